This is an optimization exercise on Yosys and OpenROAD, whose aim is small area, a short achievable clock period and few clock cycles per item, not a production implementation.
Function was checked by simulation only, so behaviour that the tests miss may differ from the original.
Runs are listed by start time; runs that overlapped did not see each other's results, and the first one shown may already differ from the original design.
Some runs may be left out. An edit can pass the tests and still lose a function that they never use.
No activity file was given, so power comes from the tool's default toggle rates.

<file path="flow/design.v">
module trtcm_meter_bank (
    input  wire        clk,
    input  wire        rst,
    input  wire        in_valid,
    output wire        in_ready,
    input  wire        in_cfg,
    input  wire [3:0]  in_idx,
    input  wire [13:0] in_len,
    input  wire [39:0] in_ts,
    input  wire [27:0] in_cir,
    input  wire [27:0] in_pir,
    input  wire [23:0] in_cbs,
    input  wire [23:0] in_pbs,
    output reg         out_valid,
    output reg  [1:0]  out_colour
);
    localparam int NM = 8;
    localparam logic [1:0] GREEN       = 2'b00;
    localparam logic [1:0] YELLOW      = 2'b01;
    localparam logic [1:0] RED         = 2'b10;
    localparam logic [1:0] NOT_METERED = 2'b11;
    logic ready_q;
    assign in_ready = ready_q;
    logic       s1_v;
    logic [1:0] s1_k;           
    wire        hold = s1_v & (s1_k != 2'd0);
    logic         s0_v;
    logic         s0_cfg;
    logic [3:0]   s0_idx;
    logic [103:0] s0_w;
    always_ff @(posedge clk) begin
        if (rst) s0_v <= 1'b0;
        else if (!hold) s0_v <= in_valid & ready_q;
    end
    wire [103:0] cfg_in   = {in_cir, in_pir, in_cbs, in_pbs};
    wire [53:0]  frame_in = {in_len, in_ts};
    always_ff @(posedge clk) begin
        if (!hold) begin
            s0_cfg       <= in_cfg;
            s0_idx       <= in_idx;
            s0_w[103:54] <= cfg_in[103:54];
            s0_w[53:0]   <= in_cfg ? cfg_in[53:0] : frame_in;
        end
    end
    logic [NM-1:0][27:0] cir_q;
    logic [NM-1:0][27:0] pir_q;
    logic [NM-1:0][23:0] cbs_q;
    logic [NM-1:0][23:0] pbs_q;
    logic [NM-1:0]       cfg_ok;    
    logic [NM-1:0][39:0] last_q;
    logic [NM-1:0]       last_ok;   
    wire [2:0]  m1   = s0_idx[2:0];
    wire        met1 = ~s0_idx[3];
    wire [39:0] ts1  = s0_w[39:0];
    wire [13:0] len1 = s0_w[53:40];
    wire        cw1  = s0_v &  s0_cfg & met1 & ~hold;
    wire        fr1  = s0_v & ~s0_cfg & met1;
    wire        lw1  = fr1 & ~hold;
    always_ff @(posedge clk) begin
        for (int i = 0; i < NM; i++) begin
            if (cw1 && m1 == i) begin
                cir_q[i] <= s0_w[103:76];
                pir_q[i] <= s0_w[75:48];
                cbs_q[i] <= s0_w[47:24];
                pbs_q[i] <= s0_w[23:0];
            end
            if (lw1 && m1 == i) last_q[i] <= ts1;
        end
    end
    always_ff @(posedge clk) begin
        if (rst) begin
            cfg_ok  <= '0;
            last_ok <= '0;
        end else begin
            if (cw1) cfg_ok[m1]  <= 1'b1;
            if (lw1) last_ok[m1] <= 1'b1;
        end
    end
    wire        ok1   = cfg_ok[m1];
    wire [39:0] last1 = last_q[m1] & {40{last_ok[m1]}};
    wire [27:0] cir1  = cir_q[m1] & {28{ok1}};
    wire [27:0] pir1  = pir_q[m1] & {28{ok1}};
    wire [23:0] cbs1  = cbs_q[m1] & {24{ok1}};
    wire [23:0] pbs1  = pbs_q[m1] & {24{ok1}};
    wire [39:0] dt1   = ts1 - last1;
    wire [1:0]  k1 = ~fr1          ? 2'd0 :
                     (|dt1[39:36]) ? 2'd2 :
                     (|dt1[35:18]) ? 2'd1 : 2'd0;
    logic               s1_first;   
    logic               s1_cfg;
    logic               s1_met;
    logic [2:0]         s1_m;
    logic [39:0]        s1_dt;
    logic [27:0]        s1_cir;
    logic [27:0]        s1_pir;
    logic [24:0]        s1_qc;      
    logic [24:0]        s1_qp;      
    logic [13:0]        s1_len;
    always_ff @(posedge clk) begin
        if (rst) begin
            s1_v    <= 1'b0;
            s1_k    <= 2'd0;
            ready_q <= 1'b1;
        end else if (hold) begin
            s1_k    <= s1_k - 2'd1;
            ready_q <= (s1_k == 2'd1);
        end else begin
            s1_v    <= s0_v;
            s1_k    <= k1;
            ready_q <= (k1 == 2'd0);
        end
    end
    always_ff @(posedge clk) begin
        s1_first <= ~hold;
        if (!hold) begin
            s1_cfg <= s0_cfg;
            s1_met <= met1;
            s1_m   <= m1;
            s1_dt  <= dt1;
            s1_cir <= cir1;
            s1_pir <= pir1;
            s1_qc  <= {1'b0, cbs1} - {11'd0, len1};
            s1_qp  <= {1'b0, pbs1} - {11'd0, len1};
            s1_len <= len1;
        end
    end
    wire [17:0] chunk = (s1_k == 2'd2) ? {14'd0, s1_dt[39:36]} :
                        (s1_k == 2'd1) ? s1_dt[35:18] : s1_dt[17:0];
    wire [45:0] xc, yc, xp, yp;
    mul_cs u_mul_c (.a(s1_cir), .b(chunk), .x(xc), .y(yc));
    mul_cs u_mul_p (.a(s1_pir), .b(chunk), .x(xp), .y(yp));
    wire [27:0]        lx   = {14'd0, s1_len};
    wire [27:0]        b15  = (lx << 14) - (lx << 10) + (lx << 8) + (lx << 3) + lx;
    wire [38:0]        qcx  = {{14{s1_qc[24]}}, s1_qc};
    wire [38:0]        qpx  = {{14{s1_qp[24]}}, s1_qp};
    wire [38:0]        qc15 = (qcx << 14) - (qcx << 10) + (qcx << 8) + (qcx << 3) + qcx;
    wire [38:0]        qp15 = (qpx << 14) - (qpx << 10) + (qpx << 8) + (qpx << 3) + qpx;
    logic               s2_v;       
    logic               s2_first;
    logic               s2_cfg;
    logic               s2_met;
    logic [2:0]         s2_m;
    logic [45:0]        s2_xc, s2_yc, s2_xp, s2_yp;
    logic [36:0]        s2_b;       
    logic [47:0]        s2_qc;      
    logic [47:0]        s2_qp;      
    always_ff @(posedge clk) begin
        if (rst) s2_v <= 1'b0;
        else     s2_v <= s1_v & ~hold;
    end
    always_ff @(posedge clk) begin
        s2_first <= s1_first;
        s2_cfg   <= s1_cfg;
        s2_met   <= s1_met;
        s2_m     <= s1_m;
        s2_xc    <= xc;
        s2_yc    <= yc;
        s2_xp    <= xp;
        s2_yp    <= yp;
        s2_b     <= {b15, 9'd0};
        s2_qc    <= {qc15, 9'd0};
        s2_qp    <= {qp15, 9'd0};
    end
    logic [NM-1:0][46:0] d_q;       
    logic [NM-1:0][46:0] e_q;       
    logic [NM-1:0]       de_ok;     
    logic               s3_v;
    logic               s3_cfg;
    logic               s3_met;
    logic [2:0]         s3_m;
    logic [46:0]        s3_gc, s3_gp;
    logic [46:0]        s3_d, s3_e;
    logic [36:0]        s3_b;
    logic [47:0]        s3_qc;
    logic [47:0]        s3_qp;
    wire [46:0] acc_c = s2_first ? 47'd0 : {s3_gc[28:0], 18'd0};
    wire [46:0] acc_p = s2_first ? 47'd0 : {s3_gp[28:0], 18'd0};
    wire        sat_c = ~s2_first & (|s3_gc[46:29]);
    wire        sat_p = ~s2_first & (|s3_gp[46:29]);
    wire [47:0] sum_c = {1'b0, acc_c} + {2'd0, s2_xc} + {2'd0, s2_yc};
    wire [47:0] sum_p = {1'b0, acc_p} + {2'd0, s2_xp} + {2'd0, s2_yp};
    logic [46:0] d_new, e_new;
    logic        fr4, cfg4;
    wire        fwd = (s2_m == s3_m);
    wire        ok2 = de_ok[s2_m];
    wire [46:0] d2  = (fwd & fr4)  ? d_new :
                      (fwd & cfg4) ? 47'd0 : d_q[s2_m] & {47{ok2}};
    wire [46:0] e2  = (fwd & fr4)  ? e_new :
                      (fwd & cfg4) ? 47'd0 : e_q[s2_m] & {47{ok2}};
    always_ff @(posedge clk) begin
        if (rst) s3_v <= 1'b0;
        else     s3_v <= s2_v;
    end
    always_ff @(posedge clk) begin
        s3_cfg <= s2_cfg;
        s3_met <= s2_met;
        s3_m   <= s2_m;
        s3_gc  <= (sat_c | sum_c[47]) ? {47{1'b1}} : sum_c[46:0];
        s3_gp  <= (sat_p | sum_p[47]) ? {47{1'b1}} : sum_p[46:0];
        s3_d   <= d2;
        s3_e   <= e2;
        s3_b   <= s2_b;
        s3_qc  <= s2_qc;
        s3_qp  <= s2_qp;
    end
    wire [48:0]        dsub = {2'd0, s3_d} - {2'd0, s3_gc};
    wire [48:0]        esub = {2'd0, s3_e} - {2'd0, s3_gp};
    wire [46:0]        dadd = s3_d - s3_gc + 47'(s3_b);
    wire [46:0]        eadd = s3_e - s3_gp + 47'(s3_b);
    wire [49:0]        dcmp = {3'd0, s3_d} - {3'd0, s3_gc} - {{2{s3_qc[47]}}, s3_qc} - 50'd1;
    wire [49:0]        ecmp = {3'd0, s3_e} - {3'd0, s3_gp} - {{2{s3_qp[47]}}, s3_qp} - 50'd1;
    wire dge   = ~dsub[48];                           
    wire ege   = ~esub[48];
    wire ylw   = dge ? ~dcmp[49] : s3_qc[47];         
    wire red   = ege ? ~ecmp[49] : s3_qp[47];         
    wire green = ~red & ~ylw;
    assign d_new = dge ? (green ? dadd : dsub[46:0]) : (green ? 47'(s3_b) : 47'd0);
    assign e_new = ege ? (red ? esub[46:0] : eadd)   : (red ? 47'd0 : 47'(s3_b));
    assign fr4  = s3_v & ~s3_cfg & s3_met;
    assign cfg4 = s3_v &  s3_cfg & s3_met;
    always_ff @(posedge clk) begin
        for (int i = 0; i < NM; i++) begin
            if (fr4 && s3_m == i) begin
                d_q[i] <= d_new;
                e_q[i] <= e_new;
            end
        end
    end
    always_ff @(posedge clk) begin
        if (rst) de_ok <= '0;
        else if (cfg4) de_ok[s3_m] <= 1'b0;
        else if (fr4)  de_ok[s3_m] <= 1'b1;
    end
    always_ff @(posedge clk) begin
        if (rst) begin
            out_valid  <= 1'b0;
            out_colour <= 2'b00;
        end else begin
            out_valid  <= s3_v & ~s3_cfg;
            out_colour <= ~s3_met ? NOT_METERED :
                          red     ? RED :
                          ylw     ? YELLOW : GREEN;
        end
    end
endmodule
module mul_cs (
    input  wire [27:0] a,
    input  wire [17:0] b,
    output wire [45:0] x,
    output wire [45:0] y
);
    wire t1;
    wire t2;
    wire t3;
    wire t4;
    wire t5;
    wire t6;
    wire t7;
    wire t8;
    wire t9;
    wire t10;
    wire t11;
    wire t12;
    wire t13;
    wire t14;
    wire t15;
    wire t16;
    wire t17;
    wire t18;
    wire t19;
    wire t20;
    wire t21;
    wire t22;
    wire t23;
    wire t24;
    wire t25;
    wire t26;
    wire t27;
    wire t28;
    wire t29;
    wire t30;
    wire t31;
    wire t32;
    wire t33;
    wire t34;
    wire t35;
    wire t36;
    wire t37;
    wire t38;
    wire t39;
    wire t40;
    wire t41;
    wire t42;
    wire t43;
    wire t44;
    wire t45;
    wire t46;
    wire t47;
    wire t48;
    wire t49;
    wire t50;
    wire t51;
    wire t52;
    wire t53;
    wire t54;
    wire t55;
    wire t56;
    wire t57;
    wire t58;
    wire t59;
    wire t60;
    wire t61;
    wire t62;
    wire t63;
    wire t64;
    wire t65;
    wire t66;
    wire t67;
    wire t68;
    wire t69;
    wire t70;
    wire t71;
    wire t72;
    wire t73;
    wire t74;
    wire t75;
    wire t76;
    wire t77;
    wire t78;
    wire t79;
    wire t80;
    wire t81;
    wire t82;
    wire t83;
    wire t84;
    wire t85;
    wire t86;
    wire t87;
    wire t88;
    wire t89;
    wire t90;
    wire t91;
    wire t92;
    wire t93;
    wire t94;
    wire t95;
    wire t96;
    wire t97;
    wire t98;
    wire t99;
    wire t100;
    wire t101;
    wire t102;
    wire t103;
    wire t104;
    wire t105;
    wire t106;
    wire t107;
    wire t108;
    wire t109;
    wire t110;
    wire t111;
    wire t112;
    wire t113;
    wire t114;
    wire t115;
    wire t116;
    wire t117;
    wire t118;
    wire t119;
    wire t120;
    wire t121;
    wire t122;
    wire t123;
    wire t124;
    wire t125;
    wire t126;
    wire t127;
    wire t128;
    wire t129;
    wire t130;
    wire t131;
    wire t132;
    wire t133;
    wire t134;
    wire t135;
    wire t136;
    wire t137;
    wire t138;
    wire t139;
    wire t140;
    wire t141;
    wire t142;
    wire t143;
    wire t144;
    wire t145;
    wire t146;
    wire t147;
    wire t148;
    wire t149;
    wire t150;
    wire t151;
    wire t152;
    wire t153;
    wire t154;
    wire t155;
    wire t156;
    wire t157;
    wire t158;
    wire t159;
    wire t160;
    wire t161;
    wire t162;
    wire t163;
    wire t164;
    wire t165;
    wire t166;
    wire t167;
    wire t168;
    wire t169;
    wire t170;
    wire t171;
    wire t172;
    wire t173;
    wire t174;
    wire t175;
    wire t176;
    wire t177;
    wire t178;
    wire t179;
    wire t180;
    wire t181;
    wire t182;
    wire t183;
    wire t184;
    wire t185;
    wire t186;
    wire t187;
    wire t188;
    wire t189;
    wire t190;
    wire t191;
    wire t192;
    wire t193;
    wire t194;
    wire t195;
    wire t196;
    wire t197;
    wire t198;
    wire t199;
    wire t200;
    wire t201;
    wire t202;
    wire t203;
    wire t204;
    wire t205;
    wire t206;
    wire t207;
    wire t208;
    wire t209;
    wire t210;
    wire t211;
    wire t212;
    wire t213;
    wire t214;
    wire t215;
    wire t216;
    wire t217;
    wire t218;
    wire t219;
    wire t220;
    wire t221;
    wire t222;
    wire t223;
    wire t224;
    wire t225;
    wire t226;
    wire t227;
    wire t228;
    wire t229;
    wire t230;
    wire t231;
    wire t232;
    wire t233;
    wire t234;
    wire t235;
    wire t236;
    wire t237;
    wire t238;
    wire t239;
    wire t240;
    wire t241;
    wire t242;
    wire t243;
    wire t244;
    wire t245;
    wire t246;
    wire t247;
    wire t248;
    wire t249;
    wire t250;
    wire t251;
    wire t252;
    wire t253;
    wire t254;
    wire t255;
    wire t256;
    wire t257;
    wire t258;
    wire t259;
    wire t260;
    wire t261;
    wire t262;
    wire t263;
    wire t264;
    wire t265;
    wire t266;
    wire t267;
    wire t268;
    wire t269;
    wire t270;
    wire t271;
    wire t272;
    wire t273;
    wire t274;
    wire t275;
    wire t276;
    wire t277;
    wire t278;
    wire t279;
    wire t280;
    wire t281;
    wire t282;
    wire t283;
    wire t284;
    wire t285;
    wire t286;
    wire t287;
    wire t288;
    wire t289;
    wire t290;
    wire t291;
    wire t292;
    wire t293;
    wire t294;
    wire t295;
    wire t296;
    wire t297;
    wire t298;
    wire t299;
    wire t300;
    wire t301;
    wire t302;
    wire t303;
    wire t304;
    wire t305;
    wire t306;
    wire t307;
    wire t308;
    wire t309;
    wire t310;
    wire t311;
    wire t312;
    wire t313;
    wire t314;
    wire t315;
    wire t316;
    wire t317;
    wire t318;
    wire t319;
    wire t320;
    wire t321;
    wire t322;
    wire t323;
    wire t324;
    wire t325;
    wire t326;
    wire t327;
    wire t328;
    wire t329;
    wire t330;
    wire t331;
    wire t332;
    wire t333;
    wire t334;
    wire t335;
    wire t336;
    wire t337;
    wire t338;
    wire t339;
    wire t340;
    wire t341;
    wire t342;
    wire t343;
    wire t344;
    wire t345;
    wire t346;
    wire t347;
    wire t348;
    wire t349;
    wire t350;
    wire t351;
    wire t352;
    wire t353;
    wire t354;
    wire t355;
    wire t356;
    wire t357;
    wire t358;
    wire t359;
    wire t360;
    wire t361;
    wire t362;
    wire t363;
    wire t364;
    wire t365;
    wire t366;
    wire t367;
    wire t368;
    wire t369;
    wire t370;
    wire t371;
    wire t372;
    wire t373;
    wire t374;
    wire t375;
    wire t376;
    wire t377;
    wire t378;
    wire t379;
    wire t380;
    wire t381;
    wire t382;
    wire t383;
    wire t384;
    wire t385;
    wire t386;
    wire t387;
    wire t388;
    wire t389;
    wire t390;
    wire t391;
    wire t392;
    wire t393;
    wire t394;
    wire t395;
    wire t396;
    wire t397;
    wire t398;
    wire t399;
    wire t400;
    wire t401;
    wire t402;
    wire t403;
    wire t404;
    wire t405;
    wire t406;
    wire t407;
    wire t408;
    wire t409;
    wire t410;
    wire t411;
    wire t412;
    wire t413;
    wire t414;
    wire t415;
    wire t416;
    wire t417;
    wire t418;
    wire t419;
    wire t420;
    wire t421;
    wire t422;
    wire t423;
    wire t424;
    wire t425;
    wire t426;
    wire t427;
    wire t428;
    wire t429;
    wire t430;
    wire t431;
    wire t432;
    wire t433;
    wire t434;
    wire t435;
    wire t436;
    wire t437;
    wire t438;
    wire t439;
    wire t440;
    wire t441;
    wire t442;
    wire t443;
    wire t444;
    wire t445;
    wire t446;
    wire t447;
    wire t448;
    wire t449;
    wire t450;
    wire t451;
    wire t452;
    wire t453;
    wire t454;
    wire t455;
    wire t456;
    wire t457;
    wire t458;
    wire t459;
    wire t460;
    wire t461;
    wire t462;
    wire t463;
    wire t464;
    wire t465;
    wire t466;
    wire t467;
    wire t468;
    wire t469;
    wire t470;
    wire t471;
    wire t472;
    wire t473;
    wire t474;
    wire t475;
    wire t476;
    wire t477;
    wire t478;
    wire t479;
    wire t480;
    wire t481;
    wire t482;
    wire t483;
    wire t484;
    wire t485;
    wire t486;
    wire t487;
    wire t488;
    wire t489;
    wire t490;
    wire t491;
    wire t492;
    wire t493;
    wire t494;
    wire t495;
    wire t496;
    wire t497;
    wire t498;
    wire t499;
    wire t500;
    wire t501;
    wire t502;
    wire t503;
    wire t504;
    wire t505;
    wire t506;
    wire t507;
    wire t508;
    wire t509;
    wire t510;
    wire t511;
    wire t512;
    wire t513;
    wire t514;
    wire t515;
    wire t516;
    wire t517;
    wire t518;
    wire t519;
    wire t520;
    wire t521;
    wire t522;
    wire t523;
    wire t524;
    wire t525;
    wire t526;
    wire t527;
    wire t528;
    wire t529;
    wire t530;
    wire t531;
    wire t532;
    wire t533;
    wire t534;
    wire t535;
    wire t536;
    wire t537;
    wire t538;
    wire t539;
    wire t540;
    wire t541;
    wire t542;
    wire t543;
    wire t544;
    wire t545;
    wire t546;
    wire t547;
    wire t548;
    wire t549;
    wire t550;
    wire t551;
    wire t552;
    wire t553;
    wire t554;
    wire t555;
    wire t556;
    wire t557;
    wire t558;
    wire t559;
    wire t560;
    wire t561;
    wire t562;
    wire t563;
    wire t564;
    wire t565;
    wire t566;
    wire t567;
    wire t568;
    wire t569;
    wire t570;
    wire t571;
    wire t572;
    wire t573;
    wire t574;
    wire t575;
    wire t576;
    wire t577;
    wire t578;
    wire t579;
    wire t580;
    wire t581;
    wire t582;
    wire t583;
    wire t584;
    wire t585;
    wire t586;
    wire t587;
    wire t588;
    wire t589;
    wire t590;
    wire t591;
    wire t592;
    wire t593;
    wire t594;
    wire t595;
    wire t596;
    wire t597;
    wire t598;
    wire t599;
    wire t600;
    wire t601;
    wire t602;
    wire t603;
    wire t604;
    wire t605;
    wire t606;
    wire t607;
    wire t608;
    wire t609;
    wire t610;
    wire t611;
    wire t612;
    wire t613;
    wire t614;
    wire t615;
    wire t616;
    wire t617;
    wire t618;
    wire t619;
    wire t620;
    wire t621;
    wire t622;
    wire t623;
    wire t624;
    wire t625;
    wire t626;
    wire t627;
    wire t628;
    wire t629;
    wire t630;
    wire t631;
    wire t632;
    wire t633;
    wire t634;
    wire t635;
    wire t636;
    wire t637;
    wire t638;
    wire t639;
    wire t640;
    wire t641;
    wire t642;
    wire t643;
    wire t644;
    wire t645;
    wire t646;
    wire t647;
    wire t648;
    wire t649;
    wire t650;
    wire t651;
    wire t652;
    wire t653;
    wire t654;
    wire t655;
    wire t656;
    wire t657;
    wire t658;
    wire t659;
    wire t660;
    wire t661;
    wire t662;
    wire t663;
    wire t664;
    wire t665;
    wire t666;
    wire t667;
    wire t668;
    wire t669;
    wire t670;
    wire t671;
    wire t672;
    wire t673;
    wire t674;
    wire t675;
    wire t676;
    wire t677;
    wire t678;
    wire t679;
    wire t680;
    wire t681;
    wire t682;
    wire t683;
    wire t684;
    wire t685;
    wire t686;
    wire t687;
    wire t688;
    wire t689;
    wire t690;
    wire t691;
    wire t692;
    wire t693;
    wire t694;
    wire t695;
    wire t696;
    wire t697;
    wire t698;
    wire t699;
    wire t700;
    wire t701;
    wire t702;
    wire t703;
    wire t704;
    wire t705;
    wire t706;
    wire t707;
    wire t708;
    wire t709;
    wire t710;
    wire t711;
    wire t712;
    wire t713;
    wire t714;
    wire t715;
    wire t716;
    wire t717;
    wire t718;
    wire t719;
    wire t720;
    wire t721;
    wire t722;
    wire t723;
    wire t724;
    wire t725;
    wire t726;
    wire t727;
    wire t728;
    wire t729;
    wire t730;
    wire t731;
    wire t732;
    wire t733;
    wire t734;
    wire t735;
    wire t736;
    wire t737;
    wire t738;
    wire t739;
    wire t740;
    wire t741;
    wire t742;
    wire t743;
    wire t744;
    wire t745;
    wire t746;
    wire t747;
    wire t748;
    wire t749;
    wire t750;
    wire t751;
    wire t752;
    wire t753;
    wire t754;
    wire t755;
    wire t756;
    wire t757;
    wire t758;
    wire t759;
    wire t760;
    wire t761;
    wire t762;
    wire t763;
    wire t764;
    wire t765;
    wire t766;
    wire t767;
    wire t768;
    wire t769;
    wire t770;
    wire t771;
    wire t772;
    wire t773;
    wire t774;
    wire t775;
    wire t776;
    wire t777;
    wire t778;
    wire t779;
    wire t780;
    wire t781;
    wire t782;
    wire t783;
    wire t784;
    wire t785;
    wire t786;
    wire t787;
    wire t788;
    wire t789;
    wire t790;
    wire t791;
    wire t792;
    wire t793;
    wire t794;
    wire t795;
    wire t796;
    wire t797;
    wire t798;
    wire t799;
    wire t800;
    wire t801;
    wire t802;
    wire t803;
    wire t804;
    wire t805;
    wire t806;
    wire t807;
    wire t808;
    wire t809;
    wire t810;
    wire t811;
    wire t812;
    wire t813;
    wire t814;
    wire t815;
    wire t816;
    wire t817;
    wire t818;
    wire t819;
    wire t820;
    wire t821;
    wire t822;
    wire t823;
    wire t824;
    wire t825;
    wire t826;
    wire t827;
    wire t828;
    wire t829;
    wire t830;
    wire t831;
    wire t832;
    wire t833;
    wire t834;
    wire t835;
    wire t836;
    wire t837;
    wire t838;
    wire t839;
    wire t840;
    wire t841;
    wire t842;
    wire t843;
    wire t844;
    wire t845;
    wire t846;
    wire t847;
    wire t848;
    wire t849;
    wire t850;
    wire t851;
    wire t852;
    wire t853;
    wire t854;
    wire t855;
    wire t856;
    wire t857;
    wire t858;
    wire t859;
    wire t860;
    wire t861;
    wire t862;
    wire t863;
    wire t864;
    wire t865;
    wire t866;
    wire t867;
    wire t868;
    wire t869;
    wire t870;
    wire t871;
    wire t872;
    wire t873;
    wire t874;
    wire t875;
    wire t876;
    wire t877;
    wire t878;
    wire t879;
    wire t880;
    wire t881;
    wire t882;
    wire t883;
    wire t884;
    wire t885;
    wire t886;
    wire t887;
    wire t888;
    wire t889;
    wire t890;
    wire t891;
    wire t892;
    wire t893;
    wire t894;
    wire t895;
    wire t896;
    wire t897;
    wire t898;
    wire t899;
    wire t900;
    wire t901;
    wire t902;
    wire t903;
    wire t904;
    wire t905;
    wire t906;
    wire t907;
    wire t908;
    wire t909;
    wire t910;
    wire t911;
    wire t912;
    wire t913;
    wire t914;
    wire t915;
    wire t916;
    wire t917;
    wire t918;
    wire t919;
    wire t920;
    wire t921;
    wire t922;
    wire t923;
    wire t924;
    wire t925;
    wire t926;
    wire t927;
    wire t928;
    wire t929;
    wire t930;
    wire t931;
    wire t932;
    wire t933;
    wire t934;
    wire t935;
    wire t936;
    wire t937;
    wire t938;
    wire t939;
    wire t940;
    wire t941;
    wire t942;
    wire t943;
    wire t944;
    wire t945;
    wire t946;
    wire t947;
    wire t948;
    wire t949;
    wire t950;
    wire t951;
    wire t952;
    wire t953;
    wire t954;
    wire t955;
    wire t956;
    wire t957;
    wire t958;
    wire t959;
    wire t960;
    wire t961;
    wire t962;
    wire t963;
    wire t964;
    wire t965;
    wire t966;
    wire t967;
    wire t968;
    wire t969;
    wire t970;
    wire t971;
    wire t972;
    wire t973;
    wire t974;
    wire t975;
    wire t976;
    wire t977;
    wire t978;
    wire t979;
    wire t980;
    wire t981;
    wire t982;
    wire t983;
    wire t984;
    wire t985;
    wire t986;
    wire t987;
    wire t988;
    wire t989;
    wire t990;
    wire t991;
    wire t992;
    wire t993;
    wire t994;
    wire t995;
    wire t996;
    wire t997;
    wire t998;
    wire t999;
    wire t1000;
    wire t1001;
    wire t1002;
    wire t1003;
    wire t1004;
    wire t1005;
    wire t1006;
    wire t1007;
    wire t1008;
    wire t1009;
    wire t1010;
    wire t1011;
    wire t1012;
    wire t1013;
    wire t1014;
    wire t1015;
    wire t1016;
    wire t1017;
    wire t1018;
    wire t1019;
    wire t1020;
    wire t1021;
    wire t1022;
    wire t1023;
    wire t1024;
    wire t1025;
    wire t1026;
    wire t1027;
    wire t1028;
    wire t1029;
    wire t1030;
    wire t1031;
    wire t1032;
    wire t1033;
    wire t1034;
    wire t1035;
    wire t1036;
    wire t1037;
    wire t1038;
    wire t1039;
    wire t1040;
    wire t1041;
    wire t1042;
    wire t1043;
    wire t1044;
    wire t1045;
    wire t1046;
    wire t1047;
    wire t1048;
    wire t1049;
    wire t1050;
    wire t1051;
    wire t1052;
    wire t1053;
    wire t1054;
    wire t1055;
    wire t1056;
    wire t1057;
    wire t1058;
    wire t1059;
    wire t1060;
    wire t1061;
    wire t1062;
    wire t1063;
    wire t1064;
    wire t1065;
    wire t1066;
    wire t1067;
    wire t1068;
    wire t1069;
    wire t1070;
    wire t1071;
    wire t1072;
    wire t1073;
    wire t1074;
    wire t1075;
    wire t1076;
    wire t1077;
    wire t1078;
    wire t1079;
    wire t1080;
    wire t1081;
    wire t1082;
    wire t1083;
    wire t1084;
    wire t1085;
    wire t1086;
    wire t1087;
    wire t1088;
    wire t1089;
    wire t1090;
    wire t1091;
    wire t1092;
    wire t1093;
    wire t1094;
    wire t1095;
    wire t1096;
    wire t1097;
    wire t1098;
    wire t1099;
    wire t1100;
    wire t1101;
    wire t1102;
    wire t1103;
    wire t1104;
    wire t1105;
    wire t1106;
    wire t1107;
    wire t1108;
    wire t1109;
    wire t1110;
    wire t1111;
    wire t1112;
    wire t1113;
    wire t1114;
    wire t1115;
    wire t1116;
    wire t1117;
    wire t1118;
    wire t1119;
    wire t1120;
    wire t1121;
    wire t1122;
    wire t1123;
    wire t1124;
    wire t1125;
    wire t1126;
    wire t1127;
    wire t1128;
    wire t1129;
    wire t1130;
    wire t1131;
    wire t1132;
    wire t1133;
    wire t1134;
    wire t1135;
    wire t1136;
    wire t1137;
    wire t1138;
    wire t1139;
    wire t1140;
    wire t1141;
    wire t1142;
    wire t1143;
    wire t1144;
    wire t1145;
    wire t1146;
    wire t1147;
    wire t1148;
    wire t1149;
    wire t1150;
    wire t1151;
    wire t1152;
    wire t1153;
    wire t1154;
    wire t1155;
    wire t1156;
    wire t1157;
    wire t1158;
    wire t1159;
    wire t1160;
    wire t1161;
    wire t1162;
    wire t1163;
    wire t1164;
    wire t1165;
    wire t1166;
    wire t1167;
    wire t1168;
    wire t1169;
    wire t1170;
    wire t1171;
    wire t1172;
    wire t1173;
    wire t1174;
    wire t1175;
    wire t1176;
    wire t1177;
    wire t1178;
    wire t1179;
    wire t1180;
    wire t1181;
    wire t1182;
    wire t1183;
    wire t1184;
    wire t1185;
    wire t1186;
    wire t1187;
    wire t1188;
    wire t1189;
    wire t1190;
    wire t1191;
    wire t1192;
    wire t1193;
    wire t1194;
    wire t1195;
    wire t1196;
    wire t1197;
    wire t1198;
    wire t1199;
    wire t1200;
    wire t1201;
    wire t1202;
    wire t1203;
    wire t1204;
    wire t1205;
    wire t1206;
    wire t1207;
    wire t1208;
    wire t1209;
    wire t1210;
    wire t1211;
    wire t1212;
    wire t1213;
    wire t1214;
    wire t1215;
    wire t1216;
    wire t1217;
    wire t1218;
    wire t1219;
    wire t1220;
    wire t1221;
    wire t1222;
    wire t1223;
    wire t1224;
    wire t1225;
    wire t1226;
    wire t1227;
    wire t1228;
    wire t1229;
    wire t1230;
    wire t1231;
    wire t1232;
    wire t1233;
    wire t1234;
    wire t1235;
    wire t1236;
    wire t1237;
    wire t1238;
    wire t1239;
    wire t1240;
    wire t1241;
    wire t1242;
    wire t1243;
    wire t1244;
    wire t1245;
    wire t1246;
    wire t1247;
    wire t1248;
    wire t1249;
    wire t1250;
    wire t1251;
    wire t1252;
    wire t1253;
    wire t1254;
    wire t1255;
    wire t1256;
    wire t1257;
    wire t1258;
    wire t1259;
    wire t1260;
    wire t1261;
    wire t1262;
    wire t1263;
    wire t1264;
    wire t1265;
    wire t1266;
    wire t1267;
    wire t1268;
    wire t1269;
    wire t1270;
    wire t1271;
    wire t1272;
    wire t1273;
    wire t1274;
    wire t1275;
    wire t1276;
    wire t1277;
    wire t1278;
    wire t1279;
    wire t1280;
    wire t1281;
    wire t1282;
    wire t1283;
    wire t1284;
    wire t1285;
    wire t1286;
    wire t1287;
    wire t1288;
    wire t1289;
    wire t1290;
    wire t1291;
    wire t1292;
    wire t1293;
    wire t1294;
    wire t1295;
    wire t1296;
    wire t1297;
    wire t1298;
    wire t1299;
    wire t1300;
    wire t1301;
    wire t1302;
    wire t1303;
    wire t1304;
    wire t1305;
    wire t1306;
    wire t1307;
    wire t1308;
    wire t1309;
    wire t1310;
    wire t1311;
    wire t1312;
    wire t1313;
    wire t1314;
    wire t1315;
    wire t1316;
    wire t1317;
    wire t1318;
    wire t1319;
    wire t1320;
    wire t1321;
    wire t1322;
    wire t1323;
    wire t1324;
    wire t1325;
    wire t1326;
    wire t1327;
    wire t1328;
    wire t1329;
    wire t1330;
    wire t1331;
    wire t1332;
    wire t1333;
    wire t1334;
    wire t1335;
    wire t1336;
    wire t1337;
    wire t1338;
    wire t1339;
    wire t1340;
    wire t1341;
    wire t1342;
    wire t1343;
    wire t1344;
    wire t1345;
    wire t1346;
    wire t1347;
    wire t1348;
    wire t1349;
    wire t1350;
    wire t1351;
    wire t1352;
    wire t1353;
    wire t1354;
    wire t1355;
    wire t1356;
    wire t1357;
    wire t1358;
    wire t1359;
    wire t1360;
    wire t1361;
    wire t1362;
    wire t1363;
    wire t1364;
    wire t1365;
    wire t1366;
    wire t1367;
    wire t1368;
    assign t1 = a[0] & b[0];
    assign t2 = a[0] & b[1];
    assign t3 = a[0] & b[2];
    assign t4 = a[0] & b[3];
    assign t5 = a[0] & b[4];
    assign t6 = a[0] & b[5];
    assign t7 = a[0] & b[6];
    assign t8 = a[0] & b[7];
    assign t9 = a[0] & b[8];
    assign t10 = a[0] & b[9];
    assign t11 = a[0] & b[10];
    assign t12 = a[0] & b[11];
    assign t13 = a[0] & b[12];
    assign t14 = a[0] & b[13];
    assign t15 = a[0] & b[14];
    assign t16 = a[0] & b[15];
    assign t17 = a[0] & b[16];
    assign t18 = a[0] & b[17];
    assign t19 = a[1] & b[0];
    assign t20 = a[1] & b[1];
    assign t21 = a[1] & b[2];
    assign t22 = a[1] & b[3];
    assign t23 = a[1] & b[4];
    assign t24 = a[1] & b[5];
    assign t25 = a[1] & b[6];
    assign t26 = a[1] & b[7];
    assign t27 = a[1] & b[8];
    assign t28 = a[1] & b[9];
    assign t29 = a[1] & b[10];
    assign t30 = a[1] & b[11];
    assign t31 = a[1] & b[12];
    assign t32 = a[1] & b[13];
    assign t33 = a[1] & b[14];
    assign t34 = a[1] & b[15];
    assign t35 = a[1] & b[16];
    assign t36 = a[1] & b[17];
    assign t37 = a[2] & b[0];
    assign t38 = a[2] & b[1];
    assign t39 = a[2] & b[2];
    assign t40 = a[2] & b[3];
    assign t41 = a[2] & b[4];
    assign t42 = a[2] & b[5];
    assign t43 = a[2] & b[6];
    assign t44 = a[2] & b[7];
    assign t45 = a[2] & b[8];
    assign t46 = a[2] & b[9];
    assign t47 = a[2] & b[10];
    assign t48 = a[2] & b[11];
    assign t49 = a[2] & b[12];
    assign t50 = a[2] & b[13];
    assign t51 = a[2] & b[14];
    assign t52 = a[2] & b[15];
    assign t53 = a[2] & b[16];
    assign t54 = a[2] & b[17];
    assign t55 = a[3] & b[0];
    assign t56 = a[3] & b[1];
    assign t57 = a[3] & b[2];
    assign t58 = a[3] & b[3];
    assign t59 = a[3] & b[4];
    assign t60 = a[3] & b[5];
    assign t61 = a[3] & b[6];
    assign t62 = a[3] & b[7];
    assign t63 = a[3] & b[8];
    assign t64 = a[3] & b[9];
    assign t65 = a[3] & b[10];
    assign t66 = a[3] & b[11];
    assign t67 = a[3] & b[12];
    assign t68 = a[3] & b[13];
    assign t69 = a[3] & b[14];
    assign t70 = a[3] & b[15];
    assign t71 = a[3] & b[16];
    assign t72 = a[3] & b[17];
    assign t73 = a[4] & b[0];
    assign t74 = a[4] & b[1];
    assign t75 = a[4] & b[2];
    assign t76 = a[4] & b[3];
    assign t77 = a[4] & b[4];
    assign t78 = a[4] & b[5];
    assign t79 = a[4] & b[6];
    assign t80 = a[4] & b[7];
    assign t81 = a[4] & b[8];
    assign t82 = a[4] & b[9];
    assign t83 = a[4] & b[10];
    assign t84 = a[4] & b[11];
    assign t85 = a[4] & b[12];
    assign t86 = a[4] & b[13];
    assign t87 = a[4] & b[14];
    assign t88 = a[4] & b[15];
    assign t89 = a[4] & b[16];
    assign t90 = a[4] & b[17];
    assign t91 = a[5] & b[0];
    assign t92 = a[5] & b[1];
    assign t93 = a[5] & b[2];
    assign t94 = a[5] & b[3];
    assign t95 = a[5] & b[4];
    assign t96 = a[5] & b[5];
    assign t97 = a[5] & b[6];
    assign t98 = a[5] & b[7];
    assign t99 = a[5] & b[8];
    assign t100 = a[5] & b[9];
    assign t101 = a[5] & b[10];
    assign t102 = a[5] & b[11];
    assign t103 = a[5] & b[12];
    assign t104 = a[5] & b[13];
    assign t105 = a[5] & b[14];
    assign t106 = a[5] & b[15];
    assign t107 = a[5] & b[16];
    assign t108 = a[5] & b[17];
    assign t109 = a[6] & b[0];
    assign t110 = a[6] & b[1];
    assign t111 = a[6] & b[2];
    assign t112 = a[6] & b[3];
    assign t113 = a[6] & b[4];
    assign t114 = a[6] & b[5];
    assign t115 = a[6] & b[6];
    assign t116 = a[6] & b[7];
    assign t117 = a[6] & b[8];
    assign t118 = a[6] & b[9];
    assign t119 = a[6] & b[10];
    assign t120 = a[6] & b[11];
    assign t121 = a[6] & b[12];
    assign t122 = a[6] & b[13];
    assign t123 = a[6] & b[14];
    assign t124 = a[6] & b[15];
    assign t125 = a[6] & b[16];
    assign t126 = a[6] & b[17];
    assign t127 = a[7] & b[0];
    assign t128 = a[7] & b[1];
    assign t129 = a[7] & b[2];
    assign t130 = a[7] & b[3];
    assign t131 = a[7] & b[4];
    assign t132 = a[7] & b[5];
    assign t133 = a[7] & b[6];
    assign t134 = a[7] & b[7];
    assign t135 = a[7] & b[8];
    assign t136 = a[7] & b[9];
    assign t137 = a[7] & b[10];
    assign t138 = a[7] & b[11];
    assign t139 = a[7] & b[12];
    assign t140 = a[7] & b[13];
    assign t141 = a[7] & b[14];
    assign t142 = a[7] & b[15];
    assign t143 = a[7] & b[16];
    assign t144 = a[7] & b[17];
    assign t145 = a[8] & b[0];
    assign t146 = a[8] & b[1];
    assign t147 = a[8] & b[2];
    assign t148 = a[8] & b[3];
    assign t149 = a[8] & b[4];
    assign t150 = a[8] & b[5];
    assign t151 = a[8] & b[6];
    assign t152 = a[8] & b[7];
    assign t153 = a[8] & b[8];
    assign t154 = a[8] & b[9];
    assign t155 = a[8] & b[10];
    assign t156 = a[8] & b[11];
    assign t157 = a[8] & b[12];
    assign t158 = a[8] & b[13];
    assign t159 = a[8] & b[14];
    assign t160 = a[8] & b[15];
    assign t161 = a[8] & b[16];
    assign t162 = a[8] & b[17];
    assign t163 = a[9] & b[0];
    assign t164 = a[9] & b[1];
    assign t165 = a[9] & b[2];
    assign t166 = a[9] & b[3];
    assign t167 = a[9] & b[4];
    assign t168 = a[9] & b[5];
    assign t169 = a[9] & b[6];
    assign t170 = a[9] & b[7];
    assign t171 = a[9] & b[8];
    assign t172 = a[9] & b[9];
    assign t173 = a[9] & b[10];
    assign t174 = a[9] & b[11];
    assign t175 = a[9] & b[12];
    assign t176 = a[9] & b[13];
    assign t177 = a[9] & b[14];
    assign t178 = a[9] & b[15];
    assign t179 = a[9] & b[16];
    assign t180 = a[9] & b[17];
    assign t181 = a[10] & b[0];
    assign t182 = a[10] & b[1];
    assign t183 = a[10] & b[2];
    assign t184 = a[10] & b[3];
    assign t185 = a[10] & b[4];
    assign t186 = a[10] & b[5];
    assign t187 = a[10] & b[6];
    assign t188 = a[10] & b[7];
    assign t189 = a[10] & b[8];
    assign t190 = a[10] & b[9];
    assign t191 = a[10] & b[10];
    assign t192 = a[10] & b[11];
    assign t193 = a[10] & b[12];
    assign t194 = a[10] & b[13];
    assign t195 = a[10] & b[14];
    assign t196 = a[10] & b[15];
    assign t197 = a[10] & b[16];
    assign t198 = a[10] & b[17];
    assign t199 = a[11] & b[0];
    assign t200 = a[11] & b[1];
    assign t201 = a[11] & b[2];
    assign t202 = a[11] & b[3];
    assign t203 = a[11] & b[4];
    assign t204 = a[11] & b[5];
    assign t205 = a[11] & b[6];
    assign t206 = a[11] & b[7];
    assign t207 = a[11] & b[8];
    assign t208 = a[11] & b[9];
    assign t209 = a[11] & b[10];
    assign t210 = a[11] & b[11];
    assign t211 = a[11] & b[12];
    assign t212 = a[11] & b[13];
    assign t213 = a[11] & b[14];
    assign t214 = a[11] & b[15];
    assign t215 = a[11] & b[16];
    assign t216 = a[11] & b[17];
    assign t217 = a[12] & b[0];
    assign t218 = a[12] & b[1];
    assign t219 = a[12] & b[2];
    assign t220 = a[12] & b[3];
    assign t221 = a[12] & b[4];
    assign t222 = a[12] & b[5];
    assign t223 = a[12] & b[6];
    assign t224 = a[12] & b[7];
    assign t225 = a[12] & b[8];
    assign t226 = a[12] & b[9];
    assign t227 = a[12] & b[10];
    assign t228 = a[12] & b[11];
    assign t229 = a[12] & b[12];
    assign t230 = a[12] & b[13];
    assign t231 = a[12] & b[14];
    assign t232 = a[12] & b[15];
    assign t233 = a[12] & b[16];
    assign t234 = a[12] & b[17];
    assign t235 = a[13] & b[0];
    assign t236 = a[13] & b[1];
    assign t237 = a[13] & b[2];
    assign t238 = a[13] & b[3];
    assign t239 = a[13] & b[4];
    assign t240 = a[13] & b[5];
    assign t241 = a[13] & b[6];
    assign t242 = a[13] & b[7];
    assign t243 = a[13] & b[8];
    assign t244 = a[13] & b[9];
    assign t245 = a[13] & b[10];
    assign t246 = a[13] & b[11];
    assign t247 = a[13] & b[12];
    assign t248 = a[13] & b[13];
    assign t249 = a[13] & b[14];
    assign t250 = a[13] & b[15];
    assign t251 = a[13] & b[16];
    assign t252 = a[13] & b[17];
    assign t253 = a[14] & b[0];
    assign t254 = a[14] & b[1];
    assign t255 = a[14] & b[2];
    assign t256 = a[14] & b[3];
    assign t257 = a[14] & b[4];
    assign t258 = a[14] & b[5];
    assign t259 = a[14] & b[6];
    assign t260 = a[14] & b[7];
    assign t261 = a[14] & b[8];
    assign t262 = a[14] & b[9];
    assign t263 = a[14] & b[10];
    assign t264 = a[14] & b[11];
    assign t265 = a[14] & b[12];
    assign t266 = a[14] & b[13];
    assign t267 = a[14] & b[14];
    assign t268 = a[14] & b[15];
    assign t269 = a[14] & b[16];
    assign t270 = a[14] & b[17];
    assign t271 = a[15] & b[0];
    assign t272 = a[15] & b[1];
    assign t273 = a[15] & b[2];
    assign t274 = a[15] & b[3];
    assign t275 = a[15] & b[4];
    assign t276 = a[15] & b[5];
    assign t277 = a[15] & b[6];
    assign t278 = a[15] & b[7];
    assign t279 = a[15] & b[8];
    assign t280 = a[15] & b[9];
    assign t281 = a[15] & b[10];
    assign t282 = a[15] & b[11];
    assign t283 = a[15] & b[12];
    assign t284 = a[15] & b[13];
    assign t285 = a[15] & b[14];
    assign t286 = a[15] & b[15];
    assign t287 = a[15] & b[16];
    assign t288 = a[15] & b[17];
    assign t289 = a[16] & b[0];
    assign t290 = a[16] & b[1];
    assign t291 = a[16] & b[2];
    assign t292 = a[16] & b[3];
    assign t293 = a[16] & b[4];
    assign t294 = a[16] & b[5];
    assign t295 = a[16] & b[6];
    assign t296 = a[16] & b[7];
    assign t297 = a[16] & b[8];
    assign t298 = a[16] & b[9];
    assign t299 = a[16] & b[10];
    assign t300 = a[16] & b[11];
    assign t301 = a[16] & b[12];
    assign t302 = a[16] & b[13];
    assign t303 = a[16] & b[14];
    assign t304 = a[16] & b[15];
    assign t305 = a[16] & b[16];
    assign t306 = a[16] & b[17];
    assign t307 = a[17] & b[0];
    assign t308 = a[17] & b[1];
    assign t309 = a[17] & b[2];
    assign t310 = a[17] & b[3];
    assign t311 = a[17] & b[4];
    assign t312 = a[17] & b[5];
    assign t313 = a[17] & b[6];
    assign t314 = a[17] & b[7];
    assign t315 = a[17] & b[8];
    assign t316 = a[17] & b[9];
    assign t317 = a[17] & b[10];
    assign t318 = a[17] & b[11];
    assign t319 = a[17] & b[12];
    assign t320 = a[17] & b[13];
    assign t321 = a[17] & b[14];
    assign t322 = a[17] & b[15];
    assign t323 = a[17] & b[16];
    assign t324 = a[17] & b[17];
    assign t325 = a[18] & b[0];
    assign t326 = a[18] & b[1];
    assign t327 = a[18] & b[2];
    assign t328 = a[18] & b[3];
    assign t329 = a[18] & b[4];
    assign t330 = a[18] & b[5];
    assign t331 = a[18] & b[6];
    assign t332 = a[18] & b[7];
    assign t333 = a[18] & b[8];
    assign t334 = a[18] & b[9];
    assign t335 = a[18] & b[10];
    assign t336 = a[18] & b[11];
    assign t337 = a[18] & b[12];
    assign t338 = a[18] & b[13];
    assign t339 = a[18] & b[14];
    assign t340 = a[18] & b[15];
    assign t341 = a[18] & b[16];
    assign t342 = a[18] & b[17];
    assign t343 = a[19] & b[0];
    assign t344 = a[19] & b[1];
    assign t345 = a[19] & b[2];
    assign t346 = a[19] & b[3];
    assign t347 = a[19] & b[4];
    assign t348 = a[19] & b[5];
    assign t349 = a[19] & b[6];
    assign t350 = a[19] & b[7];
    assign t351 = a[19] & b[8];
    assign t352 = a[19] & b[9];
    assign t353 = a[19] & b[10];
    assign t354 = a[19] & b[11];
    assign t355 = a[19] & b[12];
    assign t356 = a[19] & b[13];
    assign t357 = a[19] & b[14];
    assign t358 = a[19] & b[15];
    assign t359 = a[19] & b[16];
    assign t360 = a[19] & b[17];
    assign t361 = a[20] & b[0];
    assign t362 = a[20] & b[1];
    assign t363 = a[20] & b[2];
    assign t364 = a[20] & b[3];
    assign t365 = a[20] & b[4];
    assign t366 = a[20] & b[5];
    assign t367 = a[20] & b[6];
    assign t368 = a[20] & b[7];
    assign t369 = a[20] & b[8];
    assign t370 = a[20] & b[9];
    assign t371 = a[20] & b[10];
    assign t372 = a[20] & b[11];
    assign t373 = a[20] & b[12];
    assign t374 = a[20] & b[13];
    assign t375 = a[20] & b[14];
    assign t376 = a[20] & b[15];
    assign t377 = a[20] & b[16];
    assign t378 = a[20] & b[17];
    assign t379 = a[21] & b[0];
    assign t380 = a[21] & b[1];
    assign t381 = a[21] & b[2];
    assign t382 = a[21] & b[3];
    assign t383 = a[21] & b[4];
    assign t384 = a[21] & b[5];
    assign t385 = a[21] & b[6];
    assign t386 = a[21] & b[7];
    assign t387 = a[21] & b[8];
    assign t388 = a[21] & b[9];
    assign t389 = a[21] & b[10];
    assign t390 = a[21] & b[11];
    assign t391 = a[21] & b[12];
    assign t392 = a[21] & b[13];
    assign t393 = a[21] & b[14];
    assign t394 = a[21] & b[15];
    assign t395 = a[21] & b[16];
    assign t396 = a[21] & b[17];
    assign t397 = a[22] & b[0];
    assign t398 = a[22] & b[1];
    assign t399 = a[22] & b[2];
    assign t400 = a[22] & b[3];
    assign t401 = a[22] & b[4];
    assign t402 = a[22] & b[5];
    assign t403 = a[22] & b[6];
    assign t404 = a[22] & b[7];
    assign t405 = a[22] & b[8];
    assign t406 = a[22] & b[9];
    assign t407 = a[22] & b[10];
    assign t408 = a[22] & b[11];
    assign t409 = a[22] & b[12];
    assign t410 = a[22] & b[13];
    assign t411 = a[22] & b[14];
    assign t412 = a[22] & b[15];
    assign t413 = a[22] & b[16];
    assign t414 = a[22] & b[17];
    assign t415 = a[23] & b[0];
    assign t416 = a[23] & b[1];
    assign t417 = a[23] & b[2];
    assign t418 = a[23] & b[3];
    assign t419 = a[23] & b[4];
    assign t420 = a[23] & b[5];
    assign t421 = a[23] & b[6];
    assign t422 = a[23] & b[7];
    assign t423 = a[23] & b[8];
    assign t424 = a[23] & b[9];
    assign t425 = a[23] & b[10];
    assign t426 = a[23] & b[11];
    assign t427 = a[23] & b[12];
    assign t428 = a[23] & b[13];
    assign t429 = a[23] & b[14];
    assign t430 = a[23] & b[15];
    assign t431 = a[23] & b[16];
    assign t432 = a[23] & b[17];
    assign t433 = a[24] & b[0];
    assign t434 = a[24] & b[1];
    assign t435 = a[24] & b[2];
    assign t436 = a[24] & b[3];
    assign t437 = a[24] & b[4];
    assign t438 = a[24] & b[5];
    assign t439 = a[24] & b[6];
    assign t440 = a[24] & b[7];
    assign t441 = a[24] & b[8];
    assign t442 = a[24] & b[9];
    assign t443 = a[24] & b[10];
    assign t444 = a[24] & b[11];
    assign t445 = a[24] & b[12];
    assign t446 = a[24] & b[13];
    assign t447 = a[24] & b[14];
    assign t448 = a[24] & b[15];
    assign t449 = a[24] & b[16];
    assign t450 = a[24] & b[17];
    assign t451 = a[25] & b[0];
    assign t452 = a[25] & b[1];
    assign t453 = a[25] & b[2];
    assign t454 = a[25] & b[3];
    assign t455 = a[25] & b[4];
    assign t456 = a[25] & b[5];
    assign t457 = a[25] & b[6];
    assign t458 = a[25] & b[7];
    assign t459 = a[25] & b[8];
    assign t460 = a[25] & b[9];
    assign t461 = a[25] & b[10];
    assign t462 = a[25] & b[11];
    assign t463 = a[25] & b[12];
    assign t464 = a[25] & b[13];
    assign t465 = a[25] & b[14];
    assign t466 = a[25] & b[15];
    assign t467 = a[25] & b[16];
    assign t468 = a[25] & b[17];
    assign t469 = a[26] & b[0];
    assign t470 = a[26] & b[1];
    assign t471 = a[26] & b[2];
    assign t472 = a[26] & b[3];
    assign t473 = a[26] & b[4];
    assign t474 = a[26] & b[5];
    assign t475 = a[26] & b[6];
    assign t476 = a[26] & b[7];
    assign t477 = a[26] & b[8];
    assign t478 = a[26] & b[9];
    assign t479 = a[26] & b[10];
    assign t480 = a[26] & b[11];
    assign t481 = a[26] & b[12];
    assign t482 = a[26] & b[13];
    assign t483 = a[26] & b[14];
    assign t484 = a[26] & b[15];
    assign t485 = a[26] & b[16];
    assign t486 = a[26] & b[17];
    assign t487 = a[27] & b[0];
    assign t488 = a[27] & b[1];
    assign t489 = a[27] & b[2];
    assign t490 = a[27] & b[3];
    assign t491 = a[27] & b[4];
    assign t492 = a[27] & b[5];
    assign t493 = a[27] & b[6];
    assign t494 = a[27] & b[7];
    assign t495 = a[27] & b[8];
    assign t496 = a[27] & b[9];
    assign t497 = a[27] & b[10];
    assign t498 = a[27] & b[11];
    assign t499 = a[27] & b[12];
    assign t500 = a[27] & b[13];
    assign t501 = a[27] & b[14];
    assign t502 = a[27] & b[15];
    assign t503 = a[27] & b[16];
    assign t504 = a[27] & b[17];
    assign t505 = t14 ^ t31;
    assign t506 = t14 & t31;
    assign t507 = t15 ^ t32 ^ t49;
    assign t508 = (t15 & t32) | (t49 & (t15 ^ t32));
    assign t509 = t66 ^ t83;
    assign t510 = t66 & t83;
    assign t511 = t16 ^ t33 ^ t50;
    assign t512 = (t16 & t33) | (t50 & (t16 ^ t33));
    assign t513 = t67 ^ t84 ^ t101;
    assign t514 = (t67 & t84) | (t101 & (t67 ^ t84));
    assign t515 = t118 ^ t135;
    assign t516 = t118 & t135;
    assign t517 = t17 ^ t34 ^ t51;
    assign t518 = (t17 & t34) | (t51 & (t17 ^ t34));
    assign t519 = t68 ^ t85 ^ t102;
    assign t520 = (t68 & t85) | (t102 & (t68 ^ t85));
    assign t521 = t119 ^ t136 ^ t153;
    assign t522 = (t119 & t136) | (t153 & (t119 ^ t136));
    assign t523 = t170 ^ t187;
    assign t524 = t170 & t187;
    assign t525 = t18 ^ t35 ^ t52;
    assign t526 = (t18 & t35) | (t52 & (t18 ^ t35));
    assign t527 = t69 ^ t86 ^ t103;
    assign t528 = (t69 & t86) | (t103 & (t69 ^ t86));
    assign t529 = t120 ^ t137 ^ t154;
    assign t530 = (t120 & t137) | (t154 & (t120 ^ t137));
    assign t531 = t171 ^ t188 ^ t205;
    assign t532 = (t171 & t188) | (t205 & (t171 ^ t188));
    assign t533 = t222 ^ t239;
    assign t534 = t222 & t239;
    assign t535 = t36 ^ t53 ^ t70;
    assign t536 = (t36 & t53) | (t70 & (t36 ^ t53));
    assign t537 = t87 ^ t104 ^ t121;
    assign t538 = (t87 & t104) | (t121 & (t87 ^ t104));
    assign t539 = t138 ^ t155 ^ t172;
    assign t540 = (t138 & t155) | (t172 & (t138 ^ t155));
    assign t541 = t189 ^ t206 ^ t223;
    assign t542 = (t189 & t206) | (t223 & (t189 ^ t206));
    assign t543 = t240 ^ t257 ^ t274;
    assign t544 = (t240 & t257) | (t274 & (t240 ^ t257));
    assign t545 = t54 ^ t71 ^ t88;
    assign t546 = (t54 & t71) | (t88 & (t54 ^ t71));
    assign t547 = t105 ^ t122 ^ t139;
    assign t548 = (t105 & t122) | (t139 & (t105 ^ t122));
    assign t549 = t156 ^ t173 ^ t190;
    assign t550 = (t156 & t173) | (t190 & (t156 ^ t173));
    assign t551 = t207 ^ t224 ^ t241;
    assign t552 = (t207 & t224) | (t241 & (t207 ^ t224));
    assign t553 = t258 ^ t275 ^ t292;
    assign t554 = (t258 & t275) | (t292 & (t258 ^ t275));
    assign t555 = t72 ^ t89 ^ t106;
    assign t556 = (t72 & t89) | (t106 & (t72 ^ t89));
    assign t557 = t123 ^ t140 ^ t157;
    assign t558 = (t123 & t140) | (t157 & (t123 ^ t140));
    assign t559 = t174 ^ t191 ^ t208;
    assign t560 = (t174 & t191) | (t208 & (t174 ^ t191));
    assign t561 = t225 ^ t242 ^ t259;
    assign t562 = (t225 & t242) | (t259 & (t225 ^ t242));
    assign t563 = t276 ^ t293 ^ t310;
    assign t564 = (t276 & t293) | (t310 & (t276 ^ t293));
    assign t565 = t90 ^ t107 ^ t124;
    assign t566 = (t90 & t107) | (t124 & (t90 ^ t107));
    assign t567 = t141 ^ t158 ^ t175;
    assign t568 = (t141 & t158) | (t175 & (t141 ^ t158));
    assign t569 = t192 ^ t209 ^ t226;
    assign t570 = (t192 & t209) | (t226 & (t192 ^ t209));
    assign t571 = t243 ^ t260 ^ t277;
    assign t572 = (t243 & t260) | (t277 & (t243 ^ t260));
    assign t573 = t294 ^ t311 ^ t328;
    assign t574 = (t294 & t311) | (t328 & (t294 ^ t311));
    assign t575 = t108 ^ t125 ^ t142;
    assign t576 = (t108 & t125) | (t142 & (t108 ^ t125));
    assign t577 = t159 ^ t176 ^ t193;
    assign t578 = (t159 & t176) | (t193 & (t159 ^ t176));
    assign t579 = t210 ^ t227 ^ t244;
    assign t580 = (t210 & t227) | (t244 & (t210 ^ t227));
    assign t581 = t261 ^ t278 ^ t295;
    assign t582 = (t261 & t278) | (t295 & (t261 ^ t278));
    assign t583 = t312 ^ t329 ^ t346;
    assign t584 = (t312 & t329) | (t346 & (t312 ^ t329));
    assign t585 = t126 ^ t143 ^ t160;
    assign t586 = (t126 & t143) | (t160 & (t126 ^ t143));
    assign t587 = t177 ^ t194 ^ t211;
    assign t588 = (t177 & t194) | (t211 & (t177 ^ t194));
    assign t589 = t228 ^ t245 ^ t262;
    assign t590 = (t228 & t245) | (t262 & (t228 ^ t245));
    assign t591 = t279 ^ t296 ^ t313;
    assign t592 = (t279 & t296) | (t313 & (t279 ^ t296));
    assign t593 = t330 ^ t347 ^ t364;
    assign t594 = (t330 & t347) | (t364 & (t330 ^ t347));
    assign t595 = t144 ^ t161 ^ t178;
    assign t596 = (t144 & t161) | (t178 & (t144 ^ t161));
    assign t597 = t195 ^ t212 ^ t229;
    assign t598 = (t195 & t212) | (t229 & (t195 ^ t212));
    assign t599 = t246 ^ t263 ^ t280;
    assign t600 = (t246 & t263) | (t280 & (t246 ^ t263));
    assign t601 = t297 ^ t314 ^ t331;
    assign t602 = (t297 & t314) | (t331 & (t297 ^ t314));
    assign t603 = t348 ^ t365 ^ t382;
    assign t604 = (t348 & t365) | (t382 & (t348 ^ t365));
    assign t605 = t162 ^ t179 ^ t196;
    assign t606 = (t162 & t179) | (t196 & (t162 ^ t179));
    assign t607 = t213 ^ t230 ^ t247;
    assign t608 = (t213 & t230) | (t247 & (t213 ^ t230));
    assign t609 = t264 ^ t281 ^ t298;
    assign t610 = (t264 & t281) | (t298 & (t264 ^ t281));
    assign t611 = t315 ^ t332 ^ t349;
    assign t612 = (t315 & t332) | (t349 & (t315 ^ t332));
    assign t613 = t366 ^ t383 ^ t400;
    assign t614 = (t366 & t383) | (t400 & (t366 ^ t383));
    assign t615 = t180 ^ t197 ^ t214;
    assign t616 = (t180 & t197) | (t214 & (t180 ^ t197));
    assign t617 = t231 ^ t248 ^ t265;
    assign t618 = (t231 & t248) | (t265 & (t231 ^ t248));
    assign t619 = t282 ^ t299 ^ t316;
    assign t620 = (t282 & t299) | (t316 & (t282 ^ t299));
    assign t621 = t333 ^ t350 ^ t367;
    assign t622 = (t333 & t350) | (t367 & (t333 ^ t350));
    assign t623 = t384 ^ t401 ^ t418;
    assign t624 = (t384 & t401) | (t418 & (t384 ^ t401));
    assign t625 = t198 ^ t215 ^ t232;
    assign t626 = (t198 & t215) | (t232 & (t198 ^ t215));
    assign t627 = t249 ^ t266 ^ t283;
    assign t628 = (t249 & t266) | (t283 & (t249 ^ t266));
    assign t629 = t300 ^ t317 ^ t334;
    assign t630 = (t300 & t317) | (t334 & (t300 ^ t317));
    assign t631 = t351 ^ t368 ^ t385;
    assign t632 = (t351 & t368) | (t385 & (t351 ^ t368));
    assign t633 = t402 ^ t419 ^ t436;
    assign t634 = (t402 & t419) | (t436 & (t402 ^ t419));
    assign t635 = t216 ^ t233 ^ t250;
    assign t636 = (t216 & t233) | (t250 & (t216 ^ t233));
    assign t637 = t267 ^ t284 ^ t301;
    assign t638 = (t267 & t284) | (t301 & (t267 ^ t284));
    assign t639 = t318 ^ t335 ^ t352;
    assign t640 = (t318 & t335) | (t352 & (t318 ^ t335));
    assign t641 = t369 ^ t386 ^ t403;
    assign t642 = (t369 & t386) | (t403 & (t369 ^ t386));
    assign t643 = t420 ^ t437;
    assign t644 = t420 & t437;
    assign t645 = t234 ^ t251 ^ t268;
    assign t646 = (t234 & t251) | (t268 & (t234 ^ t251));
    assign t647 = t285 ^ t302 ^ t319;
    assign t648 = (t285 & t302) | (t319 & (t285 ^ t302));
    assign t649 = t336 ^ t353 ^ t370;
    assign t650 = (t336 & t353) | (t370 & (t336 ^ t353));
    assign t651 = t387 ^ t404 ^ t421;
    assign t652 = (t387 & t404) | (t421 & (t387 ^ t404));
    assign t653 = t252 ^ t269 ^ t286;
    assign t654 = (t252 & t269) | (t286 & (t252 ^ t269));
    assign t655 = t303 ^ t320 ^ t337;
    assign t656 = (t303 & t320) | (t337 & (t303 ^ t320));
    assign t657 = t354 ^ t371 ^ t388;
    assign t658 = (t354 & t371) | (t388 & (t354 ^ t371));
    assign t659 = t270 ^ t287 ^ t304;
    assign t660 = (t270 & t287) | (t304 & (t270 ^ t287));
    assign t661 = t321 ^ t338 ^ t355;
    assign t662 = (t321 & t338) | (t355 & (t321 ^ t338));
    assign t663 = t288 ^ t305 ^ t322;
    assign t664 = (t288 & t305) | (t322 & (t288 ^ t305));
    assign t665 = t10 ^ t27;
    assign t666 = t10 & t27;
    assign t667 = t11 ^ t28 ^ t45;
    assign t668 = (t11 & t28) | (t45 & (t11 ^ t28));
    assign t669 = t62 ^ t79;
    assign t670 = t62 & t79;
    assign t671 = t12 ^ t29 ^ t46;
    assign t672 = (t12 & t29) | (t46 & (t12 ^ t29));
    assign t673 = t63 ^ t80 ^ t97;
    assign t674 = (t63 & t80) | (t97 & (t63 ^ t80));
    assign t675 = t114 ^ t131;
    assign t676 = t114 & t131;
    assign t677 = t13 ^ t30 ^ t47;
    assign t678 = (t13 & t30) | (t47 & (t13 ^ t30));
    assign t679 = t64 ^ t81 ^ t98;
    assign t680 = (t64 & t81) | (t98 & (t64 ^ t81));
    assign t681 = t115 ^ t132 ^ t149;
    assign t682 = (t115 & t132) | (t149 & (t115 ^ t132));
    assign t683 = t166 ^ t183;
    assign t684 = t166 & t183;
    assign t685 = t505 ^ t48 ^ t65;
    assign t686 = (t505 & t48) | (t65 & (t505 ^ t48));
    assign t687 = t82 ^ t99 ^ t116;
    assign t688 = (t82 & t99) | (t116 & (t82 ^ t99));
    assign t689 = t133 ^ t150 ^ t167;
    assign t690 = (t133 & t150) | (t167 & (t133 ^ t150));
    assign t691 = t184 ^ t201 ^ t218;
    assign t692 = (t184 & t201) | (t218 & (t184 ^ t201));
    assign t693 = t506 ^ t507 ^ t509;
    assign t694 = (t506 & t507) | (t509 & (t506 ^ t507));
    assign t695 = t100 ^ t117 ^ t134;
    assign t696 = (t100 & t117) | (t134 & (t100 ^ t117));
    assign t697 = t151 ^ t168 ^ t185;
    assign t698 = (t151 & t168) | (t185 & (t151 ^ t168));
    assign t699 = t202 ^ t219 ^ t236;
    assign t700 = (t202 & t219) | (t236 & (t202 ^ t219));
    assign t701 = t508 ^ t510 ^ t511;
    assign t702 = (t508 & t510) | (t511 & (t508 ^ t510));
    assign t703 = t513 ^ t515 ^ t152;
    assign t704 = (t513 & t515) | (t152 & (t513 ^ t515));
    assign t705 = t169 ^ t186 ^ t203;
    assign t706 = (t169 & t186) | (t203 & (t169 ^ t186));
    assign t707 = t220 ^ t237 ^ t254;
    assign t708 = (t220 & t237) | (t254 & (t220 ^ t237));
    assign t709 = t512 ^ t514 ^ t516;
    assign t710 = (t512 & t514) | (t516 & (t512 ^ t514));
    assign t711 = t517 ^ t519 ^ t521;
    assign t712 = (t517 & t519) | (t521 & (t517 ^ t519));
    assign t713 = t523 ^ t204 ^ t221;
    assign t714 = (t523 & t204) | (t221 & (t523 ^ t204));
    assign t715 = t238 ^ t255 ^ t272;
    assign t716 = (t238 & t255) | (t272 & (t238 ^ t255));
    assign t717 = t518 ^ t520 ^ t522;
    assign t718 = (t518 & t520) | (t522 & (t518 ^ t520));
    assign t719 = t524 ^ t525 ^ t527;
    assign t720 = (t524 & t525) | (t527 & (t524 ^ t525));
    assign t721 = t529 ^ t531 ^ t533;
    assign t722 = (t529 & t531) | (t533 & (t529 ^ t531));
    assign t723 = t256 ^ t273 ^ t290;
    assign t724 = (t256 & t273) | (t290 & (t256 ^ t273));
    assign t725 = t526 ^ t528 ^ t530;
    assign t726 = (t526 & t528) | (t530 & (t526 ^ t528));
    assign t727 = t532 ^ t534 ^ t535;
    assign t728 = (t532 & t534) | (t535 & (t532 ^ t534));
    assign t729 = t537 ^ t539 ^ t541;
    assign t730 = (t537 & t539) | (t541 & (t537 ^ t539));
    assign t731 = t543 ^ t291 ^ t308;
    assign t732 = (t543 & t291) | (t308 & (t543 ^ t291));
    assign t733 = t536 ^ t538 ^ t540;
    assign t734 = (t536 & t538) | (t540 & (t536 ^ t538));
    assign t735 = t542 ^ t544 ^ t545;
    assign t736 = (t542 & t544) | (t545 & (t542 ^ t544));
    assign t737 = t547 ^ t549 ^ t551;
    assign t738 = (t547 & t549) | (t551 & (t547 ^ t549));
    assign t739 = t553 ^ t309 ^ t326;
    assign t740 = (t553 & t309) | (t326 & (t553 ^ t309));
    assign t741 = t546 ^ t548 ^ t550;
    assign t742 = (t546 & t548) | (t550 & (t546 ^ t548));
    assign t743 = t552 ^ t554 ^ t555;
    assign t744 = (t552 & t554) | (t555 & (t552 ^ t554));
    assign t745 = t557 ^ t559 ^ t561;
    assign t746 = (t557 & t559) | (t561 & (t557 ^ t559));
    assign t747 = t563 ^ t327 ^ t344;
    assign t748 = (t563 & t327) | (t344 & (t563 ^ t327));
    assign t749 = t556 ^ t558 ^ t560;
    assign t750 = (t556 & t558) | (t560 & (t556 ^ t558));
    assign t751 = t562 ^ t564 ^ t565;
    assign t752 = (t562 & t564) | (t565 & (t562 ^ t564));
    assign t753 = t567 ^ t569 ^ t571;
    assign t754 = (t567 & t569) | (t571 & (t567 ^ t569));
    assign t755 = t573 ^ t345 ^ t362;
    assign t756 = (t573 & t345) | (t362 & (t573 ^ t345));
    assign t757 = t566 ^ t568 ^ t570;
    assign t758 = (t566 & t568) | (t570 & (t566 ^ t568));
    assign t759 = t572 ^ t574 ^ t575;
    assign t760 = (t572 & t574) | (t575 & (t572 ^ t574));
    assign t761 = t577 ^ t579 ^ t581;
    assign t762 = (t577 & t579) | (t581 & (t577 ^ t579));
    assign t763 = t583 ^ t363 ^ t380;
    assign t764 = (t583 & t363) | (t380 & (t583 ^ t363));
    assign t765 = t576 ^ t578 ^ t580;
    assign t766 = (t576 & t578) | (t580 & (t576 ^ t578));
    assign t767 = t582 ^ t584 ^ t585;
    assign t768 = (t582 & t584) | (t585 & (t582 ^ t584));
    assign t769 = t587 ^ t589 ^ t591;
    assign t770 = (t587 & t589) | (t591 & (t587 ^ t589));
    assign t771 = t593 ^ t381 ^ t398;
    assign t772 = (t593 & t381) | (t398 & (t593 ^ t381));
    assign t773 = t586 ^ t588 ^ t590;
    assign t774 = (t586 & t588) | (t590 & (t586 ^ t588));
    assign t775 = t592 ^ t594 ^ t595;
    assign t776 = (t592 & t594) | (t595 & (t592 ^ t594));
    assign t777 = t597 ^ t599 ^ t601;
    assign t778 = (t597 & t599) | (t601 & (t597 ^ t599));
    assign t779 = t603 ^ t399 ^ t416;
    assign t780 = (t603 & t399) | (t416 & (t603 ^ t399));
    assign t781 = t596 ^ t598 ^ t600;
    assign t782 = (t596 & t598) | (t600 & (t596 ^ t598));
    assign t783 = t602 ^ t604 ^ t605;
    assign t784 = (t602 & t604) | (t605 & (t602 ^ t604));
    assign t785 = t607 ^ t609 ^ t611;
    assign t786 = (t607 & t609) | (t611 & (t607 ^ t609));
    assign t787 = t613 ^ t417 ^ t434;
    assign t788 = (t613 & t417) | (t434 & (t613 ^ t417));
    assign t789 = t606 ^ t608 ^ t610;
    assign t790 = (t606 & t608) | (t610 & (t606 ^ t608));
    assign t791 = t612 ^ t614 ^ t615;
    assign t792 = (t612 & t614) | (t615 & (t612 ^ t614));
    assign t793 = t617 ^ t619 ^ t621;
    assign t794 = (t617 & t619) | (t621 & (t617 ^ t619));
    assign t795 = t623 ^ t435 ^ t452;
    assign t796 = (t623 & t435) | (t452 & (t623 ^ t435));
    assign t797 = t616 ^ t618 ^ t620;
    assign t798 = (t616 & t618) | (t620 & (t616 ^ t618));
    assign t799 = t622 ^ t624 ^ t625;
    assign t800 = (t622 & t624) | (t625 & (t622 ^ t624));
    assign t801 = t627 ^ t629 ^ t631;
    assign t802 = (t627 & t629) | (t631 & (t627 ^ t629));
    assign t803 = t633 ^ t453 ^ t470;
    assign t804 = (t633 & t453) | (t470 & (t633 ^ t453));
    assign t805 = t626 ^ t628 ^ t630;
    assign t806 = (t626 & t628) | (t630 & (t626 ^ t628));
    assign t807 = t632 ^ t634 ^ t635;
    assign t808 = (t632 & t634) | (t635 & (t632 ^ t634));
    assign t809 = t637 ^ t639 ^ t641;
    assign t810 = (t637 & t639) | (t641 & (t637 ^ t639));
    assign t811 = t643 ^ t454 ^ t471;
    assign t812 = (t643 & t454) | (t471 & (t643 ^ t454));
    assign t813 = t636 ^ t638 ^ t640;
    assign t814 = (t636 & t638) | (t640 & (t636 ^ t638));
    assign t815 = t642 ^ t644 ^ t645;
    assign t816 = (t642 & t644) | (t645 & (t642 ^ t644));
    assign t817 = t647 ^ t649 ^ t651;
    assign t818 = (t647 & t649) | (t651 & (t647 ^ t649));
    assign t819 = t438 ^ t455 ^ t472;
    assign t820 = (t438 & t455) | (t472 & (t438 ^ t455));
    assign t821 = t646 ^ t648 ^ t650;
    assign t822 = (t646 & t648) | (t650 & (t646 ^ t648));
    assign t823 = t652 ^ t653 ^ t655;
    assign t824 = (t652 & t653) | (t655 & (t652 ^ t653));
    assign t825 = t657 ^ t405 ^ t422;
    assign t826 = (t657 & t405) | (t422 & (t657 ^ t405));
    assign t827 = t439 ^ t456 ^ t473;
    assign t828 = (t439 & t456) | (t473 & (t439 ^ t456));
    assign t829 = t654 ^ t656 ^ t658;
    assign t830 = (t654 & t656) | (t658 & (t654 ^ t656));
    assign t831 = t659 ^ t661 ^ t372;
    assign t832 = (t659 & t661) | (t372 & (t659 ^ t661));
    assign t833 = t389 ^ t406 ^ t423;
    assign t834 = (t389 & t406) | (t423 & (t389 ^ t406));
    assign t835 = t440 ^ t457 ^ t474;
    assign t836 = (t440 & t457) | (t474 & (t440 ^ t457));
    assign t837 = t660 ^ t662 ^ t663;
    assign t838 = (t660 & t662) | (t663 & (t660 ^ t662));
    assign t839 = t339 ^ t356 ^ t373;
    assign t840 = (t339 & t356) | (t373 & (t339 ^ t356));
    assign t841 = t390 ^ t407 ^ t424;
    assign t842 = (t390 & t407) | (t424 & (t390 ^ t407));
    assign t843 = t441 ^ t458 ^ t475;
    assign t844 = (t441 & t458) | (t475 & (t441 ^ t458));
    assign t845 = t664 ^ t306 ^ t323;
    assign t846 = (t664 & t306) | (t323 & (t664 ^ t306));
    assign t847 = t340 ^ t357 ^ t374;
    assign t848 = (t340 & t357) | (t374 & (t340 ^ t357));
    assign t849 = t391 ^ t408 ^ t425;
    assign t850 = (t391 & t408) | (t425 & (t391 ^ t408));
    assign t851 = t442 ^ t459 ^ t476;
    assign t852 = (t442 & t459) | (t476 & (t442 ^ t459));
    assign t853 = t324 ^ t341 ^ t358;
    assign t854 = (t324 & t341) | (t358 & (t324 ^ t341));
    assign t855 = t375 ^ t392 ^ t409;
    assign t856 = (t375 & t392) | (t409 & (t375 ^ t392));
    assign t857 = t426 ^ t443 ^ t460;
    assign t858 = (t426 & t443) | (t460 & (t426 ^ t443));
    assign t859 = t342 ^ t359 ^ t376;
    assign t860 = (t342 & t359) | (t376 & (t342 ^ t359));
    assign t861 = t393 ^ t410 ^ t427;
    assign t862 = (t393 & t410) | (t427 & (t393 ^ t410));
    assign t863 = t360 ^ t377 ^ t394;
    assign t864 = (t360 & t377) | (t394 & (t360 ^ t377));
    assign t865 = t7 ^ t24;
    assign t866 = t7 & t24;
    assign t867 = t8 ^ t25 ^ t42;
    assign t868 = (t8 & t25) | (t42 & (t8 ^ t25));
    assign t869 = t59 ^ t76;
    assign t870 = t59 & t76;
    assign t871 = t9 ^ t26 ^ t43;
    assign t872 = (t9 & t26) | (t43 & (t9 ^ t26));
    assign t873 = t60 ^ t77 ^ t94;
    assign t874 = (t60 & t77) | (t94 & (t60 ^ t77));
    assign t875 = t111 ^ t128;
    assign t876 = t111 & t128;
    assign t877 = t665 ^ t44 ^ t61;
    assign t878 = (t665 & t44) | (t61 & (t665 ^ t44));
    assign t879 = t78 ^ t95 ^ t112;
    assign t880 = (t78 & t95) | (t112 & (t78 ^ t95));
    assign t881 = t129 ^ t146 ^ t163;
    assign t882 = (t129 & t146) | (t163 & (t129 ^ t146));
    assign t883 = t666 ^ t667 ^ t669;
    assign t884 = (t666 & t667) | (t669 & (t666 ^ t667));
    assign t885 = t96 ^ t113 ^ t130;
    assign t886 = (t96 & t113) | (t130 & (t96 ^ t113));
    assign t887 = t147 ^ t164 ^ t181;
    assign t888 = (t147 & t164) | (t181 & (t147 ^ t164));
    assign t889 = t668 ^ t670 ^ t671;
    assign t890 = (t668 & t670) | (t671 & (t668 ^ t670));
    assign t891 = t673 ^ t675 ^ t148;
    assign t892 = (t673 & t675) | (t148 & (t673 ^ t675));
    assign t893 = t165 ^ t182 ^ t199;
    assign t894 = (t165 & t182) | (t199 & (t165 ^ t182));
    assign t895 = t672 ^ t674 ^ t676;
    assign t896 = (t672 & t674) | (t676 & (t672 ^ t674));
    assign t897 = t677 ^ t679 ^ t681;
    assign t898 = (t677 & t679) | (t681 & (t677 ^ t679));
    assign t899 = t683 ^ t200 ^ t217;
    assign t900 = (t683 & t200) | (t217 & (t683 ^ t200));
    assign t901 = t678 ^ t680 ^ t682;
    assign t902 = (t678 & t680) | (t682 & (t678 ^ t680));
    assign t903 = t684 ^ t685 ^ t687;
    assign t904 = (t684 & t685) | (t687 & (t684 ^ t685));
    assign t905 = t689 ^ t691 ^ t235;
    assign t906 = (t689 & t691) | (t235 & (t689 ^ t691));
    assign t907 = t686 ^ t688 ^ t690;
    assign t908 = (t686 & t688) | (t690 & (t686 ^ t688));
    assign t909 = t692 ^ t693 ^ t695;
    assign t910 = (t692 & t693) | (t695 & (t692 ^ t693));
    assign t911 = t697 ^ t699 ^ t253;
    assign t912 = (t697 & t699) | (t253 & (t697 ^ t699));
    assign t913 = t694 ^ t696 ^ t698;
    assign t914 = (t694 & t696) | (t698 & (t694 ^ t696));
    assign t915 = t700 ^ t701 ^ t703;
    assign t916 = (t700 & t701) | (t703 & (t700 ^ t701));
    assign t917 = t705 ^ t707 ^ t271;
    assign t918 = (t705 & t707) | (t271 & (t705 ^ t707));
    assign t919 = t702 ^ t704 ^ t706;
    assign t920 = (t702 & t704) | (t706 & (t702 ^ t704));
    assign t921 = t708 ^ t709 ^ t711;
    assign t922 = (t708 & t709) | (t711 & (t708 ^ t709));
    assign t923 = t713 ^ t715 ^ t289;
    assign t924 = (t713 & t715) | (t289 & (t713 ^ t715));
    assign t925 = t710 ^ t712 ^ t714;
    assign t926 = (t710 & t712) | (t714 & (t710 ^ t712));
    assign t927 = t716 ^ t717 ^ t719;
    assign t928 = (t716 & t717) | (t719 & (t716 ^ t717));
    assign t929 = t721 ^ t723 ^ t307;
    assign t930 = (t721 & t723) | (t307 & (t721 ^ t723));
    assign t931 = t718 ^ t720 ^ t722;
    assign t932 = (t718 & t720) | (t722 & (t718 ^ t720));
    assign t933 = t724 ^ t725 ^ t727;
    assign t934 = (t724 & t725) | (t727 & (t724 ^ t725));
    assign t935 = t729 ^ t731 ^ t325;
    assign t936 = (t729 & t731) | (t325 & (t729 ^ t731));
    assign t937 = t726 ^ t728 ^ t730;
    assign t938 = (t726 & t728) | (t730 & (t726 ^ t728));
    assign t939 = t732 ^ t733 ^ t735;
    assign t940 = (t732 & t733) | (t735 & (t732 ^ t733));
    assign t941 = t737 ^ t739 ^ t343;
    assign t942 = (t737 & t739) | (t343 & (t737 ^ t739));
    assign t943 = t734 ^ t736 ^ t738;
    assign t944 = (t734 & t736) | (t738 & (t734 ^ t736));
    assign t945 = t740 ^ t741 ^ t743;
    assign t946 = (t740 & t741) | (t743 & (t740 ^ t741));
    assign t947 = t745 ^ t747 ^ t361;
    assign t948 = (t745 & t747) | (t361 & (t745 ^ t747));
    assign t949 = t742 ^ t744 ^ t746;
    assign t950 = (t742 & t744) | (t746 & (t742 ^ t744));
    assign t951 = t748 ^ t749 ^ t751;
    assign t952 = (t748 & t749) | (t751 & (t748 ^ t749));
    assign t953 = t753 ^ t755 ^ t379;
    assign t954 = (t753 & t755) | (t379 & (t753 ^ t755));
    assign t955 = t750 ^ t752 ^ t754;
    assign t956 = (t750 & t752) | (t754 & (t750 ^ t752));
    assign t957 = t756 ^ t757 ^ t759;
    assign t958 = (t756 & t757) | (t759 & (t756 ^ t757));
    assign t959 = t761 ^ t763 ^ t397;
    assign t960 = (t761 & t763) | (t397 & (t761 ^ t763));
    assign t961 = t758 ^ t760 ^ t762;
    assign t962 = (t758 & t760) | (t762 & (t758 ^ t760));
    assign t963 = t764 ^ t765 ^ t767;
    assign t964 = (t764 & t765) | (t767 & (t764 ^ t765));
    assign t965 = t769 ^ t771 ^ t415;
    assign t966 = (t769 & t771) | (t415 & (t769 ^ t771));
    assign t967 = t766 ^ t768 ^ t770;
    assign t968 = (t766 & t768) | (t770 & (t766 ^ t768));
    assign t969 = t772 ^ t773 ^ t775;
    assign t970 = (t772 & t773) | (t775 & (t772 ^ t773));
    assign t971 = t777 ^ t779 ^ t433;
    assign t972 = (t777 & t779) | (t433 & (t777 ^ t779));
    assign t973 = t774 ^ t776 ^ t778;
    assign t974 = (t774 & t776) | (t778 & (t774 ^ t776));
    assign t975 = t780 ^ t781 ^ t783;
    assign t976 = (t780 & t781) | (t783 & (t780 ^ t781));
    assign t977 = t785 ^ t787 ^ t451;
    assign t978 = (t785 & t787) | (t451 & (t785 ^ t787));
    assign t979 = t782 ^ t784 ^ t786;
    assign t980 = (t782 & t784) | (t786 & (t782 ^ t784));
    assign t981 = t788 ^ t789 ^ t791;
    assign t982 = (t788 & t789) | (t791 & (t788 ^ t789));
    assign t983 = t793 ^ t795 ^ t469;
    assign t984 = (t793 & t795) | (t469 & (t793 ^ t795));
    assign t985 = t790 ^ t792 ^ t794;
    assign t986 = (t790 & t792) | (t794 & (t790 ^ t792));
    assign t987 = t796 ^ t797 ^ t799;
    assign t988 = (t796 & t797) | (t799 & (t796 ^ t797));
    assign t989 = t801 ^ t803 ^ t487;
    assign t990 = (t801 & t803) | (t487 & (t801 ^ t803));
    assign t991 = t798 ^ t800 ^ t802;
    assign t992 = (t798 & t800) | (t802 & (t798 ^ t800));
    assign t993 = t804 ^ t805 ^ t807;
    assign t994 = (t804 & t805) | (t807 & (t804 ^ t805));
    assign t995 = t809 ^ t811 ^ t488;
    assign t996 = (t809 & t811) | (t488 & (t809 ^ t811));
    assign t997 = t806 ^ t808 ^ t810;
    assign t998 = (t806 & t808) | (t810 & (t806 ^ t808));
    assign t999 = t812 ^ t813 ^ t815;
    assign t1000 = (t812 & t813) | (t815 & (t812 ^ t813));
    assign t1001 = t817 ^ t819 ^ t489;
    assign t1002 = (t817 & t819) | (t489 & (t817 ^ t819));
    assign t1003 = t814 ^ t816 ^ t818;
    assign t1004 = (t814 & t816) | (t818 & (t814 ^ t816));
    assign t1005 = t820 ^ t821 ^ t823;
    assign t1006 = (t820 & t821) | (t823 & (t820 ^ t821));
    assign t1007 = t825 ^ t827 ^ t490;
    assign t1008 = (t825 & t827) | (t490 & (t825 ^ t827));
    assign t1009 = t822 ^ t824 ^ t826;
    assign t1010 = (t822 & t824) | (t826 & (t822 ^ t824));
    assign t1011 = t828 ^ t829 ^ t831;
    assign t1012 = (t828 & t829) | (t831 & (t828 ^ t829));
    assign t1013 = t833 ^ t835 ^ t491;
    assign t1014 = (t833 & t835) | (t491 & (t833 ^ t835));
    assign t1015 = t830 ^ t832 ^ t834;
    assign t1016 = (t830 & t832) | (t834 & (t830 ^ t832));
    assign t1017 = t836 ^ t837 ^ t839;
    assign t1018 = (t836 & t837) | (t839 & (t836 ^ t837));
    assign t1019 = t841 ^ t843 ^ t492;
    assign t1020 = (t841 & t843) | (t492 & (t841 ^ t843));
    assign t1021 = t838 ^ t840 ^ t842;
    assign t1022 = (t838 & t840) | (t842 & (t838 ^ t840));
    assign t1023 = t844 ^ t845 ^ t847;
    assign t1024 = (t844 & t845) | (t847 & (t844 ^ t845));
    assign t1025 = t849 ^ t851 ^ t493;
    assign t1026 = (t849 & t851) | (t493 & (t849 ^ t851));
    assign t1027 = t846 ^ t848 ^ t850;
    assign t1028 = (t846 & t848) | (t850 & (t846 ^ t848));
    assign t1029 = t852 ^ t853 ^ t855;
    assign t1030 = (t852 & t853) | (t855 & (t852 ^ t853));
    assign t1031 = t857 ^ t477 ^ t494;
    assign t1032 = (t857 & t477) | (t494 & (t857 ^ t477));
    assign t1033 = t854 ^ t856 ^ t858;
    assign t1034 = (t854 & t856) | (t858 & (t854 ^ t856));
    assign t1035 = t859 ^ t861 ^ t444;
    assign t1036 = (t859 & t861) | (t444 & (t859 ^ t861));
    assign t1037 = t461 ^ t478 ^ t495;
    assign t1038 = (t461 & t478) | (t495 & (t461 ^ t478));
    assign t1039 = t860 ^ t862 ^ t863;
    assign t1040 = (t860 & t862) | (t863 & (t860 ^ t862));
    assign t1041 = t411 ^ t428 ^ t445;
    assign t1042 = (t411 & t428) | (t445 & (t411 ^ t428));
    assign t1043 = t462 ^ t479 ^ t496;
    assign t1044 = (t462 & t479) | (t496 & (t462 ^ t479));
    assign t1045 = t864 ^ t378 ^ t395;
    assign t1046 = (t864 & t378) | (t395 & (t864 ^ t378));
    assign t1047 = t412 ^ t429 ^ t446;
    assign t1048 = (t412 & t429) | (t446 & (t412 ^ t429));
    assign t1049 = t463 ^ t480 ^ t497;
    assign t1050 = (t463 & t480) | (t497 & (t463 ^ t480));
    assign t1051 = t396 ^ t413 ^ t430;
    assign t1052 = (t396 & t413) | (t430 & (t396 ^ t413));
    assign t1053 = t447 ^ t464 ^ t481;
    assign t1054 = (t447 & t464) | (t481 & (t447 ^ t464));
    assign t1055 = t414 ^ t431 ^ t448;
    assign t1056 = (t414 & t431) | (t448 & (t414 ^ t431));
    assign t1057 = t5 ^ t22;
    assign t1058 = t5 & t22;
    assign t1059 = t6 ^ t23 ^ t40;
    assign t1060 = (t6 & t23) | (t40 & (t6 ^ t23));
    assign t1061 = t57 ^ t74;
    assign t1062 = t57 & t74;
    assign t1063 = t865 ^ t41 ^ t58;
    assign t1064 = (t865 & t41) | (t58 & (t865 ^ t41));
    assign t1065 = t75 ^ t92 ^ t109;
    assign t1066 = (t75 & t92) | (t109 & (t75 ^ t92));
    assign t1067 = t866 ^ t867 ^ t869;
    assign t1068 = (t866 & t867) | (t869 & (t866 ^ t867));
    assign t1069 = t93 ^ t110 ^ t127;
    assign t1070 = (t93 & t110) | (t127 & (t93 ^ t110));
    assign t1071 = t868 ^ t870 ^ t871;
    assign t1072 = (t868 & t870) | (t871 & (t868 ^ t870));
    assign t1073 = t873 ^ t875 ^ t145;
    assign t1074 = (t873 & t875) | (t145 & (t873 ^ t875));
    assign t1075 = t872 ^ t874 ^ t876;
    assign t1076 = (t872 & t874) | (t876 & (t872 ^ t874));
    assign t1077 = t877 ^ t879 ^ t881;
    assign t1078 = (t877 & t879) | (t881 & (t877 ^ t879));
    assign t1079 = t878 ^ t880 ^ t882;
    assign t1080 = (t878 & t880) | (t882 & (t878 ^ t880));
    assign t1081 = t883 ^ t885 ^ t887;
    assign t1082 = (t883 & t885) | (t887 & (t883 ^ t885));
    assign t1083 = t884 ^ t886 ^ t888;
    assign t1084 = (t884 & t886) | (t888 & (t884 ^ t886));
    assign t1085 = t889 ^ t891 ^ t893;
    assign t1086 = (t889 & t891) | (t893 & (t889 ^ t891));
    assign t1087 = t890 ^ t892 ^ t894;
    assign t1088 = (t890 & t892) | (t894 & (t890 ^ t892));
    assign t1089 = t895 ^ t897 ^ t899;
    assign t1090 = (t895 & t897) | (t899 & (t895 ^ t897));
    assign t1091 = t896 ^ t898 ^ t900;
    assign t1092 = (t896 & t898) | (t900 & (t896 ^ t898));
    assign t1093 = t901 ^ t903 ^ t905;
    assign t1094 = (t901 & t903) | (t905 & (t901 ^ t903));
    assign t1095 = t902 ^ t904 ^ t906;
    assign t1096 = (t902 & t904) | (t906 & (t902 ^ t904));
    assign t1097 = t907 ^ t909 ^ t911;
    assign t1098 = (t907 & t909) | (t911 & (t907 ^ t909));
    assign t1099 = t908 ^ t910 ^ t912;
    assign t1100 = (t908 & t910) | (t912 & (t908 ^ t910));
    assign t1101 = t913 ^ t915 ^ t917;
    assign t1102 = (t913 & t915) | (t917 & (t913 ^ t915));
    assign t1103 = t914 ^ t916 ^ t918;
    assign t1104 = (t914 & t916) | (t918 & (t914 ^ t916));
    assign t1105 = t919 ^ t921 ^ t923;
    assign t1106 = (t919 & t921) | (t923 & (t919 ^ t921));
    assign t1107 = t920 ^ t922 ^ t924;
    assign t1108 = (t920 & t922) | (t924 & (t920 ^ t922));
    assign t1109 = t925 ^ t927 ^ t929;
    assign t1110 = (t925 & t927) | (t929 & (t925 ^ t927));
    assign t1111 = t926 ^ t928 ^ t930;
    assign t1112 = (t926 & t928) | (t930 & (t926 ^ t928));
    assign t1113 = t931 ^ t933 ^ t935;
    assign t1114 = (t931 & t933) | (t935 & (t931 ^ t933));
    assign t1115 = t932 ^ t934 ^ t936;
    assign t1116 = (t932 & t934) | (t936 & (t932 ^ t934));
    assign t1117 = t937 ^ t939 ^ t941;
    assign t1118 = (t937 & t939) | (t941 & (t937 ^ t939));
    assign t1119 = t938 ^ t940 ^ t942;
    assign t1120 = (t938 & t940) | (t942 & (t938 ^ t940));
    assign t1121 = t943 ^ t945 ^ t947;
    assign t1122 = (t943 & t945) | (t947 & (t943 ^ t945));
    assign t1123 = t944 ^ t946 ^ t948;
    assign t1124 = (t944 & t946) | (t948 & (t944 ^ t946));
    assign t1125 = t949 ^ t951 ^ t953;
    assign t1126 = (t949 & t951) | (t953 & (t949 ^ t951));
    assign t1127 = t950 ^ t952 ^ t954;
    assign t1128 = (t950 & t952) | (t954 & (t950 ^ t952));
    assign t1129 = t955 ^ t957 ^ t959;
    assign t1130 = (t955 & t957) | (t959 & (t955 ^ t957));
    assign t1131 = t956 ^ t958 ^ t960;
    assign t1132 = (t956 & t958) | (t960 & (t956 ^ t958));
    assign t1133 = t961 ^ t963 ^ t965;
    assign t1134 = (t961 & t963) | (t965 & (t961 ^ t963));
    assign t1135 = t962 ^ t964 ^ t966;
    assign t1136 = (t962 & t964) | (t966 & (t962 ^ t964));
    assign t1137 = t967 ^ t969 ^ t971;
    assign t1138 = (t967 & t969) | (t971 & (t967 ^ t969));
    assign t1139 = t968 ^ t970 ^ t972;
    assign t1140 = (t968 & t970) | (t972 & (t968 ^ t970));
    assign t1141 = t973 ^ t975 ^ t977;
    assign t1142 = (t973 & t975) | (t977 & (t973 ^ t975));
    assign t1143 = t974 ^ t976 ^ t978;
    assign t1144 = (t974 & t976) | (t978 & (t974 ^ t976));
    assign t1145 = t979 ^ t981 ^ t983;
    assign t1146 = (t979 & t981) | (t983 & (t979 ^ t981));
    assign t1147 = t980 ^ t982 ^ t984;
    assign t1148 = (t980 & t982) | (t984 & (t980 ^ t982));
    assign t1149 = t985 ^ t987 ^ t989;
    assign t1150 = (t985 & t987) | (t989 & (t985 ^ t987));
    assign t1151 = t986 ^ t988 ^ t990;
    assign t1152 = (t986 & t988) | (t990 & (t986 ^ t988));
    assign t1153 = t991 ^ t993 ^ t995;
    assign t1154 = (t991 & t993) | (t995 & (t991 ^ t993));
    assign t1155 = t992 ^ t994 ^ t996;
    assign t1156 = (t992 & t994) | (t996 & (t992 ^ t994));
    assign t1157 = t997 ^ t999 ^ t1001;
    assign t1158 = (t997 & t999) | (t1001 & (t997 ^ t999));
    assign t1159 = t998 ^ t1000 ^ t1002;
    assign t1160 = (t998 & t1000) | (t1002 & (t998 ^ t1000));
    assign t1161 = t1003 ^ t1005 ^ t1007;
    assign t1162 = (t1003 & t1005) | (t1007 & (t1003 ^ t1005));
    assign t1163 = t1004 ^ t1006 ^ t1008;
    assign t1164 = (t1004 & t1006) | (t1008 & (t1004 ^ t1006));
    assign t1165 = t1009 ^ t1011 ^ t1013;
    assign t1166 = (t1009 & t1011) | (t1013 & (t1009 ^ t1011));
    assign t1167 = t1010 ^ t1012 ^ t1014;
    assign t1168 = (t1010 & t1012) | (t1014 & (t1010 ^ t1012));
    assign t1169 = t1015 ^ t1017 ^ t1019;
    assign t1170 = (t1015 & t1017) | (t1019 & (t1015 ^ t1017));
    assign t1171 = t1016 ^ t1018 ^ t1020;
    assign t1172 = (t1016 & t1018) | (t1020 & (t1016 ^ t1018));
    assign t1173 = t1021 ^ t1023 ^ t1025;
    assign t1174 = (t1021 & t1023) | (t1025 & (t1021 ^ t1023));
    assign t1175 = t1022 ^ t1024 ^ t1026;
    assign t1176 = (t1022 & t1024) | (t1026 & (t1022 ^ t1024));
    assign t1177 = t1027 ^ t1029 ^ t1031;
    assign t1178 = (t1027 & t1029) | (t1031 & (t1027 ^ t1029));
    assign t1179 = t1028 ^ t1030 ^ t1032;
    assign t1180 = (t1028 & t1030) | (t1032 & (t1028 ^ t1030));
    assign t1181 = t1033 ^ t1035 ^ t1037;
    assign t1182 = (t1033 & t1035) | (t1037 & (t1033 ^ t1035));
    assign t1183 = t1034 ^ t1036 ^ t1038;
    assign t1184 = (t1034 & t1036) | (t1038 & (t1034 ^ t1036));
    assign t1185 = t1039 ^ t1041 ^ t1043;
    assign t1186 = (t1039 & t1041) | (t1043 & (t1039 ^ t1041));
    assign t1187 = t1040 ^ t1042 ^ t1044;
    assign t1188 = (t1040 & t1042) | (t1044 & (t1040 ^ t1042));
    assign t1189 = t1045 ^ t1047 ^ t1049;
    assign t1190 = (t1045 & t1047) | (t1049 & (t1045 ^ t1047));
    assign t1191 = t1046 ^ t1048 ^ t1050;
    assign t1192 = (t1046 & t1048) | (t1050 & (t1046 ^ t1048));
    assign t1193 = t1051 ^ t1053 ^ t498;
    assign t1194 = (t1051 & t1053) | (t498 & (t1051 ^ t1053));
    assign t1195 = t1052 ^ t1054 ^ t1055;
    assign t1196 = (t1052 & t1054) | (t1055 & (t1052 ^ t1054));
    assign t1197 = t465 ^ t482 ^ t499;
    assign t1198 = (t465 & t482) | (t499 & (t465 ^ t482));
    assign t1199 = t1056 ^ t432 ^ t449;
    assign t1200 = (t1056 & t432) | (t449 & (t1056 ^ t432));
    assign t1201 = t466 ^ t483 ^ t500;
    assign t1202 = (t466 & t483) | (t500 & (t466 ^ t483));
    assign t1203 = t450 ^ t467 ^ t484;
    assign t1204 = (t450 & t467) | (t484 & (t450 ^ t467));
    assign t1205 = t4 ^ t21;
    assign t1206 = t4 & t21;
    assign t1207 = t1057 ^ t39 ^ t56;
    assign t1208 = (t1057 & t39) | (t56 & (t1057 ^ t39));
    assign t1209 = t1058 ^ t1059 ^ t1061;
    assign t1210 = (t1058 & t1059) | (t1061 & (t1058 ^ t1059));
    assign t1211 = t1060 ^ t1062 ^ t1063;
    assign t1212 = (t1060 & t1062) | (t1063 & (t1060 ^ t1062));
    assign t1213 = t1064 ^ t1066 ^ t1067;
    assign t1214 = (t1064 & t1066) | (t1067 & (t1064 ^ t1066));
    assign t1215 = t1068 ^ t1070 ^ t1071;
    assign t1216 = (t1068 & t1070) | (t1071 & (t1068 ^ t1070));
    assign t1217 = t1072 ^ t1074 ^ t1075;
    assign t1218 = (t1072 & t1074) | (t1075 & (t1072 ^ t1074));
    assign t1219 = t1076 ^ t1078 ^ t1079;
    assign t1220 = (t1076 & t1078) | (t1079 & (t1076 ^ t1078));
    assign t1221 = t1080 ^ t1082 ^ t1083;
    assign t1222 = (t1080 & t1082) | (t1083 & (t1080 ^ t1082));
    assign t1223 = t1084 ^ t1086 ^ t1087;
    assign t1224 = (t1084 & t1086) | (t1087 & (t1084 ^ t1086));
    assign t1225 = t1088 ^ t1090 ^ t1091;
    assign t1226 = (t1088 & t1090) | (t1091 & (t1088 ^ t1090));
    assign t1227 = t1092 ^ t1094 ^ t1095;
    assign t1228 = (t1092 & t1094) | (t1095 & (t1092 ^ t1094));
    assign t1229 = t1096 ^ t1098 ^ t1099;
    assign t1230 = (t1096 & t1098) | (t1099 & (t1096 ^ t1098));
    assign t1231 = t1100 ^ t1102 ^ t1103;
    assign t1232 = (t1100 & t1102) | (t1103 & (t1100 ^ t1102));
    assign t1233 = t1104 ^ t1106 ^ t1107;
    assign t1234 = (t1104 & t1106) | (t1107 & (t1104 ^ t1106));
    assign t1235 = t1108 ^ t1110 ^ t1111;
    assign t1236 = (t1108 & t1110) | (t1111 & (t1108 ^ t1110));
    assign t1237 = t1112 ^ t1114 ^ t1115;
    assign t1238 = (t1112 & t1114) | (t1115 & (t1112 ^ t1114));
    assign t1239 = t1116 ^ t1118 ^ t1119;
    assign t1240 = (t1116 & t1118) | (t1119 & (t1116 ^ t1118));
    assign t1241 = t1120 ^ t1122 ^ t1123;
    assign t1242 = (t1120 & t1122) | (t1123 & (t1120 ^ t1122));
    assign t1243 = t1124 ^ t1126 ^ t1127;
    assign t1244 = (t1124 & t1126) | (t1127 & (t1124 ^ t1126));
    assign t1245 = t1128 ^ t1130 ^ t1131;
    assign t1246 = (t1128 & t1130) | (t1131 & (t1128 ^ t1130));
    assign t1247 = t1132 ^ t1134 ^ t1135;
    assign t1248 = (t1132 & t1134) | (t1135 & (t1132 ^ t1134));
    assign t1249 = t1136 ^ t1138 ^ t1139;
    assign t1250 = (t1136 & t1138) | (t1139 & (t1136 ^ t1138));
    assign t1251 = t1140 ^ t1142 ^ t1143;
    assign t1252 = (t1140 & t1142) | (t1143 & (t1140 ^ t1142));
    assign t1253 = t1144 ^ t1146 ^ t1147;
    assign t1254 = (t1144 & t1146) | (t1147 & (t1144 ^ t1146));
    assign t1255 = t1148 ^ t1150 ^ t1151;
    assign t1256 = (t1148 & t1150) | (t1151 & (t1148 ^ t1150));
    assign t1257 = t1152 ^ t1154 ^ t1155;
    assign t1258 = (t1152 & t1154) | (t1155 & (t1152 ^ t1154));
    assign t1259 = t1156 ^ t1158 ^ t1159;
    assign t1260 = (t1156 & t1158) | (t1159 & (t1156 ^ t1158));
    assign t1261 = t1160 ^ t1162 ^ t1163;
    assign t1262 = (t1160 & t1162) | (t1163 & (t1160 ^ t1162));
    assign t1263 = t1164 ^ t1166 ^ t1167;
    assign t1264 = (t1164 & t1166) | (t1167 & (t1164 ^ t1166));
    assign t1265 = t1168 ^ t1170 ^ t1171;
    assign t1266 = (t1168 & t1170) | (t1171 & (t1168 ^ t1170));
    assign t1267 = t1172 ^ t1174 ^ t1175;
    assign t1268 = (t1172 & t1174) | (t1175 & (t1172 ^ t1174));
    assign t1269 = t1176 ^ t1178 ^ t1179;
    assign t1270 = (t1176 & t1178) | (t1179 & (t1176 ^ t1178));
    assign t1271 = t1180 ^ t1182 ^ t1183;
    assign t1272 = (t1180 & t1182) | (t1183 & (t1180 ^ t1182));
    assign t1273 = t1184 ^ t1186 ^ t1187;
    assign t1274 = (t1184 & t1186) | (t1187 & (t1184 ^ t1186));
    assign t1275 = t1188 ^ t1190 ^ t1191;
    assign t1276 = (t1188 & t1190) | (t1191 & (t1188 ^ t1190));
    assign t1277 = t1192 ^ t1194 ^ t1195;
    assign t1278 = (t1192 & t1194) | (t1195 & (t1192 ^ t1194));
    assign t1279 = t1196 ^ t1198 ^ t1199;
    assign t1280 = (t1196 & t1198) | (t1199 & (t1196 ^ t1198));
    assign t1281 = t1200 ^ t1202 ^ t1203;
    assign t1282 = (t1200 & t1202) | (t1203 & (t1200 ^ t1202));
    assign t1283 = t1204 ^ t468 ^ t485;
    assign t1284 = (t1204 & t468) | (t485 & (t1204 ^ t468));
    assign t1285 = t3 ^ t20;
    assign t1286 = t3 & t20;
    assign t1287 = t1205 ^ t38 ^ t55;
    assign t1288 = (t1205 & t38) | (t55 & (t1205 ^ t38));
    assign t1289 = t1206 ^ t1207 ^ t73;
    assign t1290 = (t1206 & t1207) | (t73 & (t1206 ^ t1207));
    assign t1291 = t1208 ^ t1209 ^ t91;
    assign t1292 = (t1208 & t1209) | (t91 & (t1208 ^ t1209));
    assign t1293 = t1210 ^ t1211 ^ t1065;
    assign t1294 = (t1210 & t1211) | (t1065 & (t1210 ^ t1211));
    assign t1295 = t1212 ^ t1213 ^ t1069;
    assign t1296 = (t1212 & t1213) | (t1069 & (t1212 ^ t1213));
    assign t1297 = t1214 ^ t1215 ^ t1073;
    assign t1298 = (t1214 & t1215) | (t1073 & (t1214 ^ t1215));
    assign t1299 = t1216 ^ t1217 ^ t1077;
    assign t1300 = (t1216 & t1217) | (t1077 & (t1216 ^ t1217));
    assign t1301 = t1218 ^ t1219 ^ t1081;
    assign t1302 = (t1218 & t1219) | (t1081 & (t1218 ^ t1219));
    assign t1303 = t1220 ^ t1221 ^ t1085;
    assign t1304 = (t1220 & t1221) | (t1085 & (t1220 ^ t1221));
    assign t1305 = t1222 ^ t1223 ^ t1089;
    assign t1306 = (t1222 & t1223) | (t1089 & (t1222 ^ t1223));
    assign t1307 = t1224 ^ t1225 ^ t1093;
    assign t1308 = (t1224 & t1225) | (t1093 & (t1224 ^ t1225));
    assign t1309 = t1226 ^ t1227 ^ t1097;
    assign t1310 = (t1226 & t1227) | (t1097 & (t1226 ^ t1227));
    assign t1311 = t1228 ^ t1229 ^ t1101;
    assign t1312 = (t1228 & t1229) | (t1101 & (t1228 ^ t1229));
    assign t1313 = t1230 ^ t1231 ^ t1105;
    assign t1314 = (t1230 & t1231) | (t1105 & (t1230 ^ t1231));
    assign t1315 = t1232 ^ t1233 ^ t1109;
    assign t1316 = (t1232 & t1233) | (t1109 & (t1232 ^ t1233));
    assign t1317 = t1234 ^ t1235 ^ t1113;
    assign t1318 = (t1234 & t1235) | (t1113 & (t1234 ^ t1235));
    assign t1319 = t1236 ^ t1237 ^ t1117;
    assign t1320 = (t1236 & t1237) | (t1117 & (t1236 ^ t1237));
    assign t1321 = t1238 ^ t1239 ^ t1121;
    assign t1322 = (t1238 & t1239) | (t1121 & (t1238 ^ t1239));
    assign t1323 = t1240 ^ t1241 ^ t1125;
    assign t1324 = (t1240 & t1241) | (t1125 & (t1240 ^ t1241));
    assign t1325 = t1242 ^ t1243 ^ t1129;
    assign t1326 = (t1242 & t1243) | (t1129 & (t1242 ^ t1243));
    assign t1327 = t1244 ^ t1245 ^ t1133;
    assign t1328 = (t1244 & t1245) | (t1133 & (t1244 ^ t1245));
    assign t1329 = t1246 ^ t1247 ^ t1137;
    assign t1330 = (t1246 & t1247) | (t1137 & (t1246 ^ t1247));
    assign t1331 = t1248 ^ t1249 ^ t1141;
    assign t1332 = (t1248 & t1249) | (t1141 & (t1248 ^ t1249));
    assign t1333 = t1250 ^ t1251 ^ t1145;
    assign t1334 = (t1250 & t1251) | (t1145 & (t1250 ^ t1251));
    assign t1335 = t1252 ^ t1253 ^ t1149;
    assign t1336 = (t1252 & t1253) | (t1149 & (t1252 ^ t1253));
    assign t1337 = t1254 ^ t1255 ^ t1153;
    assign t1338 = (t1254 & t1255) | (t1153 & (t1254 ^ t1255));
    assign t1339 = t1256 ^ t1257 ^ t1157;
    assign t1340 = (t1256 & t1257) | (t1157 & (t1256 ^ t1257));
    assign t1341 = t1258 ^ t1259 ^ t1161;
    assign t1342 = (t1258 & t1259) | (t1161 & (t1258 ^ t1259));
    assign t1343 = t1260 ^ t1261 ^ t1165;
    assign t1344 = (t1260 & t1261) | (t1165 & (t1260 ^ t1261));
    assign t1345 = t1262 ^ t1263 ^ t1169;
    assign t1346 = (t1262 & t1263) | (t1169 & (t1262 ^ t1263));
    assign t1347 = t1264 ^ t1265 ^ t1173;
    assign t1348 = (t1264 & t1265) | (t1173 & (t1264 ^ t1265));
    assign t1349 = t1266 ^ t1267 ^ t1177;
    assign t1350 = (t1266 & t1267) | (t1177 & (t1266 ^ t1267));
    assign t1351 = t1268 ^ t1269 ^ t1181;
    assign t1352 = (t1268 & t1269) | (t1181 & (t1268 ^ t1269));
    assign t1353 = t1270 ^ t1271 ^ t1185;
    assign t1354 = (t1270 & t1271) | (t1185 & (t1270 ^ t1271));
    assign t1355 = t1272 ^ t1273 ^ t1189;
    assign t1356 = (t1272 & t1273) | (t1189 & (t1272 ^ t1273));
    assign t1357 = t1274 ^ t1275 ^ t1193;
    assign t1358 = (t1274 & t1275) | (t1193 & (t1274 ^ t1275));
    assign t1359 = t1276 ^ t1277 ^ t1197;
    assign t1360 = (t1276 & t1277) | (t1197 & (t1276 ^ t1277));
    assign t1361 = t1278 ^ t1279 ^ t1201;
    assign t1362 = (t1278 & t1279) | (t1201 & (t1278 ^ t1279));
    assign t1363 = t1280 ^ t1281 ^ t501;
    assign t1364 = (t1280 & t1281) | (t501 & (t1280 ^ t1281));
    assign t1365 = t1282 ^ t1283 ^ t502;
    assign t1366 = (t1282 & t1283) | (t502 & (t1282 ^ t1283));
    assign t1367 = t1284 ^ t486 ^ t503;
    assign t1368 = (t1284 & t486) | (t503 & (t1284 ^ t486));
    assign x = {1'b0, t1368, t1366, t1364, t1362, t1360, t1358, t1356, t1354, t1352, t1350, t1348, t1346, t1344, t1342, t1340, t1338, t1336, t1334, t1332, t1330, t1328, t1326, t1324, t1322, t1320, t1318, t1316, t1314, t1312, t1310, t1308, t1306, t1304, t1302, t1300, t1298, t1296, t1294, t1292, t1290, t1288, t1286, t1285, t2, t1};
    assign y = {1'b0, t504, t1367, t1365, t1363, t1361, t1359, t1357, t1355, t1353, t1351, t1349, t1347, t1345, t1343, t1341, t1339, t1337, t1335, t1333, t1331, t1329, t1327, t1325, t1323, t1321, t1319, t1317, t1315, t1313, t1311, t1309, t1307, t1305, t1303, t1301, t1299, t1297, t1295, t1293, t1291, t1289, t1287, t37, t19, 1'b0};
endmodule
</file>
<file path="flow/constraint.sdc">
create_clock -name core_clock -period 28.0 [get_ports {clk}]
set_input_delay 5.6000 -clock core_clock [delete_from_list [all_inputs] [get_ports {clk}]]
set_output_delay 5.6000 -clock core_clock [all_outputs]
set_load 0.01 [all_outputs]
</file>
<file path="flow/config.mk">
export PLATFORM = sky130hd
export DESIGN_NAME = trtcm_meter_bank
export DESIGN_NICKNAME = trtcm_meter_bank
export VERILOG_FILES = /design/flow/design.v
export SDC_FILE = /design/flow/constraint.sdc
export NUM_CORES = 4
export LEC_CHECK = 0
export CAP_MARGIN = 20
export CORE_MARGIN = 2
export CORE_UTILIZATION = 30
export GPL_ROUTABILITY_DRIVEN = 1
export PLACE_DENSITY = 0.45
export SLEW_MARGIN = 20
</file>
<file path="flow/run.sh">
#!/bin/bash
# synth_recipe.tcl (not shown) runs the flow's synth.tcl, then flattens the netlist and writes it again
# the make line also repeats each setting of config.mk as NAME=value (left out here)
make -C /OpenROAD-flow-scripts/flow DESIGN_CONFIG=/design/flow/config.mk WORK_HOME=/design/flow/orfs CLKGATE_MAP_FILE= SYNTH_SCRIPT=/design/flow/synth_recipe.tcl finish
</file>
==> flow_summary_export.csv, run 1 <==
group,metric,value,unit
clock_network,root_buffer,"clkbuf_16",
synthesis,syn_nets,14300,
timing,fin_skew,95.63,ps
finish,instances_no_fill,19743,
drt,routedWlPerCell,24.36,microns
critical_path,slowest_stage,"o21ai_0",
critical_path,cp_top_family,"compound AO/OA/AOI/OAI gates",
critical_path,slowest_delay,790,ps
grt,grt_first_pass_wirelength,702.6,mm
synthesis,synth.distinct_cells,101,
clock_network,cts_tree,"built",
synthesis,netlist_instances,12291,
place,dp_hpwl,336.3,mm
timing,drv_slew,0,
finish,drive_above_1_share,10.30,%
clock_network,cts_htree_levels,5,
power,p_leak,69.79,nW
grt,track_usage,17.61,%
floorplan,dieArea,535500,sq um
place,numPortBuffers,169,
power,pwr-share-clk,31.1,%
critical_path,crit_type,"reg -> reg",
synthesis,synth_ff_type,"edfxtp_1",
outcome,outcome,"timing/DRC/antenna clean",
timing,tightest_slew,1119,ps
clock_network,clkLatencyLatePin,990,ps
timing,fin_setup_tns,0,ps
grt,grt_max_degree,80,
finish,design_area,179900,sq um
synthesis,synth_edf_count,2178,
power,seq_power_share,38.0,%
clock_network,cts_buffer_depth,4,
drt,drt_wl_total,481.0,mm
synthesis,synthTopCellsByCount,"2,178 x edfxtp_1, 1,655 x inv_1, 1,123 x fa_1",
synthesis,yosysTopAreaCellShare,41.16,%
synthesis,synth.most_common_cell,"edfxtp_1",
timing,final-hold-violation-count,0,
timing,fmax,114.9,MHz
floorplan,coreArea,528200,sq um
grt,antenna_found_initial,22,
power,p_comb_share,31.0,%
synthesis,ys_top_cells_by_area,"edfxtp_1 41%, fa_1 14%, dfxtp_1 7.9%, mux4_2 6.8%, ha_1 5.7%",
drt,vias,95192,
timing,fin_crit_sh,31.09,%
place,placed_cells,19151,
finish,multi_input_area,73250,sq um
worst_hold_path,hp-class,"reg -> reg",
critical_path,cp.buffers_inverters,3,
synthesis,syn_area,158900,sq um
timing,finalSetupViolCount,0,
finish,fillers,51819,
clock_network,post_cts_buffers,0,
power,p_sw_share,35.04,%
power,vdd_drop_max,0.1090,mV
clock_network,cts_made_buffers,321,
timing,rsz0062_at_grt,"no",
drt,route.detailed.drc,0,
finish,fin_nets,14489,
floorplan,chipHeight,731.7,microns
power,power_switching,0.004803,W
critical_path,crit_required,28630,ps
power,p_int,0.008904,W
clock_network,cts_resized,0,
timing,maxSlewHeadroom,25.13,%
clock_network,path_clk_slew,60,ps
clock_network,cts_hold_buf,0,
grt,gr-total-overflow,0,
floorplan,rows,267,
drt,antenna_left,0,
drt,firstDrtPassIters,6,
floorplan,die_w,731.7,microns
synthesis,synth-seq-area-share,49.03,%
floorplan,initial_core_util,30.08,%
synthesis,synth-seq-cells,2802,
synthesis,ys_async_sr_fraction,0,%
critical_path,path_max_fanout,24,
flow_run,max_cap_viol_count,0,
drt,drt_iter0_markers,6585,
drt,via_per_inst,4.822,
grt,grt_pass1_vias,99325,
synthesis,yosysTopAreaCell,"edfxtp_1",
clock_network,cts.sinks,2802,
timing,min_period,8706,ps
place,dpl_cell_area,169200,sq um
power,p_per_area,76.21,nW/um^2
finish,syn_to_final_growth,13.20,%
synthesis,postSynthAreaPerCell,12.93,sq um
synthesis,ys_warn_count,1,
finish,regArea,77910,sq um
place,gp_congestion,0.9104,
critical_path,cp.arrival,9330,ps
critical_path,startpoint_type,"flop",
floorplan,ioPinCount,170,
critical_path,end_kind,"flop",
-- worst paths after layout --
check	slack [ps]	cells after the start	end	startpoint
max	19290	26	d_q[357]$_DFFE_PP_	s3_gc[0]$_SDFF_PP1_
min	320	0	s3_qp[21]$_DFF_P_	s2_qp[21]$_DFF_P_
max reg2reg	19290	26	d_q[357]$_DFFE_PP_	s3_gc[0]$_SDFF_PP1_
min reg2reg	320	0	s3_qp[21]$_DFF_P_	s2_qp[21]$_DFF_P_
-- worst reg2reg max path, delay by kind of cell, from the launching register on --
kind / cells / cell delay [ps]
multiplexers: 3 / 540
adder cells (fa/ha/maj): 3 / 930
buffers and inverters: 3 / 910
AND/OR/NAND/NOR: 7 / 2280
XOR/XNOR: 1 / 180
AO/OA/AOI/OAI: 9 / 3190
flip-flops: 1 / 330
-- placed cells by master, fill, tap and decap left out, types with 77 or more instances in the layout --
cell type | synthesis | layout
o21bai_1 | 81 | 81
clkbuf_16 | 0 | 331
edfxtp_1 | 2178 | 2178
mux2i_1 | 180 | 175
mux4_2 | 482 | 482
buf_4 | 2 | 166
and2_1 | 933 | 928
fa_1 | 1123 | 1123
nor2_1 | 459 | 433
o21ai_0 | 292 | 282
ha_1 | 720 | 719
nor3_1 | 79 | 79
xor2_1 | 142 | 142
dfxtp_1 | 624 | 620
a21oi_1 | 522 | 521
a21o_1 | 245 | 243
inv_1 | 1655 | 1654
xnor2_1 | 277 | 277
clkdlybuf4s50_1 | 0 | 167
nand2_1 | 781 | 780
nand3_1 | 120 | 120
clkbuf_1 | 366 | 77
-- power groups by stage --
stage	clock, W	combinational (W)	sequential, W
after floorplan	0	0.00280	0.00512
after global placement	0	0.00425	0.00529
after detailed placement	0	0.00422	0.00530
after CTS	0.00438	0.00424	0.00521
after global routing	0.00454	0.00463	0.00522
final	0.00426	0.00425	0.00520
-- cell families (layout without fill, tap and decap cells) --
family	after synthesis	count (layout)	share of synthesized area, %
other cells	0	6	0
xor+xnor	420	420	2.320
flops	2802	2802	49.03
compound gates	1623	1623	6.524
mux	720	720	8.384
simple gates	2750	2750	8.825
buf+inv	2133	2585	5.102
fa+ha+maj	1843	1843	19.82
-- layout make-up --
class	instances	share of cell area [%]
inverter	1658	3.467
antenna	6	0.008348
clock buffer	429	4.912
tap	6994	4.866
clock inverter	157	0.9969
sequential	2802	43.32
multi-input combinational	7356	40.73
timing repair buffer	341	1.703
-- flip-flops by register name, summed over array words and instances (netlist names), 104 cells and up, named ones only --
signal,flops
cbs_q,192
e_q,376
pbs_q,192
pir_q,224
s0_w,104
cir_q,224
d_q,376
last_q,320
-- per-layer routing --
| metal | routed length [microns] | global-route usage [%] | vias to the layer above | share of wire [%] |
|---|---|---|---|---|
| met3 | 19350 | 1.908 | 560 | 4.0 |
| met2 | 222500 | 28.59 | 2108 | 46 |
| met1 | 225300 | 25.08 | 49575 | 47 |
| met4 | 13760 | 4.645 | 2 | 2.9 |
| met5 | 20 | 0 | - | 0.0042 |
| li1 | - | - | 42947 | - |
-- stage by stage --
| stage | hold WS (ps) | power [W] | worst slack [ps] | util (%) |
|---|---|---|---|---|
| final | 316.7 | 0.01371 | 19290 | 34.05 |
| after global routing | 323.3 | 0.01438 | 18900 | 34.05 |
| after CTS | 318.0 | 0.01383 | 19390 | 34.05 |
| after global placement | 310.4 | 0.009542 | 19470 | 32.03 |
| after floorplan | 309.6 | 0.007920 | 16260 | - |
| after detailed placement | 312.1 | 0.009516 | 19420 | 32.03 |
Testbench counts, summed over its fixed seeds: cycles 24,168, items 24,000.
==> inputs of run 2 (changes only) <==
--- a/flow/config.mk
+++ b/flow/config.mk
@@ -7,7 +7,7 @@
 export LEC_CHECK = 0
 export CAP_MARGIN = 20
 export CORE_MARGIN = 2
-export CORE_UTILIZATION = 30
+export CORE_UTILIZATION = 55
 export GPL_ROUTABILITY_DRIVEN = 1
-export PLACE_DENSITY = 0.45
+export PLACE_DENSITY = 0.65
 export SLEW_MARGIN = 20
==> flow_summary_export.csv, run 2 <==
group,metric,value,unit
outcome,outcome,"timing/DRC/antenna clean",
floorplan,chipHeight,541.5,microns
synthesis,syn_area,158900,sq um
clock_network,clkLatencyLatePin,950,ps
timing,drv_slew,0,
timing,rsz0062_at_grt,"no",
synthesis,ys_async_sr_fraction,0,%
synthesis,netlist_instances,12291,
place,dpl_cell_area,164900,sq um
critical_path,slowest_stage,"nor2_8",
timing,fin_crit_sh,30.71,%
grt,met3_usage,4.442,%
synthesis,yosysTopAreaCellShare,41.16,%
grt,grt.busiest_layer,"met2",
power,p_comb_share,31.2,%
synthesis,syn_nets,14300,
synthesis,yosysTopAreaCell,"edfxtp_1",
power,p_sw_share,34.35,%
drt,drt_wl_total,443.3,mm
drt,route.detailed.drc,0,
synthesis,synthTopCellsByCount,"2,178 x edfxtp_1, 1,655 x inv_1, 1,123 x fa_1",
grt,track_usage,30.27,%
clock_network,cts_htree_levels,5,
timing,holdWs,292.1,ps
clock_network,cts_made_buffers,300,
critical_path,startpoint_type,"flop",
drt,routedWlPerCell,26.92,microns
finish,fin_nets,14444,
finish,syn_to_final_growth,10.27,%
critical_path,cp_num_cells,25,
timing,fin_skew,82.38,ps
synthesis,synth-seq-area-share,49.03,%
clock_network,path_clk_slew,60,ps
critical_path,cp_top_family,"compound AO/OA/AOI/OAI gates",
drt,via_per_inst,5.954,
power,power_switching,0.004641,W
place,placed_cells,15912,
floorplan,rows,197,
synthesis,synth-seq-cells,2802,
clock_network,root_buffer,"clkbuf_16",
critical_path,cp.arrival,9170,ps
place,place_ws,19420,ps
power,vdd_drop_max,0.1184,mV
floorplan,coreArea,287700,sq um
power,seq_power_share,38.3,%
timing,fin_ws,19400,ps
floorplan,die_w,541.5,microns
grt,grt_pass1_vias,100885,
timing,final-hold-violation-count,0,
critical_path,path_max_fanout,36,
timing,maxSlewHeadroom,22.53,%
finish,instances_no_fill,16464,
drt,antenna_left,0,
critical_path,reg2regPathDepth,25,
grt,grt_max_degree,109,
critical_path,slowest_delay,870,ps
timing,finalSetupViolCount,0,
critical_path,end_kind,"flop",
drt,drt_iter0_markers,9534,
drt,firstDrtPassIters,6,
timing,tightest_slew,1151,ps
power,p_int,0.008869,W
power,p_per_area,77.10,nW/um^2
timing,fin_setup_tns,0,ps
grt,use_met1,44.23,%
critical_path,crit_required,28570,ps
grt,grt_use_met2,47.38,%
synthesis,synth_edf_count,2178,
finish,design_area,175200,sq um
power,pwr-share-clk,30.5,%
synthesis,postSynthAreaPerCell,12.93,sq um
timing,min_period,8599,ps
clock_network,cts_resized,0,
critical_path,crit_type,"reg -> reg",
power,p_leak,69.49,nW
finish,drive_above_1_share,10.03,%
critical_path,cp.buffers_inverters,2,
place,dp_hpwl,308.2,mm
grt,grt_first_pass_wirelength,658.5,mm
drt,vias,98032,
floorplan,initial_core_util,55.24,%
synthesis,ys_warn_count,1,
place,numPortBuffers,169,
finish,reg.largest.list,"d_q (376), e_q (376), last_q (320)",
floorplan,ioPinCount,170,
clock_network,cts_hold_buf,0,
clock_network,cts_buffer_depth,4,
finish,final_cell_mix,"2,178 x edfxtp_1, 1,654 x inv_1, 1,123 x fa_1",
timing,fmax,116.3,MHz
floorplan,dieArea,293200,sq um
clock_network,post_cts_buffers,0,
synthesis,synth.most_common_cell,"edfxtp_1",
clock_network,cts_tree,"built",
synthesis,synth.distinct_cells,101,
clock_network,cts.sinks,2802,
worst_hold_path,hp-class,"reg -> reg",
place,gp_congestion,0.9623,
synthesis,synth_ff_type,"edfxtp_1",
grt,gr-total-overflow,0,
finish,final_common_cell,"edfxtp_1",
worst_hold_path,hold_depth,0,
synthesis,ys_top_cells_by_area,"edfxtp_1 41%, fa_1 14%, dfxtp_1 7.9%, mux4_2 6.8%, ha_1 5.7%",
flow_run,max_cap_viol_count,0,
grt,antenna_found_initial,23,
==> run 2: cell counts after synthesis <==
Identical to the previous run, type by type.
==> run 2: logic make-up (layout without fill, tap and decap cells) <==
family / Yosys count / after routing / share of synthesized area, %
compound gates: 1623 / 1623 / 6.524
xor+xnor: 420 / 420 / 2.320
fa+ha+maj: 1843 / 1843 / 19.82
buf+inv: 2133 / 2520 / 5.102
flops: 2802 / 2802 / 49.03
mux: 720 / 720 / 8.384
other cells: 0 / 5 / 0
simple gates: 2750 / 2750 / 8.825
==> run 2: area by class of cell <==
| cell class | count | area, sq um |
|---|---|---|
| flip-flops and latches | 2802 | 77910 |
| multi-input cells | 7356 | 73230 |
| inverters | 1658 | 6236 |
| clock buffers | 388 | 8318 |
| repair buffers | 317 | 2833 |
| well taps | 3781 | 4731 |
| fillers | 22126 | 112400 |
| clock inverters | 157 | 1942 |
| diodes | 5 | 12.51 |
==> run 2: final timing paths <==
path	slack, ps	start	to
hold reg to reg	290	s2_qp[27]$_DFF_P_	s3_qp[27]$_DFF_P_
hold / removal	290	s2_qp[27]$_DFF_P_	s3_qp[27]$_DFF_P_
setup / recovery	19400	s3_gc[0]$_SDFF_PP1_	d_q[70]$_DFFE_PP_
setup reg to reg	19400	s3_gc[0]$_SDFF_PP1_	d_q[70]$_DFFE_PP_
==> run 2: stage by stage <==
step / util, % / total power (W)
floorplan: - / 0.007920
global placement: 57.33 / 0.009369
detailed placement: 57.33 / 0.009409
CTS: 60.90 / 0.01352
global route: 60.91 / 0.01411
finish: 60.91 / 0.01351
==> run 2: worst reg2reg max path: cells and delay by family (launching register included) <==
family / cells / cell delay [ps]
AO/OA/AOI/OAI: 9 / 3510
XOR/XNOR: 1 / 210
adder cells (fa/ha/maj): 3 / 920
buffers and inverters: 2 / 320
flip-flops: 1 / 340
multiplexers: 3 / 510
AND/OR/NAND/NOR: 7 / 2440
==> run 2: power by group through the flow <==
stage | sequential, W | clock (W) | combinational, W
2_1_floorplan | 0.00512 | 0 | 0.00280
3_3_place_gp | 0.00525 | 0 | 0.00411
3_5_place_dp | 0.00527 | 0 | 0.00414
4_1_cts | 0.00518 | 0.00418 | 0.00417
5_1_grt | 0.00519 | 0.00433 | 0.00459
6_report | 0.00518 | 0.00411 | 0.00422
==> run 2: routing by layer <==
layer | routed length, microns | vias to the layer above | part of all wire (%)
met5 | 80 | - | 0.018
met4 | 13260 | 12 | 3.0
met3 | 34010 | 721 | 7.7
met2 | 203300 | 4003 | 46
met1 | 192600 | 50466 | 43
li1 | - | 42830 | -
==> inputs of run 3 (changes only) <==
==> flow/design.v (replaced) <==
module trtcm_meter_bank (
    input  wire        clk,
    input  wire        rst,
    input  wire        in_valid,
    output wire        in_ready,
    input  wire        in_cfg,
    input  wire [3:0]  in_idx,
    input  wire [13:0] in_len,
    input  wire [39:0] in_ts,
    input  wire [27:0] in_cir,
    input  wire [27:0] in_pir,
    input  wire [23:0] in_cbs,
    input  wire [23:0] in_pbs,
    output reg         out_valid,
    output reg  [1:0]  out_colour
);
    localparam int NM = 8;
    localparam logic [1:0] GREEN       = 2'b00;
    localparam logic [1:0] YELLOW      = 2'b01;
    localparam logic [1:0] RED         = 2'b10;
    localparam logic [1:0] NOT_METERED = 2'b11;
    logic ready_q;
    assign in_ready = ready_q;
    logic       s1_v;
    logic [1:0] s1_k;           
    wire        hold = s1_v & (s1_k != 2'd0);
    logic         s0_v;
    logic         s0_cfg;
    logic [3:0]   s0_idx;
    logic [103:0] s0_w;
    always_ff @(posedge clk) begin
        if (rst) s0_v <= 1'b0;
        else if (!hold) s0_v <= in_valid & ready_q;
    end
    wire [103:0] cfg_in   = {in_cir, in_pir, in_cbs, in_pbs};
    wire [53:0]  frame_in = {in_len, in_ts};
    always_ff @(posedge clk) begin
        if (!hold) begin
            s0_cfg       <= in_cfg;
            s0_idx       <= in_idx;
            s0_w[103:54] <= cfg_in[103:54];
            s0_w[53:0]   <= in_cfg ? cfg_in[53:0] : frame_in;
        end
    end
    logic [NM-1:0][27:0] cir_q;
    logic [NM-1:0][27:0] pir_q;
    logic [NM-1:0][23:0] cbs_q;
    logic [NM-1:0][23:0] pbs_q;
    logic [NM-1:0]       cfg_ok;    
    logic [NM-1:0][39:0] last_q;
    logic [NM-1:0]       last_ok;   
    wire [2:0]  m1   = s0_idx[2:0];
    wire        met1 = ~s0_idx[3];
    wire [39:0] ts1  = s0_w[39:0];
    wire [13:0] len1 = s0_w[53:40];
    wire        cw1  = s0_v &  s0_cfg & met1 & ~hold;
    wire        fr1  = s0_v & ~s0_cfg & met1;
    wire        lw1  = fr1 & ~hold;
    always_ff @(posedge clk) begin
        for (int i = 0; i < NM; i++) begin
            if (cw1 && m1 == i) begin
                cir_q[i] <= s0_w[103:76];
                pir_q[i] <= s0_w[75:48];
                cbs_q[i] <= s0_w[47:24];
                pbs_q[i] <= s0_w[23:0];
            end
            if (lw1 && m1 == i) last_q[i] <= ts1;
        end
    end
    always_ff @(posedge clk) begin
        if (rst) begin
            cfg_ok  <= '0;
            last_ok <= '0;
        end else begin
            if (cw1) cfg_ok[m1]  <= 1'b1;
            if (lw1) last_ok[m1] <= 1'b1;
        end
    end
    wire        ok1   = cfg_ok[m1];
    wire [39:0] last1 = last_q[m1] & {40{last_ok[m1]}};
    wire [27:0] cir1  = cir_q[m1] & {28{ok1}};
    wire [27:0] pir1  = pir_q[m1] & {28{ok1}};
    wire [23:0] cbs1  = cbs_q[m1] & {24{ok1}};
    wire [23:0] pbs1  = pbs_q[m1] & {24{ok1}};
    wire [39:0] dt1   = ts1 - last1;
    wire [1:0]  k1 = ~fr1          ? 2'd0 :
                     (|dt1[39:36]) ? 2'd2 :
                     (|dt1[35:18]) ? 2'd1 : 2'd0;
    logic               s1_first;   
    logic               s1_cfg;
    logic               s1_met;
    logic [2:0]         s1_m;
    logic [39:0]        s1_dt;
    logic [27:0]        s1_cir;
    logic [27:0]        s1_pir;
    logic [24:0]        s1_qc;      
    logic [24:0]        s1_qp;      
    logic [13:0]        s1_len;
    always_ff @(posedge clk) begin
        if (rst) begin
            s1_v    <= 1'b0;
            s1_k    <= 2'd0;
            ready_q <= 1'b1;
        end else if (hold) begin
            s1_k    <= s1_k - 2'd1;
            ready_q <= (s1_k == 2'd1);
        end else begin
            s1_v    <= s0_v;
            s1_k    <= k1;
            ready_q <= (k1 == 2'd0);
        end
    end
    always_ff @(posedge clk) begin
        s1_first <= ~hold;
        if (!hold) begin
            s1_cfg <= s0_cfg;
            s1_met <= met1;
            s1_m   <= m1;
            s1_dt  <= dt1;
            s1_cir <= cir1;
            s1_pir <= pir1;
            s1_qc  <= {1'b0, cbs1} - {11'd0, len1};
            s1_qp  <= {1'b0, pbs1} - {11'd0, len1};
            s1_len <= len1;
        end
    end
    wire [17:0] chunk = (s1_k == 2'd2) ? {14'd0, s1_dt[39:36]} :
                        (s1_k == 2'd1) ? s1_dt[35:18] : s1_dt[17:0];
    wire [47:0] xc, yc, xp, yp;
    mul_cs u_mul_c (.a(s1_cir), .b(chunk), .x(xc), .y(yc));
    mul_cs u_mul_p (.a(s1_pir), .b(chunk), .x(xp), .y(yp));
    wire [27:0]        lx   = {14'd0, s1_len};
    wire [27:0]        b15  = (lx << 14) - (lx << 10) + (lx << 8) + (lx << 3) + lx;
    wire [38:0]        qcx  = {{14{s1_qc[24]}}, s1_qc};
    wire [38:0]        qpx  = {{14{s1_qp[24]}}, s1_qp};
    wire [38:0]        qc15 = (qcx << 14) - (qcx << 10) + (qcx << 8) + (qcx << 3) + qcx;
    wire [38:0]        qp15 = (qpx << 14) - (qpx << 10) + (qpx << 8) + (qpx << 3) + qpx;
    logic               s2_v;       
    logic               s2_first;
    logic               s2_cfg;
    logic               s2_met;
    logic [2:0]         s2_m;
    logic [47:0]        s2_xc, s2_yc, s2_xp, s2_yp;
    logic [36:0]        s2_b;       
    logic [47:0]        s2_qc;      
    logic [47:0]        s2_qp;      
    always_ff @(posedge clk) begin
        if (rst) s2_v <= 1'b0;
        else     s2_v <= s1_v & ~hold;
    end
    always_ff @(posedge clk) begin
        s2_first <= s1_first;
        s2_cfg   <= s1_cfg;
        s2_met   <= s1_met;
        s2_m     <= s1_m;
        s2_xc    <= xc;
        s2_yc    <= yc;
        s2_xp    <= xp;
        s2_yp    <= yp;
        s2_b     <= {b15, 9'd0};
        s2_qc    <= {qc15, 9'd0};
        s2_qp    <= {qp15, 9'd0};
    end
    logic [NM-1:0][46:0] d_q;       
    logic [NM-1:0][46:0] e_q;       
    logic [NM-1:0]       de_ok;     
    logic               s3_v;
    logic               s3_cfg;
    logic               s3_met;
    logic [2:0]         s3_m;
    logic [46:0]        s3_gc, s3_gp;
    logic [46:0]        s3_d, s3_e;
    logic [36:0]        s3_b;
    logic [47:0]        s3_qc;
    logic [47:0]        s3_qp;
    wire [46:0] acc_c = s2_first ? 47'd0 : {s3_gc[28:0], 18'd0};
    wire [46:0] acc_p = s2_first ? 47'd0 : {s3_gp[28:0], 18'd0};
    wire        sat_c = ~s2_first & (|s3_gc[46:29]);
    wire        sat_p = ~s2_first & (|s3_gp[46:29]);
    wire [47:0] sum_c = {1'b0, acc_c} + s2_xc + s2_yc;      
    wire [47:0] sum_p = {1'b0, acc_p} + s2_xp + s2_yp;
    logic [46:0] d_new, e_new;
    logic        fr4, cfg4;
    logic        s5_v;
    logic [2:0]  s5_m;
    logic [46:0] s5_d, s5_e;
    wire        fwd4 = (s2_m == s3_m);
    wire        fwd5 = (s2_m == s5_m) & s5_v;
    wire        ok2  = de_ok[s2_m];
    wire [46:0] d2o  = fwd5 ? s5_d : d_q[s2_m] & {47{ok2}};
    wire [46:0] e2o  = fwd5 ? s5_e : e_q[s2_m] & {47{ok2}};
    wire [46:0] d2   = (fwd4 & fr4)  ? d_new :
                       (fwd4 & cfg4) ? 47'd0 : d2o;
    wire [46:0] e2   = (fwd4 & fr4)  ? e_new :
                       (fwd4 & cfg4) ? 47'd0 : e2o;
    always_ff @(posedge clk) begin
        if (rst) s3_v <= 1'b0;
        else     s3_v <= s2_v;
    end
    always_ff @(posedge clk) begin
        s3_cfg <= s2_cfg;
        s3_met <= s2_met;
        s3_m   <= s2_m;
        s3_gc  <= (sat_c | sum_c[47]) ? {47{1'b1}} : sum_c[46:0];
        s3_gp  <= (sat_p | sum_p[47]) ? {47{1'b1}} : sum_p[46:0];
        s3_d   <= d2;
        s3_e   <= e2;
        s3_b   <= s2_b;
        s3_qc  <= s2_qc;
        s3_qp  <= s2_qp;
    end
    wire [48:0]        dsub = {2'd0, s3_d} - {2'd0, s3_gc};
    wire [48:0]        esub = {2'd0, s3_e} - {2'd0, s3_gp};
    wire [46:0]        dadd = s3_d - s3_gc + 47'(s3_b);
    wire [46:0]        eadd = s3_e - s3_gp + 47'(s3_b);
    wire [49:0]        dcmp = {3'd0, s3_d} - {3'd0, s3_gc} - {{2{s3_qc[47]}}, s3_qc} - 50'd1;
    wire [49:0]        ecmp = {3'd0, s3_e} - {3'd0, s3_gp} - {{2{s3_qp[47]}}, s3_qp} - 50'd1;
    wire dge   = ~dsub[48];                           
    wire ege   = ~esub[48];
    wire ylw   = dge ? ~dcmp[49] : s3_qc[47];         
    wire red   = ege ? ~ecmp[49] : s3_qp[47];         
    wire green = ~red & ~ylw;
    assign d_new = dge ? (green ? dadd : dsub[46:0]) : (green ? 47'(s3_b) : 47'd0);
    assign e_new = ege ? (red ? esub[46:0] : eadd)   : (red ? 47'd0 : 47'(s3_b));
    assign fr4  = s3_v & ~s3_cfg & s3_met;
    assign cfg4 = s3_v &  s3_cfg & s3_met;
    always_ff @(posedge clk) begin
        if (rst) s5_v <= 1'b0;
        else     s5_v <= fr4;
    end
    always_ff @(posedge clk) begin
        s5_m <= s3_m;
        s5_d <= d_new;
        s5_e <= e_new;
    end
    always_ff @(posedge clk) begin
        for (int i = 0; i < NM; i++) begin
            if (s5_v && s5_m == i) begin
                d_q[i] <= s5_d;
                e_q[i] <= s5_e;
            end
        end
    end
    always_ff @(posedge clk) begin
        for (int i = 0; i < NM; i++) begin
            if (rst)                    de_ok[i] <= 1'b0;
            else if (cfg4 && s3_m == i) de_ok[i] <= 1'b0;
            else if (s5_v && s5_m == i) de_ok[i] <= 1'b1;
        end
    end
    always_ff @(posedge clk) begin
        if (rst) begin
            out_valid  <= 1'b0;
            out_colour <= 2'b00;
        end else begin
            out_valid  <= s3_v & ~s3_cfg;
            out_colour <= ~s3_met ? NOT_METERED :
                          red     ? RED :
                          ylw     ? YELLOW : GREEN;
        end
    end
endmodule
module mul_cs (
    input  wire [27:0] a,
    input  wire [17:0] b,
    output wire [47:0] x,
    output wire [47:0] y
);
    wire one0;
    wire two0;
    wire neg0;
    wire t1;
    wire t2;
    wire t3;
    wire t4;
    wire t5;
    wire t6;
    wire t7;
    wire t8;
    wire t9;
    wire t10;
    wire t11;
    wire t12;
    wire t13;
    wire t14;
    wire t15;
    wire t16;
    wire t17;
    wire t18;
    wire t19;
    wire t20;
    wire t21;
    wire t22;
    wire t23;
    wire t24;
    wire t25;
    wire t26;
    wire t27;
    wire t28;
    wire t29;
    wire t30;
    wire one1;
    wire two1;
    wire neg1;
    wire t31;
    wire t32;
    wire t33;
    wire t34;
    wire t35;
    wire t36;
    wire t37;
    wire t38;
    wire t39;
    wire t40;
    wire t41;
    wire t42;
    wire t43;
    wire t44;
    wire t45;
    wire t46;
    wire t47;
    wire t48;
    wire t49;
    wire t50;
    wire t51;
    wire t52;
    wire t53;
    wire t54;
    wire t55;
    wire t56;
    wire t57;
    wire t58;
    wire t59;
    wire t60;
    wire one2;
    wire two2;
    wire neg2;
    wire t61;
    wire t62;
    wire t63;
    wire t64;
    wire t65;
    wire t66;
    wire t67;
    wire t68;
    wire t69;
    wire t70;
    wire t71;
    wire t72;
    wire t73;
    wire t74;
    wire t75;
    wire t76;
    wire t77;
    wire t78;
    wire t79;
    wire t80;
    wire t81;
    wire t82;
    wire t83;
    wire t84;
    wire t85;
    wire t86;
    wire t87;
    wire t88;
    wire t89;
    wire t90;
    wire one3;
    wire two3;
    wire neg3;
    wire t91;
    wire t92;
    wire t93;
    wire t94;
    wire t95;
    wire t96;
    wire t97;
    wire t98;
    wire t99;
    wire t100;
    wire t101;
    wire t102;
    wire t103;
    wire t104;
    wire t105;
    wire t106;
    wire t107;
    wire t108;
    wire t109;
    wire t110;
    wire t111;
    wire t112;
    wire t113;
    wire t114;
    wire t115;
    wire t116;
    wire t117;
    wire t118;
    wire t119;
    wire t120;
    wire one4;
    wire two4;
    wire neg4;
    wire t121;
    wire t122;
    wire t123;
    wire t124;
    wire t125;
    wire t126;
    wire t127;
    wire t128;
    wire t129;
    wire t130;
    wire t131;
    wire t132;
    wire t133;
    wire t134;
    wire t135;
    wire t136;
    wire t137;
    wire t138;
    wire t139;
    wire t140;
    wire t141;
    wire t142;
    wire t143;
    wire t144;
    wire t145;
    wire t146;
    wire t147;
    wire t148;
    wire t149;
    wire t150;
    wire one5;
    wire two5;
    wire neg5;
    wire t151;
    wire t152;
    wire t153;
    wire t154;
    wire t155;
    wire t156;
    wire t157;
    wire t158;
    wire t159;
    wire t160;
    wire t161;
    wire t162;
    wire t163;
    wire t164;
    wire t165;
    wire t166;
    wire t167;
    wire t168;
    wire t169;
    wire t170;
    wire t171;
    wire t172;
    wire t173;
    wire t174;
    wire t175;
    wire t176;
    wire t177;
    wire t178;
    wire t179;
    wire t180;
    wire one6;
    wire two6;
    wire neg6;
    wire t181;
    wire t182;
    wire t183;
    wire t184;
    wire t185;
    wire t186;
    wire t187;
    wire t188;
    wire t189;
    wire t190;
    wire t191;
    wire t192;
    wire t193;
    wire t194;
    wire t195;
    wire t196;
    wire t197;
    wire t198;
    wire t199;
    wire t200;
    wire t201;
    wire t202;
    wire t203;
    wire t204;
    wire t205;
    wire t206;
    wire t207;
    wire t208;
    wire t209;
    wire t210;
    wire one7;
    wire two7;
    wire neg7;
    wire t211;
    wire t212;
    wire t213;
    wire t214;
    wire t215;
    wire t216;
    wire t217;
    wire t218;
    wire t219;
    wire t220;
    wire t221;
    wire t222;
    wire t223;
    wire t224;
    wire t225;
    wire t226;
    wire t227;
    wire t228;
    wire t229;
    wire t230;
    wire t231;
    wire t232;
    wire t233;
    wire t234;
    wire t235;
    wire t236;
    wire t237;
    wire t238;
    wire t239;
    wire t240;
    wire one8;
    wire two8;
    wire neg8;
    wire t241;
    wire t242;
    wire t243;
    wire t244;
    wire t245;
    wire t246;
    wire t247;
    wire t248;
    wire t249;
    wire t250;
    wire t251;
    wire t252;
    wire t253;
    wire t254;
    wire t255;
    wire t256;
    wire t257;
    wire t258;
    wire t259;
    wire t260;
    wire t261;
    wire t262;
    wire t263;
    wire t264;
    wire t265;
    wire t266;
    wire t267;
    wire t268;
    wire t269;
    wire t270;
    wire one9;
    wire two9;
    wire neg9;
    wire t271;
    wire t272;
    wire t273;
    wire t274;
    wire t275;
    wire t276;
    wire t277;
    wire t278;
    wire t279;
    wire t280;
    wire t281;
    wire t282;
    wire t283;
    wire t284;
    wire t285;
    wire t286;
    wire t287;
    wire t288;
    wire t289;
    wire t290;
    wire t291;
    wire t292;
    wire t293;
    wire t294;
    wire t295;
    wire t296;
    wire t297;
    wire t298;
    wire t299;
    wire t300;
    wire t301;
    wire t302;
    wire t303;
    wire t304;
    wire t305;
    wire t306;
    wire t307;
    wire t308;
    wire t309;
    wire t310;
    wire t311;
    wire t312;
    wire t313;
    wire t314;
    wire t315;
    wire t316;
    wire t317;
    wire t318;
    wire t319;
    wire t320;
    wire t321;
    wire t322;
    wire t323;
    wire t324;
    wire t325;
    wire t326;
    wire t327;
    wire t328;
    wire t329;
    wire t330;
    wire t331;
    wire t332;
    wire t333;
    wire t334;
    wire t335;
    wire t336;
    wire t337;
    wire t338;
    wire t339;
    wire t340;
    wire t341;
    wire t342;
    wire t343;
    wire t344;
    wire t345;
    wire t346;
    wire t347;
    wire t348;
    wire t349;
    wire t350;
    wire t351;
    wire t352;
    wire t353;
    wire t354;
    wire t355;
    wire t356;
    wire t357;
    wire t358;
    wire t359;
    wire t360;
    wire t361;
    wire t362;
    wire t363;
    wire t364;
    wire t365;
    wire t366;
    wire t367;
    wire t368;
    wire t369;
    wire t370;
    wire t371;
    wire t372;
    wire t373;
    wire t374;
    wire t375;
    wire t376;
    wire t377;
    wire t378;
    wire t379;
    wire t380;
    wire t381;
    wire t382;
    wire t383;
    wire t384;
    wire t385;
    wire t386;
    wire t387;
    wire t388;
    wire t389;
    wire t390;
    wire t391;
    wire t392;
    wire t393;
    wire t394;
    wire t395;
    wire t396;
    wire t397;
    wire t398;
    wire t399;
    wire t400;
    wire t401;
    wire t402;
    wire t403;
    wire t404;
    wire t405;
    wire t406;
    wire t407;
    wire t408;
    wire t409;
    wire t410;
    wire t411;
    wire t412;
    wire t413;
    wire t414;
    wire t415;
    wire t416;
    wire t417;
    wire t418;
    wire t419;
    wire t420;
    wire t421;
    wire t422;
    wire t423;
    wire t424;
    wire t425;
    wire t426;
    wire t427;
    wire t428;
    wire t429;
    wire t430;
    wire t431;
    wire t432;
    wire t433;
    wire t434;
    wire t435;
    wire t436;
    wire t437;
    wire t438;
    wire t439;
    wire t440;
    wire t441;
    wire t442;
    wire t443;
    wire t444;
    wire t445;
    wire t446;
    wire t447;
    wire t448;
    wire t449;
    wire t450;
    wire t451;
    wire t452;
    wire t453;
    wire t454;
    wire t455;
    wire t456;
    wire t457;
    wire t458;
    wire t459;
    wire t460;
    wire t461;
    wire t462;
    wire t463;
    wire t464;
    wire t465;
    wire t466;
    wire t467;
    wire t468;
    wire t469;
    wire t470;
    wire t471;
    wire t472;
    wire t473;
    wire t474;
    wire t475;
    wire t476;
    wire t477;
    wire t478;
    wire t479;
    wire t480;
    wire t481;
    wire t482;
    wire t483;
    wire t484;
    wire t485;
    wire t486;
    wire t487;
    wire t488;
    wire t489;
    wire t490;
    wire t491;
    wire t492;
    wire t493;
    wire t494;
    wire t495;
    wire t496;
    wire t497;
    wire t498;
    wire t499;
    wire t500;
    wire t501;
    wire t502;
    wire t503;
    wire t504;
    wire t505;
    wire t506;
    wire t507;
    wire t508;
    wire t509;
    wire t510;
    wire t511;
    wire t512;
    wire t513;
    wire t514;
    wire t515;
    wire t516;
    wire t517;
    wire t518;
    wire t519;
    wire t520;
    wire t521;
    wire t522;
    wire t523;
    wire t524;
    wire t525;
    wire t526;
    wire t527;
    wire t528;
    wire t529;
    wire t530;
    wire t531;
    wire t532;
    wire t533;
    wire t534;
    wire t535;
    wire t536;
    wire t537;
    wire t538;
    wire t539;
    wire t540;
    wire t541;
    wire t542;
    wire t543;
    wire t544;
    wire t545;
    wire t546;
    wire t547;
    wire t548;
    wire t549;
    wire t550;
    wire t551;
    wire t552;
    wire t553;
    wire t554;
    wire t555;
    wire t556;
    wire t557;
    wire t558;
    wire t559;
    wire t560;
    wire t561;
    wire t562;
    wire t563;
    wire t564;
    wire t565;
    wire t566;
    wire t567;
    wire t568;
    wire t569;
    wire t570;
    wire t571;
    wire t572;
    wire t573;
    wire t574;
    wire t575;
    wire t576;
    wire t577;
    wire t578;
    wire t579;
    wire t580;
    wire t581;
    wire t582;
    wire t583;
    wire t584;
    wire t585;
    wire t586;
    wire t587;
    wire t588;
    wire t589;
    wire t590;
    wire t591;
    wire t592;
    wire t593;
    wire t594;
    wire t595;
    wire t596;
    wire t597;
    wire t598;
    wire t599;
    wire t600;
    wire t601;
    wire t602;
    wire t603;
    wire t604;
    wire t605;
    wire t606;
    wire t607;
    wire t608;
    wire t609;
    wire t610;
    wire t611;
    wire t612;
    wire t613;
    wire t614;
    wire t615;
    wire t616;
    wire t617;
    wire t618;
    wire t619;
    wire t620;
    wire t621;
    wire t622;
    wire t623;
    wire t624;
    wire t625;
    wire t626;
    wire t627;
    wire t628;
    wire t629;
    wire t630;
    wire t631;
    wire t632;
    wire t633;
    wire t634;
    wire t635;
    wire t636;
    wire t637;
    wire t638;
    wire t639;
    wire t640;
    wire t641;
    wire t642;
    wire t643;
    wire t644;
    wire t645;
    wire t646;
    wire t647;
    wire t648;
    wire t649;
    wire t650;
    wire t651;
    wire t652;
    wire t653;
    wire t654;
    wire t655;
    wire t656;
    wire t657;
    wire t658;
    wire t659;
    wire t660;
    wire t661;
    wire t662;
    wire t663;
    wire t664;
    wire t665;
    wire t666;
    wire t667;
    wire t668;
    wire t669;
    wire t670;
    wire t671;
    wire t672;
    wire t673;
    wire t674;
    wire t675;
    wire t676;
    wire t677;
    wire t678;
    wire t679;
    wire t680;
    wire t681;
    wire t682;
    wire t683;
    wire t684;
    wire t685;
    wire t686;
    wire t687;
    wire t688;
    wire t689;
    wire t690;
    wire t691;
    wire t692;
    wire t693;
    wire t694;
    wire t695;
    wire t696;
    wire t697;
    wire t698;
    wire t699;
    wire t700;
    wire t701;
    wire t702;
    wire t703;
    wire t704;
    wire t705;
    wire t706;
    wire t707;
    wire t708;
    wire t709;
    wire t710;
    wire t711;
    wire t712;
    wire t713;
    wire t714;
    wire t715;
    wire t716;
    wire t717;
    wire t718;
    wire t719;
    wire t720;
    wire t721;
    wire t722;
    wire t723;
    wire t724;
    wire t725;
    wire t726;
    wire t727;
    wire t728;
    wire t729;
    wire t730;
    wire t731;
    wire t732;
    wire t733;
    wire t734;
    wire t735;
    wire t736;
    wire t737;
    wire t738;
    wire t739;
    wire t740;
    wire t741;
    wire t742;
    wire t743;
    wire t744;
    wire t745;
    wire t746;
    wire t747;
    wire t748;
    wire t749;
    wire t750;
    wire t751;
    wire t752;
    wire t753;
    wire t754;
    wire t755;
    wire t756;
    wire t757;
    wire t758;
    wire t759;
    wire t760;
    wire t761;
    wire t762;
    wire t763;
    wire t764;
    wire t765;
    wire t766;
    wire t767;
    wire t768;
    wire t769;
    wire t770;
    wire t771;
    wire t772;
    wire t773;
    wire t774;
    wire t775;
    wire t776;
    wire t777;
    wire t778;
    wire t779;
    wire t780;
    wire t781;
    wire t782;
    wire t783;
    wire t784;
    wire t785;
    wire t786;
    wire t787;
    wire t788;
    wire t789;
    wire t790;
    wire t791;
    wire t792;
    wire t793;
    wire t794;
    wire t795;
    wire t796;
    wire t797;
    wire t798;
    wire t799;
    wire t800;
    wire t801;
    wire t802;
    wire t803;
    wire t804;
    wire t805;
    wire t806;
    wire t807;
    wire t808;
    wire t809;
    wire t810;
    wire t811;
    wire t812;
    wire t813;
    wire t814;
    wire t815;
    wire t816;
    wire t817;
    wire t818;
    wire t819;
    wire t820;
    wire t821;
    wire t822;
    assign neg0 = b[1];
    assign one0 = b[0] ^ 1'b0;
    assign two0 = (b[1] & ~b[0] & ~1'b0) | (~b[1] & b[0] & 1'b0);
    assign t1 = ((one0 & a[0]) | (two0 & 1'b0)) ^ neg0;
    assign t2 = ((one0 & a[1]) | (two0 & a[0])) ^ neg0;
    assign t3 = ((one0 & a[2]) | (two0 & a[1])) ^ neg0;
    assign t4 = ((one0 & a[3]) | (two0 & a[2])) ^ neg0;
    assign t5 = ((one0 & a[4]) | (two0 & a[3])) ^ neg0;
    assign t6 = ((one0 & a[5]) | (two0 & a[4])) ^ neg0;
    assign t7 = ((one0 & a[6]) | (two0 & a[5])) ^ neg0;
    assign t8 = ((one0 & a[7]) | (two0 & a[6])) ^ neg0;
    assign t9 = ((one0 & a[8]) | (two0 & a[7])) ^ neg0;
    assign t10 = ((one0 & a[9]) | (two0 & a[8])) ^ neg0;
    assign t11 = ((one0 & a[10]) | (two0 & a[9])) ^ neg0;
    assign t12 = ((one0 & a[11]) | (two0 & a[10])) ^ neg0;
    assign t13 = ((one0 & a[12]) | (two0 & a[11])) ^ neg0;
    assign t14 = ((one0 & a[13]) | (two0 & a[12])) ^ neg0;
    assign t15 = ((one0 & a[14]) | (two0 & a[13])) ^ neg0;
    assign t16 = ((one0 & a[15]) | (two0 & a[14])) ^ neg0;
    assign t17 = ((one0 & a[16]) | (two0 & a[15])) ^ neg0;
    assign t18 = ((one0 & a[17]) | (two0 & a[16])) ^ neg0;
    assign t19 = ((one0 & a[18]) | (two0 & a[17])) ^ neg0;
    assign t20 = ((one0 & a[19]) | (two0 & a[18])) ^ neg0;
    assign t21 = ((one0 & a[20]) | (two0 & a[19])) ^ neg0;
    assign t22 = ((one0 & a[21]) | (two0 & a[20])) ^ neg0;
    assign t23 = ((one0 & a[22]) | (two0 & a[21])) ^ neg0;
    assign t24 = ((one0 & a[23]) | (two0 & a[22])) ^ neg0;
    assign t25 = ((one0 & a[24]) | (two0 & a[23])) ^ neg0;
    assign t26 = ((one0 & a[25]) | (two0 & a[24])) ^ neg0;
    assign t27 = ((one0 & a[26]) | (two0 & a[25])) ^ neg0;
    assign t28 = ((one0 & a[27]) | (two0 & a[26])) ^ neg0;
    assign t29 = ((one0 & 1'b0) | (two0 & a[27])) ^ neg0;
    assign t30 = ~neg0;
    assign neg1 = b[3];
    assign one1 = b[2] ^ b[1];
    assign two1 = (b[3] & ~b[2] & ~b[1]) | (~b[3] & b[2] & b[1]);
    assign t31 = ((one1 & a[0]) | (two1 & 1'b0)) ^ neg1;
    assign t32 = ((one1 & a[1]) | (two1 & a[0])) ^ neg1;
    assign t33 = ((one1 & a[2]) | (two1 & a[1])) ^ neg1;
    assign t34 = ((one1 & a[3]) | (two1 & a[2])) ^ neg1;
    assign t35 = ((one1 & a[4]) | (two1 & a[3])) ^ neg1;
    assign t36 = ((one1 & a[5]) | (two1 & a[4])) ^ neg1;
    assign t37 = ((one1 & a[6]) | (two1 & a[5])) ^ neg1;
    assign t38 = ((one1 & a[7]) | (two1 & a[6])) ^ neg1;
    assign t39 = ((one1 & a[8]) | (two1 & a[7])) ^ neg1;
    assign t40 = ((one1 & a[9]) | (two1 & a[8])) ^ neg1;
    assign t41 = ((one1 & a[10]) | (two1 & a[9])) ^ neg1;
    assign t42 = ((one1 & a[11]) | (two1 & a[10])) ^ neg1;
    assign t43 = ((one1 & a[12]) | (two1 & a[11])) ^ neg1;
    assign t44 = ((one1 & a[13]) | (two1 & a[12])) ^ neg1;
    assign t45 = ((one1 & a[14]) | (two1 & a[13])) ^ neg1;
    assign t46 = ((one1 & a[15]) | (two1 & a[14])) ^ neg1;
    assign t47 = ((one1 & a[16]) | (two1 & a[15])) ^ neg1;
    assign t48 = ((one1 & a[17]) | (two1 & a[16])) ^ neg1;
    assign t49 = ((one1 & a[18]) | (two1 & a[17])) ^ neg1;
    assign t50 = ((one1 & a[19]) | (two1 & a[18])) ^ neg1;
    assign t51 = ((one1 & a[20]) | (two1 & a[19])) ^ neg1;
    assign t52 = ((one1 & a[21]) | (two1 & a[20])) ^ neg1;
    assign t53 = ((one1 & a[22]) | (two1 & a[21])) ^ neg1;
    assign t54 = ((one1 & a[23]) | (two1 & a[22])) ^ neg1;
    assign t55 = ((one1 & a[24]) | (two1 & a[23])) ^ neg1;
    assign t56 = ((one1 & a[25]) | (two1 & a[24])) ^ neg1;
    assign t57 = ((one1 & a[26]) | (two1 & a[25])) ^ neg1;
    assign t58 = ((one1 & a[27]) | (two1 & a[26])) ^ neg1;
    assign t59 = ((one1 & 1'b0) | (two1 & a[27])) ^ neg1;
    assign t60 = ~neg1;
    assign neg2 = b[5];
    assign one2 = b[4] ^ b[3];
    assign two2 = (b[5] & ~b[4] & ~b[3]) | (~b[5] & b[4] & b[3]);
    assign t61 = ((one2 & a[0]) | (two2 & 1'b0)) ^ neg2;
    assign t62 = ((one2 & a[1]) | (two2 & a[0])) ^ neg2;
    assign t63 = ((one2 & a[2]) | (two2 & a[1])) ^ neg2;
    assign t64 = ((one2 & a[3]) | (two2 & a[2])) ^ neg2;
    assign t65 = ((one2 & a[4]) | (two2 & a[3])) ^ neg2;
    assign t66 = ((one2 & a[5]) | (two2 & a[4])) ^ neg2;
    assign t67 = ((one2 & a[6]) | (two2 & a[5])) ^ neg2;
    assign t68 = ((one2 & a[7]) | (two2 & a[6])) ^ neg2;
    assign t69 = ((one2 & a[8]) | (two2 & a[7])) ^ neg2;
    assign t70 = ((one2 & a[9]) | (two2 & a[8])) ^ neg2;
    assign t71 = ((one2 & a[10]) | (two2 & a[9])) ^ neg2;
    assign t72 = ((one2 & a[11]) | (two2 & a[10])) ^ neg2;
    assign t73 = ((one2 & a[12]) | (two2 & a[11])) ^ neg2;
    assign t74 = ((one2 & a[13]) | (two2 & a[12])) ^ neg2;
    assign t75 = ((one2 & a[14]) | (two2 & a[13])) ^ neg2;
    assign t76 = ((one2 & a[15]) | (two2 & a[14])) ^ neg2;
    assign t77 = ((one2 & a[16]) | (two2 & a[15])) ^ neg2;
    assign t78 = ((one2 & a[17]) | (two2 & a[16])) ^ neg2;
    assign t79 = ((one2 & a[18]) | (two2 & a[17])) ^ neg2;
    assign t80 = ((one2 & a[19]) | (two2 & a[18])) ^ neg2;
    assign t81 = ((one2 & a[20]) | (two2 & a[19])) ^ neg2;
    assign t82 = ((one2 & a[21]) | (two2 & a[20])) ^ neg2;
    assign t83 = ((one2 & a[22]) | (two2 & a[21])) ^ neg2;
    assign t84 = ((one2 & a[23]) | (two2 & a[22])) ^ neg2;
    assign t85 = ((one2 & a[24]) | (two2 & a[23])) ^ neg2;
    assign t86 = ((one2 & a[25]) | (two2 & a[24])) ^ neg2;
    assign t87 = ((one2 & a[26]) | (two2 & a[25])) ^ neg2;
    assign t88 = ((one2 & a[27]) | (two2 & a[26])) ^ neg2;
    assign t89 = ((one2 & 1'b0) | (two2 & a[27])) ^ neg2;
    assign t90 = ~neg2;
    assign neg3 = b[7];
    assign one3 = b[6] ^ b[5];
    assign two3 = (b[7] & ~b[6] & ~b[5]) | (~b[7] & b[6] & b[5]);
    assign t91 = ((one3 & a[0]) | (two3 & 1'b0)) ^ neg3;
    assign t92 = ((one3 & a[1]) | (two3 & a[0])) ^ neg3;
    assign t93 = ((one3 & a[2]) | (two3 & a[1])) ^ neg3;
    assign t94 = ((one3 & a[3]) | (two3 & a[2])) ^ neg3;
    assign t95 = ((one3 & a[4]) | (two3 & a[3])) ^ neg3;
    assign t96 = ((one3 & a[5]) | (two3 & a[4])) ^ neg3;
    assign t97 = ((one3 & a[6]) | (two3 & a[5])) ^ neg3;
    assign t98 = ((one3 & a[7]) | (two3 & a[6])) ^ neg3;
    assign t99 = ((one3 & a[8]) | (two3 & a[7])) ^ neg3;
    assign t100 = ((one3 & a[9]) | (two3 & a[8])) ^ neg3;
    assign t101 = ((one3 & a[10]) | (two3 & a[9])) ^ neg3;
    assign t102 = ((one3 & a[11]) | (two3 & a[10])) ^ neg3;
    assign t103 = ((one3 & a[12]) | (two3 & a[11])) ^ neg3;
    assign t104 = ((one3 & a[13]) | (two3 & a[12])) ^ neg3;
    assign t105 = ((one3 & a[14]) | (two3 & a[13])) ^ neg3;
    assign t106 = ((one3 & a[15]) | (two3 & a[14])) ^ neg3;
    assign t107 = ((one3 & a[16]) | (two3 & a[15])) ^ neg3;
    assign t108 = ((one3 & a[17]) | (two3 & a[16])) ^ neg3;
    assign t109 = ((one3 & a[18]) | (two3 & a[17])) ^ neg3;
    assign t110 = ((one3 & a[19]) | (two3 & a[18])) ^ neg3;
    assign t111 = ((one3 & a[20]) | (two3 & a[19])) ^ neg3;
    assign t112 = ((one3 & a[21]) | (two3 & a[20])) ^ neg3;
    assign t113 = ((one3 & a[22]) | (two3 & a[21])) ^ neg3;
    assign t114 = ((one3 & a[23]) | (two3 & a[22])) ^ neg3;
    assign t115 = ((one3 & a[24]) | (two3 & a[23])) ^ neg3;
    assign t116 = ((one3 & a[25]) | (two3 & a[24])) ^ neg3;
    assign t117 = ((one3 & a[26]) | (two3 & a[25])) ^ neg3;
    assign t118 = ((one3 & a[27]) | (two3 & a[26])) ^ neg3;
    assign t119 = ((one3 & 1'b0) | (two3 & a[27])) ^ neg3;
    assign t120 = ~neg3;
    assign neg4 = b[9];
    assign one4 = b[8] ^ b[7];
    assign two4 = (b[9] & ~b[8] & ~b[7]) | (~b[9] & b[8] & b[7]);
    assign t121 = ((one4 & a[0]) | (two4 & 1'b0)) ^ neg4;
    assign t122 = ((one4 & a[1]) | (two4 & a[0])) ^ neg4;
    assign t123 = ((one4 & a[2]) | (two4 & a[1])) ^ neg4;
    assign t124 = ((one4 & a[3]) | (two4 & a[2])) ^ neg4;
    assign t125 = ((one4 & a[4]) | (two4 & a[3])) ^ neg4;
    assign t126 = ((one4 & a[5]) | (two4 & a[4])) ^ neg4;
    assign t127 = ((one4 & a[6]) | (two4 & a[5])) ^ neg4;
    assign t128 = ((one4 & a[7]) | (two4 & a[6])) ^ neg4;
    assign t129 = ((one4 & a[8]) | (two4 & a[7])) ^ neg4;
    assign t130 = ((one4 & a[9]) | (two4 & a[8])) ^ neg4;
    assign t131 = ((one4 & a[10]) | (two4 & a[9])) ^ neg4;
    assign t132 = ((one4 & a[11]) | (two4 & a[10])) ^ neg4;
    assign t133 = ((one4 & a[12]) | (two4 & a[11])) ^ neg4;
    assign t134 = ((one4 & a[13]) | (two4 & a[12])) ^ neg4;
    assign t135 = ((one4 & a[14]) | (two4 & a[13])) ^ neg4;
    assign t136 = ((one4 & a[15]) | (two4 & a[14])) ^ neg4;
    assign t137 = ((one4 & a[16]) | (two4 & a[15])) ^ neg4;
    assign t138 = ((one4 & a[17]) | (two4 & a[16])) ^ neg4;
    assign t139 = ((one4 & a[18]) | (two4 & a[17])) ^ neg4;
    assign t140 = ((one4 & a[19]) | (two4 & a[18])) ^ neg4;
    assign t141 = ((one4 & a[20]) | (two4 & a[19])) ^ neg4;
    assign t142 = ((one4 & a[21]) | (two4 & a[20])) ^ neg4;
    assign t143 = ((one4 & a[22]) | (two4 & a[21])) ^ neg4;
    assign t144 = ((one4 & a[23]) | (two4 & a[22])) ^ neg4;
    assign t145 = ((one4 & a[24]) | (two4 & a[23])) ^ neg4;
    assign t146 = ((one4 & a[25]) | (two4 & a[24])) ^ neg4;
    assign t147 = ((one4 & a[26]) | (two4 & a[25])) ^ neg4;
    assign t148 = ((one4 & a[27]) | (two4 & a[26])) ^ neg4;
    assign t149 = ((one4 & 1'b0) | (two4 & a[27])) ^ neg4;
    assign t150 = ~neg4;
    assign neg5 = b[11];
    assign one5 = b[10] ^ b[9];
    assign two5 = (b[11] & ~b[10] & ~b[9]) | (~b[11] & b[10] & b[9]);
    assign t151 = ((one5 & a[0]) | (two5 & 1'b0)) ^ neg5;
    assign t152 = ((one5 & a[1]) | (two5 & a[0])) ^ neg5;
    assign t153 = ((one5 & a[2]) | (two5 & a[1])) ^ neg5;
    assign t154 = ((one5 & a[3]) | (two5 & a[2])) ^ neg5;
    assign t155 = ((one5 & a[4]) | (two5 & a[3])) ^ neg5;
    assign t156 = ((one5 & a[5]) | (two5 & a[4])) ^ neg5;
    assign t157 = ((one5 & a[6]) | (two5 & a[5])) ^ neg5;
    assign t158 = ((one5 & a[7]) | (two5 & a[6])) ^ neg5;
    assign t159 = ((one5 & a[8]) | (two5 & a[7])) ^ neg5;
    assign t160 = ((one5 & a[9]) | (two5 & a[8])) ^ neg5;
    assign t161 = ((one5 & a[10]) | (two5 & a[9])) ^ neg5;
    assign t162 = ((one5 & a[11]) | (two5 & a[10])) ^ neg5;
    assign t163 = ((one5 & a[12]) | (two5 & a[11])) ^ neg5;
    assign t164 = ((one5 & a[13]) | (two5 & a[12])) ^ neg5;
    assign t165 = ((one5 & a[14]) | (two5 & a[13])) ^ neg5;
    assign t166 = ((one5 & a[15]) | (two5 & a[14])) ^ neg5;
    assign t167 = ((one5 & a[16]) | (two5 & a[15])) ^ neg5;
    assign t168 = ((one5 & a[17]) | (two5 & a[16])) ^ neg5;
    assign t169 = ((one5 & a[18]) | (two5 & a[17])) ^ neg5;
    assign t170 = ((one5 & a[19]) | (two5 & a[18])) ^ neg5;
    assign t171 = ((one5 & a[20]) | (two5 & a[19])) ^ neg5;
    assign t172 = ((one5 & a[21]) | (two5 & a[20])) ^ neg5;
    assign t173 = ((one5 & a[22]) | (two5 & a[21])) ^ neg5;
    assign t174 = ((one5 & a[23]) | (two5 & a[22])) ^ neg5;
    assign t175 = ((one5 & a[24]) | (two5 & a[23])) ^ neg5;
    assign t176 = ((one5 & a[25]) | (two5 & a[24])) ^ neg5;
    assign t177 = ((one5 & a[26]) | (two5 & a[25])) ^ neg5;
    assign t178 = ((one5 & a[27]) | (two5 & a[26])) ^ neg5;
    assign t179 = ((one5 & 1'b0) | (two5 & a[27])) ^ neg5;
    assign t180 = ~neg5;
    assign neg6 = b[13];
    assign one6 = b[12] ^ b[11];
    assign two6 = (b[13] & ~b[12] & ~b[11]) | (~b[13] & b[12] & b[11]);
    assign t181 = ((one6 & a[0]) | (two6 & 1'b0)) ^ neg6;
    assign t182 = ((one6 & a[1]) | (two6 & a[0])) ^ neg6;
    assign t183 = ((one6 & a[2]) | (two6 & a[1])) ^ neg6;
    assign t184 = ((one6 & a[3]) | (two6 & a[2])) ^ neg6;
    assign t185 = ((one6 & a[4]) | (two6 & a[3])) ^ neg6;
    assign t186 = ((one6 & a[5]) | (two6 & a[4])) ^ neg6;
    assign t187 = ((one6 & a[6]) | (two6 & a[5])) ^ neg6;
    assign t188 = ((one6 & a[7]) | (two6 & a[6])) ^ neg6;
    assign t189 = ((one6 & a[8]) | (two6 & a[7])) ^ neg6;
    assign t190 = ((one6 & a[9]) | (two6 & a[8])) ^ neg6;
    assign t191 = ((one6 & a[10]) | (two6 & a[9])) ^ neg6;
    assign t192 = ((one6 & a[11]) | (two6 & a[10])) ^ neg6;
    assign t193 = ((one6 & a[12]) | (two6 & a[11])) ^ neg6;
    assign t194 = ((one6 & a[13]) | (two6 & a[12])) ^ neg6;
    assign t195 = ((one6 & a[14]) | (two6 & a[13])) ^ neg6;
    assign t196 = ((one6 & a[15]) | (two6 & a[14])) ^ neg6;
    assign t197 = ((one6 & a[16]) | (two6 & a[15])) ^ neg6;
    assign t198 = ((one6 & a[17]) | (two6 & a[16])) ^ neg6;
    assign t199 = ((one6 & a[18]) | (two6 & a[17])) ^ neg6;
    assign t200 = ((one6 & a[19]) | (two6 & a[18])) ^ neg6;
    assign t201 = ((one6 & a[20]) | (two6 & a[19])) ^ neg6;
    assign t202 = ((one6 & a[21]) | (two6 & a[20])) ^ neg6;
    assign t203 = ((one6 & a[22]) | (two6 & a[21])) ^ neg6;
    assign t204 = ((one6 & a[23]) | (two6 & a[22])) ^ neg6;
    assign t205 = ((one6 & a[24]) | (two6 & a[23])) ^ neg6;
    assign t206 = ((one6 & a[25]) | (two6 & a[24])) ^ neg6;
    assign t207 = ((one6 & a[26]) | (two6 & a[25])) ^ neg6;
    assign t208 = ((one6 & a[27]) | (two6 & a[26])) ^ neg6;
    assign t209 = ((one6 & 1'b0) | (two6 & a[27])) ^ neg6;
    assign t210 = ~neg6;
    assign neg7 = b[15];
    assign one7 = b[14] ^ b[13];
    assign two7 = (b[15] & ~b[14] & ~b[13]) | (~b[15] & b[14] & b[13]);
    assign t211 = ((one7 & a[0]) | (two7 & 1'b0)) ^ neg7;
    assign t212 = ((one7 & a[1]) | (two7 & a[0])) ^ neg7;
    assign t213 = ((one7 & a[2]) | (two7 & a[1])) ^ neg7;
    assign t214 = ((one7 & a[3]) | (two7 & a[2])) ^ neg7;
    assign t215 = ((one7 & a[4]) | (two7 & a[3])) ^ neg7;
    assign t216 = ((one7 & a[5]) | (two7 & a[4])) ^ neg7;
    assign t217 = ((one7 & a[6]) | (two7 & a[5])) ^ neg7;
    assign t218 = ((one7 & a[7]) | (two7 & a[6])) ^ neg7;
    assign t219 = ((one7 & a[8]) | (two7 & a[7])) ^ neg7;
    assign t220 = ((one7 & a[9]) | (two7 & a[8])) ^ neg7;
    assign t221 = ((one7 & a[10]) | (two7 & a[9])) ^ neg7;
    assign t222 = ((one7 & a[11]) | (two7 & a[10])) ^ neg7;
    assign t223 = ((one7 & a[12]) | (two7 & a[11])) ^ neg7;
    assign t224 = ((one7 & a[13]) | (two7 & a[12])) ^ neg7;
    assign t225 = ((one7 & a[14]) | (two7 & a[13])) ^ neg7;
    assign t226 = ((one7 & a[15]) | (two7 & a[14])) ^ neg7;
    assign t227 = ((one7 & a[16]) | (two7 & a[15])) ^ neg7;
    assign t228 = ((one7 & a[17]) | (two7 & a[16])) ^ neg7;
    assign t229 = ((one7 & a[18]) | (two7 & a[17])) ^ neg7;
    assign t230 = ((one7 & a[19]) | (two7 & a[18])) ^ neg7;
    assign t231 = ((one7 & a[20]) | (two7 & a[19])) ^ neg7;
    assign t232 = ((one7 & a[21]) | (two7 & a[20])) ^ neg7;
    assign t233 = ((one7 & a[22]) | (two7 & a[21])) ^ neg7;
    assign t234 = ((one7 & a[23]) | (two7 & a[22])) ^ neg7;
    assign t235 = ((one7 & a[24]) | (two7 & a[23])) ^ neg7;
    assign t236 = ((one7 & a[25]) | (two7 & a[24])) ^ neg7;
    assign t237 = ((one7 & a[26]) | (two7 & a[25])) ^ neg7;
    assign t238 = ((one7 & a[27]) | (two7 & a[26])) ^ neg7;
    assign t239 = ((one7 & 1'b0) | (two7 & a[27])) ^ neg7;
    assign t240 = ~neg7;
    assign neg8 = b[17];
    assign one8 = b[16] ^ b[15];
    assign two8 = (b[17] & ~b[16] & ~b[15]) | (~b[17] & b[16] & b[15]);
    assign t241 = ((one8 & a[0]) | (two8 & 1'b0)) ^ neg8;
    assign t242 = ((one8 & a[1]) | (two8 & a[0])) ^ neg8;
    assign t243 = ((one8 & a[2]) | (two8 & a[1])) ^ neg8;
    assign t244 = ((one8 & a[3]) | (two8 & a[2])) ^ neg8;
    assign t245 = ((one8 & a[4]) | (two8 & a[3])) ^ neg8;
    assign t246 = ((one8 & a[5]) | (two8 & a[4])) ^ neg8;
    assign t247 = ((one8 & a[6]) | (two8 & a[5])) ^ neg8;
    assign t248 = ((one8 & a[7]) | (two8 & a[6])) ^ neg8;
    assign t249 = ((one8 & a[8]) | (two8 & a[7])) ^ neg8;
    assign t250 = ((one8 & a[9]) | (two8 & a[8])) ^ neg8;
    assign t251 = ((one8 & a[10]) | (two8 & a[9])) ^ neg8;
    assign t252 = ((one8 & a[11]) | (two8 & a[10])) ^ neg8;
    assign t253 = ((one8 & a[12]) | (two8 & a[11])) ^ neg8;
    assign t254 = ((one8 & a[13]) | (two8 & a[12])) ^ neg8;
    assign t255 = ((one8 & a[14]) | (two8 & a[13])) ^ neg8;
    assign t256 = ((one8 & a[15]) | (two8 & a[14])) ^ neg8;
    assign t257 = ((one8 & a[16]) | (two8 & a[15])) ^ neg8;
    assign t258 = ((one8 & a[17]) | (two8 & a[16])) ^ neg8;
    assign t259 = ((one8 & a[18]) | (two8 & a[17])) ^ neg8;
    assign t260 = ((one8 & a[19]) | (two8 & a[18])) ^ neg8;
    assign t261 = ((one8 & a[20]) | (two8 & a[19])) ^ neg8;
    assign t262 = ((one8 & a[21]) | (two8 & a[20])) ^ neg8;
    assign t263 = ((one8 & a[22]) | (two8 & a[21])) ^ neg8;
    assign t264 = ((one8 & a[23]) | (two8 & a[22])) ^ neg8;
    assign t265 = ((one8 & a[24]) | (two8 & a[23])) ^ neg8;
    assign t266 = ((one8 & a[25]) | (two8 & a[24])) ^ neg8;
    assign t267 = ((one8 & a[26]) | (two8 & a[25])) ^ neg8;
    assign t268 = ((one8 & a[27]) | (two8 & a[26])) ^ neg8;
    assign t269 = ((one8 & 1'b0) | (two8 & a[27])) ^ neg8;
    assign t270 = ~neg8;
    assign neg9 = 1'b0;
    assign one9 = 1'b0 ^ b[17];
    assign two9 = (1'b0 & ~1'b0 & ~b[17]) | (~1'b0 & 1'b0 & b[17]);
    assign t271 = ((one9 & a[0]) | (two9 & 1'b0)) ^ neg9;
    assign t272 = ((one9 & a[1]) | (two9 & a[0])) ^ neg9;
    assign t273 = ((one9 & a[2]) | (two9 & a[1])) ^ neg9;
    assign t274 = ((one9 & a[3]) | (two9 & a[2])) ^ neg9;
    assign t275 = ((one9 & a[4]) | (two9 & a[3])) ^ neg9;
    assign t276 = ((one9 & a[5]) | (two9 & a[4])) ^ neg9;
    assign t277 = ((one9 & a[6]) | (two9 & a[5])) ^ neg9;
    assign t278 = ((one9 & a[7]) | (two9 & a[6])) ^ neg9;
    assign t279 = ((one9 & a[8]) | (two9 & a[7])) ^ neg9;
    assign t280 = ((one9 & a[9]) | (two9 & a[8])) ^ neg9;
    assign t281 = ((one9 & a[10]) | (two9 & a[9])) ^ neg9;
    assign t282 = ((one9 & a[11]) | (two9 & a[10])) ^ neg9;
    assign t283 = ((one9 & a[12]) | (two9 & a[11])) ^ neg9;
    assign t284 = ((one9 & a[13]) | (two9 & a[12])) ^ neg9;
    assign t285 = ((one9 & a[14]) | (two9 & a[13])) ^ neg9;
    assign t286 = ((one9 & a[15]) | (two9 & a[14])) ^ neg9;
    assign t287 = ((one9 & a[16]) | (two9 & a[15])) ^ neg9;
    assign t288 = ((one9 & a[17]) | (two9 & a[16])) ^ neg9;
    assign t289 = ((one9 & a[18]) | (two9 & a[17])) ^ neg9;
    assign t290 = ((one9 & a[19]) | (two9 & a[18])) ^ neg9;
    assign t291 = ((one9 & a[20]) | (two9 & a[19])) ^ neg9;
    assign t292 = ((one9 & a[21]) | (two9 & a[20])) ^ neg9;
    assign t293 = ((one9 & a[22]) | (two9 & a[21])) ^ neg9;
    assign t294 = ((one9 & a[23]) | (two9 & a[22])) ^ neg9;
    assign t295 = ((one9 & a[24]) | (two9 & a[23])) ^ neg9;
    assign t296 = ((one9 & a[25]) | (two9 & a[24])) ^ neg9;
    assign t297 = ((one9 & a[26]) | (two9 & a[25])) ^ neg9;
    assign t298 = ((one9 & a[27]) | (two9 & a[26])) ^ neg9;
    assign t299 = ((one9 & 1'b0) | (two9 & a[27])) ^ neg9;
    assign t300 = ~neg9;
    assign t301 = t17 ^ t45;
    assign t302 = t17 & t45;
    assign t303 = t18 ^ t46;
    assign t304 = t18 & t46;
    assign t305 = t19 ^ t47 ^ t75;
    assign t306 = (t19 & t47) | (t75 & (t19 ^ t47));
    assign t307 = t103 ^ t131;
    assign t308 = t103 & t131;
    assign t309 = t20 ^ t48 ^ t76;
    assign t310 = (t20 & t48) | (t76 & (t20 ^ t48));
    assign t311 = t104 ^ t132;
    assign t312 = t104 & t132;
    assign t313 = t21 ^ t49 ^ t77;
    assign t314 = (t21 & t49) | (t77 & (t21 ^ t49));
    assign t315 = t105 ^ t133;
    assign t316 = t105 & t133;
    assign t317 = t22 ^ t50 ^ t78;
    assign t318 = (t22 & t50) | (t78 & (t22 ^ t50));
    assign t319 = t106 ^ t134;
    assign t320 = t106 & t134;
    assign t321 = t23 ^ t51 ^ t79;
    assign t322 = (t23 & t51) | (t79 & (t23 ^ t51));
    assign t323 = t107 ^ t135;
    assign t324 = t107 & t135;
    assign t325 = t24 ^ t52 ^ t80;
    assign t326 = (t24 & t52) | (t80 & (t24 ^ t52));
    assign t327 = t108 ^ t136;
    assign t328 = t108 & t136;
    assign t329 = t25 ^ t53 ^ t81;
    assign t330 = (t25 & t53) | (t81 & (t25 ^ t53));
    assign t331 = t109 ^ t137;
    assign t332 = t109 & t137;
    assign t333 = t26 ^ t54 ^ t82;
    assign t334 = (t26 & t54) | (t82 & (t26 ^ t54));
    assign t335 = t110 ^ t138;
    assign t336 = t110 & t138;
    assign t337 = t27 ^ t55 ^ t83;
    assign t338 = (t27 & t55) | (t83 & (t27 ^ t55));
    assign t339 = t111 ^ t139;
    assign t340 = t111 & t139;
    assign t341 = t28 ^ t56 ^ t84;
    assign t342 = (t28 & t56) | (t84 & (t28 ^ t56));
    assign t343 = t112 ^ t140;
    assign t344 = t112 & t140;
    assign t345 = t29 ^ t57 ^ t85;
    assign t346 = (t29 & t57) | (t85 & (t29 ^ t57));
    assign t347 = t113 ^ t141;
    assign t348 = t113 & t141;
    assign t349 = t30 ^ t58 ^ t86;
    assign t350 = (t30 & t58) | (t86 & (t30 ^ t58));
    assign t351 = t114 ^ t142 ^ t170;
    assign t352 = (t114 & t142) | (t170 & (t114 ^ t142));
    assign t353 = t59 ^ t87 ^ t115;
    assign t354 = (t59 & t87) | (t115 & (t59 ^ t87));
    assign t355 = t143 ^ t171;
    assign t356 = t143 & t171;
    assign t357 = t60 ^ t88 ^ t116;
    assign t358 = (t60 & t88) | (t116 & (t60 ^ t88));
    assign t359 = t89 ^ t117;
    assign t360 = t89 & t117;
    assign t361 = t11 ^ t39;
    assign t362 = t11 & t39;
    assign t363 = t12 ^ t40;
    assign t364 = t12 & t40;
    assign t365 = t13 ^ t41 ^ t69;
    assign t366 = (t13 & t41) | (t69 & (t13 ^ t41));
    assign t367 = t97 ^ t125;
    assign t368 = t97 & t125;
    assign t369 = t14 ^ t42 ^ t70;
    assign t370 = (t14 & t42) | (t70 & (t14 ^ t42));
    assign t371 = t98 ^ t126;
    assign t372 = t98 & t126;
    assign t373 = t15 ^ t43 ^ t71;
    assign t374 = (t15 & t43) | (t71 & (t15 ^ t43));
    assign t375 = t99 ^ t127 ^ t155;
    assign t376 = (t99 & t127) | (t155 & (t99 ^ t127));
    assign t377 = t183 ^ t211;
    assign t378 = t183 & t211;
    assign t379 = t16 ^ t44 ^ t72;
    assign t380 = (t16 & t44) | (t72 & (t16 ^ t44));
    assign t381 = t100 ^ t128 ^ t156;
    assign t382 = (t100 & t128) | (t156 & (t100 ^ t128));
    assign t383 = t184 ^ t212;
    assign t384 = t184 & t212;
    assign t385 = t301 ^ t73 ^ t101;
    assign t386 = (t301 & t73) | (t101 & (t301 ^ t73));
    assign t387 = t129 ^ t157 ^ t185;
    assign t388 = (t129 & t157) | (t185 & (t129 ^ t157));
    assign t389 = t213 ^ t241 ^ neg8;
    assign t390 = (t213 & t241) | (neg8 & (t213 ^ t241));
    assign t391 = t302 ^ t303 ^ t74;
    assign t392 = (t302 & t303) | (t74 & (t302 ^ t303));
    assign t393 = t102 ^ t130 ^ t158;
    assign t394 = (t102 & t130) | (t158 & (t102 ^ t130));
    assign t395 = t186 ^ t214 ^ t242;
    assign t396 = (t186 & t214) | (t242 & (t186 ^ t214));
    assign t397 = t304 ^ t305 ^ t307;
    assign t398 = (t304 & t305) | (t307 & (t304 ^ t305));
    assign t399 = t159 ^ t187 ^ t215;
    assign t400 = (t159 & t187) | (t215 & (t159 ^ t187));
    assign t401 = t243 ^ t271 ^ neg9;
    assign t402 = (t243 & t271) | (neg9 & (t243 ^ t271));
    assign t403 = t306 ^ t308 ^ t309;
    assign t404 = (t306 & t308) | (t309 & (t306 ^ t308));
    assign t405 = t311 ^ t160 ^ t188;
    assign t406 = (t311 & t160) | (t188 & (t311 ^ t160));
    assign t407 = t216 ^ t244 ^ t272;
    assign t408 = (t216 & t244) | (t272 & (t216 ^ t244));
    assign t409 = t310 ^ t312 ^ t313;
    assign t410 = (t310 & t312) | (t313 & (t310 ^ t312));
    assign t411 = t315 ^ t161 ^ t189;
    assign t412 = (t315 & t161) | (t189 & (t315 ^ t161));
    assign t413 = t217 ^ t245 ^ t273;
    assign t414 = (t217 & t245) | (t273 & (t217 ^ t245));
    assign t415 = t314 ^ t316 ^ t317;
    assign t416 = (t314 & t316) | (t317 & (t314 ^ t316));
    assign t417 = t319 ^ t162 ^ t190;
    assign t418 = (t319 & t162) | (t190 & (t319 ^ t162));
    assign t419 = t218 ^ t246 ^ t274;
    assign t420 = (t218 & t246) | (t274 & (t218 ^ t246));
    assign t421 = t318 ^ t320 ^ t321;
    assign t422 = (t318 & t320) | (t321 & (t318 ^ t320));
    assign t423 = t323 ^ t163 ^ t191;
    assign t424 = (t323 & t163) | (t191 & (t323 ^ t163));
    assign t425 = t219 ^ t247 ^ t275;
    assign t426 = (t219 & t247) | (t275 & (t219 ^ t247));
    assign t427 = t322 ^ t324 ^ t325;
    assign t428 = (t322 & t324) | (t325 & (t322 ^ t324));
    assign t429 = t327 ^ t164 ^ t192;
    assign t430 = (t327 & t164) | (t192 & (t327 ^ t164));
    assign t431 = t220 ^ t248 ^ t276;
    assign t432 = (t220 & t248) | (t276 & (t220 ^ t248));
    assign t433 = t326 ^ t328 ^ t329;
    assign t434 = (t326 & t328) | (t329 & (t326 ^ t328));
    assign t435 = t331 ^ t165 ^ t193;
    assign t436 = (t331 & t165) | (t193 & (t331 ^ t165));
    assign t437 = t221 ^ t249 ^ t277;
    assign t438 = (t221 & t249) | (t277 & (t221 ^ t249));
    assign t439 = t330 ^ t332 ^ t333;
    assign t440 = (t330 & t332) | (t333 & (t330 ^ t332));
    assign t441 = t335 ^ t166 ^ t194;
    assign t442 = (t335 & t166) | (t194 & (t335 ^ t166));
    assign t443 = t222 ^ t250 ^ t278;
    assign t444 = (t222 & t250) | (t278 & (t222 ^ t250));
    assign t445 = t334 ^ t336 ^ t337;
    assign t446 = (t334 & t336) | (t337 & (t334 ^ t336));
    assign t447 = t339 ^ t167 ^ t195;
    assign t448 = (t339 & t167) | (t195 & (t339 ^ t167));
    assign t449 = t223 ^ t251 ^ t279;
    assign t450 = (t223 & t251) | (t279 & (t223 ^ t251));
    assign t451 = t338 ^ t340 ^ t341;
    assign t452 = (t338 & t340) | (t341 & (t338 ^ t340));
    assign t453 = t343 ^ t168 ^ t196;
    assign t454 = (t343 & t168) | (t196 & (t343 ^ t168));
    assign t455 = t224 ^ t252 ^ t280;
    assign t456 = (t224 & t252) | (t280 & (t224 ^ t252));
    assign t457 = t342 ^ t344 ^ t345;
    assign t458 = (t342 & t344) | (t345 & (t342 ^ t344));
    assign t459 = t347 ^ t169 ^ t197;
    assign t460 = (t347 & t169) | (t197 & (t347 ^ t169));
    assign t461 = t225 ^ t253 ^ t281;
    assign t462 = (t225 & t253) | (t281 & (t225 ^ t253));
    assign t463 = t346 ^ t348 ^ t349;
    assign t464 = (t346 & t348) | (t349 & (t346 ^ t348));
    assign t465 = t351 ^ t198 ^ t226;
    assign t466 = (t351 & t198) | (t226 & (t351 ^ t198));
    assign t467 = t254 ^ t282 ^ 1'b1;
    assign t468 = (t254 & t282) | (1'b1 & (t254 ^ t282));
    assign t469 = t350 ^ t352 ^ t353;
    assign t470 = (t350 & t352) | (t353 & (t350 ^ t352));
    assign t471 = t355 ^ t199 ^ t227;
    assign t472 = (t355 & t199) | (t227 & (t355 ^ t199));
    assign t473 = t255 ^ t283 ^ 1'b1;
    assign t474 = (t255 & t283) | (1'b1 & (t255 ^ t283));
    assign t475 = t354 ^ t356 ^ t357;
    assign t476 = (t354 & t356) | (t357 & (t354 ^ t356));
    assign t477 = t144 ^ t172 ^ t200;
    assign t478 = (t144 & t172) | (t200 & (t144 ^ t172));
    assign t479 = t228 ^ t256 ^ t284;
    assign t480 = (t228 & t256) | (t284 & (t228 ^ t256));
    assign t481 = t358 ^ t359 ^ t145;
    assign t482 = (t358 & t359) | (t145 & (t358 ^ t359));
    assign t483 = t173 ^ t201 ^ t229;
    assign t484 = (t173 & t201) | (t229 & (t173 ^ t201));
    assign t485 = t257 ^ t285 ^ 1'b1;
    assign t486 = (t257 & t285) | (1'b1 & (t257 ^ t285));
    assign t487 = t360 ^ t90 ^ t118;
    assign t488 = (t360 & t90) | (t118 & (t360 ^ t90));
    assign t489 = t146 ^ t174 ^ t202;
    assign t490 = (t146 & t174) | (t202 & (t146 ^ t174));
    assign t491 = t230 ^ t258 ^ t286;
    assign t492 = (t230 & t258) | (t286 & (t230 ^ t258));
    assign t493 = t119 ^ t147 ^ t175;
    assign t494 = (t119 & t147) | (t175 & (t119 ^ t147));
    assign t495 = t203 ^ t231 ^ t259;
    assign t496 = (t203 & t231) | (t259 & (t203 ^ t231));
    assign t497 = t287 ^ 1'b1;
    assign t498 = t287 & 1'b1;
    assign t499 = t120 ^ t148 ^ t176;
    assign t500 = (t120 & t148) | (t176 & (t120 ^ t148));
    assign t501 = t204 ^ t232 ^ t260;
    assign t502 = (t204 & t232) | (t260 & (t204 ^ t232));
    assign t503 = t149 ^ t177 ^ t205;
    assign t504 = (t149 & t177) | (t205 & (t149 ^ t177));
    assign t505 = t233 ^ t261;
    assign t506 = t233 & t261;
    assign t507 = t150 ^ t178 ^ t206;
    assign t508 = (t150 & t178) | (t206 & (t150 ^ t178));
    assign t509 = t179 ^ t207;
    assign t510 = t179 & t207;
    assign t511 = t7 ^ t35;
    assign t512 = t7 & t35;
    assign t513 = t8 ^ t36;
    assign t514 = t8 & t36;
    assign t515 = t9 ^ t37 ^ t65;
    assign t516 = (t9 & t37) | (t65 & (t9 ^ t37));
    assign t517 = t93 ^ t121;
    assign t518 = t93 & t121;
    assign t519 = t10 ^ t38 ^ t66;
    assign t520 = (t10 & t38) | (t66 & (t10 ^ t38));
    assign t521 = t94 ^ t122;
    assign t522 = t94 & t122;
    assign t523 = t361 ^ t67 ^ t95;
    assign t524 = (t361 & t67) | (t95 & (t361 ^ t67));
    assign t525 = t123 ^ t151 ^ neg5;
    assign t526 = (t123 & t151) | (neg5 & (t123 ^ t151));
    assign t527 = t362 ^ t363 ^ t68;
    assign t528 = (t362 & t363) | (t68 & (t362 ^ t363));
    assign t529 = t96 ^ t124 ^ t152;
    assign t530 = (t96 & t124) | (t152 & (t96 ^ t124));
    assign t531 = t364 ^ t365 ^ t367;
    assign t532 = (t364 & t365) | (t367 & (t364 ^ t365));
    assign t533 = t153 ^ t181 ^ neg6;
    assign t534 = (t153 & t181) | (neg6 & (t153 ^ t181));
    assign t535 = t366 ^ t368 ^ t369;
    assign t536 = (t366 & t368) | (t369 & (t366 ^ t368));
    assign t537 = t371 ^ t154 ^ t182;
    assign t538 = (t371 & t154) | (t182 & (t371 ^ t154));
    assign t539 = t370 ^ t372 ^ t373;
    assign t540 = (t370 & t372) | (t373 & (t370 ^ t372));
    assign t541 = t375 ^ t377 ^ neg7;
    assign t542 = (t375 & t377) | (neg7 & (t375 ^ t377));
    assign t543 = t374 ^ t376 ^ t378;
    assign t544 = (t374 & t376) | (t378 & (t374 ^ t376));
    assign t545 = t379 ^ t381 ^ t383;
    assign t546 = (t379 & t381) | (t383 & (t379 ^ t381));
    assign t547 = t380 ^ t382 ^ t384;
    assign t548 = (t380 & t382) | (t384 & (t380 ^ t382));
    assign t549 = t385 ^ t387 ^ t389;
    assign t550 = (t385 & t387) | (t389 & (t385 ^ t387));
    assign t551 = t386 ^ t388 ^ t390;
    assign t552 = (t386 & t388) | (t390 & (t386 ^ t388));
    assign t553 = t391 ^ t393 ^ t395;
    assign t554 = (t391 & t393) | (t395 & (t391 ^ t393));
    assign t555 = t392 ^ t394 ^ t396;
    assign t556 = (t392 & t394) | (t396 & (t392 ^ t394));
    assign t557 = t397 ^ t399 ^ t401;
    assign t558 = (t397 & t399) | (t401 & (t397 ^ t399));
    assign t559 = t398 ^ t400 ^ t402;
    assign t560 = (t398 & t400) | (t402 & (t398 ^ t400));
    assign t561 = t403 ^ t405 ^ t407;
    assign t562 = (t403 & t405) | (t407 & (t403 ^ t405));
    assign t563 = t404 ^ t406 ^ t408;
    assign t564 = (t404 & t406) | (t408 & (t404 ^ t406));
    assign t565 = t409 ^ t411 ^ t413;
    assign t566 = (t409 & t411) | (t413 & (t409 ^ t411));
    assign t567 = t410 ^ t412 ^ t414;
    assign t568 = (t410 & t412) | (t414 & (t410 ^ t412));
    assign t569 = t415 ^ t417 ^ t419;
    assign t570 = (t415 & t417) | (t419 & (t415 ^ t417));
    assign t571 = t416 ^ t418 ^ t420;
    assign t572 = (t416 & t418) | (t420 & (t416 ^ t418));
    assign t573 = t421 ^ t423 ^ t425;
    assign t574 = (t421 & t423) | (t425 & (t421 ^ t423));
    assign t575 = t422 ^ t424 ^ t426;
    assign t576 = (t422 & t424) | (t426 & (t422 ^ t424));
    assign t577 = t427 ^ t429 ^ t431;
    assign t578 = (t427 & t429) | (t431 & (t427 ^ t429));
    assign t579 = t428 ^ t430 ^ t432;
    assign t580 = (t428 & t430) | (t432 & (t428 ^ t430));
    assign t581 = t433 ^ t435 ^ t437;
    assign t582 = (t433 & t435) | (t437 & (t433 ^ t435));
    assign t583 = t434 ^ t436 ^ t438;
    assign t584 = (t434 & t436) | (t438 & (t434 ^ t436));
    assign t585 = t439 ^ t441 ^ t443;
    assign t586 = (t439 & t441) | (t443 & (t439 ^ t441));
    assign t587 = t440 ^ t442 ^ t444;
    assign t588 = (t440 & t442) | (t444 & (t440 ^ t442));
    assign t589 = t445 ^ t447 ^ t449;
    assign t590 = (t445 & t447) | (t449 & (t445 ^ t447));
    assign t591 = t446 ^ t448 ^ t450;
    assign t592 = (t446 & t448) | (t450 & (t446 ^ t448));
    assign t593 = t451 ^ t453 ^ t455;
    assign t594 = (t451 & t453) | (t455 & (t451 ^ t453));
    assign t595 = t452 ^ t454 ^ t456;
    assign t596 = (t452 & t454) | (t456 & (t452 ^ t454));
    assign t597 = t457 ^ t459 ^ t461;
    assign t598 = (t457 & t459) | (t461 & (t457 ^ t459));
    assign t599 = t458 ^ t460 ^ t462;
    assign t600 = (t458 & t460) | (t462 & (t458 ^ t460));
    assign t601 = t463 ^ t465 ^ t467;
    assign t602 = (t463 & t465) | (t467 & (t463 ^ t465));
    assign t603 = t464 ^ t466 ^ t468;
    assign t604 = (t464 & t466) | (t468 & (t464 ^ t466));
    assign t605 = t469 ^ t471 ^ t473;
    assign t606 = (t469 & t471) | (t473 & (t469 ^ t471));
    assign t607 = t470 ^ t472 ^ t474;
    assign t608 = (t470 & t472) | (t474 & (t470 ^ t472));
    assign t609 = t475 ^ t477 ^ t479;
    assign t610 = (t475 & t477) | (t479 & (t475 ^ t477));
    assign t611 = t476 ^ t478 ^ t480;
    assign t612 = (t476 & t478) | (t480 & (t476 ^ t478));
    assign t613 = t481 ^ t483 ^ t485;
    assign t614 = (t481 & t483) | (t485 & (t481 ^ t483));
    assign t615 = t482 ^ t484 ^ t486;
    assign t616 = (t482 & t484) | (t486 & (t482 ^ t484));
    assign t617 = t487 ^ t489 ^ t491;
    assign t618 = (t487 & t489) | (t491 & (t487 ^ t489));
    assign t619 = t488 ^ t490 ^ t492;
    assign t620 = (t488 & t490) | (t492 & (t488 ^ t490));
    assign t621 = t493 ^ t495 ^ t497;
    assign t622 = (t493 & t495) | (t497 & (t493 ^ t495));
    assign t623 = t494 ^ t496 ^ t498;
    assign t624 = (t494 & t496) | (t498 & (t494 ^ t496));
    assign t625 = t499 ^ t501 ^ t288;
    assign t626 = (t499 & t501) | (t288 & (t499 ^ t501));
    assign t627 = t500 ^ t502 ^ t503;
    assign t628 = (t500 & t502) | (t503 & (t500 ^ t502));
    assign t629 = t505 ^ t289 ^ 1'b1;
    assign t630 = (t505 & t289) | (1'b1 & (t505 ^ t289));
    assign t631 = t504 ^ t506 ^ t507;
    assign t632 = (t504 & t506) | (t507 & (t504 ^ t506));
    assign t633 = t234 ^ t262 ^ t290;
    assign t634 = (t234 & t262) | (t290 & (t234 ^ t262));
    assign t635 = t508 ^ t509 ^ t235;
    assign t636 = (t508 & t509) | (t235 & (t508 ^ t509));
    assign t637 = t263 ^ t291 ^ 1'b1;
    assign t638 = (t263 & t291) | (1'b1 & (t263 ^ t291));
    assign t639 = t510 ^ t180 ^ t208;
    assign t640 = (t510 & t180) | (t208 & (t510 ^ t180));
    assign t641 = t236 ^ t264 ^ t292;
    assign t642 = (t236 & t264) | (t292 & (t236 ^ t264));
    assign t643 = t209 ^ t237 ^ t265;
    assign t644 = (t209 & t237) | (t265 & (t209 ^ t237));
    assign t645 = t293 ^ 1'b1;
    assign t646 = t293 & 1'b1;
    assign t647 = t210 ^ t238 ^ t266;
    assign t648 = (t210 & t238) | (t266 & (t210 ^ t238));
    assign t649 = t239 ^ t267;
    assign t650 = t239 & t267;
    assign t651 = t5 ^ t33;
    assign t652 = t5 & t33;
    assign t653 = t6 ^ t34;
    assign t654 = t6 & t34;
    assign t655 = t511 ^ t63 ^ t91;
    assign t656 = (t511 & t63) | (t91 & (t511 ^ t63));
    assign t657 = t512 ^ t513 ^ t64;
    assign t658 = (t512 & t513) | (t64 & (t512 ^ t513));
    assign t659 = t514 ^ t515 ^ t517;
    assign t660 = (t514 & t515) | (t517 & (t514 ^ t515));
    assign t661 = t516 ^ t518 ^ t519;
    assign t662 = (t516 & t518) | (t519 & (t516 ^ t518));
    assign t663 = t520 ^ t522 ^ t523;
    assign t664 = (t520 & t522) | (t523 & (t520 ^ t522));
    assign t665 = t524 ^ t526 ^ t527;
    assign t666 = (t524 & t526) | (t527 & (t524 ^ t526));
    assign t667 = t528 ^ t530 ^ t531;
    assign t668 = (t528 & t530) | (t531 & (t528 ^ t530));
    assign t669 = t532 ^ t534 ^ t535;
    assign t670 = (t532 & t534) | (t535 & (t532 ^ t534));
    assign t671 = t536 ^ t538 ^ t539;
    assign t672 = (t536 & t538) | (t539 & (t536 ^ t538));
    assign t673 = t540 ^ t542 ^ t543;
    assign t674 = (t540 & t542) | (t543 & (t540 ^ t542));
    assign t675 = t544 ^ t546 ^ t547;
    assign t676 = (t544 & t546) | (t547 & (t544 ^ t546));
    assign t677 = t548 ^ t550 ^ t551;
    assign t678 = (t548 & t550) | (t551 & (t548 ^ t550));
    assign t679 = t552 ^ t554 ^ t555;
    assign t680 = (t552 & t554) | (t555 & (t552 ^ t554));
    assign t681 = t556 ^ t558 ^ t559;
    assign t682 = (t556 & t558) | (t559 & (t556 ^ t558));
    assign t683 = t560 ^ t562 ^ t563;
    assign t684 = (t560 & t562) | (t563 & (t560 ^ t562));
    assign t685 = t564 ^ t566 ^ t567;
    assign t686 = (t564 & t566) | (t567 & (t564 ^ t566));
    assign t687 = t568 ^ t570 ^ t571;
    assign t688 = (t568 & t570) | (t571 & (t568 ^ t570));
    assign t689 = t572 ^ t574 ^ t575;
    assign t690 = (t572 & t574) | (t575 & (t572 ^ t574));
    assign t691 = t576 ^ t578 ^ t579;
    assign t692 = (t576 & t578) | (t579 & (t576 ^ t578));
    assign t693 = t580 ^ t582 ^ t583;
    assign t694 = (t580 & t582) | (t583 & (t580 ^ t582));
    assign t695 = t584 ^ t586 ^ t587;
    assign t696 = (t584 & t586) | (t587 & (t584 ^ t586));
    assign t697 = t588 ^ t590 ^ t591;
    assign t698 = (t588 & t590) | (t591 & (t588 ^ t590));
    assign t699 = t592 ^ t594 ^ t595;
    assign t700 = (t592 & t594) | (t595 & (t592 ^ t594));
    assign t701 = t596 ^ t598 ^ t599;
    assign t702 = (t596 & t598) | (t599 & (t596 ^ t598));
    assign t703 = t600 ^ t602 ^ t603;
    assign t704 = (t600 & t602) | (t603 & (t600 ^ t602));
    assign t705 = t604 ^ t606 ^ t607;
    assign t706 = (t604 & t606) | (t607 & (t604 ^ t606));
    assign t707 = t608 ^ t610 ^ t611;
    assign t708 = (t608 & t610) | (t611 & (t608 ^ t610));
    assign t709 = t612 ^ t614 ^ t615;
    assign t710 = (t612 & t614) | (t615 & (t612 ^ t614));
    assign t711 = t616 ^ t618 ^ t619;
    assign t712 = (t616 & t618) | (t619 & (t616 ^ t618));
    assign t713 = t620 ^ t622 ^ t623;
    assign t714 = (t620 & t622) | (t623 & (t620 ^ t622));
    assign t715 = t624 ^ t626 ^ t627;
    assign t716 = (t624 & t626) | (t627 & (t624 ^ t626));
    assign t717 = t628 ^ t630 ^ t631;
    assign t718 = (t628 & t630) | (t631 & (t628 ^ t630));
    assign t719 = t632 ^ t634 ^ t635;
    assign t720 = (t632 & t634) | (t635 & (t632 ^ t634));
    assign t721 = t636 ^ t638 ^ t639;
    assign t722 = (t636 & t638) | (t639 & (t636 ^ t638));
    assign t723 = t640 ^ t642 ^ t643;
    assign t724 = (t640 & t642) | (t643 & (t640 ^ t642));
    assign t725 = t644 ^ t646 ^ t647;
    assign t726 = (t644 & t646) | (t647 & (t644 ^ t646));
    assign t727 = t648 ^ t649 ^ t295;
    assign t728 = (t648 & t649) | (t295 & (t648 ^ t649));
    assign t729 = t650 ^ t240 ^ t268;
    assign t730 = (t650 & t240) | (t268 & (t650 ^ t240));
    assign t731 = t269 ^ t297;
    assign t732 = t269 & t297;
    assign t733 = t3 ^ t31;
    assign t734 = t3 & t31;
    assign t735 = t4 ^ t32;
    assign t736 = t4 & t32;
    assign t737 = t651 ^ t61 ^ neg2;
    assign t738 = (t651 & t61) | (neg2 & (t651 ^ t61));
    assign t739 = t652 ^ t653 ^ t62;
    assign t740 = (t652 & t653) | (t62 & (t652 ^ t653));
    assign t741 = t654 ^ t655 ^ neg3;
    assign t742 = (t654 & t655) | (neg3 & (t654 ^ t655));
    assign t743 = t656 ^ t657 ^ t92;
    assign t744 = (t656 & t657) | (t92 & (t656 ^ t657));
    assign t745 = t658 ^ t659 ^ neg4;
    assign t746 = (t658 & t659) | (neg4 & (t658 ^ t659));
    assign t747 = t660 ^ t661 ^ t521;
    assign t748 = (t660 & t661) | (t521 & (t660 ^ t661));
    assign t749 = t662 ^ t663 ^ t525;
    assign t750 = (t662 & t663) | (t525 & (t662 ^ t663));
    assign t751 = t664 ^ t665 ^ t529;
    assign t752 = (t664 & t665) | (t529 & (t664 ^ t665));
    assign t753 = t666 ^ t667 ^ t533;
    assign t754 = (t666 & t667) | (t533 & (t666 ^ t667));
    assign t755 = t668 ^ t669 ^ t537;
    assign t756 = (t668 & t669) | (t537 & (t668 ^ t669));
    assign t757 = t670 ^ t671 ^ t541;
    assign t758 = (t670 & t671) | (t541 & (t670 ^ t671));
    assign t759 = t672 ^ t673 ^ t545;
    assign t760 = (t672 & t673) | (t545 & (t672 ^ t673));
    assign t761 = t674 ^ t675 ^ t549;
    assign t762 = (t674 & t675) | (t549 & (t674 ^ t675));
    assign t763 = t676 ^ t677 ^ t553;
    assign t764 = (t676 & t677) | (t553 & (t676 ^ t677));
    assign t765 = t678 ^ t679 ^ t557;
    assign t766 = (t678 & t679) | (t557 & (t678 ^ t679));
    assign t767 = t680 ^ t681 ^ t561;
    assign t768 = (t680 & t681) | (t561 & (t680 ^ t681));
    assign t769 = t682 ^ t683 ^ t565;
    assign t770 = (t682 & t683) | (t565 & (t682 ^ t683));
    assign t771 = t684 ^ t685 ^ t569;
    assign t772 = (t684 & t685) | (t569 & (t684 ^ t685));
    assign t773 = t686 ^ t687 ^ t573;
    assign t774 = (t686 & t687) | (t573 & (t686 ^ t687));
    assign t775 = t688 ^ t689 ^ t577;
    assign t776 = (t688 & t689) | (t577 & (t688 ^ t689));
    assign t777 = t690 ^ t691 ^ t581;
    assign t778 = (t690 & t691) | (t581 & (t690 ^ t691));
    assign t779 = t692 ^ t693 ^ t585;
    assign t780 = (t692 & t693) | (t585 & (t692 ^ t693));
    assign t781 = t694 ^ t695 ^ t589;
    assign t782 = (t694 & t695) | (t589 & (t694 ^ t695));
    assign t783 = t696 ^ t697 ^ t593;
    assign t784 = (t696 & t697) | (t593 & (t696 ^ t697));
    assign t785 = t698 ^ t699 ^ t597;
    assign t786 = (t698 & t699) | (t597 & (t698 ^ t699));
    assign t787 = t700 ^ t701 ^ t601;
    assign t788 = (t700 & t701) | (t601 & (t700 ^ t701));
    assign t789 = t702 ^ t703 ^ t605;
    assign t790 = (t702 & t703) | (t605 & (t702 ^ t703));
    assign t791 = t704 ^ t705 ^ t609;
    assign t792 = (t704 & t705) | (t609 & (t704 ^ t705));
    assign t793 = t706 ^ t707 ^ t613;
    assign t794 = (t706 & t707) | (t613 & (t706 ^ t707));
    assign t795 = t708 ^ t709 ^ t617;
    assign t796 = (t708 & t709) | (t617 & (t708 ^ t709));
    assign t797 = t710 ^ t711 ^ t621;
    assign t798 = (t710 & t711) | (t621 & (t710 ^ t711));
    assign t799 = t712 ^ t713 ^ t625;
    assign t800 = (t712 & t713) | (t625 & (t712 ^ t713));
    assign t801 = t714 ^ t715 ^ t629;
    assign t802 = (t714 & t715) | (t629 & (t714 ^ t715));
    assign t803 = t716 ^ t717 ^ t633;
    assign t804 = (t716 & t717) | (t633 & (t716 ^ t717));
    assign t805 = t718 ^ t719 ^ t637;
    assign t806 = (t718 & t719) | (t637 & (t718 ^ t719));
    assign t807 = t720 ^ t721 ^ t641;
    assign t808 = (t720 & t721) | (t641 & (t720 ^ t721));
    assign t809 = t722 ^ t723 ^ t645;
    assign t810 = (t722 & t723) | (t645 & (t722 ^ t723));
    assign t811 = t724 ^ t725 ^ t294;
    assign t812 = (t724 & t725) | (t294 & (t724 ^ t725));
    assign t813 = t726 ^ t727 ^ 1'b1;
    assign t814 = (t726 & t727) | (1'b1 & (t726 ^ t727));
    assign t815 = t728 ^ t729 ^ t296;
    assign t816 = (t728 & t729) | (t296 & (t728 ^ t729));
    assign t817 = t730 ^ t731 ^ 1'b1;
    assign t818 = (t730 & t731) | (1'b1 & (t730 ^ t731));
    assign t819 = t732 ^ t270 ^ t298;
    assign t820 = (t732 & t270) | (t298 & (t732 ^ t270));
    assign t821 = t299 ^ 1'b1;
    assign t822 = t299 & 1'b1;
    assign x = {t822, t820, t818, t816, t814, t812, t810, t808, t806, t804, t802, t800, t798, t796, t794, t792, t790, t788, t786, t784, t782, t780, t778, t776, t774, t772, t770, t768, t766, t764, t762, t760, t758, t756, t754, t752, t750, t748, t746, t744, t742, t740, t738, t736, t734, t733, t2, t1};
    assign y = {t300, t821, t819, t817, t815, t813, t811, t809, t807, t805, t803, t801, t799, t797, t795, t793, t791, t789, t787, t785, t783, t781, t779, t777, t775, t773, t771, t769, t767, t765, t763, t761, t759, t757, t755, t753, t751, t749, t747, t745, t743, t741, t739, t737, t735, neg1, 1'b0, neg0};
endmodule
--- a/flow/config.mk
+++ b/flow/config.mk
@@ -7,7 +7,7 @@
 export LEC_CHECK = 0
 export CAP_MARGIN = 20
 export CORE_MARGIN = 2
-export CORE_UTILIZATION = 55
+export CORE_UTILIZATION = 30
 export GPL_ROUTABILITY_DRIVEN = 1
-export PLACE_DENSITY = 0.65
+export PLACE_DENSITY = 0.45
 export SLEW_MARGIN = 20
==> flow_summary_export.csv, run 3 <==
group,metric,value,unit
outcome,outcome,"timing/DRC/antenna clean",
timing,holdWs,313.2,ps
synthesis,syn_area,161000,sq um
power,pwr-share-clk,25.1,%
timing,fmax,125.5,MHz
synthesis,yosysTopAreaCellShare,40.61,%
synthesis,synth_compound_area_share,11.59,%
critical_path,worstPathCellList,"clkdlybuf4s50_1",
synthesis,synth.distinct_cells,98,
synthesis,netlist_instances,13598,
floorplan,chipHeight,736.7,microns
synthesis,synth-seq-cells,2904,
floorplan,die_w,736.7,microns
critical_path,crit_required,22400,ps
drt,vias,107061,
power,vdd_drop_max,0.05293,mV
clock_network,path_clk_slew,60,ps
timing,fin_crit_sh,28.46,%
synthesis,yosysTopAreaCell,"edfxtp_1",
drt,via_per_inst,5.112,
grt,grt_max_degree,137,
synthesis,synth_xor_area_share,2.692,%
timing,finalSetupViolCount,0,
floorplan,ioPinCount,170,
synthesis,synth.most_common_cell,"edfxtp_1",
flow_run,max_cap_viol_count,0,
timing,maxSlewHeadroom,21.80,%
place,gp_congestion,0.9014,
synthesis,postSynthAreaPerCell,11.84,sq um
worst_hold_path,hp-class,"reg -> reg",
power,p_int,0.01046,W
place,dp_hpwl,369.9,mm
synthesis,ys_warn_count,1,
grt,gr-total-overflow,0,
clock_network,root_buffer,"clkbuf_16",
drt,drt_iter0_markers,10373,
clock_network,cts_htree_levels,5,
grt,track_usage,19.48,%
timing,min_period,7968,ps
critical_path,startpoint_type,"flop",
clock_network,post_cts_buffers,0,
drt,antenna_left,0,
power,finalPower,0.01744,W
critical_path,cp_top_family,"flip-flops",
finish,final_cell_mix,"2,178 x edfxtp_1, 1,433 x nand2_1, 1,254 x inv_1",
critical_path,crit_type,"reg -> out",
power,p_leak,67.26,nW
synthesis,synthSimpleGateAreaFrac,7.740,%
critical_path,end_kind,"output port",
clock_network,cts.sinks,2904,
clock_network,cts_made_buffers,326,
critical_path,path_max_fanout,2,
timing,rsz0062_at_grt,"no",
drt,drt_wl_total,540.5,mm
drt,route.detailed.drc,0,
finish,syn_to_final_growth,12.85,%
synthesis,muxShareOfSynthArea,8.468,%
critical_path,slowest_delay,750,ps
finish,final_util,33.92,%
drt,routedWlPerCell,25.81,microns
grt,antenna_found_initial,33,
clock_network,cts_hold_buf,0,
drt,firstDrtPassIters,9,
power,p_comb_share,42.8,%
synthesis,ys_async_sr_fraction,0,%
synthesis,synth-seq-area-share,49.64,%
power,p_per_area,95.98,nW/um^2
finish,drive_above_1_share,11.16,%
critical_path,cp.arrival,2370,ps
floorplan,dieArea,542700,sq um
finish,reg.largest.list,"d_q (376), e_q (376), last_q (320)",
critical_path,cp.buffers_inverters,1,
grt,grt_pass1_vias,107778,
floorplan,coreArea,535800,sq um
synthesis,syn_nets,15251,
floorplan,rows,269,
finish,final_common_cell,"edfxtp_1",
synthesis,synth_edf_count,2178,
clock_network,cts_buffer_depth,4,
timing,tightest_slew,1161,ps
timing,drv_slew,0,
timing,fin_setup_tns,0,ps
synthesis,ys_top_cells_by_area,"edfxtp_1 41%, dfxtp_1 9.0%, fa_1 8.9%, mux4_2 6.7%, ha_1 6.0%",
power,p_sw_share,40.01,%
critical_path,slowest_stage,"dfxtp_1",
finish,fillers,53233,
finish,fin_nets,15146,
grt,grt_first_pass_wirelength,784.5,mm
clock_network,cts_tree,"built",
power,power_switching,0.006979,W
power,seq_power_share,32.1,%
synthesis,synth_ff_type,"edfxtp_1",
clock_network,cts_resized,0,
place,numPortBuffers,169,
clock_network,clkLatencyLatePin,970,ps
synthesis,synth_comb_area_leader,"adder cells",
synthesis,synthAdderAreaFrac,14.88,%
timing,final-hold-violation-count,0,
timing,fin_skew,59.00,ps
floorplan,initial_core_util,30.06,%
synthesis,synthTopCellsByCount,"2,178 x edfxtp_1, 1,441 x nand2_1, 1,257 x inv_1",
[run 3: cell count changes in the layout (fill, tap and decap cells not counted), sizes merged, moves of 88 or more]
cell,before,now
a221oi,11,201
fa,1123,713
a22oi,3,350
o21ai,303,646
dfxtp,624,726
and2,933,78
inv,1673,1290
nand2,781,1441
a21oi,523,952
mux2,57,164
mux2i,181,93
buf,149,255
nor2,460,787
[run 3: logic make-up (layout without fill, tap and decap cells)]
| family | count (synthesis) | after routing |
|---|---|---|
| other cells | 0 | 5 |
| compound gates | 2953 | 2953 |
| flops | 2904 | 2904 |
| buf+inv | 2118 | 2276 |
| xor+xnor | 495 | 495 |
| simple gates | 2902 | 2902 |
| mux | 739 | 739 |
| fa+ha+maj | 1487 | 1487 |
[run 3: metrics by stage]
| stage | std cells | instance area, sq um | worst slack [ps] |
|---|---|---|---|
| finish | 20942 | 181700 | 20030 |
| global route | 20938 | 181700 | 19920 |
| global placement | 20345 | 170900 | 20360 |
| floorplan | 13598 | 161000 | 16290 |
| CTS | 20936 | 181700 | 19850 |
| detailed placement | 20345 | 170900 | 20650 |
[run 3: final timing paths]
kind                        startpoint          endpoint  slack [ps]  depth (start not counted)
setup / recovery  out_valid$_SDFF_PP0_         out_valid       20030                          1
hold / removal        s2_b[26]$_DFF_P_  s3_b[26]$_DFF_P_         310                          0
setup reg to reg   s3_gc[6]$_SDFF_PP1_  s3_d[33]$_DFF_P_       20650                         24
hold reg to reg       s2_b[26]$_DFF_P_  s3_b[26]$_DFF_P_         310                          0
[run 3: area by class of cell]
cell class | count | area (sq um) | share of cell area (%)
diodes | 5 | 12.51 | 0.006885
clock buffers | 428 | 9019 | 4.963
clock inverters | 163 | 1772 | 0.9749
inverters | 1263 | 4756 | 2.617
multi-input cells | 8576 | 73510 | 40.45
flip-flops and latches | 2904 | 79950 | 43.99
well taps | 7181 | 8985 | 4.944
repair buffers | 422 | 3729 | 2.052
[run 3: power groups by stage]
stage	clock network [W]	logic [W]	registers [W]
finish	0.00437	0.00747	0.00560
global route	0.00464	0.00831	0.00563
CTS	0.00448	0.00747	0.00560
detailed placement	0	0.00744	0.00569
global placement	0	0.00740	0.00569
floorplan	0	0.00487	0.00543
[run 3: per-layer routing]
| metal | GRT usage, % | wire length [microns] | part of all wire, % |
|---|---|---|---|
| met1 | 27.81 | 248400 | 46 |
| met2 | 31.12 | 245300 | 45 |
| met3 | 2.541 | 30540 | 5.7 |
| met4 | 5.288 | 15790 | 2.9 |
| met5 | 0 | 415 | 0.077 |
Testbench counts for the RTL of run 3, summed over its fixed seeds: cycles 24,168, items 24,000.
==> inputs of run 4 (changes only) <==
--- a/flow/config.mk
+++ b/flow/config.mk
@@ -7,7 +7,9 @@
 export LEC_CHECK = 0
 export CAP_MARGIN = 20
 export CORE_MARGIN = 2
-export CORE_UTILIZATION = 30
+export CORE_UTILIZATION = 55
+export CTS_CLUSTER_DIAMETER = 100
+export CTS_CLUSTER_SIZE = 30
 export GPL_ROUTABILITY_DRIVEN = 1
-export PLACE_DENSITY = 0.45
+export PLACE_DENSITY = 0.65
 export SLEW_MARGIN = 20
==> flow_summary_export.csv, run 4 <==
group,metric,value,unit
timing,finalSetupViolCount,0,
finish,reg.largest.list,"d_q (376), e_q (376), last_q (320)",
grt,grt_pass1_vias,107527,
synthesis,synth-seq-area-share,49.64,%
synthesis,synth.distinct_cells,98,
drt,drt_iter0_markers,12642,
drt,drt_wl_total,489.9,mm
clock_network,cts_tree,"built",
critical_path,end_kind,"flop",
clock_network,cts_made_buffers,138,
timing,tightest_slew,1122,ps
synthesis,synth_edf_count,2178,
critical_path,crit_required,28790,ps
clock_network,cts_resized,0,
synthesis,synth_ff_type,"edfxtp_1",
critical_path,startpoint_type,"flop",
finish,final_common_cell,"edfxtp_1",
floorplan,dieArea,297200,sq um
place,place_ws,19430,ps
timing,fin_setup_tns,0,ps
floorplan,coreArea,291100,sq um
floorplan,chipHeight,545.1,microns
grt,use_met1,45.20,%
clock_network,cts_htree_levels,4,
power,power_switching,0.006699,W
power,p_comb_share,48.3,%
place,gp_congestion,1.011,
flow_run,max_cap_viol_count,0,
power,vdd_drop_max,0.09402,mV
power,p_sw_share,42.74,%
grt,grt.busiest_layer,"met2",
power,p_int,0.008975,W
drt,via_per_inst,6.322,
place,numPortBuffers,169,
synthesis,synthTopCellsByCount,"2,178 x edfxtp_1, 1,441 x nand2_1, 1,257 x inv_1",
floorplan,ioPinCount,170,
timing,drv_slew,0,
finish,drive_above_1_share,9.053,%
synthesis,postSynthAreaPerCell,11.84,sq um
power,pwr-share-clk,15.7,%
timing,final-hold-violation-count,0,
drt,antenna_left,0,
synthesis,ys_top_cells_by_area,"edfxtp_1 41%, dfxtp_1 9.0%, fa_1 8.9%, mux4_2 6.7%, ha_1 6.0%",
clock_network,cts.sinks,2904,
synthesis,yosysTopAreaCell,"edfxtp_1",
synthesis,synth-seq-cells,2904,
outcome,outcome,"timing/DRC/antenna clean",
clock_network,post_cts_buffers,0,
synthesis,ys_warn_count,1,
drt,route.detailed.drc,0,
timing,fmax,113.5,MHz
synthesis,netlist_instances,13598,
power,p_per_area,91.61,nW/um^2
grt,grt_max_degree,127,
synthesis,ys_async_sr_fraction,0,%
timing,min_period,8812,ps
timing,fin_ws,19190,ps
grt,met3_usage,5.786,%
synthesis,syn_nets,15251,
clock_network,cts_buffer_depth,4,
timing,maxSlewHeadroom,23.09,%
grt,antenna_found_initial,22,
timing,rsz0062_at_grt,"no",
synthesis,syn_area,161000,sq um
clock_network,cts_hold_buf,0,
synthesis,synth.most_common_cell,"edfxtp_1",
finish,final_cell_mix,"2,178 x edfxtp_1, 1,433 x nand2_1, 1,254 x inv_1",
grt,track_usage,32.40,%
critical_path,cp.arrival,9600,ps
place,dp_hpwl,337.8,mm
grt,grt_first_pass_wirelength,720.9,mm
floorplan,die_w,545.1,microns
critical_path,path_max_fanout,51,
finish,fin_nets,14934,
synthesis,yosysTopAreaCellShare,40.61,%
critical_path,crit_type,"reg -> reg",
power,p_leak,64.02,nW
clock_network,path_clk_slew,120,ps
power,seq_power_share,36.0,%
worst_hold_path,hp-class,"reg -> reg",
grt,grt_use_met2,50.96,%
finish,syn_to_final_growth,6.238,%
clock_network,clkLatencyLatePin,900,ps
grt,gr-total-overflow,0,
clock_network,root_buffer,"clkbuf_16",
drt,vias,109195,
timing,fin_skew,62.52,ps
floorplan,initial_core_util,55.32,%
drt,routedWlPerCell,28.36,microns
floorplan,rows,198,
timing,fin_crit_sh,31.47,%
drt,firstDrtPassIters,9,
run 4: cell counts after synthesis:
Identical to the previous run, type by type.
run 4: cells by family (layout without fill, tap and decap cells):
group | count (synthesis) | after routing | synth area share, %
AOI/OAI and AO/OA | 2953 | 2953 | 11.59
DFF | 2904 | 2904 | 49.64
and+or+nand+nor | 2902 | 2902 | 7.740
buffers and inverters | 2118 | 1885 | 4.994
adders and majority gates | 1487 | 1487 | 14.88
muxes | 739 | 739 | 8.468
xor gates and xnor gates | 495 | 495 | 2.692
other | 0 | 7 | 0
run 4: power groups by stage:
stage                     clock [W]  sequential, W  combinational [W]
after floorplan                   0        0.00543            0.00487
after global placement            0        0.00572            0.00727
after detailed placement          0        0.00573            0.00739
after CTS                   0.00251        0.00563            0.00743
after global routing        0.00265        0.00567            0.00824
final                       0.00246        0.00565            0.00757
run 4: per-stage QoR:
step | cell area [sq um] | std cells | hold WS, ps | total power, W | util, %
2_1_floorplan | 161000 | 13598 | 309.6 | 0.01031 | -
6_report | 171100 | 17272 | 304.9 | 0.01567 | 58.78
3_3_place_gp | 166600 | 17040 | 311.4 | 0.01298 | 57.23
4_1_cts | 171100 | 17265 | 306.0 | 0.01556 | 58.77
5_1_grt | 171100 | 17266 | 302.9 | 0.01655 | 58.77
3_5_place_dp | 166600 | 17041 | 312.0 | 0.01312 | 57.24
run 4: layout make-up:
| class | instances | area (sq um) |
|---|---|---|
| diodes | 7 | 17.52 |
| clock buffers | 179 | 3681 |
| clock inverters | 45 | 768.2 |
| fillers | 23216 | 120000 |
| inverters | 1263 | 4760 |
| multi-input cells | 8576 | 73510 |
| flip-flops and latches | 2904 | 79950 |
| well taps | 3900 | 4880 |
| repair buffers | 398 | 3526 |
run 4: worst paths after layout:
path	start	to	slack [ps]	cells past startpoint
min reg2reg	s2_qp[33]$_DFF_P_	s3_qp[33]$_DFF_P_	300	0
max	s3_e[0]$_DFF_P_	s3_d[29]$_DFF_P_	19190	25
max reg2reg	s3_e[0]$_DFF_P_	s3_d[29]$_DFF_P_	19190	25
min	s2_qp[33]$_DFF_P_	s3_qp[33]$_DFF_P_	300	0
run 4: metal layers:
metal	vias to the layer above	part of all wire (%)
met5	-	0.025
met1	54815	41
met2	5497	46
met3	1061	8.9
li1	47802	-
met4	20	4.2
run 4: worst max-delay path, cell delays in order (launching register included):
cell and delay, ps:
dfxtp_1 330, inv_1 50, ha_1 180, inv_1 100, fa_1 230, a31oi_1 180, a211oi_1 450, a31oi_1 280
o31ai_2 610, a221oi_1 240, o21ai_0 270, xor2_1 290, ha_1 320, a21oi_1 120, o21ai_0 170, a2111oi_0 510
o21ai_0 220, a221oi_1 790, o221ai_1 330, mux2i_4 540, buf_4 710, mux2_2 460, o211ai_4 100, buf_4 370
mux2_2 420, a221o_1 330
==> inputs of run 5 (changes only) <==
--- a/flow/design.v
+++ b/flow/design.v
@@ -129,21 +129,15 @@
     wire [47:0] xc, yc, xp, yp;
     mul_cs u_mul_c (.a(s1_cir), .b(chunk), .x(xc), .y(yc));
     mul_cs u_mul_p (.a(s1_pir), .b(chunk), .x(xp), .y(yp));
-    wire [27:0]        lx   = {14'd0, s1_len};
-    wire [27:0]        b15  = (lx << 14) - (lx << 10) + (lx << 8) + (lx << 3) + lx;
-    wire [38:0]        qcx  = {{14{s1_qc[24]}}, s1_qc};
-    wire [38:0]        qpx  = {{14{s1_qp[24]}}, s1_qp};
-    wire [38:0]        qc15 = (qcx << 14) - (qcx << 10) + (qcx << 8) + (qcx << 3) + qcx;
-    wire [38:0]        qp15 = (qpx << 14) - (qpx << 10) + (qpx << 8) + (qpx << 3) + qpx;
     logic               s2_v;       
     logic               s2_first;
     logic               s2_cfg;
     logic               s2_met;
     logic [2:0]         s2_m;
     logic [47:0]        s2_xc, s2_yc, s2_xp, s2_yp;
-    logic [36:0]        s2_b;       
-    logic [47:0]        s2_qc;      
-    logic [47:0]        s2_qp;      
+    logic [13:0]        s2_len;
+    logic [24:0]        s2_qc;      
+    logic [24:0]        s2_qp;      
     always_ff @(posedge clk) begin
         if (rst) s2_v <= 1'b0;
         else     s2_v <= s1_v & ~hold;
@@ -157,9 +151,9 @@
         s2_yc    <= yc;
         s2_xp    <= xp;
         s2_yp    <= yp;
-        s2_b     <= {b15, 9'd0};
-        s2_qc    <= {qc15, 9'd0};
-        s2_qp    <= {qp15, 9'd0};
+        s2_len   <= s1_len;
+        s2_qc    <= s1_qc;
+        s2_qp    <= s1_qp;
     end
     logic [NM-1:0][46:0] d_q;       
     logic [NM-1:0][46:0] e_q;       
@@ -170,9 +164,15 @@
     logic [2:0]         s3_m;
     logic [46:0]        s3_gc, s3_gp;
     logic [46:0]        s3_d, s3_e;
-    logic [36:0]        s3_b;
-    logic [47:0]        s3_qc;
-    logic [47:0]        s3_qp;
+    logic [36:0]        s3_b;       
+    logic [47:0]        s3_qc;      
+    logic [47:0]        s3_qp;      
+    wire [27:0]        lx   = {14'd0, s2_len};
+    wire [27:0]        b15  = (lx << 14) - (lx << 10) + (lx << 8) + (lx << 3) + lx;
+    wire [38:0]        qcx  = {{14{s2_qc[24]}}, s2_qc};
+    wire [38:0]        qpx  = {{14{s2_qp[24]}}, s2_qp};
+    wire [38:0]        qc15 = (qcx << 14) - (qcx << 10) + (qcx << 8) + (qcx << 3) + qcx;
+    wire [38:0]        qp15 = (qpx << 14) - (qpx << 10) + (qpx << 8) + (qpx << 3) + qpx;
     wire [46:0] acc_c = s2_first ? 47'd0 : {s3_gc[28:0], 18'd0};
     wire [46:0] acc_p = s2_first ? 47'd0 : {s3_gp[28:0], 18'd0};
     wire        sat_c = ~s2_first & (|s3_gc[46:29]);
@@ -205,9 +205,9 @@
         s3_gp  <= (sat_p | sum_p[47]) ? {47{1'b1}} : sum_p[46:0];
         s3_d   <= d2;
         s3_e   <= e2;
-        s3_b   <= s2_b;
-        s3_qc  <= s2_qc;
-        s3_qp  <= s2_qp;
+        s3_b   <= {b15, 9'd0};
+        s3_qc  <= {qc15, 9'd0};
+        s3_qp  <= {qp15, 9'd0};
     end
     wire [48:0]        dsub = {2'd0, s3_d} - {2'd0, s3_gc};
     wire [48:0]        esub = {2'd0, s3_e} - {2'd0, s3_gp};
@@ -217,8 +217,8 @@
     wire [49:0]        ecmp = {3'd0, s3_e} - {3'd0, s3_gp} - {{2{s3_qp[47]}}, s3_qp} - 50'd1;
     wire dge   = ~dsub[48];                           
     wire ege   = ~esub[48];
-    wire ylw   = dge ? ~dcmp[49] : s3_qc[47];         
-    wire red   = ege ? ~ecmp[49] : s3_qp[47];         
+    wire ylw   = s3_qc[47] | ~dcmp[49];               
+    wire red   = s3_qp[47] | ~ecmp[49];               
     wire green = ~red & ~ylw;
     assign d_new = dge ? (green ? dadd : dsub[46:0]) : (green ? 47'(s3_b) : 47'd0);
     assign e_new = ege ? (red ? esub[46:0] : eadd)   : (red ? 47'd0 : 47'(s3_b));
==> flow/flow/run.sh (new file) <==
#!/bin/bash
# The standard layout (standard.sh), with the ports buffered by
# sky130_fd_sc_hd__buf_2 instead of the smallest buffer cell ORFS picks
# (clkdlybuf4s50_1, a delay cell that is slow on the output paths).
set -euo pipefail
export BUFFER_PORTS_ARGS="-buffer_cell sky130_fd_sc_hd__buf_2"
bash standard.sh > standard.log 2>&1
==> flow/standard.sh (new file) <==
#!/bin/bash
# synth_recipe.tcl (not shown) runs the flow's synth.tcl, then flattens the netlist and writes it again
# the make line also repeats each setting of config.mk as NAME=value (left out here)
make -C /OpenROAD-flow-scripts/flow DESIGN_CONFIG=/design/flow/config.mk WORK_HOME=/design/flow/orfs CLKGATE_MAP_FILE= SYNTH_SCRIPT=/design/flow/synth_recipe.tcl "${@:-finish}"
--- a/flow/config.mk
+++ b/flow/config.mk
@@ -7,9 +7,7 @@
 export LEC_CHECK = 0
 export CAP_MARGIN = 20
 export CORE_MARGIN = 2
-export CORE_UTILIZATION = 55
-export CTS_CLUSTER_DIAMETER = 100
-export CTS_CLUSTER_SIZE = 30
+export CORE_UTILIZATION = 30
 export GPL_ROUTABILITY_DRIVEN = 1
-export PLACE_DENSITY = 0.65
+export PLACE_DENSITY = 0.45
 export SLEW_MARGIN = 20
removed: flow/run.sh
==> flow_summary_export.csv, run 5 <==
group,metric,value,unit
critical_path,slowest_stage,"a2111oi_0",
grt,grt_pass1_vias,106739,
clock_network,cts_buffer_depth,4,
place,numPortBuffers,169,
critical_path,crit_required,28790,ps
place,gp_congestion,0.8787,
critical_path,path_max_fanout,27,
finish,final_cell_mix,"2,178 x edfxtp_1, 1,424 x nand2_1, 1,270 x inv_1",
finish,syn_to_final_growth,12.21,%
outcome,outcome,"complete, but fails checks",
clock_network,post_cts_buffers,0,
synthesis,ys_warn_count,1,
critical_path,startpoint_type,"flop",
critical_path,slowest_delay,640,ps
critical_path,rrSetupSlack,19460,ps
synthesis,synthTopCellsByCount,"2,178 x edfxtp_1, 1,432 x nand2_1, 1,274 x inv_1",
critical_path,crit_path_start,"s3_gp[2]$_SDFF_PP1_",
floorplan,chipHeight,733.0,microns
clock_network,path_clk_slew,60,ps
worst_hold_path,hp-class,"reg -> reg",
clock_network,cts_resized,0,
power,p_comb_share,44.6,%
drt,antenna_left,1,
synthesis,synth-seq-cells,2862,
synthesis,synth_edf_count,2178,
floorplan,ioPinCount,170,
timing,fin_skew,91.51,ps
critical_path,reg2regPathDepth,27,
clock_network,cts_htree_levels,5,
synthesis,syn_nets,15150,
power,p_leak,67.45,nW
clock_network,clkLatencyLatePin,980,ps
power,p_int,0.01035,W
synthesis,ys_top_cells_by_area,"edfxtp_1 41%, fa_1 9.0%, dfxtp_1 8.6%, mux4_2 6.8%, ha_1 6.1%",
clock_network,cts_made_buffers,325,
synthesis,synth.most_common_cell,"edfxtp_1",
drt,drt_wl_total,533.3,mm
critical_path,crit_type,"reg -> reg",
grt,antenna_found_initial,43,
flow_run,max_cap_viol_count,0,
drt,route.detailed.drc,0,
power,finalPower,0.01745,W
timing,rsz0062_at_grt,"no",
finish,reg.largest.list,"d_q (376), e_q (376), last_q (320)",
timing,maxSlewHeadroom,24.92,%
critical_path,end_kind,"flop",
synthesis,yosysTopAreaCell,"edfxtp_1",
floorplan,rows,267,
floorplan,dieArea,537300,sq um
synthesis,synth_ff_type,"edfxtp_1",
synthesis,synth.distinct_cells,97,
critical_path,cp.arrival,9330,ps
drt,drt_iter0_markers,10893,
timing,fin_setup_tns,0,ps
clock_network,cts_hold_buf,0,
grt,grt_first_pass_wirelength,772.9,mm
timing,final-hold-violation-count,0,
power,p_sw_share,40.66,%
critical_path,rr_startpoint,"s3_gp[2]$_SDFF_PP1_",
synthesis,synth-seq-area-share,49.61,%
timing,min_period,8539,ps
timing,fmax,117.1,MHz
synthesis,netlist_instances,13497,
finish,fin_nets,15050,
grt,gr-total-overflow,0,
power,power_switching,0.007093,W
critical_path,r2r-end,"s3_d[30]$_DFF_P_",
floorplan,initial_core_util,30.13,%
synthesis,yosysTopAreaCellShare,41.02,%
synthesis,syn_area,159400,sq um
finish,final_common_cell,"edfxtp_1",
drt,via_per_inst,5.154,
synthesis,postSynthAreaPerCell,11.81,sq um
finish,fillers,52612,
power,p_per_area,97.53,nW/um^2
floorplan,die_w,733.0,microns
drt,firstDrtPassIters,7,
worst_hold_path,min_from,"s2_met$_DFF_P_",
timing,tightest_slew,1126,ps
place,dp_hpwl,356.1,mm
outcome,failed_checks,"antenna rules",
clock_network,root_buffer,"clkbuf_16",
timing,drv_slew,0,
power,seq_power_share,31.1,%
timing,finalSetupViolCount,0,
worst_hold_path,hold_depth,0,
power,pwr-share-clk,24.4,%
floorplan,coreArea,529200,sq um
drt,vias,106510,
clock_network,cts_tree,"built",
grt,grt_max_degree,96,
finish,drive_above_1_share,11.74,%
grt,track_usage,19.33,%
critical_path,crit_path_end,"s3_d[30]$_DFF_P_",
power,vdd_drop_max,0.08831,mV
clock_network,cts.sinks,2862,
drt,routedWlPerCell,25.81,microns
synthesis,ys_async_sr_fraction,0,%
timing,fin_crit_sh,30.50,%
==> run 5: area by class of cell <==
cell class                      instances  area (sq um)  share of cell area, %
Multi-Input combinational cell       8509         72730                  40.66
Tap cell                             6994          8751                  4.892
Inverter                             1279          4813                  2.691
Clock inverter                        174          1822                  1.018
Sequential cell                      2862         79110                  44.22
Antenna cell                           14         35.03                0.01958
Clock buffer                          415          8745                  4.888
Timing Repair Buffer                  420          2883                  1.612
==> run 5: power by group through the flow <==
| stage | logic [W] | registers [W] | clock network [W] |
|---|---|---|---|
| 2_1_floorplan | 0.00491 | 0.00529 | 0 |
| 3_3_place_gp | 0.00770 | 0.00551 | 0 |
| 3_5_place_dp | 0.00769 | 0.00551 | 0 |
| 4_1_cts | 0.00772 | 0.00542 | 0.00436 |
| 5_1_grt | 0.00860 | 0.00545 | 0.00452 |
| 6_report | 0.00777 | 0.00542 | 0.00425 |
==> run 5: cells by family (layout without fill, tap and decap cells) <==
logic type | after synthesis | count (layout) | synth area share, %
AO/OA/AOI/OAI | 2986 | 2986 | 11.77
multiplexers | 711 | 711 | 8.304
XOR/XNOR | 478 | 478 | 2.626
AND/OR/NAND/NOR | 2847 | 2847 | 7.626
adder cells (fa/ha/maj) | 1487 | 1487 | 15.03
other | 0 | 14 | 0
flip-flops | 2862 | 2862 | 49.61
buffers and inverters | 2126 | 2288 | 5.036
==> run 5: worst max-delay path, delay by kind of cell (launching register included) <==
kind | cells | cell delay [ps]
adders and majority gates | 3 | 900
DFF | 1 | 320
AOI/OAI and AO/OA | 18 | 5070
buffers and inverters | 2 | 520
xor gates and xnor gates | 1 | 300
muxes | 1 | 540
and+or+nand+nor | 2 | 660
==> run 5: worst min path at each step <==
stage / to / slack (ps)
after floorplan: s2_first$_DFF_P_ / 310
after global placement: s3_cfg$_DFF_P_ / 310
after detailed placement: s3_met$_DFF_P_ / 320
after CTS: s3_met$_DFF_P_ / 330
after global routing: s2_len[5]$_DFF_P_ / 330
final: s3_met$_DFF_P_ / 330
==> run 5: through the flow <==
stage | cells | utilization (%) | hold WS (ps) | instance area, sq um | setup WS [ps]
after floorplan | 13497 | - | 309.6 | 159400 | 16280
after global placement | 20064 | 31.80 | 312.6 | 168300 | 19670
after detailed placement | 20064 | 31.80 | 321.3 | 168300 | 19690
after global routing | 20655 | 33.80 | 330.4 | 178900 | 18890
after CTS | 20653 | 33.80 | 326.5 | 178900 | 19650
final | 20667 | 33.81 | 327.7 | 178900 | 19460
==> run 5: layer usage <==
metal  routed length, microns  GRT usage (%)  vias up
met4                    16060          5.430       10
met1                   246700          27.91    54060
met2                   238200          30.36     3673
met3                    32340          2.590      715
li1                         -              -    48052
met5                       57              0        -
Testbench counts for the RTL of run 5, summed over its fixed seeds: cycles 24,168, items 24,000.
==> inputs of run 6 (changes only) <==
--- a/flow/design.v
+++ b/flow/design.v
@@ -220,8 +220,14 @@
     wire ylw   = s3_qc[47] | ~dcmp[49];               
     wire red   = s3_qp[47] | ~ecmp[49];               
     wire green = ~red & ~ylw;
-    assign d_new = dge ? (green ? dadd : dsub[46:0]) : (green ? 47'(s3_b) : 47'd0);
-    assign e_new = ege ? (red ? esub[46:0] : eadd)   : (red ? 47'd0 : 47'(s3_b));
+    wire d_add = green & dge;
+    wire d_sub = ~green & dge;
+    wire d_b   = green & ~dge;
+    wire e_add = ~red & ege;
+    wire e_sub = red & ege;
+    wire e_b   = ~red & ~ege;
+    assign d_new = ({47{d_add}} & dadd) | ({47{d_sub}} & dsub[46:0]) | ({47{d_b}} & 47'(s3_b));
+    assign e_new = ({47{e_add}} & eadd) | ({47{e_sub}} & esub[46:0]) | ({47{e_b}} & 47'(s3_b));
     assign fr4  = s3_v & ~s3_cfg & s3_met;
     assign cfg4 = s3_v &  s3_cfg & s3_met;
     always_ff @(posedge clk) begin
==> flow_summary_export.csv, run 6 <==
group,metric,value,unit
critical_path,crit_required,28850,ps
critical_path,crit_path_end,"s3_d[19]$_DFF_P_",
finish,reg.largest.list,"d_q (376), e_q (376), last_q (320)",
critical_path,crit_path_start,"s3_gp[5]$_SDFF_PP1_",
power,p_sw_share,40.59,%
floorplan,dieArea,537000,sq um
drt,vias,107082,
floorplan,chipHeight,732.8,microns
critical_path,crit_type,"reg -> reg",
clock_network,cts_resized,0,
timing,drv_slew,0,
power,pwr-share-clk,24.8,%
timing,final-hold-violation-count,0,
finish,final_cell_mix,"2,178 x edfxtp_1, 1,389 x nand2_1, 1,267 x inv_1",
power,power_switching,0.007132,W
critical_path,r2r-end,"s3_d[19]$_DFF_P_",
drt,routedWlPerCell,25.94,microns
finish,final_common_cell,"edfxtp_1",
critical_path,rrSetupSlack,19340,ps
power,p_per_area,98.09,nW/um^2
critical_path,reg2regPathDepth,25,
finish,fin_nets,15104,
grt,grt_first_pass_wirelength,779.6,mm
timing,fin_crit_sh,30.92,%
synthesis,syn_nets,15166,
drt,firstDrtPassIters,6,
worst_hold_path,hp-class,"reg -> reg",
timing,fmax,115.5,MHz
synthesis,synth_edf_count,2178,
timing,holdWs,304.1,ps
floorplan,initial_core_util,30.13,%
power,p_comb_share,44.5,%
grt,grt.busiest_layer,"met2",
floorplan,ioPinCount,170,
synthesis,syn_area,159300,sq um
grt,antenna_found_initial,47,
clock_network,cts_hold_buf,0,
power,seq_power_share,30.7,%
synthesis,synth_ff_type,"edfxtp_1",
clock_network,cts_made_buffers,328,
floorplan,rows,267,
timing,fin_setup_tns,0,ps
critical_path,end_kind,"flop",
clock_network,path_clk_slew,60,ps
floorplan,die_w,732.8,microns
timing,fin_skew,79.90,ps
critical_path,path_max_fanout,59,
clock_network,clkLatencyLatePin,970,ps
finish,syn_to_final_growth,12.43,%
clock_network,cts_tree,"built",
clock_network,post_cts_buffers,0,
timing,finalSetupViolCount,0,
place,gp_congestion,0.8772,
synthesis,synth.most_common_cell,"edfxtp_1",
synthesis,synth-seq-cells,2862,
timing,maxSlewHeadroom,27.78,%
grt,use_met1,27.57,%
grt,gr-total-overflow,0,
synthesis,netlist_instances,13513,
drt,antenna_left,0,
power,vdd_drop_max,0.09312,mV
synthesis,synth.distinct_cells,84,
grt,track_usage,19.51,%
grt,grt_max_degree,126,
flow_run,max_cap_viol_count,0,
synthesis,synth-seq-area-share,49.64,%
synthesis,postSynthAreaPerCell,11.79,sq um
timing,rsz0062_at_grt,"no",
critical_path,cp.arrival,9510,ps
finish,drive_above_1_share,11.69,%
critical_path,startpoint_type,"flop",
synthesis,ys_top_cells_by_area,"edfxtp_1 41%, fa_1 9.0%, dfxtp_1 8.6%, mux4_2 6.8%, ha_1 6.1%",
drt,drt_iter0_markers,9910,
outcome,outcome,"timing/DRC/antenna clean",
drt,via_per_inst,5.167,
clock_network,cts_htree_levels,5,
place,numPortBuffers,169,
synthesis,ys_warn_count,1,
clock_network,root_buffer,"clkbuf_16",
synthesis,yosysTopAreaCell,"edfxtp_1",
critical_path,rr_startpoint,"s3_gp[5]$_SDFF_PP1_",
clock_network,cts_buffer_depth,4,
worst_hold_path,min_from,"s1_len[2]$_DFFE_PN_",
grt,met3_usage,2.696,%
drt,drt_wl_total,537.5,mm
timing,tightest_slew,1083,ps
grt,grt_pass1_vias,107944,
timing,min_period,8658,ps
drt,route.detailed.drc,0,
synthesis,ys_async_sr_fraction,0,%
place,dp_hpwl,368.0,mm
power,p_int,0.01044,W
clock_network,cts.sinks,2862,
power,p_leak,68.20,nW
synthesis,synthTopCellsByCount,"2,178 x edfxtp_1, 1,398 x nand2_1, 1,270 x inv_1",
grt,grt_use_met2,31.45,%
floorplan,coreArea,528800,sq um
synthesis,yosysTopAreaCellShare,41.05,%
## run 6: cell count changes after synthesis, moves of 11 or more
cell and change:
a211o_1 +18, a21o_1 -19, a21oi_1 -95, a22o_1 +11, clkbuf_1 -28, nand2_1 -34, nand3_1 +63, nor2_1 +102
nor2b_1 -12, o21ai_0 +34, o31ai_1 -13, xor2_1 +14
## run 6: per-stage QoR
step / power [W] / std cells / setup slack [ps] / cell area (sq um) / utilization (%)
after global routing: 0.01872 / 20720 / 18850 / 179100 / 33.88
final: 0.01757 / 20723 / 19340 / 179200 / 33.88
after global placement: 0.01326 / 20115 / 19490 / 168300 / 31.82
after CTS: 0.01765 / 20716 / 19390 / 179100 / 33.87
after detailed placement: 0.01324 / 20115 / 19430 / 168300 / 31.82
after floorplan: 0.01022 / 13513 / 16270 / 159300 / -
## run 6: metal layers
layer | routed length (microns) | part of all wire, %
met2 | 245200 | 46
met3 | 32390 | 6.0
met5 | 188 | 0.035
met4 | 14970 | 2.8
met1 | 244800 | 46
## run 6: final cells by class
cell class	count	area (sq um)
repair buffers	436	2928
diodes	7	17.52
fillers	52285	349700
flip-flops and latches	2862	79110
multi-input cells	8545	72700
well taps	6994	8751
inverters	1278	4810
clock inverters	188	2127
clock buffers	413	8711
## run 6: worst max-delay path: stages (launching register included)
cell,delay (ps)
dfxtp_1,300
inv_1,80
ha_1,240
fa_1,420
or4_4,590
a41oi_1,500
o21ai_0,320
a21oi_1,300
a31oi_1,310
a22oi_1,380
a21oi_1,190
a21o_2,220
buf_4,300
inv_2,100
buf_4,450
ha_1,370
nand2_1,100
nor3_1,60
a221o_1,330
a211oi_2,300
mux2i_4,200
nor3_4,660
buf_4,800
mux2_2,420
a22o_1,200
a22o_1,240
## run 6: kinds of logic after synthesis
group | after synthesis | share of synthesized area, %
AO/OA/AOI/OAI | 2901 | 11.43
buffers and inverters | 2106 | 5.010
XOR/XNOR | 489 | 2.688
flip-flops | 2862 | 49.64
adder cells (fa/ha/maj) | 1487 | 15.04
AND/OR/NAND/NOR | 2951 | 7.850
multiplexers | 717 | 8.345
## run 6: worst min path at each step
stage | to | slack [ps] | depth (start not counted)
6_report | s2_len[2]$_DFF_P_ | 300 | 0
5_1_grt | s2_len[2]$_DFF_P_ | 330 | 0
4_1_cts | s2_len[2]$_DFF_P_ | 290 | 0
3_5_place_dp | s2_first$_DFF_P_ | 320 | 0
3_3_place_gp | s2_first$_DFF_P_ | 320 | 0
2_1_floorplan | s2_first$_DFF_P_ | 310 | 0
## run 6: power by group through the flow
stage	combinational, W	clock, W	sequential (W)
global placement	0.00778	0	0.00548
floorplan	0.00494	0	0.00528
finish	0.00782	0.00436	0.00539
global route	0.00867	0.00463	0.00542
CTS	0.00779	0.00447	0.00539
detailed placement	0.00776	0	0.00548
Testbench counts for the RTL of run 6, summed over its fixed seeds: cycles 24,168, items 24,000.
==> inputs of run 7 (changes only) <==
==> flow/flow/run.sh (replaced) <==
#!/bin/bash
# The standard layout (standard.sh), with the ports buffered by
# sky130_fd_sc_hd__buf_4 instead of the smallest buffer cell ORFS picks
# (clkdlybuf4s50_1, a delay cell that is slow on the output paths).
set -euo pipefail
export BUFFER_PORTS_ARGS="-buffer_cell sky130_fd_sc_hd__buf_4"
bash standard.sh > standard.log 2>&1
==> flow_summary_export.csv, run 7 <==
group,metric,value,unit
grt,grt_first_pass_wirelength,772.7,mm
power,vdd_drop_max,0.07659,mV
synthesis,syn_nets,15166,
flow_run,max_cap_viol_count,0,
critical_path,rrSetupSlack,20180,ps
drt,routedWlPerCell,25.69,microns
synthesis,syn_area,159300,sq um
critical_path,crit_required,28850,ps
timing,fmax,127.9,MHz
clock_network,cts_hold_buf,0,
power,p_per_area,96.03,nW/um^2
worst_hold_path,hold_depth,0,
synthesis,postSynthAreaPerCell,11.79,sq um
synthesis,synth_ff_type,"edfxtp_1",
synthesis,ys_top_cells_by_area,"edfxtp_1 41%, fa_1 9.0%, dfxtp_1 8.6%, mux4_2 6.8%, ha_1 6.1%",
finish,fillers,52429,
synthesis,yosysTopAreaCellShare,41.05,%
critical_path,path_max_fanout,73,
floorplan,ioPinCount,170,
critical_path,slowest_stage,"buf_4",
clock_network,root_buffer,"clkbuf_16",
floorplan,rows,267,
clock_network,cts_made_buffers,328,
floorplan,chipHeight,732.8,microns
synthesis,ys_async_sr_fraction,0,%
drt,antenna_left,0,
critical_path,reg2regPathDepth,27,
timing,fin_skew,101.9,ps
power,finalPower,0.01723,W
critical_path,crit_type,"reg -> reg",
critical_path,cp.arrival,8670,ps
drt,drt_iter0_markers,10097,
finish,reg.largest.list,"d_q (376), e_q (376), last_q (320)",
worst_hold_path,min_from,"s1_qc[5]$_DFFE_PN_",
finish,syn_to_final_growth,12.58,%
power,p_leak,68.21,nW
clock_network,cts_tree,"built",
critical_path,rr_startpoint,"s3_gp[5]$_SDFF_PP1_",
critical_path,end_kind,"flop",
worst_hold_path,holdPathEnd,"s2_qc[5]$_DFF_P_",
timing,maxSlewHeadroom,21.21,%
timing,fin_crit_sh,27.92,%
finish,fin_nets,15088,
critical_path,r2r-end,"s5_d[46]$_DFF_P_",
grt,grt_pass1_vias,107829,
synthesis,synth-seq-area-share,49.64,%
clock_network,cts_htree_levels,5,
drt,vias,107051,
floorplan,initial_core_util,30.13,%
floorplan,dieArea,537000,sq um
grt,gr-total-overflow,0,
clock_network,cts_resized,0,
synthesis,synthTopCellsByCount,"2,178 x edfxtp_1, 1,398 x nand2_1, 1,270 x inv_1",
place,dp_hpwl,363.1,mm
synthesis,ys_warn_count,1,
clock_network,path_clk_slew,60,ps
timing,rsz0062_at_grt,"no",
floorplan,coreArea,528800,sq um
clock_network,clkLatencyLatePin,990,ps
synthesis,synth_edf_count,2178,
synthesis,synth.distinct_cells,84,
synthesis,synth-seq-cells,2862,
drt,via_per_inst,5.169,
timing,fin_setup_tns,0,ps
place,gp_congestion,0.8877,
clock_network,cts_buffer_depth,4,
grt,grt_max_degree,105,
clock_network,cts.sinks,2862,
critical_path,startpoint_type,"flop",
clock_network,post_cts_buffers,0,
critical_path,slowest_delay,820,ps
grt,antenna_found_initial,49,
synthesis,synth.most_common_cell,"edfxtp_1",
worst_hold_path,hp-class,"reg -> reg",
place,numPortBuffers,169,
finish,final_common_cell,"edfxtp_1",
finish,drive_above_1_share,11.57,%
timing,finalSetupViolCount,0,
timing,drv_slew,0,
drt,route.detailed.drc,0,
floorplan,die_w,732.8,microns
timing,final-hold-violation-count,0,
critical_path,cp_top_family,"compound AO/OA/AOI/OAI gates",
timing,min_period,7817,ps
synthesis,yosysTopAreaCell,"edfxtp_1",
outcome,outcome,"timing/DRC/antenna clean",
synthesis,netlist_instances,13513,
finish,final_cell_mix,"2,178 x edfxtp_1, 1,390 x nand2_1, 1,267 x inv_1",
grt,track_usage,19.27,%
critical_path,cp.buffers_inverters,6,
drt,drt_wl_total,532.0,mm
timing,tightest_slew,1149,ps
drt,firstDrtPassIters,6,
==> run 7: changes by cell type in the layout (fill, tap and decap cells not counted), moves of 2 or more <==
| cell | previous run | this run |
|---|---|---|
| buf_12 | 6 | 9 |
| buf_2 | 168 | 0 |
| buf_4 | 262 | 411 |
| bufinv_16 | 32 | 25 |
| clkbuf_1 | 68 | 77 |
| clkbuf_16 | 330 | 336 |
| clkbuf_8 | 14 | 19 |
| clkinv_1 | 58 | 54 |
| clkinvlp_4 | 12 | 16 |
| inv_16 | 8 | 3 |
| inv_6 | 11 | 14 |
| inv_8 | 4 | 2 |
==> run 7: area by class of cell <==
| class | instances | area (sq um) | share of cell area [%] |
|---|---|---|---|
| Clock inverter | 174 | 1783 | 0.9939 |
| Inverter | 1278 | 4810 | 2.681 |
| Antenna cell | 6 | 15.01 | 0.008370 |
| Clock buffer | 432 | 8959 | 4.994 |
| Multi-Input combinational cell | 8545 | 72690 | 40.52 |
| Timing Repair Buffer | 420 | 3266 | 1.820 |
| Sequential cell | 2862 | 79110 | 44.10 |
| Tap cell | 6994 | 8751 | 4.878 |
==> run 7: how the worst max path moves through the flow <==
stage,to,depth (start not counted),startpoint
6_report,s5_d[46]$_DFF_P_,27,s3_gp[5]$_SDFF_PP1_
3_5_place_dp,s1_qp[20]$_DFFE_PN_,20,s0_idx[0]$_DFFE_PN_
3_3_place_gp,s1_qp[20]$_DFFE_PN_,21,s0_idx[0]$_DFFE_PN_
4_1_cts,s1_qp[20]$_DFFE_PN_,21,s0_idx[0]$_DFFE_PN_
2_1_floorplan,cbs_q[120]$_DFFE_PP_,7,s1_k[0]$_SDFF_PP0_
5_1_grt,s1_qp[20]$_DFFE_PN_,21,s0_idx[0]$_DFFE_PN_
==> run 7: through the flow <==
step	instance area [sq um]	worst slack [ps]	std cells	hold WS (ps)	utilization, %
floorplan	159300	16270	13513	309.6	-
global placement	168600	19950	20099	311.7	31.89
detailed placement	168600	20040	20099	320.0	31.89
CTS	179400	20020	20705	318.6	33.92
global route	179400	19500	20708	329.1	33.92
finish	179400	20180	20711	315.0	33.92
==> run 7: logic make-up (layout without fill, tap and decap cells) <==
group | Yosys count | after routing | synth area share, %
and+or+nand+nor | 2951 | 2951 | 7.850
DFF | 2862 | 2862 | 49.64
xor gates and xnor gates | 489 | 489 | 2.688
AOI/OAI and AO/OA | 2901 | 2901 | 11.43
other | 0 | 6 | 0
buffers and inverters | 2106 | 2304 | 5.010
adders and majority gates | 1487 | 1487 | 15.04
muxes | 717 | 717 | 8.345
==> run 7: where the power goes <==
group	internal [W]	switching, W
sequential	0.00504	0.000372
clock	0.00250	0.00181
combinational	0.00283	0.00468
==> run 7: worst register-to-register path, cell delays in order, from the launching register on <==
cell,delay [ps]
dfxtp_1,290
inv_1,120
ha_1,210
fa_1,230
nor2_1,70
a21oi_1,260
a41oi_1,260
o21ai_0,430
a21oi_1,190
a31oi_1,620
a22oi_1,260
a21oi_1,360
a21o_2,190
buf_4,540
inv_2,90
ha_1,350
nand2_1,80
nor3_1,230
nand2_1,110
nor3_1,240
a211oi_2,140
mux2i_4,210
buf_4,240
nor3_4,200
buf_4,820
inv_2,490
and2_1,260
a211oi_1,240
==> run 7: layer usage <==
layer	GRT usage, %	part of all wire [%]	wire length, microns	vias up
li1	-	-	-	48139
met1	26.87	45	239100	54460
met2	31.11	46	243500	3597
met3	2.898	6.2	32730	831
met4	5.490	3.1	16410	24
met5	0	0.030	158	-
==> inputs of run 8 (changes only) <==
==> flow/design.v: back to that of run 3 <==
==> flow_summary_export.csv, run 8 <==
group,metric,value,unit
outcome,outcome,"timing/DRC/antenna clean",
synthesis,yosysTopAreaCell,"edfxtp_1",
finish,final_cell_mix,"2,178 x edfxtp_1, 1,432 x nand2_1, 1,254 x inv_1",
clock_network,cts_hold_buf,0,
critical_path,cp.buffers_inverters,2,
timing,maxSlewHeadroom,14.97,%
critical_path,startpoint_type,"flop",
synthesis,synthSimpleGateAreaFrac,7.740,%
floorplan,ioPinCount,170,
power,vdd_drop_max,0.06434,mV
critical_path,crit_required,28830,ps
floorplan,initial_core_util,30.06,%
power,p_int,0.01039,W
clock_network,path_clk_slew,60,ps
critical_path,crit_type,"reg -> reg",
timing,fmax,126.5,MHz
flow_run,max_cap_viol_count,0,
critical_path,slowest_delay,800,ps
clock_network,cts.sinks,2904,
clock_network,root_buffer,"clkbuf_16",
drt,wl_met2,242.8,mm
critical_path,path_max_fanout,28,
power,p_comb_share,43.6,%
critical_path,end_kind,"flop",
synthesis,synth_xor_area_share,2.692,%
critical_path,cp.arrival,8740,ps
floorplan,coreArea,535800,sq um
clock_network,clkLatencyLatePin,980,ps
critical_path,rrSetupSlack,20090,ps
critical_path,r2r-end,"s3_d[29]$_DFF_P_",
synthesis,syn_area,161000,sq um
drt,via_per_inst,5.116,
power,pwr-share-clk,24.4,%
timing,drv_slew,0,
clock_network,cts_made_buffers,328,
critical_path,cp_num_cells,24,
synthesis,synthTopCellsByCount,"2,178 x edfxtp_1, 1,441 x nand2_1, 1,257 x inv_1",
floorplan,dieArea,542700,sq um
timing,tightest_slew,1240,ps
grt,grt_first_pass_wirelength,781.5,mm
drt,route.detailed.drc,0,
timing,final-hold-violation-count,0,
critical_path,worstPathCellList,"inv_1 > ha_1 > fa_1 > a41o_1 > a221oi_1 > a2bb2oi_1 > and4b_1 > o21ai_0 > o311ai_1 > a2111oi_0 > or4_1 > and2_1 > ha_1 > nand3_1 > nor4_1 > nand3_1 > a21oi_1 > o21ai_0 > nand4b_1 > mux2i_1 > o211ai_4 > buf_4 > mux2_2 > a221o_1",
drt,drt_wl_total,539.2,mm
synthesis,synthAdderAreaFrac,14.88,%
clock_network,cts_htree_levels,5,
drt,drt_iter0_markers,9853,
drt,antenna_left,0,
synthesis,synth_edf_count,2178,
synthesis,yosysTopAreaCellShare,40.61,%
drt,firstDrtPassIters,8,
power,p_leak,67.34,nW
finish,fin_nets,15164,
timing,min_period,7907,ps
finish,syn_to_final_growth,12.50,%
synthesis,synth_comb_area_leader,"adder cells",
synthesis,ys_warn_count,1,
synthesis,synth_ff_type,"edfxtp_1",
power,p_per_area,96.34,nW/um^2
drt,highest_layer,"met5",
clock_network,cts_buffer_depth,4,
finish,reg.largest.list,"d_q (376), e_q (376), last_q (320)",
finish,final_common_cell,"edfxtp_1",
synthesis,synth.most_common_cell,"edfxtp_1",
timing,finalSetupViolCount,0,
critical_path,cp_top_family,"compound AO/OA/AOI/OAI gates",
worst_hold_path,hp-class,"reg -> reg",
drt,dr_wl_met3,31.93,mm
place,place_ws,20030,ps
drt,routedWlPerCell,25.71,microns
synthesis,muxShareOfSynthArea,8.468,%
timing,fin_skew,77.56,ps
worst_hold_path,min_from,"s2_qc[16]$_DFF_P_",
floorplan,die_w,736.7,microns
power,p_sw_share,40.48,%
grt,antenna_found_initial,25,
power,power_switching,0.007065,W
synthesis,ys_async_sr_fraction,0,%
place,numPortBuffers,169,
finish,fillers,53360,
grt,gr-total-overflow,0,
worst_hold_path,holdPathEnd,"s3_qc[16]$_DFF_P_",
synthesis,syn_nets,15251,
drt,vias,107286,
clock_network,post_cts_buffers,0,
grt,grt_pass1_vias,107922,
timing,rsz0062_at_grt,"no",
drt,wl_met1,246.5,mm
floorplan,rows,269,
clock_network,cts_tree,"built",
timing,fin_crit_sh,28.24,%
synthesis,synth_compound_area_share,11.59,%
critical_path,rr_startpoint,"s3_gc[6]$_SDFF_PP1_",
grt,grt_max_degree,119,
synthesis,synth.distinct_cells,98,
critical_path,slowest_stage,"o211ai_4",
worst_hold_path,hold_depth,0,
grt,track_usage,19.41,%
timing,holdWs,310.5,ps
timing,fin_setup_tns,0,ps
floorplan,chipHeight,736.7,microns
place,gp_congestion,0.8895,
synthesis,postSynthAreaPerCell,11.84,sq um
critical_path,reg2regPathDepth,24,
synthesis,synth-seq-area-share,49.64,%
power,seq_power_share,31.9,%
finish,drive_above_1_share,12.31,%
synthesis,netlist_instances,13598,
clock_network,cts_resized,0,
synthesis,ys_top_cells_by_area,"edfxtp_1 41%, dfxtp_1 9.0%, fa_1 8.9%, mux4_2 6.7%, ha_1 6.0%",
synthesis,synth-seq-cells,2904,
place,dp_hpwl,368.3,mm
timing,fin_ws,20090,ps
run 8: power groups by stage:
stage,combinational (W),clock (W),sequential [W]
after floorplan,0.00487,0,0.00543
after global placement,0.00754,0,0.00567
after detailed placement,0.00756,0,0.00567
after CTS,0.00759,0.00437,0.00558
after global routing,0.00844,0.00453,0.00561
final,0.00762,0.00426,0.00557
run 8: cell type report:
class / count / area [sq um] / area share, %
Antenna cell: 9 / 22.52 / 0.01243
Multi-Input combinational cell: 8576 / 73510 / 40.57
Sequential cell: 2904 / 79950 / 44.13
Clock buffer: 444 / 9133 / 5.041
Inverter: 1263 / 4756 / 2.625
Timing Repair Buffer: 438 / 3433 / 1.895
Clock inverter: 156 / 1390 / 0.7673
Tap cell: 7181 / 8985 / 4.959
run 8: how the worst max path moves through the flow:
| stage | start | end | slack, ps |
|---|---|---|---|
| floorplan | s1_k[0]$_SDFF_PP0_ | cbs_q[120]$_DFFE_PP_ | 16290 |
| global placement | s3_gc[4]$_SDFF_PP1_ | s3_d[29]$_DFF_P_ | 20190 |
| detailed placement | s3_gc[6]$_SDFF_PP1_ | s3_d[29]$_DFF_P_ | 20030 |
| CTS | s3_gc[6]$_SDFF_PP1_ | s3_d[29]$_DFF_P_ | 20000 |
| global route | s3_gc[6]$_SDFF_PP1_ | s3_d[29]$_DFF_P_ | 19640 |
| finish | s3_gc[6]$_SDFF_PP1_ | s3_d[29]$_DFF_P_ | 20090 |
run 8: metrics by stage:
step / cell area, sq um / power, W / std cells / utilization [%]
global route: 181200 / 0.01859 / 20965 / 33.81
global placement: 170600 / 0.01321 / 20361 / 31.84
finish: 181200 / 0.01746 / 20971 / 33.81
detailed placement: 170600 / 0.01323 / 20361 / 31.84
floorplan: 161000 / 0.01031 / 13598 / -
CTS: 181100 / 0.01755 / 20961 / 33.80
run 8: per-layer routing:
layer / GRT usage (%) / up-vias
met5: 0 / -
met4: 5.885 / 6
met3: 2.819 / 713
met2: 30.82 / 3537
met1: 27.43 / 54457
li1: - / 48573
run 8: kinds of logic after synthesis:
family | count (synthesis)
buf+inv | 2118
flops | 2904
mux | 739
simple gates | 2902
xor+xnor | 495
fa+ha+maj | 1487
compound gates | 2953
run 8: worst reg2reg max path, cell delays in order, from the launching register on:
cell	delay, ps
dfxtp_1	300
inv_1	70
ha_1	240
fa_1	410
a41o_1	260
a221oi_1	250
a2bb2oi_1	460
and4b_1	280
o21ai_0	240
o311ai_1	560
a2111oi_0	250
or4_1	520
and2_1	200
ha_1	290
nand3_1	100
nor4_1	500
nand3_1	150
a21oi_1	150
o21ai_0	120
nand4b_1	130
mux2i_1	130
o211ai_4	800
buf_4	610
mux2_2	450
a221o_1	320
Testbench counts for the RTL of run 8, summed over its fixed seeds: cycles 24,168, items 24,000.
==> inputs of run 9 (changes only) <==
==> flow/design.v: back to that of run 6 <==
--- a/flow/config.mk
+++ b/flow/config.mk
@@ -8,6 +8,7 @@
 export CAP_MARGIN = 20
 export CORE_MARGIN = 2
 export CORE_UTILIZATION = 30
+export CTS_BUF_LIST = sky130_fd_sc_hd__clkbuf_8
 export GPL_ROUTABILITY_DRIVEN = 1
 export PLACE_DENSITY = 0.45
 export SLEW_MARGIN = 20
==> flow_summary_export.csv, run 9 <==
group,metric,value,unit
finish,instances_no_fill,21040,
clock_network,post_cts_buffers,0,
timing,fin_setup_tns,0,ps
critical_path,path_max_fanout,42,
clock_network,cts_tree,"built",
floorplan,chipHeight,732.8,microns
floorplan,dieArea,537000,sq um
clock_network,cts_hold_buf,0,
timing,holdWs,324.6,ps
power,p_comb_share,44.8,%
floorplan,initial_core_util,30.13,%
grt,grt_first_pass_wirelength,778.1,mm
synthesis,synth.distinct_cells,84,
power,p_leak,68.66,nW
clock_network,path_clk_slew,60,ps
drt,route.detailed.drc,0,
clock_network,cts_htree_levels,6,
synthesis,synth_ff_type,"edfxtp_1",
place,placed_cells,20099,
synthesis,postSynthAreaPerCell,11.79,sq um
drt,drt_wl_total,535.6,mm
timing,rsz0062_at_grt,"no",
floorplan,die_w,732.8,microns
synthesis,synth-seq-cells,2862,
drt,via_per_inst,5.133,
critical_path,crit_required,28900,ps
power,power_switching,0.006917,W
finish,syn_to_final_growth,12.10,%
timing,final-hold-violation-count,0,
outcome,outcome,"timing/DRC/antenna clean",
power,vdd_drop_max,0.07720,mV
timing,fin_crit_sh,27.97,%
grt,gr-total-overflow,0,
synthesis,netlist_instances,13513,
synthesis,ys_async_sr_fraction,0,%
timing,fmax,127.7,MHz
place,numPortBuffers,169,
critical_path,end_kind,"flop",
drt,routedWlPerCell,25.46,microns
power,p_sw_share,41.19,%
floorplan,rows,267,
critical_path,worstPathCellList,"buf_4 > buf_4 > mux4_2 > mux2i_4 > buf_4 > buf_4 > a21oi_1 > ha_1 > o21ai_0 > a21boi_0 > o21ai_0 > a21boi_0 > o21ai_0 > a21boi_0 > o21ai_0 > a2111oi_0 > o21ai_0 > buf_4 > or4b_2 > xnor2_1",
grt,antenna_found_initial,43,
grt,track_usage,19.39,%
critical_path,cp_top_family,"buffers and inverters",
finish,final_cell_mix,"2,178 x edfxtp_1, 1,425 x inv_1, 1,390 x nand2_1",
synthesis,synth_edf_count,2178,
power,p_per_area,94.02,nW/um^2
clock_network,cts.sinks,2862,
finish,multi_input_area,72690,sq um
floorplan,coreArea,528800,sq um
timing,maxSlewHeadroom,22.47,%
power,pwr-share-clk,23.0,%
synthesis,yosysTopAreaCell,"edfxtp_1",
finish,regArea,79110,sq um
critical_path,crit_type,"reg -> reg",
synthesis,yosysTopAreaCellShare,41.05,%
timing,min_period,7832,ps
critical_path,slowest_stage,"edfxtp_1",
timing,finalSetupViolCount,0,
grt,grt_pass1_vias,109844,
timing,drv_slew,0,
finish,final_common_cell,"edfxtp_1",
place,gp_congestion,0.8877,
drt,firstDrtPassIters,6,
clock_network,cts_made_buffers,528,
drt,drt_iter0_markers,10081,
timing,tightest_slew,1154,ps
finish,reg.largest.list,"d_q (376), e_q (376), last_q (320)",
critical_path,cp.arrival,8730,ps
place,dpl_cell_area,168600,sq um
drt,antenna_left,0,
synthesis,syn_nets,15166,
finish,design_area,178600,sq um
place,dp_hpwl,363.1,mm
critical_path,slowest_delay,920,ps
finish,fillers,52774,
grt,grt_max_degree,105,
clock_network,cts_buffer_depth,4,
critical_path,startpoint_type,"flop",
drt,vias,107996,
finish,fin_nets,15288,
clock_network,cts_resized,0,
clock_network,root_buffer,"clkbuf_8",
synthesis,ys_warn_count,1,
synthesis,synth.most_common_cell,"edfxtp_1",
power,seq_power_share,32.2,%
worst_hold_path,hp-class,"reg -> reg",
synthesis,synthTopCellsByCount,"2,178 x edfxtp_1, 1,398 x nand2_1, 1,270 x inv_1",
synthesis,ys_top_cells_by_area,"edfxtp_1 41%, fa_1 9.0%, dfxtp_1 8.6%, mux4_2 6.8%, ha_1 6.1%",
clock_network,clkLatencyLatePin,1220,ps
synthesis,synth-seq-area-share,49.64,%
floorplan,ioPinCount,170,
flow_run,max_cap_viol_count,0,
power,p_int,0.009877,W
critical_path,cp.buffers_inverters,5,
synthesis,syn_area,159300,sq um
finish,drive_above_1_share,12.78,%
timing,fin_skew,107.5,ps
## run 9: cell count changes after synthesis, moves of 23 or more
cell	before	now
a21oi_1	952	895
o21ai_0	595	688
nor2_1	786	909
mux2_2	164	71
mux2i_1	92	164
dfxtp_1	726	684
nand2_1	1441	1398
buf_1	86	109
nand3_1	104	143
clkbuf_1	729	673
a22o_1	7	35
a22oi_1	350	270
o21ai_1	48	3
## run 9: cell type report
class / count / area share, %
clock buffers: 560 / 4.315
multi-input cells: 8545 / 40.70
well taps: 6994 / 4.899
flip-flops and latches: 2862 / 44.29
repair buffers: 420 / 1.828
inverters: 1278 / 2.693
diodes: 13 / 0.01821
clock inverters: 368 / 1.257
## run 9: final timing paths
| path | start | endpoint | slack, ps | depth (start not counted) |
|---|---|---|---|---|
| setup / recovery | s0_idx[0]$_DFFE_PN_ | s1_qp[20]$_DFFE_PN_ | 20170 | 20 |
| hold / removal | s1_first$_DFF_P_ | s2_first$_DFF_P_ | 320 | 0 |
| setup reg to reg | s0_idx[0]$_DFFE_PN_ | s1_qp[20]$_DFFE_PN_ | 20170 | 20 |
| hold reg to reg | s1_first$_DFF_P_ | s2_first$_DFF_P_ | 320 | 0 |
## run 9: routing by layer
metal	routed length, microns	vias to the layer above	GRT usage, %
met3	34200	844	3.234
li1	-	48588	-
met1	239200	54752	26.75
met4	15290	22	5.543
met5	156	-	0
met2	246800	3790	31.37
## run 9: cell families (layout without fill, tap and decap cells)
kind of cell / count (synthesis) / in the layout / synth area share, %
fa+ha+maj: 1487 / 1487 / 15.04
buf+inv: 2106 / 2626 / 5.010
compound gates: 2901 / 2901 / 11.43
flops: 2862 / 2862 / 49.64
xor+xnor: 489 / 489 / 2.688
other cells: 0 / 13 / 0
mux: 717 / 717 / 8.345
simple gates: 2951 / 2951 / 7.850
## run 9: power by group through the flow
stage | logic, W | clock network (W) | registers, W
final | 0.00752 | 0.00387 | 0.00541
after global routing | 0.00841 | 0.00416 | 0.00544
after CTS | 0.00750 | 0.00398 | 0.00542
after detailed placement | 0.00747 | 0 | 0.00550
after global placement | 0.00746 | 0 | 0.00550
after floorplan | 0.00494 | 0 | 0.00528
## run 9: through the flow
| step | util (%) | setup slack [ps] | total power [W] |
|---|---|---|---|
| 2_1_floorplan | - | 16270 | 0.01022 |
| 4_1_cts | 33.77 | 20040 | 0.01690 |
| 3_3_place_gp | 31.89 | 19950 | 0.01296 |
| 5_1_grt | 33.77 | 19520 | 0.01801 |
| 3_5_place_dp | 31.89 | 20040 | 0.01297 |
| 6_report | 33.78 | 20170 | 0.01679 |
Testbench counts for the RTL of run 9, summed over its fixed seeds: cycles 24,168, items 24,000.
==> inputs of run 10 (changes only) <==
--- a/flow/design.v
+++ b/flow/design.v
@@ -126,7 +126,7 @@
     end
     wire [17:0] chunk = (s1_k == 2'd2) ? {14'd0, s1_dt[39:36]} :
                         (s1_k == 2'd1) ? s1_dt[35:18] : s1_dt[17:0];
-    wire [47:0] xc, yc, xp, yp;
+    wire [49:0] xc, yc, xp, yp;
     mul_cs u_mul_c (.a(s1_cir), .b(chunk), .x(xc), .y(yc));
     mul_cs u_mul_p (.a(s1_pir), .b(chunk), .x(xp), .y(yp));
     logic               s2_v;       
@@ -134,10 +134,16 @@
     logic               s2_cfg;
     logic               s2_met;
     logic [2:0]         s2_m;
-    logic [47:0]        s2_xc, s2_yc, s2_xp, s2_yp;
-    logic [13:0]        s2_len;
-    logic [24:0]        s2_qc;      
-    logic [24:0]        s2_qp;      
+    logic [49:0]        s2_xc, s2_yc, s2_xp, s2_yp;
+    logic [36:0]        s2_b;       
+    logic [47:0]        s2_qc;      
+    logic [47:0]        s2_qp;      
+    wire [27:0]        lx   = {14'd0, s1_len};
+    wire [27:0]        b15  = (lx << 14) - (lx << 10) + (lx << 8) + (lx << 3) + lx;
+    wire [38:0]        qcx  = {{14{s1_qc[24]}}, s1_qc};
+    wire [38:0]        qpx  = {{14{s1_qp[24]}}, s1_qp};
+    wire [38:0]        qc15 = (qcx << 14) - (qcx << 10) + (qcx << 8) + (qcx << 3) + qcx;
+    wire [38:0]        qp15 = (qpx << 14) - (qpx << 10) + (qpx << 8) + (qpx << 3) + qpx;
     always_ff @(posedge clk) begin
         if (rst) s2_v <= 1'b0;
         else     s2_v <= s1_v & ~hold;
@@ -151,9 +157,9 @@
         s2_yc    <= yc;
         s2_xp    <= xp;
         s2_yp    <= yp;
-        s2_len   <= s1_len;
-        s2_qc    <= s1_qc;
-        s2_qp    <= s1_qp;
+        s2_b     <= {b15, 9'd0};
+        s2_qc    <= {qc15, 9'd0};
+        s2_qp    <= {qp15, 9'd0};
     end
     logic [NM-1:0][46:0] d_q;       
     logic [NM-1:0][46:0] e_q;       
@@ -165,20 +171,20 @@
     logic [46:0]        s3_gc, s3_gp;
     logic [46:0]        s3_d, s3_e;
     logic [36:0]        s3_b;       
-    logic [47:0]        s3_qc;      
-    logic [47:0]        s3_qp;      
-    wire [27:0]        lx   = {14'd0, s2_len};
-    wire [27:0]        b15  = (lx << 14) - (lx << 10) + (lx << 8) + (lx << 3) + lx;
-    wire [38:0]        qcx  = {{14{s2_qc[24]}}, s2_qc};
-    wire [38:0]        qpx  = {{14{s2_qp[24]}}, s2_qp};
-    wire [38:0]        qc15 = (qcx << 14) - (qcx << 10) + (qcx << 8) + (qcx << 3) + qcx;
-    wire [38:0]        qp15 = (qpx << 14) - (qpx << 10) + (qpx << 8) + (qpx << 3) + qpx;
+    logic [49:0]        s3_rc;      
+    logic [49:0]        s3_rp;      
+    logic               s3_qcn;     
+    logic               s3_qpn;     
     wire [46:0] acc_c = s2_first ? 47'd0 : {s3_gc[28:0], 18'd0};
     wire [46:0] acc_p = s2_first ? 47'd0 : {s3_gp[28:0], 18'd0};
     wire        sat_c = ~s2_first & (|s3_gc[46:29]);
     wire        sat_p = ~s2_first & (|s3_gp[46:29]);
-    wire [47:0] sum_c = {1'b0, acc_c} + s2_xc + s2_yc;      
-    wire [47:0] sum_p = {1'b0, acc_p} + s2_xp + s2_yp;
+    wire [47:0] sum_c = {1'b0, acc_c} + s2_xc[47:0] + s2_yc[47:0];      
+    wire [47:0] sum_p = {1'b0, acc_p} + s2_xp[47:0] + s2_yp[47:0];
+    wire [49:0] r_c   = {3'd0, acc_c} + s2_xc + s2_yc + {{2{s2_qc[47]}}, s2_qc};   
+    wire [49:0] r_p   = {3'd0, acc_p} + s2_xp + s2_yp + {{2{s2_qp[47]}}, s2_qp};
+    wire        gc_sat = sat_c | sum_c[47];
+    wire        gp_sat = sat_p | sum_p[47];
     logic [46:0] d_new, e_new;
     logic        fr4, cfg4;
     logic        s5_v;
@@ -201,24 +207,26 @@
         s3_cfg <= s2_cfg;
         s3_met <= s2_met;
         s3_m   <= s2_m;
-        s3_gc  <= (sat_c | sum_c[47]) ? {47{1'b1}} : sum_c[46:0];
-        s3_gp  <= (sat_p | sum_p[47]) ? {47{1'b1}} : sum_p[46:0];
+        s3_gc  <= gc_sat ? {47{1'b1}} : sum_c[46:0];
+        s3_gp  <= gp_sat ? {47{1'b1}} : sum_p[46:0];
+        s3_rc  <= gc_sat ? {1'b0, {49{1'b1}}} : r_c;
+        s3_rp  <= gp_sat ? {1'b0, {49{1'b1}}} : r_p;
+        s3_qcn <= s2_qc[47];
+        s3_qpn <= s2_qp[47];
         s3_d   <= d2;
         s3_e   <= e2;
-        s3_b   <= {b15, 9'd0};
-        s3_qc  <= {qc15, 9'd0};
-        s3_qp  <= {qp15, 9'd0};
+        s3_b   <= s2_b;
     end
     wire [48:0]        dsub = {2'd0, s3_d} - {2'd0, s3_gc};
     wire [48:0]        esub = {2'd0, s3_e} - {2'd0, s3_gp};
     wire [46:0]        dadd = s3_d - s3_gc + 47'(s3_b);
     wire [46:0]        eadd = s3_e - s3_gp + 47'(s3_b);
-    wire [49:0]        dcmp = {3'd0, s3_d} - {3'd0, s3_gc} - {{2{s3_qc[47]}}, s3_qc} - 50'd1;
-    wire [49:0]        ecmp = {3'd0, s3_e} - {3'd0, s3_gp} - {{2{s3_qp[47]}}, s3_qp} - 50'd1;
+    wire [49:0]        dcmp = {3'd0, s3_d} - s3_rc - 50'd1;     
+    wire [49:0]        ecmp = {3'd0, s3_e} - s3_rp - 50'd1;
     wire dge   = ~dsub[48];                           
     wire ege   = ~esub[48];
-    wire ylw   = s3_qc[47] | ~dcmp[49];               
-    wire red   = s3_qp[47] | ~ecmp[49];               
+    wire ylw   = s3_qcn | ~dcmp[49];                  
+    wire red   = s3_qpn | ~ecmp[49];                  
     wire green = ~red & ~ylw;
     wire d_add = green & dge;
     wire d_sub = ~green & dge;
@@ -269,8 +277,8 @@
 module mul_cs (
     input  wire [27:0] a,
     input  wire [17:0] b,
-    output wire [47:0] x,
-    output wire [47:0] y
+    output wire [49:0] x,
+    output wire [49:0] y
 );
     wire one0;
     wire two0;
@@ -1976,6 +1984,6 @@
     assign t820 = (t732 & t270) | (t298 & (t732 ^ t270));
     assign t821 = t299 ^ 1'b1;
     assign t822 = t299 & 1'b1;
-    assign x = {t822, t820, t818, t816, t814, t812, t810, t808, t806, t804, t802, t800, t798, t796, t794, t792, t790, t788, t786, t784, t782, t780, t778, t776, t774, t772, t770, t768, t766, t764, t762, t760, t758, t756, t754, t752, t750, t748, t746, t744, t742, t740, t738, t736, t734, t733, t2, t1};
-    assign y = {t300, t821, t819, t817, t815, t813, t811, t809, t807, t805, t803, t801, t799, t797, t795, t793, t791, t789, t787, t785, t783, t781, t779, t777, t775, t773, t771, t769, t767, t765, t763, t761, t759, t757, t755, t753, t751, t749, t747, t745, t743, t741, t739, t737, t735, neg1, 1'b0, neg0};
+    assign x = {1'b1, 1'b1, t822, t820, t818, t816, t814, t812, t810, t808, t806, t804, t802, t800, t798, t796, t794, t792, t790, t788, t786, t784, t782, t780, t778, t776, t774, t772, t770, t768, t766, t764, t762, t760, t758, t756, t754, t752, t750, t748, t746, t744, t742, t740, t738, t736, t734, t733, t2, t1};
+    assign y = {1'b0, 1'b0, t300, t821, t819, t817, t815, t813, t811, t809, t807, t805, t803, t801, t799, t797, t795, t793, t791, t789, t787, t785, t783, t781, t779, t777, t775, t773, t771, t769, t767, t765, t763, t761, t759, t757, t755, t753, t751, t749, t747, t745, t743, t741, t739, t737, t735, neg1, 1'b0, neg0};
 endmodule
==> flow_summary_export.csv, run 10 <==
group,metric,value,unit
outcome,outcome,"timing/DRC/antenna clean",
finish,reg.largest.list,"d_q (376), e_q (376), last_q (320)",
grt,grt_pass1_vias,116804,
synthesis,synth_edf_count,2178,
timing,maxSlewHeadroom,21.91,%
critical_path,cp_top_family,"flip-flops",
synthesis,synth-seq-area-share,47.36,%
finish,regArea,80270,sq um
synthesis,yosysTopAreaCellShare,38.60,%
critical_path,startpoint_type,"flop",
synthesis,synth-seq-cells,2920,
clock_network,cts_resized,0,
floorplan,rows,276,
synthesis,ys_async_sr_fraction,0,%
place,dp_hpwl,407.4,mm
clock_network,root_buffer,"clkbuf_8",
place,gp_congestion,0.9023,
clock_network,cts_hold_buf,0,
synthesis,syn_nets,16604,
clock_network,clkLatencyLatePin,1250,ps
timing,fin_setup_tns,0,ps
drt,routedWlPerCell,25.66,microns
critical_path,path_max_fanout,1,
synthesis,postSynthAreaPerCell,11.54,sq um
clock_network,post_cts_buffers,0,
timing,tightest_slew,1156,ps
synthesis,synth.most_common_cell,"edfxtp_1",
critical_path,crit_required,22400,ps
clock_network,cts.sinks,2920,
finish,instances_no_fill,22706,
critical_path,end_kind,"output port",
grt,antenna_found_initial,19,
critical_path,slowest_delay,840,ps
timing,final-hold-violation-count,0,
synthesis,ys_warn_count,1,
finish,fillers,56534,
power,vdd_drop_max,0.1066,mV
power,p_int,0.01229,W
synthesis,ys_top_cells_by_area,"edfxtp_1 39%, fa_1 10%, dfxtp_1 8.8%, ha_1 6.6%, mux4_2 6.4%",
grt,track_usage,19.93,%
place,placed_cells,21753,
timing,drv_slew,0,
synthesis,synth.distinct_cells,94,
drt,drt_iter0_markers,10564,
drt,vias,115468,
clock_network,cts_made_buffers,525,
finish,final_cell_mix,"2,178 x edfxtp_1, 1,658 x nand2_1, 1,635 x inv_1",
grt,grt_max_degree,138,
floorplan,die_w,755.6,microns
floorplan,chipHeight,755.6,microns
power,seq_power_share,26.5,%
floorplan,ioPinCount,170,
critical_path,worstPathCellList,"buf_4",
place,numPortBuffers,169,
clock_network,path_clk_slew,70,ps
synthesis,netlist_instances,14685,
timing,fin_skew,94.26,ps
timing,finalSetupViolCount,0,
clock_network,cts_htree_levels,6,
finish,multi_input_area,80820,sq um
floorplan,dieArea,570900,sq um
grt,grt_first_pass_wirelength,843.7,mm
power,p_leak,74.90,nW
synthesis,synthTopCellsByCount,"2,178 x edfxtp_1, 1,665 x nand2_1, 1,464 x inv_1",
finish,fin_nets,16693,
synthesis,yosysTopAreaCell,"edfxtp_1",
floorplan,initial_core_util,30.05,%
finish,syn_to_final_growth,11.98,%
power,p_sw_share,46.26,%
power,p_per_area,120.6,nW/um^2
critical_path,cp.buffers_inverters,1,
finish,final_common_cell,"edfxtp_1",
floorplan,coreArea,563900,sq um
flow_run,max_cap_viol_count,0,
place,dpl_cell_area,179400,sq um
finish,drive_above_1_share,12.01,%
clock_network,cts_buffer_depth,4,
finish,design_area,189800,sq um
critical_path,slowest_stage,"dfxtp_1",
drt,via_per_inst,5.085,
timing,holdWs,314.5,ps
critical_path,cp.arrival,2340,ps
drt,firstDrtPassIters,6,
power,pwr-share-clk,17.6,%
power,power_switching,0.01059,W
drt,antenna_left,0,
power,p_comb_share,55.9,%
timing,rsz0062_at_grt,"no",
timing,min_period,7945,ps
synthesis,syn_area,169500,sq um
drt,route.detailed.drc,0,
finish,final_util,33.65,%
timing,fmax,125.9,MHz
grt,gr-total-overflow,0,
synthesis,synth_ff_type,"edfxtp_1",
timing,fin_crit_sh,28.37,%
critical_path,crit_type,"reg -> out",
drt,drt_wl_total,582.7,mm
worst_hold_path,hp-class,"reg -> reg",
clock_network,cts_tree,"built",
==> run 10: cell types whose count changed after synthesis, sizes merged, moves of 31 or more <==
cell    change
a21o       +33
a21oi     +118
a221oi     +52
a22o       +53
a22oi      -35
a31oi      +31
clkbuf     +57
dfxtp      +58
fa        +144
ha        +122
inv       +194
nand2     +267
nand3      -34
o22ai      -43
==> run 10: path summary, 6_finish.rpt <==
kind                            start                end  slack (ps)  cells after the start
max          out_colour[1]$_SDFF_PP0_      out_colour[1]       20060                      1
min                  s2_b[10]$_DFF_P_   s3_b[10]$_DFF_P_         310                      0
max reg2reg        s1_k[0]$_SDFF_PP0_  s2_yc[30]$_DFF_P_       21010                     17
min reg2reg          s2_b[10]$_DFF_P_   s3_b[10]$_DFF_P_         310                      0
==> run 10: layout make-up <==
class                   count  share of cell area (%)
multi-input cells        9431                   42.59
flip-flops and latches   2920                   42.30
well taps                7506                   4.949
clock buffers             568                   4.120
inverters                1471                   2.916
repair buffers            425                   1.767
clock inverters           380                   1.350
diodes                      5                0.006594
==> run 10: metrics by stage <==
stage / power (W) / setup WS, ps
2_1_floorplan: 0.01435 / 16270
3_3_place_gp: 0.01882 / 20920
3_5_place_dp: 0.01886 / 20930
4_1_cts: 0.02300 / 19870
5_1_grt: 0.02465 / 19970
6_report: 0.02288 / 20060
==> run 10: power by group through the flow <==
stage                     sequential (W)  combinational, W  clock [W]
after floorplan                  0.00569           0.00866          0
after global placement           0.00615            0.0127          0
after detailed placement         0.00615            0.0127          0
after CTS                        0.00606            0.0128    0.00416
after global routing             0.00610            0.0142    0.00434
final                            0.00607            0.0128    0.00403
==> run 10: routing by layer <==
metal	routed length [microns]	track usage [%]
met2	264600	32.03
met3	34460	3.047
met5	149	0
met4	16570	5.232
met1	266900	28.07
==> run 10: kinds of logic after synthesis <==
group | count (synthesis) | synth area share (%)
and+or+nand+nor | 3248 | 8.138
DFF | 2920 | 47.36
muxes | 727 | 7.890
xor gates and xnor gates | 528 | 2.729
AOI/OAI and AO/OA | 3175 | 11.92
buffers and inverters | 2334 | 5.219
adders and majority gates | 1753 | 16.74
Testbench counts for the RTL of run 10, summed over its fixed seeds: cycles 24,168, items 24,000.

## static timing again, ports no longer ideal
The flow's constraints put no driver on any port. The routed layouts listed below were extracted and timed again, unchanged, in two steps. Step 1 assumes that a clkbuf_16 drives the clock port and a buf_2 every other input. Step 2 moves the port delays by t, midway between the first and last clock arrival at a register: inputs arrive t later, outputs are due t later. That takes back most of the time a late clock gives input paths. Three values: ideal ports, drivers, drivers and shift; two values: the first two.
run	shift t [ns]	slack for setup (ns)	cell pins on the clock port's net
run 1	1.050	19.294 / 19.294 / 19.294	1
run 2	1.010	19.401 / 19.401 / 19.401	1
run 3	1.067	20.032 / 19.909 / 20.653	1
run 4	0.979	19.188 / 19.188 / 19.188	1
run 5	1.058	19.461 / 19.461 / 19.461	1
run 6	1.061	19.342 / 19.342 / 19.342	1
run 7	1.060	20.183 / 20.183 / 20.183	1
run 8	1.078	20.093 / 20.093 / 20.093	1
run 9	1.285	20.168 / 20.168 / 20.168	1
run 10	1.322	20.055 / 19.940 / 20.960	1
